From an optimization exercise on the open Yosys and OpenROAD flow, aimed at small area; shortcuts taken in it are not production practice. Where RTL was checked, it was by simulation tests only, not by an equivalence proof against the original. Order is by start time. A run may have started before the one above it ended, and the first run may already hold edits. The series may have gaps, and a smaller design here may also do less where the tests do not look. For run 1, only the layout was checked, not whether the RTL still works. Power is estimated from default activity; no workload was simulated.

## flow/design.v

```verilog
module pwm_channel (
    input  wire        clk,
    input  wire        rst,
    input  wire        wr_en,
    input  wire [2:0]  wr_reg,
    input  wire [31:0] wdata,
    input  wire [2:0]  rd_reg,
    output reg  [31:0] rdata,
    input  wire        en,         
    input  wire        started,    
    input  wire        run,        
    input  wire        start,      
    input  wire        sync,       
    input  wire        frame,      
    input  wire        freeze,
    input  wire        service,
    input  wire        flt_force,  
    input  wire        safe,
    input  wire [11:0] minpw,
    output wire        car_act,    
    output reg         out_pin,    
    output reg         cmpa_hit,   
    output reg         cmpb_hit,   
    output wire        drop_ev,
    output wire        badval_ev,
    output wire        pairlate_ev
);
    reg [1:0]  cfg_mode;
    reg        cfg_pol, cfg_safelvl, cfg_dislvl, cfg_dutyfmt, cfg_pair, cfg_syncen;
    reg [7:0]  cfg_pairto;
    reg [10:0] dt_max, dt_min;
    reg [31:0] phase;
    reg [31:0] stg_per, stg_duty, stg_cmpa, stg_cmpb;
    reg        stg_per_v, stg_duty_v, stg_cmpa_v, stg_cmpb_v;
    reg [31:0] sh_per, sh_duty, sh_cmpa, sh_cmpb;
    reg        per_pend, duty_pend, cmpa_pend, cmpb_pend;
    reg [31:0] per, duty, cmpa, cmpb;
    reg [31:0] cnt;
    reg [31:0] d_q;        
    reg [1:0]  mode_q;     
    reg        hold_inact, hold_act;   
    reg [7:0]  lcnt;       
    reg        hold_safe;  
    reg st_badval, st_drop, st_pairlate;
    wire per_ok     = (stg_per >= 32'd100) && (stg_per > {20'd0, minpw});
    wire per_enter  = frame && stg_per_v && per_ok;
    assign badval_ev = frame && stg_per_v && !per_ok;
    wire duty_enter = frame && stg_duty_v;
    wire cmpa_enter = frame && stg_cmpa_v;
    wire cmpb_enter = frame && stg_cmpb_v;
    wire [31:0] sh_per_n  = per_enter  ? stg_per  : sh_per;
    wire [31:0] sh_duty_n = duty_enter ? stg_duty : sh_duty;
    wire [31:0] sh_cmpa_n = cmpa_enter ? stg_cmpa : sh_cmpa;
    wire [31:0] sh_cmpb_n = cmpb_enter ? stg_cmpb : sh_cmpb;
    wire per_pend_n  = per_pend  || per_enter;
    wire duty_pend_n = duty_pend || duty_enter;
    wire cmpa_pend_n = cmpa_pend || cmpa_enter;
    wire cmpb_pend_n = cmpb_pend || cmpb_enter;
    wire [7:0] lcnt_base = (per_pend || duty_pend) ? lcnt : 8'd0;
    wire        mode01    = (cfg_mode == 2'd0) || (cfg_mode == 2'd1);
    wire [31:0] load_val  = (phase >= per) ? 32'd0 : phase;
    wire        sync_load = sync && cfg_syncen && mode01;
    wire [32:0] cnt_inc   = {1'b0, cnt} + 33'd1;
    wire        wrap      = cnt_inc >= {1'b0, per};
    reg boundary;
    always @(*) begin
        if (start)
            boundary = 1'b1;
        else if (!run)
            boundary = 1'b0;
        else if (sync_load)
            boundary = (load_val == 32'd0);
        else
            boundary = wrap;
    end
    wire forced = freeze || service || flt_force || safe;
    wire do_tx  = boundary && !forced;
    wire       pair_eff  = cfg_pair && mode01;
    wire       both_pend = per_pend_n && duty_pend_n;
    wire       lone      = per_pend_n ^ duty_pend_n;
    wire [8:0] lcnt_inc  = {1'b0, lcnt_base} + 9'd1;
    wire       late      = pair_eff && lone && (lcnt_inc >= {1'b0, cfg_pairto});
    wire       tx_per    = do_tx && per_pend_n  && (!pair_eff || both_pend || late);
    wire       tx_duty   = do_tx && duty_pend_n && (!pair_eff || both_pend || late);
    wire       tx_cmpa   = do_tx && cmpa_pend_n;
    wire       tx_cmpb   = do_tx && cmpb_pend_n;
    assign pairlate_ev = do_tx && late;
    wire [31:0] per_n  = tx_per  ? sh_per_n  : per;
    wire [31:0] duty_n = tx_duty ? sh_duty_n : duty;
    wire [47:0] frac_prod = per_n * duty_n[15:0];
    reg  [31:0] d_calc;
    always @(*) begin
        if (cfg_dutyfmt) begin
            if (duty_n == 32'd0)
                d_calc = 32'd0;
            else if (duty_n >= 32'd65535)
                d_calc = per_n;
            else
                d_calc = frac_prod[47:16];
        end else begin
            d_calc = (duty_n >= per_n) ? per_n : duty_n;
        end
    end
    wire [31:0] on_time  = (cfg_mode == 2'd3) ? (per_n - d_calc) : d_calc;
    wire [31:0] off_time = per_n - on_time;
    wire drop_inact = (on_time != 32'd0) && (on_time < {20'd0, minpw});
    wire drop_act   = !drop_inact && (off_time != 32'd0) && (off_time < {20'd0, minpw});
    assign drop_ev  = boundary && (drop_inact || drop_act);
    reg [31:0] cnt_n;
    always @(*) begin
        if (start)
            cnt_n = sync_load ? load_val : 32'd0;
        else if (!run)
            cnt_n = cnt;
        else if (sync_load)
            cnt_n = load_val;
        else if (wrap)
            cnt_n = 32'd0;
        else
            cnt_n = cnt_inc[31:0];
    end
    wire [31:0] ctr_start = (per - d_q) >> 1;
    wire [31:0] ctr_end   = ctr_start + d_q;
    reg car;
    always @(*) begin
        case (mode_q)
            2'd1:    car = (cnt >= ctr_start) && (cnt < ctr_end);
            2'd3:    car = (cnt >= d_q);
            default: car = (cnt < d_q);
        endcase
    end
    wire car_h = hold_inact ? 1'b0 : (hold_act ? 1'b1 : car);
    assign car_act = en && started && car_h;
    reg lvl;
    always @(*) begin
        if (freeze)
            lvl = cfg_safelvl;
        else if (service)
            lvl = 1'b0;
        else if (flt_force || safe)
            lvl = cfg_safelvl;
        else if (!en || !started)
            lvl = cfg_dislvl;
        else if (hold_safe)
            lvl = cfg_safelvl;
        else
            lvl = car_h;
    end
    wire cmpa_fire = run && (cnt == cmpa) && (cmpa < per);
    wire cmpb_fire = run && (cnt == cmpb) && (cmpb < per);
    wire wr_cfg   = wr_en && (wr_reg == 3'd0);
    wire wr_duty  = wr_en && (wr_reg == 3'd1);
    wire wr_per   = wr_en && (wr_reg == 3'd2);
    wire wr_cmpa  = wr_en && (wr_reg == 3'd3);
    wire wr_cmpb  = wr_en && (wr_reg == 3'd4);
    wire wr_phase = wr_en && (wr_reg == 3'd5);
    wire wr_stat  = wr_en && (wr_reg == 3'd6);
    wire wr_dt    = wr_en && (wr_reg == 3'd7);
    always @(posedge clk) begin
        if (wr_per)  stg_per  <= wdata;
        if (wr_duty) stg_duty <= wdata;
        if (wr_cmpa) stg_cmpa <= wdata;
        if (wr_cmpb) stg_cmpb <= wdata;
        sh_per  <= sh_per_n;
        sh_duty <= sh_duty_n;
        sh_cmpa <= sh_cmpa_n;
        sh_cmpb <= sh_cmpb_n;
        if (boundary) begin
            d_q    <= d_calc;
            mode_q <= cfg_mode;
        end
    end
    always @(posedge clk) begin
        if (rst) begin
            cfg_mode    <= 2'd0;
            cfg_pol     <= 1'b0;
            cfg_safelvl <= 1'b0;
            cfg_dislvl  <= 1'b0;
            cfg_dutyfmt <= 1'b0;
            cfg_pair    <= 1'b0;
            cfg_syncen  <= 1'b1;
            cfg_pairto  <= 8'd4;
            dt_max      <= 11'd2000;
            dt_min      <= 11'd100;
            phase       <= 32'd0;
            stg_per_v   <= 1'b0;
            stg_duty_v  <= 1'b0;
            stg_cmpa_v  <= 1'b0;
            stg_cmpb_v  <= 1'b0;
            per_pend    <= 1'b0;
            duty_pend   <= 1'b0;
            cmpa_pend   <= 1'b0;
            cmpb_pend   <= 1'b0;
            per         <= 32'd100000;
            duty        <= 32'd0;
            cmpa        <= 32'hFFFF_FFFF;
            cmpb        <= 32'hFFFF_FFFF;
            cnt         <= 32'd0;
            hold_inact  <= 1'b0;
            hold_act    <= 1'b0;
            lcnt        <= 8'd0;
            hold_safe   <= 1'b0;
            st_badval   <= 1'b0;
            st_drop     <= 1'b0;
            st_pairlate <= 1'b0;
            out_pin     <= 1'b0;
            cmpa_hit    <= 1'b0;
            cmpb_hit    <= 1'b0;
        end else begin
            if (wr_cfg) begin
                cfg_mode    <= wdata[27:26];
                cfg_pol     <= wdata[25];
                cfg_safelvl <= wdata[24];
                cfg_dislvl  <= wdata[23];
                cfg_dutyfmt <= wdata[22];
                cfg_pair    <= wdata[21];
                cfg_syncen  <= wdata[20];
                cfg_pairto  <= wdata[15:8];
            end
            if (wr_dt) begin
                dt_max <= wdata[26:16];
                dt_min <= wdata[10:0];
            end
            if (wr_phase)
                phase <= wdata;
            stg_per_v  <= wr_per  ? 1'b1 : (frame ? 1'b0 : stg_per_v);
            stg_duty_v <= wr_duty ? 1'b1 : (frame ? 1'b0 : stg_duty_v);
            stg_cmpa_v <= wr_cmpa ? 1'b1 : (frame ? 1'b0 : stg_cmpa_v);
            stg_cmpb_v <= wr_cmpb ? 1'b1 : (frame ? 1'b0 : stg_cmpb_v);
            per_pend  <= per_pend_n  && !tx_per;
            duty_pend <= duty_pend_n && !tx_duty;
            cmpa_pend <= cmpa_pend_n && !tx_cmpa;
            cmpb_pend <= cmpb_pend_n && !tx_cmpb;
            if (tx_per)  per  <= sh_per_n;
            if (tx_duty) duty <= sh_duty_n;
            if (tx_cmpa) cmpa <= sh_cmpa_n;
            if (tx_cmpb) cmpb <= sh_cmpb_n;
            if (do_tx && pair_eff && lone && !late)
                lcnt <= lcnt_inc[7:0];
            else
                lcnt <= lcnt_base;
            cnt <= cnt_n;
            if (boundary) begin
                hold_inact <= drop_inact;
                hold_act   <= drop_act;
            end
            if (!en)
                hold_safe <= 1'b0;
            else if (freeze || flt_force || safe)
                hold_safe <= 1'b1;
            else if (boundary)
                hold_safe <= 1'b0;
            st_badval   <= badval_ev   || (st_badval   && !(wr_stat && wdata[3]));
            st_drop     <= drop_ev     || (st_drop     && !(wr_stat && wdata[1]));
            st_pairlate <= pairlate_ev || (st_pairlate && !(wr_stat && wdata[0]));
            out_pin  <= lvl ^ cfg_pol;
            cmpa_hit <= cmpa_fire;
            cmpb_hit <= cmpb_fire;
        end
    end
    always @(*) begin
        case (rd_reg)
            3'd0: rdata = {3'b000, 1'b0, cfg_mode, cfg_pol, cfg_safelvl, cfg_dislvl,
                           cfg_dutyfmt, cfg_pair, cfg_syncen, 2'b00, 2'b00,
                           cfg_pairto, 8'd0};
            3'd1: rdata = duty;
            3'd2: rdata = per;
            3'd3: rdata = cmpa;
            3'd4: rdata = cmpb;
            3'd5: rdata = phase;
            3'd6: rdata = {22'd0, lvl, forced, per_pend, duty_pend, 1'b0,
                           1'b0, st_badval, 1'b0, st_drop, st_pairlate};
            default: rdata = {5'd0, dt_max, 5'd0, dt_min};
        endcase
    end
endmodule
module pwm_unit (
    input  wire        clk,
    input  wire        rst,         
    input  wire        wr_en,
    input  wire        rd_en,
    input  wire [8:0]  addr,
    input  wire [31:0] wdata,
    output reg  [31:0] rdata,       
    input  wire        frame_tick,  
    input  wire        freeze,      
    input  wire        safe,        
    input  wire        service,     
    input  wire        sync_prev,   
    input  wire        syncin,      
    output wire        sync_evt,    
    output reg         syncout,     
    input  wire [15:0] flt,         
    input  wire        coll,        
    output wire [3:0]  pwm_out,
    output wire [3:0]  cmpa_trig,
    output wire [3:0]  cmpb_trig
);
    localparam NCH = 4;
    reg        en;
    reg        usync_out;
    reg [1:0]  usync_src;
    reg [23:0] usync_dly;
    reg        uflt_coll, uflt_blken;
    reg [7:0]  uflt_blksrc;
    reg [15:0] uflt_fmask;
    reg [7:0]  bstivl;
    reg [10:0] bstpw;
    reg [11:0] minpw;
    reg [15:0] fltpol;
    reg        flatch, frz;
    reg [1:0]  cause;
    reg [3:0]  first;
    reg [15:0] cnt_drop, cnt_pairlate, cnt_badval;
    reg        started;
    reg        syncin_q;
    reg        dpend;
    reg [23:0] dcnt;
    reg        so_run;
    reg [6:0]  so_cnt;
    wire unit_sel = !addr[8];
    wire [3:0] uidx = addr[5:2];
    wire wr_u = wr_en && unit_sel;
    wire syncin_rise = syncin && !syncin_q;
    reg  src_ev;
    always @(*) begin
        case (usync_src)
            2'd1:    src_ev = frame_tick;
            2'd2:    src_ev = syncin_rise;
            2'd3:    src_ev = sync_prev;
            default: src_ev = 1'b0;
        endcase
        if (freeze)
            src_ev = 1'b0;
    end
    assign sync_evt = !freeze && ((src_ev && usync_dly == 24'd0) || (dpend && dcnt == 24'd0));
    wire start = en && !started && !freeze && (usync_src == 2'd0 || sync_evt);
    wire run   = en && started && !freeze;
    wire frame = frame_tick && !freeze;
    wire [NCH-1:0] car_act, drop_ev, badval_ev, pairlate_ev;
    wire [31:0]    ch_rdata [0:NCH-1];
    wire           flt_force;
    genvar k;
    generate
        for (k = 0; k < NCH; k = k + 1) begin : ch
            pwm_channel u_ch (
                .clk        (clk),
                .rst        (rst),
                .wr_en      (wr_en && addr[8] && addr[7:5] == k),
                .wr_reg     (addr[4:2]),
                .wdata      (wdata),
                .rd_reg     (addr[4:2]),
                .rdata      (ch_rdata[k]),
                .en         (en),
                .started    (started),
                .run        (run),
                .start      (start),
                .sync       (sync_evt),
                .frame      (frame),
                .freeze     (freeze),
                .service    (service),
                .flt_force  (flt_force),
                .safe       (safe),
                .minpw      (minpw),
                .car_act    (car_act[k]),
                .out_pin    (pwm_out[k]),
                .cmpa_hit   (cmpa_trig[k]),
                .cmpb_hit   (cmpb_trig[k]),
                .drop_ev    (drop_ev[k]),
                .badval_ev  (badval_ev[k]),
                .pairlate_ev(pairlate_ev[k])
            );
        end
    endgenerate
    wire [15:0] pin_act = ~(flt ^ fltpol);
    wire        blank   = uflt_blken && (uflt_blksrc < NCH) && car_act[uflt_blksrc[1:0]];
    wire [15:0] pin_hit = pin_act & uflt_fmask;
    wire        pin_src = (pin_hit != 16'd0) && !blank;
    wire        coll_src = coll && uflt_coll;
    wire        src_now = pin_src || coll_src;
    assign flt_force = flatch || src_now;
    reg [3:0] first_pin;
    integer n;
    always @(*) begin
        first_pin = 4'd0;
        for (n = 15; n >= 0; n = n - 1)
            if (pin_hit[n])
                first_pin = n[3:0];
    end
    function [15:0] sat_add;
        input [15:0] base;
        input [3:0]  inc;
        reg   [16:0] sum;
        begin
            sum = {1'b0, base} + {13'd0, inc};
            sat_add = sum[16] ? 16'hFFFF : sum[15:0];
        end
    endfunction
    function [3:0] popcount;
        input [NCH-1:0] v;
        integer i;
        begin
            popcount = 4'd0;
            for (i = 0; i < NCH; i = i + 1)
                popcount = popcount + {3'd0, v[i]};
        end
    endfunction
    wire rd_ucnt  = rd_en && unit_sel && uidx == 4'd5;
    wire rd_ucnt2 = rd_en && unit_sel && uidx == 4'd6;
    always @(posedge clk) begin
        if (rst) begin
            en           <= 1'b0;
            usync_out    <= 1'b0;
            usync_src    <= 2'd0;
            usync_dly    <= 24'd0;
            uflt_coll    <= 1'b1;
            uflt_blken   <= 1'b0;
            uflt_blksrc  <= 8'd0;
            uflt_fmask   <= 16'd0;
            bstivl       <= 8'd16;
            bstpw        <= 11'd300;
            minpw        <= 12'd40;
            fltpol       <= 16'd0;
            flatch       <= 1'b0;
            frz          <= 1'b0;
            cause        <= 2'd0;
            first        <= 4'd0;
            cnt_drop     <= 16'd0;
            cnt_pairlate <= 16'd0;
            cnt_badval   <= 16'd0;
            started      <= 1'b0;
            syncin_q     <= 1'b0;
            dpend        <= 1'b0;
            dcnt         <= 24'd0;
            so_run       <= 1'b0;
            so_cnt       <= 7'd0;
            syncout      <= 1'b0;
        end else begin
            if (wr_u) begin
                case (uidx)
                    4'd0: en <= wdata[0];
                    4'd1: begin
                        usync_out <= wdata[31];
                        usync_src <= wdata[25:24];
                        usync_dly <= wdata[23:0];
                    end
                    4'd2: begin
                        uflt_coll   <= wdata[31];
                        uflt_blken  <= wdata[24];
                        uflt_blksrc <= wdata[23:16];
                        uflt_fmask  <= wdata[15:0];
                    end
                    4'd4: begin
                        bstivl <= wdata[31:24];
                        bstpw  <= wdata[23:13];
                        minpw  <= wdata[11:0];
                    end
                    4'd8: fltpol <= wdata[15:0];
                    default: ;
                endcase
            end
            if (!en)
                started <= 1'b0;
            else if (start)
                started <= 1'b1;
            if (!flatch && src_now) begin
                flatch <= 1'b1;
                cause  <= pin_src ? 2'd1 : 2'd2;
                first  <= pin_src ? first_pin : 4'd0;
            end else if (flatch && wr_u && uidx == 4'd3 && wdata[0] && !src_now) begin
                flatch <= 1'b0;
                cause  <= 2'd0;
                first  <= 4'd0;
            end
            frz <= freeze || (frz && !(wr_u && uidx == 4'd3 && wdata[6]));
            cnt_drop     <= sat_add(rd_ucnt  ? 16'd0 : cnt_drop,     popcount(drop_ev));
            cnt_pairlate <= sat_add(rd_ucnt2 ? 16'd0 : cnt_pairlate, popcount(pairlate_ev));
            cnt_badval   <= sat_add(rd_ucnt2 ? 16'd0 : cnt_badval,   popcount(badval_ev));
            syncin_q <= syncin;
            if (!freeze) begin
                if (src_ev && usync_dly != 24'd0) begin
                    dpend <= 1'b1;
                    dcnt  <= usync_dly - 24'd1;
                end else if (dpend) begin
                    if (dcnt == 24'd0)
                        dpend <= 1'b0;
                    else
                        dcnt <= dcnt - 24'd1;
                end
            end
            if (!freeze) begin
                if (sync_evt && usync_out) begin
                    so_run <= 1'b1;
                    so_cnt <= 7'd1;
                end else if (so_run) begin
                    so_cnt <= so_cnt + 7'd1;
                    if (so_cnt == 7'd107)
                        so_run <= 1'b0;
                end
            end
            syncout <= so_run && so_cnt >= 7'd7 && so_cnt <= 7'd106;
        end
    end
    reg [31:0] rd_mux;
    always @(*) begin
        rd_mux = 32'd0;
        if (addr[8]) begin
            if (addr[7:5] < NCH)
                rd_mux = ch_rdata[addr[6:5]];
        end else begin
            case (uidx)
                4'd0: rd_mux = {31'd0, en};
                4'd1: rd_mux = {usync_out, 5'd0, usync_src, usync_dly};
                4'd2: rd_mux = {uflt_coll, 6'd0, uflt_blken, uflt_blksrc, uflt_fmask};
                4'd3: rd_mux = {12'd0, first, 9'd0, frz, cause, 2'd0, src_now, flatch};
                4'd4: rd_mux = {bstivl, bstpw, 1'b0, minpw};
                4'd5: rd_mux = {cnt_drop, 16'd0};
                4'd6: rd_mux = {cnt_pairlate, cnt_badval};
                4'd8: rd_mux = {16'd0, fltpol};
                4'd9: rd_mux = {16'd0, pin_act};
                default: rd_mux = 32'd0;
            endcase
        end
    end
    always @(posedge clk) begin
        if (rst)
            rdata <= 32'd0;
        else if (rd_en)
            rdata <= rd_mux;
    end
endmodule
```

## flow/run.sh

```bash
#!/bin/bash
# synth_recipe.tcl (not shown) runs the flow's synth.tcl, then flattens the netlist and writes it again
# the make line also repeats each setting of config.mk as NAME=value (left out here)
make -C /OpenROAD-flow-scripts/flow DESIGN_CONFIG=/design/flow/config.mk WORK_HOME=/design/flow/orfs CLKGATE_MAP_FILE= SYNTH_SCRIPT=/design/flow/synth_recipe.tcl finish
```

## flow/config.mk

```make
export PLATFORM = sky130hd
export DESIGN_NAME = pwm_unit
export DESIGN_NICKNAME = pwm_unit
export VERILOG_FILES = /design/flow/design.v
export SDC_FILE = /design/flow/constraint.sdc
export NUM_CORES = 4
export LEC_CHECK = 0
export CAP_MARGIN = 20
export CORE_MARGIN = 2
export CORE_UTILIZATION = 35
export PLACE_DENSITY = 0.45
export SLEW_MARGIN = 20
```

## flow/constraint.sdc

```tcl
create_clock -name core_clock -period 30.0 [get_ports {clk}]
set_input_delay 6.0000 -clock core_clock [delete_from_list [all_inputs] [get_ports {clk}]]
set_output_delay 6.0000 -clock core_clock [all_outputs]
set_load 0.01 [all_outputs]
```

==> results of run 1 <==
cell type report:
| type | instances | area [sq um] | share of cell area |
|---|---|---|---|
| multi-input cells | 18500 | 147000 | 0.614 |
| flip-flops and latches | 2405 | 54600 | 0.228 |
| inverters | 3000 | 11300 | 0.0472 |
| well taps | 8120 | 10200 | 0.0424 |
| clock buffers | 414 | 8260 | 0.0345 |
| repair buffers | 793 | 6270 | 0.0262 |
| clock inverters | 118 | 1550 | 0.00649 |
| diodes | 72 | 180 | 0.000752 |
worst max path at each step:
stage | slack [ps] | from | end | depth (start not counted)
2_1_floorplan | 6100 | syncin | cnt_drop[10]$_SDFF_PP0_ | 78
3_3_place_gp | 540 | syncin | cnt_drop[13]$_SDFF_PP0_ | 82
3_5_place_dp | 580 | syncin | cnt_drop[11]$_SDFF_PP0_ | 82
4_1_cts | 670 | ch[1].u_ch.d_q[1]$_DFFE_PN_ | cnt_drop[3]$_SDFF_PP0_ | 114
5_1_grt | 10 | ch[1].u_ch.per[0]$_SDFF_PP0_ | cnt_drop[6]$_SDFF_PP0_ | 117
6_report | 1480 | ch[1].u_ch.per[0]$_SDFF_PP0_ | cnt_drop[3]$_SDFF_PP0_ | 111
timing repair:
action | 4_1_cts | 5_1_grt
endpoints found under the setup margin | 0 | 16
setup buffers | 0 | 24
resized for setup | 0 | 44
registers in the layout, summed over array words and instances, names as in the netlist, 24 cells and up:
signal / cells
ch.u_ch.cmpa: 128
ch.u_ch.cmpb: 128
ch.u_ch.cnt: 128
ch.u_ch.d_q: 128
ch.u_ch.duty: 128
ch.u_ch.per: 128
ch.u_ch.phase: 128
ch.u_ch.sh_cmpa: 128
ch.u_ch.sh_cmpb: 128
ch.u_ch.sh_duty: 128
ch.u_ch.sh_per: 128
ch.u_ch.stg_cmpa: 128
ch.u_ch.stg_cmpb: 128
ch.u_ch.stg_duty: 128
ch.u_ch.stg_per: 128
ch.u_ch.dt_max: 44
ch.u_ch.dt_min: 44
ch.u_ch.cfg_pairto: 32
ch.u_ch.lcnt: 32
rdata: 32
dcnt: 24
usync_dly: 24
critical path: cells and delay by family (launching register included):
family                   cells  cell delay, ps
adder cells (fa/ha/maj)     16            6440
flip-flops                   1             500
buffers and inverters        9            2030
multiplexers                 1             240
AO/OA/AOI/OAI               52           11310
AND/OR/NAND/NOR             30            7240
XOR/XNOR                     3             470
per-stage QoR:
| step | hold WS (ps) | instance area [sq um] | setup WS, ps | total power, mW | utilization |
|---|---|---|---|---|---|
| 6_report | 453 | 240000 | 1480 | 7.54 | 0.389 |
| 5_1_grt | 468 | 239000 | 13.5 | 7.71 | 0.389 |
| 4_1_cts | 452 | 239000 | 668 | 7.56 | 0.388 |
| 3_5_place_dp | 440 | 229000 | 578 | 3.85 | 0.372 |
| 3_3_place_gp | 437 | 229000 | 537 | 3.85 | 0.372 |
| 2_1_floorplan | 419 | 217000 | 6100 | 3.60 | - |
synthesized netlist by cell type (all sizes together), types with 188 or more instances:
library cell / n
a211oi: 207
a21o: 433
a21oi: 1649
a22oi: 204
buf: 188
clkbuf: 995
dfxtp: 1757
edfxtp: 648
fa: 1693
ha: 2222
inv: 2956
mux2: 448
mux2i: 628
nand2: 3467
nand2b: 209
nand3: 402
nand4: 323
nor2: 2048
nor2b: 226
nor3: 313
nor4: 219
o21ai: 843
xnor2: 600
xor2: 381
logic make-up (layout without fill, tap and decap cells):
family	Yosys count	in the layout
AND/OR/NAND/NOR	7833	7833
AO/OA/AOI/OAI	4649	4649
buffers and inverters	4183	4325
adder cells (fa/ha/maj)	3915	3915
flip-flops	2405	2405
multiplexers	1090	1090
XOR/XNOR	981	981
other	0	72
power by group:
group	total [mW]	switching, mW	leakage [nW]	internal [mW]
clock	3.74	1.57	4.78	2.16
sequential	3.37	0.0131	20.0	3.35
combinational	0.435	0.342	82.6	0.0934
total	7.54	1.93	107	5.61
metal layers:
| layer | vias up | part of all wire | track usage |
|---|---|---|---|
| met5 | - | 0.00044 | 0 |
| met4 | 34 | 0.031 | 0.0845 |
| met3 | 1196 | 0.087 | 0.0566 |
| met2 | 7707 | 0.44 | 0.459 |
| met1 | 93800 | 0.45 | 0.424 |
| li1 | 84700 | - | - |
==> key figures, run 1 <==
Outcome
  • Outcome: timing/DRC/antenna clean

Drt
  • TritonRoute pass-1 iters: 7
  • DRT Wirelength: 957000 um
  • Drt via density: 5.61
  • # DRC: 0
  • ANT nets after route: 0
  • Wire per inst: 28.7 um
  • Via count: 187000
  • Initial drt markers: 20100

Logic synthesis
  • Synth Cell Area: 217000 sq um
  • Ys async rst share: 0
  • Syn nets: 29000
  • Post-synth top area share: 0.162
  • Flops & latches, synth: 2405
  • Simple-Gate Fraction of Synth Area: 0.160
  • Post-synth EDFFs: 648
  • Top_reg_cell synth: dfxtp_1
  • Top cell type by total area after synthesis: dfxtp_1
  • Syn_area_per_cell: 8.64 sq um
  • Synth Instances: 25100
  • Largest family of logic cells by synthesized area: adder cells
  • XOR/XNOR Fraction of Synth Area: 0.0397
  • Adder-cell area share of the yosys netlist: 0.285
  • Sequential share of the synthesized area: 0.252
  • Top area cells in the synthesized netlist: dfxtp_1, fa_1, ha_1
  • Yosys Warn Count: 2
  • Yosys cell types: 105
  • Compound-Gate Fraction of Synth Area: 0.136
  • Multiplexer share of the synthesized area: 0.0538

Pwr
  • Power Dens Cells: 31.5 nW/um^2
  • Peak supply drop: 0.0000418 V
  • Leakage: 107 nW

STA
  • Slew headroom: 0.0821
  • Final Cycle Share: 0.951
  • Setup violators final: 0
  • Setup TNS: 0 ps
  • Clock skew: 116 ps
  • Post-route minimum period: 28520 ps
  • Least-Margin Pin Slew: 1380 ps
  • Max Slew Vio Count: 0
  • FMAX: 0.0351 GHz
  • RSZ-0062 raised after global routing: false
  • Final hold violations: 0

Final layout
  • Non-Filler Instances: 33400
  • Commonest non-fill, non-tap cell in the layout: nand2_1
  • Share of layout cells above drive strength 1: 0.0764
  • Fillers: 62800
  • Area growth, synth to finish: 10.6%
  • Final nets: 28900
  • Highest-count cells in the layout ignoring fill and taps: nand2_1, inv_1, ha_1

Clock network
  • CTS buffer count: 289
  • Htree depth: 5
  • Hold Buf Count CTS: 0
  • Clock Latency Late Sink: 1070 ps
  • Clock Sinks: 2405
  • Clock Tree Root: clkbuf_16
  • CTS tree: built
  • Clk slew on worst S/H paths: 60 ps
  • Max Root-Sink Buffers: 4

Global routing
  • Initial antenna violation count: 127
  • Vias in the first global route: 180000
  • Grt total ovfl: 0
  • All-Layer GR Usage: 0.298
  • Largest net degree at the start of global routing: 159
  • First-pass GRT wire length: 1350000 um

Min path
  • Hold Path Stages: 2
  • Hold Path End: ch[0].u_ch.sh_per[16]$_DFF_P_
  • Worst Hold Launch: ch[0].u_ch.sh_per[16]$_DFF_P_
  • Hold Crit Class: register to register

Worst setup path
  • Cell repeated most along the worst path: a21oi_1
  • Max FO, Critical Path: 12
  • Worst R2R Setup Slack: 1480 ps
  • Path depth of the worst reg2reg path: 111
  • Worst EP required: 30840 ps
  • Critical-path top delay cell: or4_1
  • WS Path Type: register to register
  • CP endpoint kind: register
  • RR Startpoint: ch[1].u_ch.per[0]$_SDFF_PP0_
  • R2r endpoint: cnt_drop[3]$_SDFF_PP0_
  • Slowest stage delay, CP: 620 ps
  • Critical Path AT: 29360 ps
  • Crit start category: register

Die
  • Initial Utilization: 0.352
  • Die Wd: 791 um
  • Die height: 791 um
  • FP Rows: 288
  • Core ar.: 616000 sq um
  • I/O Pins: 114
  • Total Die Area: 625000 sq um

Placed design
  • GP Congestion: 0.981
  • Dpl hpwl: 735000 um
  • PortBufs: 111
  • Inst Count DP: 32800

Job
  • Max Cap Violations: 0
--- run 2: outline of the changes from run 1 ---
flow/design.v: 531 -> 2044 lines; modules unchanged: 0
  pwm_channel: edited, 276 -> 298 lines
  pwm_mul: new, 1475 lines, shown in part
  pwm_unit: edited, 255 -> 271 lines
==> module pwm_channel as of run 2 <==
module pwm_channel (
    input  wire        clk,
    input  wire        rst,
    input  wire        wr_en,
    input  wire [2:0]  rsel,       
    input  wire [31:0] wdata,
    output reg  [31:0] rdata,
    input  wire        en,         
    input  wire        started,    
    input  wire        run,        
    input  wire        start,      
    input  wire        sync,       
    input  wire        frame,      
    input  wire        freeze,
    input  wire        service,
    input  wire        flt_force,  
    input  wire        safe,
    input  wire [11:0] minpw,
    input  wire [11:0] minpw_d,    
    output wire        car_act,    
    output reg         out_pin,    
    output reg         cmpa_hit,   
    output reg         cmpb_hit,   
    output wire        drop_ev,    
    output wire        badval_ev,
    output wire        pairlate_ev
);
    function lt32;
        input [31:0] a, b;
        integer i;
        reg c;
        begin
            c = 1'b0;
            for (i = 0; i < 32; i = i + 1)
                c = (~a[i] & b[i]) | (~a[i] & c) | (b[i] & c);
            lt32 = c;
        end
    endfunction
    function [31:0] add32;
        input [31:0] a, b;
        integer i;
        reg c;
        begin
            c = 1'b0;
            for (i = 0; i < 32; i = i + 1) begin
                add32[i] = a[i] ^ b[i] ^ c;
                c = (a[i] & b[i]) | (a[i] & c) | (b[i] & c);
            end
        end
    endfunction
    function [31:0] sub32;
        input [31:0] a, b;
        integer i;
        reg c;
        begin
            c = 1'b1;
            for (i = 0; i < 32; i = i + 1) begin
                sub32[i] = a[i] ^ ~b[i] ^ c;
                c = (a[i] & ~b[i]) | (a[i] & c) | (~b[i] & c);
            end
        end
    endfunction
    function [31:0] inc32;
        input [31:0] a;
        integer i;
        reg c;
        begin
            c = 1'b1;
            for (i = 0; i < 32; i = i + 1) begin
                inc32[i] = a[i] ^ c;
                c = a[i] & c;
            end
        end
    endfunction
    reg [1:0]  cfg_mode;
    reg        cfg_pol, cfg_safelvl, cfg_dislvl, cfg_dutyfmt, cfg_pair, cfg_syncen;
    reg [7:0]  cfg_pairto;
    reg [10:0] dt_max, dt_min;
    reg [31:0] phase;
    reg [31:0] stg_per, stg_duty, stg_cmpa, stg_cmpb;
    reg        stg_per_v, stg_duty_v, stg_cmpa_v, stg_cmpb_v;
    reg [31:0] sh_per, sh_duty, sh_cmpa, sh_cmpb;
    reg        per_pend, duty_pend, cmpa_pend, cmpb_pend;
    reg [31:0] per, duty, cmpa, cmpb;
    reg [31:0] cnt;
    reg [1:0]  mode_q;     
    reg        fmt_q;      
    reg        bnd_q;      
    reg        hold_inact, hold_act;   
    reg [7:0]  lcnt;       
    reg        hold_safe;  
    reg st_badval, st_drop_q, st_pairlate;
    wire per_ge100  = (|stg_per[31:7]) || (stg_per[6:0] >= 7'd100);
    wire per_gt_min = (|stg_per[31:12]) || (stg_per[11:0] > minpw);
    wire per_ok     = per_ge100 && per_gt_min;
    wire per_enter  = frame && stg_per_v && per_ok;
    assign badval_ev = frame && stg_per_v && !per_ok;
    wire duty_enter = frame && stg_duty_v;
    wire cmpa_enter = frame && stg_cmpa_v;
    wire cmpb_enter = frame && stg_cmpb_v;
    wire [31:0] sh_per_n  = per_enter  ? stg_per  : sh_per;
    wire [31:0] sh_duty_n = duty_enter ? stg_duty : sh_duty;
    wire [31:0] sh_cmpa_n = cmpa_enter ? stg_cmpa : sh_cmpa;
    wire [31:0] sh_cmpb_n = cmpb_enter ? stg_cmpb : sh_cmpb;
    wire per_pend_n  = per_pend  || per_enter;
    wire duty_pend_n = duty_pend || duty_enter;
    wire cmpa_pend_n = cmpa_pend || cmpa_enter;
    wire cmpb_pend_n = cmpb_pend || cmpb_enter;
    wire [7:0] lcnt_base = (per_pend || duty_pend) ? lcnt : 8'd0;
    wire        mode01    = !cfg_mode[1];
    wire        ph_ge_per = !lt32(phase, per);
    wire        lv_zero   = ph_ge_per || (phase == 32'd0);
    wire        sync_load = sync && cfg_syncen && mode01;
    wire [31:0] cnt_inc   = inc32(cnt);
    wire        wrap      = !lt32(cnt_inc, per);       
    wire        over      = wrap && (cnt_inc != per);   
    wire boundary = start || (run && (sync_load ? lv_zero : wrap));
    wire forced = freeze || service || flt_force || safe;
    wire do_tx  = boundary && !forced;
    wire       pair_eff  = cfg_pair && mode01;
    wire       both_pend = per_pend_n && duty_pend_n;
    wire       lone      = per_pend_n ^ duty_pend_n;
    wire [8:0] lcnt_inc  = {1'b0, lcnt_base} + 9'd1;
    wire       late      = pair_eff && lone && (lcnt_inc >= {1'b0, cfg_pairto});
    wire       tx_per    = do_tx && per_pend_n  && (!pair_eff || both_pend || late);
    wire       tx_duty   = do_tx && duty_pend_n && (!pair_eff || both_pend || late);
    wire       tx_cmpa   = do_tx && cmpa_pend_n;
    wire       tx_cmpb   = do_tx && cmpb_pend_n;
    assign pairlate_ev = do_tx && late;
    wire [31:0] prod;
    pwm_mul u_mul (.p(per), .u(duty[15:0]), .q(prod));
    wire        duty_big = (|duty[31:16]) || (&duty[15:0]);
    wire        sel_per  = fmt_q ? duty_big : lt32(per, duty);
    wire [31:0] dval     = sel_per ? per : (fmt_q ? prod : duty);
    wire [31:0] yval     = sub32(per, dval);           
    wire        m1   = (mode_q == 2'd1);
    wire        m3   = (mode_q == 2'd3);
    wire [31:0] s_m  = m1 ? {1'b0, yval[31:1]} : 32'd0;
    wire [31:0] hi   = add32(dval, s_m);
    wire        ge_lo = !lt32(cnt, s_m);
    wire        lt_hi = lt32(cnt, hi);
    wire        car  = m3 ? !lt_hi : (ge_lo && lt_hi);
    wire d_nz    = |dval;
    wire y_nz    = |yval;
    wire d_small = !(|dval[31:12]) && (dval[11:0] < minpw_d);
    wire y_small = !(|yval[31:12]) && (yval[11:0] < minpw_d);
    wire drop_inact = m3 ? (y_nz && y_small) : (d_nz && d_small);
    wire drop_act   = !drop_inact && (m3 ? (d_nz && d_small) : (y_nz && y_small));
    assign drop_ev  = bnd_q && (drop_inact || drop_act);
    wire h_inact = bnd_q ? drop_inact : hold_inact;
    wire h_act   = bnd_q ? drop_act   : hold_act;
    wire car_h   = !h_inact && (h_act || car);
    assign car_act = en && started && car_h;
    wire use_load = (start || run) && sync_load;
    wire use_inc  = run && !sync_load && !wrap;
    wire use_zero = (start && !sync_load) || (run && !sync_load && wrap);
    wire [31:0] cnt_n = use_load ? (ph_ge_per ? 32'd0 : phase) :
                        use_inc  ? cnt_inc :
                        use_zero ? 32'd0 : cnt;
    reg lvl;
    always @(*) begin
        if (freeze)
            lvl = cfg_safelvl;
        else if (service)
            lvl = 1'b0;
        else if (flt_force || safe)
            lvl = cfg_safelvl;
        else if (!en || !started)
            lvl = cfg_dislvl;
        else if (hold_safe)
            lvl = cfg_safelvl;
        else
            lvl = car_h;
    end
    wire cmpa_fire = run && (cnt == cmpa) && !over;
    wire cmpb_fire = run && (cnt == cmpb) && !over;
    wire wr_cfg   = wr_en && (rsel == 3'd0);
    wire wr_duty  = wr_en && (rsel == 3'd1);
    wire wr_per   = wr_en && (rsel == 3'd2);
    wire wr_cmpa  = wr_en && (rsel == 3'd3);
    wire wr_cmpb  = wr_en && (rsel == 3'd4);
    wire wr_phase = wr_en && (rsel == 3'd5);
    wire wr_stat  = wr_en && (rsel == 3'd6);
    wire wr_dt    = wr_en && (rsel == 3'd7);
    wire st_drop = st_drop_q || drop_ev;
    always @(posedge clk) begin
        if (wr_per)  stg_per  <= wdata;
        if (wr_duty) stg_duty <= wdata;
        if (wr_cmpa) stg_cmpa <= wdata;
        if (wr_cmpb) stg_cmpb <= wdata;
        if (per_enter)  sh_per  <= stg_per;
        if (duty_enter) sh_duty <= stg_duty;
        if (cmpa_enter) sh_cmpa <= stg_cmpa;
        if (cmpb_enter) sh_cmpb <= stg_cmpb;
        if (boundary) begin
            mode_q <= cfg_mode;
            fmt_q  <= cfg_dutyfmt;
        end
        cnt        <= cnt_n;
        hold_inact <= h_inact;
        hold_act   <= h_act;
        if (do_tx && pair_eff && lone && !late)
            lcnt <= lcnt_inc[7:0];
        else
            lcnt <= lcnt_base;
        if (!en)
            hold_safe <= 1'b0;
        else if (freeze || flt_force || safe)
            hold_safe <= 1'b1;
        else if (boundary)
            hold_safe <= 1'b0;
    end
    always @(posedge clk) begin
        if (rst) begin
            cfg_mode    <= 2'd0;
            cfg_pol     <= 1'b0;
            cfg_safelvl <= 1'b0;
            cfg_dislvl  <= 1'b0;
            cfg_dutyfmt <= 1'b0;
            cfg_pair    <= 1'b0;
            cfg_syncen  <= 1'b1;
            cfg_pairto  <= 8'd4;
            dt_max      <= 11'd2000;
            dt_min      <= 11'd100;
            phase       <= 32'd0;
            stg_per_v   <= 1'b0;
            stg_duty_v  <= 1'b0;
            stg_cmpa_v  <= 1'b0;
            stg_cmpb_v  <= 1'b0;
            per_pend    <= 1'b0;
            duty_pend   <= 1'b0;
            cmpa_pend   <= 1'b0;
            cmpb_pend   <= 1'b0;
            per         <= 32'd100000;
            duty        <= 32'd0;
            cmpa        <= 32'hFFFF_FFFF;
            cmpb        <= 32'hFFFF_FFFF;
            bnd_q       <= 1'b0;
            st_badval   <= 1'b0;
            st_drop_q   <= 1'b0;
            st_pairlate <= 1'b0;
            out_pin     <= 1'b0;
            cmpa_hit    <= 1'b0;
            cmpb_hit    <= 1'b0;
        end else begin
            if (wr_cfg) begin
                cfg_mode    <= wdata[27:26];
                cfg_pol     <= wdata[25];
                cfg_safelvl <= wdata[24];
                cfg_dislvl  <= wdata[23];
                cfg_dutyfmt <= wdata[22];
                cfg_pair    <= wdata[21];
                cfg_syncen  <= wdata[20];
                cfg_pairto  <= wdata[15:8];
            end
            if (wr_dt) begin
                dt_max <= wdata[26:16];
                dt_min <= wdata[10:0];
            end
            if (wr_phase)
                phase <= wdata;
            stg_per_v  <= wr_per  || (stg_per_v  && !frame);
            stg_duty_v <= wr_duty || (stg_duty_v && !frame);
            stg_cmpa_v <= wr_cmpa || (stg_cmpa_v && !frame);
            stg_cmpb_v <= wr_cmpb || (stg_cmpb_v && !frame);
            per_pend  <= per_pend_n  && !tx_per;
            duty_pend <= duty_pend_n && !tx_duty;
            cmpa_pend <= cmpa_pend_n && !tx_cmpa;
            cmpb_pend <= cmpb_pend_n && !tx_cmpb;
            if (tx_per)  per  <= sh_per_n;
            if (tx_duty) duty <= sh_duty_n;
            if (tx_cmpa) cmpa <= sh_cmpa_n;
            if (tx_cmpb) cmpb <= sh_cmpb_n;
            bnd_q <= boundary;
            st_badval   <= badval_ev   || (st_badval   && !(wr_stat && wdata[3]));
            st_drop_q   <= st_drop && !(wr_stat && wdata[1]);
            st_pairlate <= pairlate_ev || (st_pairlate && !(wr_stat && wdata[0]));
            out_pin  <= lvl ^ cfg_pol;
            cmpa_hit <= cmpa_fire;
            cmpb_hit <= cmpb_fire;
        end
    end
    always @(*) begin
        case (rsel)
            3'd0: rdata = {4'd0, cfg_mode, cfg_pol, cfg_safelvl, cfg_dislvl,
                           cfg_dutyfmt, cfg_pair, cfg_syncen, 4'd0,
                           cfg_pairto, 8'd0};
            3'd1: rdata = duty;
            3'd2: rdata = per;
            3'd3: rdata = cmpa;
            3'd4: rdata = cmpb;
            3'd5: rdata = phase;
            3'd6: rdata = {22'd0, lvl, forced, per_pend, duty_pend, 2'b00,
                           st_badval, 1'b0, st_drop, st_pairlate};
            default: rdata = {5'd0, dt_max, 5'd0, dt_min};
        endcase
    end
endmodule
==> module pwm_mul as of run 2, first 59 of 1475 lines <==
module pwm_mul (input wire [31:0] p, input wire [15:0] u, output wire [31:0] q);
  wire pp0_0 = p[0] & u[0];
  wire pp0_1 = p[1] & u[0];
  wire pp0_2 = p[2] & u[0];
  wire pp0_3 = p[3] & u[0];
  wire pp0_4 = p[4] & u[0];
  wire pp0_5 = p[5] & u[0];
  wire pp0_6 = p[6] & u[0];
  wire pp0_7 = p[7] & u[0];
  wire pp0_8 = p[8] & u[0];
  wire pp0_9 = p[9] & u[0];
  wire pp0_10 = p[10] & u[0];
  wire pp0_11 = p[11] & u[0];
  wire pp0_12 = p[12] & u[0];
  wire pp0_13 = p[13] & u[0];
  wire pp0_14 = p[14] & u[0];
  wire pp0_15 = p[15] & u[0];
  wire pp0_16 = p[16] & u[0];
  wire pp0_17 = p[17] & u[0];
  wire pp0_18 = p[18] & u[0];
  wire pp0_19 = p[19] & u[0];
  wire pp0_20 = p[20] & u[0];
  wire pp0_21 = p[21] & u[0];
  wire pp0_22 = p[22] & u[0];
  wire pp0_23 = p[23] & u[0];
  wire pp0_24 = p[24] & u[0];
  wire pp0_25 = p[25] & u[0];
  wire pp0_26 = p[26] & u[0];
  wire pp0_27 = p[27] & u[0];
  wire pp0_28 = p[28] & u[0];
  wire pp0_29 = p[29] & u[0];
  wire pp0_30 = p[30] & u[0];
  wire pp0_31 = p[31] & u[0];
  wire pp1_0 = p[0] & u[1];
  wire pp1_1 = p[1] & u[1];
  wire pp1_2 = p[2] & u[1];
  wire pp1_3 = p[3] & u[1];
  wire pp1_4 = p[4] & u[1];
  wire pp1_5 = p[5] & u[1];
  wire pp1_6 = p[6] & u[1];
  wire pp1_7 = p[7] & u[1];
  wire pp1_8 = p[8] & u[1];
  wire pp1_9 = p[9] & u[1];
  wire pp1_10 = p[10] & u[1];
  wire pp1_11 = p[11] & u[1];
  wire pp1_12 = p[12] & u[1];
  wire pp1_13 = p[13] & u[1];
  wire pp1_14 = p[14] & u[1];
  wire pp1_15 = p[15] & u[1];
  wire pp1_16 = p[16] & u[1];
  wire pp1_17 = p[17] & u[1];
  wire pp1_18 = p[18] & u[1];
  wire pp1_19 = p[19] & u[1];
  wire pp1_20 = p[20] & u[1];
  wire pp1_21 = p[21] & u[1];
  wire pp1_22 = p[22] & u[1];
  wire pp1_23 = p[23] & u[1];
  wire pp1_24 = p[24] & u[1];
  wire pp1_25 = p[25] & u[1];
==> module pwm_unit, changes in run 2 <==
@@ -32,15 +32,14 @@
     reg [10:0] bstpw;
     reg [11:0] minpw;
+    reg [11:0] minpw_d;
     reg [15:0] fltpol;
     reg        flatch, frz;
     reg [1:0]  cause;
     reg [3:0]  first;
-    reg [15:0] cnt_drop, cnt_pairlate, cnt_badval;
+    reg [15:0] cnt_drop_q, cnt_pairlate, cnt_badval;
     reg        started;
     reg        syncin_q;
-    reg        dpend;
-    reg [23:0] dcnt;
-    reg        so_run;
-    reg [6:0]  so_cnt;
+    reg [23:0] dcnt;       
+    reg [6:0]  so_cnt;     
     wire unit_sel = !addr[8];
     wire [3:0] uidx = addr[5:2];
@@ -55,8 +54,20 @@
             default: src_ev = 1'b0;
         endcase
-        if (freeze)
-            src_ev = 1'b0;
-    end
-    assign sync_evt = !freeze && ((src_ev && usync_dly == 24'd0) || (dpend && dcnt == 24'd0));
+    end
+    wire dly_zero = (usync_dly == 24'd0);
+    wire dcnt_one = (dcnt == 24'd1);
+    assign sync_evt = !freeze && ((src_ev && dly_zero) || dcnt_one);
+    function [23:0] dec24;
+        input [23:0] a;
+        integer i;
+        reg b;
+        begin
+            b = 1'b1;
+            for (i = 0; i < 24; i = i + 1) begin
+                dec24[i] = a[i] ^ b;
+                b = ~a[i] & b;
+            end
+        end
+    endfunction
     wire start = en && !started && !freeze && (usync_src == 2'd0 || sync_evt);
     wire run   = en && started && !freeze;
@@ -72,7 +83,6 @@
                 .rst        (rst),
                 .wr_en      (wr_en && addr[8] && addr[7:5] == k),
-                .wr_reg     (addr[4:2]),
+                .rsel       (addr[4:2]),
                 .wdata      (wdata),
-                .rd_reg     (addr[4:2]),
                 .rdata      (ch_rdata[k]),
                 .en         (en),
@@ -87,4 +97,5 @@
                 .safe       (safe),
                 .minpw      (minpw),
+                .minpw_d    (minpw_d),
                 .car_act    (car_act[k]),
                 .out_pin    (pwm_out[k]),
@@ -98,5 +109,5 @@
     endgenerate
     wire [15:0] pin_act = ~(flt ^ fltpol);
-    wire        blank   = uflt_blken && (uflt_blksrc < NCH) && car_act[uflt_blksrc[1:0]];
+    wire        blank   = uflt_blken && (uflt_blksrc[7:2] == 6'd0) && car_act[uflt_blksrc[1:0]];
     wire [15:0] pin_hit = pin_act & uflt_fmask;
     wire        pin_src = (pin_hit != 16'd0) && !blank;
@@ -114,22 +125,38 @@
     function [15:0] sat_add;
         input [15:0] base;
-        input [3:0]  inc;
-        reg   [16:0] sum;
+        input [2:0]  inc;
+        integer i;
+        reg c;
+        reg [15:0] s;
         begin
-            sum = {1'b0, base} + {13'd0, inc};
-            sat_add = sum[16] ? 16'hFFFF : sum[15:0];
+            c = 1'b0;
+            for (i = 0; i < 16; i = i + 1) begin
+                if (i < 3) begin
+                    s[i] = base[i] ^ inc[i] ^ c;
+                    c = (base[i] & inc[i]) | (base[i] & c) | (inc[i] & c);
+                end else begin
+                    s[i] = base[i] ^ c;
+                    c = base[i] & c;
+                end
+            end
+            sat_add = c ? 16'hFFFF : s;
         end
     endfunction
-    function [3:0] popcount;
+    function [2:0] popcount;
         input [NCH-1:0] v;
         integer i;
         begin
-            popcount = 4'd0;
+            popcount = 3'd0;
             for (i = 0; i < NCH; i = i + 1)
-                popcount = popcount + {3'd0, v[i]};
+                popcount = popcount + {2'd0, v[i]};
         end
     endfunction
     wire rd_ucnt  = rd_en && unit_sel && uidx == 4'd5;
     wire rd_ucnt2 = rd_en && unit_sel && uidx == 4'd6;
+    wire [15:0] cnt_drop = sat_add(cnt_drop_q, popcount(drop_ev));
+    always @(posedge clk) begin
+        syncin_q <= syncin;
+        minpw_d  <= minpw;
+    end
     always @(posedge clk) begin
         if (rst) begin
@@ -150,12 +177,9 @@
             cause        <= 2'd0;
             first        <= 4'd0;
-            cnt_drop     <= 16'd0;
+            cnt_drop_q   <= 16'd0;
             cnt_pairlate <= 16'd0;
             cnt_badval   <= 16'd0;
             started      <= 1'b0;
-            syncin_q     <= 1'b0;
-            dpend        <= 1'b0;
             dcnt         <= 24'd0;
-            so_run       <= 1'b0;
             so_cnt       <= 7'd0;
             syncout      <= 1'b0;
@@ -198,30 +222,22 @@
             end
             frz <= freeze || (frz && !(wr_u && uidx == 4'd3 && wdata[6]));
-            cnt_drop     <= sat_add(rd_ucnt  ? 16'd0 : cnt_drop,     popcount(drop_ev));
+            cnt_drop_q   <= rd_ucnt ? 16'd0 : cnt_drop;
             cnt_pairlate <= sat_add(rd_ucnt2 ? 16'd0 : cnt_pairlate, popcount(pairlate_ev));
             cnt_badval   <= sat_add(rd_ucnt2 ? 16'd0 : cnt_badval,   popcount(badval_ev));
-            syncin_q <= syncin;
             if (!freeze) begin
-                if (src_ev && usync_dly != 24'd0) begin
-                    dpend <= 1'b1;
-                    dcnt  <= usync_dly - 24'd1;
-                end else if (dpend) begin
-                    if (dcnt == 24'd0)
-                        dpend <= 1'b0;
-                    else
-                        dcnt <= dcnt - 24'd1;
-                end
+                if (src_ev && !dly_zero)
+                    dcnt <= usync_dly;
+                else if (dcnt != 24'd0)
+                    dcnt <= dec24(dcnt);
             end
             if (!freeze) begin
-                if (sync_evt && usync_out) begin
-                    so_run <= 1'b1;
+                if (sync_evt && usync_out)
                     so_cnt <= 7'd1;
-                end else if (so_run) begin
+                else if (so_cnt == 7'd107)
+                    so_cnt <= 7'd0;
+                else if (so_cnt != 7'd0)
                     so_cnt <= so_cnt + 7'd1;
-                    if (so_cnt == 7'd107)
-                        so_run <= 1'b0;
-                end
-            end
-            syncout <= so_run && so_cnt >= 7'd7 && so_cnt <= 7'd106;
+            end
+            syncout <= so_cnt >= 7'd7 && so_cnt <= 7'd106;
         end
     end
@@ -230,5 +246,5 @@
         rd_mux = 32'd0;
         if (addr[8]) begin
-            if (addr[7:5] < NCH)
+            if (!addr[7])
                 rd_mux = ch_rdata[addr[6:5]];
         end else begin
@@ -250,5 +266,5 @@
         if (rst)
             rdata <= 32'd0;
-        else if (rd_en)
+        else
             rdata <= rd_mux;
     end
--- a/flow/config.mk
+++ b/flow/config.mk
@@ -6,7 +6,8 @@
 export NUM_CORES = 4
 export LEC_CHECK = 0
+export ABC_AREA = 1
 export CAP_MARGIN = 20
 export CORE_MARGIN = 2
-export CORE_UTILIZATION = 35
-export PLACE_DENSITY = 0.45
+export CORE_UTILIZATION = 50
+export PLACE_DENSITY = 0.6
 export SLEW_MARGIN = 20
==> run 2 against run 1 <==
Final cell count fell by 19%. Power down 6.8%. Sequential cell count decreased by 110. Synthesized area fell by 16%. Non-clock buffer count down 238. Via count shrank 17%. Combinational power is 7.6% lower. Global-route usage grew 9.6 points. Hold slack worse by 99 ps. Utilization up 15 points.
==> key figures, run 2 <==
Outcome
  • Outcome: timing/DRC/antenna clean

Drt
  • ANT nets after route: 0
  • TritonRoute pass-1 iters: 7
  • Drt via density: 5.80
  • Via count: 156000
  • DRT Wirelength: 730000 um
  • Wire per inst: 27.1 um
  • Initial drt markers: 20800
  • # DRC: 0

Logic synthesis
  • Synth Instances: 22000
  • Syn_area_per_cell: 8.22 sq um
  • Yosys Warn Count: 2
  • Top area cells in the synthesized netlist: fa_1, dfxtp_1, inv_1
  • Syn nets: 24600
  • Top cell type by total area after synthesis: fa_1
  • Post-synth top area share: 0.213
  • Most frequent cell after synthesis: inv_1
  • Yosys cell types: 92
  • Ys async rst share: 0
  • Top_reg_cell synth: dfxtp_1
  • Post-synth top cells: inv_1, nand2_1, fa_1
  • Flops & latches, synth: 2295
  • Synth Cell Area: 181000 sq um
  • Post-synth EDFFs: 652
  • Sequential share of the synthesized area: 0.290

Min path
  • Hold Path Stages: 0
  • Hold Crit Class: register to register
  • Hold Path End: minpw_d[8]$_DFF_P_
  • Worst Hold Launch: minpw[8]$_SDFFE_PP0P_

Clock network
  • Max Root-Sink Buffers: 4
  • Htree depth: 5
  • Clock Tree Root: clkbuf_16
  • Setup Buffers After CTS: 0
  • Clock Latency Late Sink: 940 ps
  • CTS buffer count: 270
  • CTS tree: built
  • Clock Sinks: 2295
  • Clk slew on worst S/H paths: 70 ps

STA
  • Setup violators final: 0
  • Final hold violations: 0
  • Setup TNS: 0 ps
  • Final Cycle Share: 0.968
  • RSZ-0062 raised after global routing: false
  • Least-Margin Pin Slew: 1350 ps
  • Clock skew: 52.0 ps
  • Max Slew Vio Count: 0
  • FMAX: 0.0344 GHz
  • Slew headroom: 0.103
  • Post-route minimum period: 29050 ps

Final layout
  • Final nets: 24300
  • Highest-count cells in the layout ignoring fill and taps: inv_1, nand2_1, fa_1
  • Fillers: 34500
  • Area occupied by registers: 52500 sq um
  • Commonest non-fill, non-tap cell in the layout: inv_1
  • Area growth, synth to finish: 7.22%
  • Area of the multi-input gates: 101000 sq um
  • Share of layout cells above drive strength 1: 0.0851

Die
  • FP Rows: 221
  • Initial Utilization: 0.501
  • I/O Pins: 114
  • Die height: 606 um
  • Core ar.: 361000 sq um
  • Total Die Area: 367000 sq um
  • Die Wd: 606 um

Placed design
  • Dpl hpwl: 532000 um
  • GP Congestion: 1.05
  • PortBufs: 111

Worst setup path
  • WS Path Type: register to register
  • RR Startpoint: ch[0].u_ch.per[9]$_SDFFE_PP1P_
  • Worst R2R Setup Slack: 950 ps
  • Crit start category: register
  • Max FO, Critical Path: 15
  • Path depth of the worst reg2reg path: 90
  • CP endpoint kind: register
  • Critical Path AT: 29790 ps
  • Slowest stage delay, CP: 830 ps
  • Worst EP required: 30750 ps
  • Critical-path top delay cell: dfxtp_1
  • R2r endpoint: cnt_pairlate[10]$_SDFF_PP0_
  • Cell repeated most along the worst path: fa_1

Pwr
  • Design Power: 7.03 mW
  • Leakage: 95.8 nW
  • Peak supply drop: 0.0000504 V
  • Power Dens Cells: 36.2 nW/um^2

Global routing
  • Initial antenna violation count: 116
  • Grt total ovfl: 0
  • Vias in the first global route: 148000
  • Largest net degree at the start of global routing: 130
  • All-Layer GR Usage: 0.394
  • First-pass GRT wire length: 1040000 um

Job
  • Max Cap Violations: 0
[run 2: layer usage]
metal	vias to the layer above	part of all wire	GRT usage	wire, um
met5	-	0.00061	0.00300	447
met4	44	0.065	0.227	47200
met3	1951	0.13	0.119	93400
met2	9409	0.42	0.581	310000
met1	76300	0.38	0.511	279000
li1	68300	-	-	-
[run 2: area by class of cell]
cell class                      count  area share
Antenna cell                      154     0.00198
Clock buffer                      379      0.0394
Clock inverter                    116     0.00670
Inverter                         5583       0.108
Multi-Input combinational cell  13000       0.520
Sequential cell                  2295       0.270
Tap cell                         4794      0.0309
Timing Repair Buffer              555      0.0228
[run 2: how the worst max path moves through the flow]
stage / startpoint / to / slack, ps / cells past startpoint
after CTS: ch[0].u_ch.duty[0]$_SDFFE_PP0P_ / cnt_pairlate[14]$_SDFF_PP0_ / 830 / 91
after floorplan: ch[0].u_ch.per[12]$_SDFFE_PP0P_ / cnt_pairlate[10]$_SDFF_PP0_ / 3850 / 93
after detailed placement: ch[0].u_ch.duty[1]$_SDFFE_PP0P_ / cnt_pairlate[2]$_SDFF_PP0_ / 850 / 91
final: ch[0].u_ch.per[9]$_SDFFE_PP1P_ / cnt_pairlate[10]$_SDFF_PP0_ / 950 / 90
after global placement: ch[0].u_ch.duty[0]$_SDFFE_PP0P_ / cnt_pairlate[6]$_SDFF_PP0_ / 1100 / 91
after global routing: ch[0].u_ch.per[4]$_SDFFE_PP0P_ / cnt_pairlate[7]$_SDFF_PP0_ / 80 / 97
[run 2: repair_timing]
item | CTS | global route
setup endpoints to repair | 0 | 15
hold buffers | 0 | 0
resized for setup | 0 | 4
[run 2: power breakdown]
| part | internal [mW] | leakage, nW | switching (mW) | total [mW] |
|---|---|---|---|---|
| logic | 0.0884 | 72.3 | 0.314 | 0.402 |
| registers | 3.21 | 19.1 | 0.0136 | 3.23 |
| clock network | 1.94 | 4.36 | 1.46 | 3.40 |
| total | 5.24 | 95.8 | 1.78 | 7.03 |
[run 2: cells by family (layout without fill, tap and decap cells)]
group / Yosys count / after routing / synth area share
other cells: 0 / 154 / 0
fa+ha+maj: 2496 / 2496 / 0.252
flops: 2295 / 2295 / 0.290
mux: 437 / 437 / 0.0272
compound gates: 3609 / 3609 / 0.122
xor+xnor: 94 / 94 / 0.00455
buf+inv: 6711 / 6633 / 0.156
simple gates: 6403 / 6403 / 0.149
[run 2: critical path, delay by kind of cell, from the launching register on]
| kind | cells | cell delay, ps |
|---|---|---|
| fa+ha+maj | 55 | 21890 |
| compound gates | 8 | 1740 |
| flops | 1 | 830 |
| simple gates | 18 | 3120 |
| buf+inv | 9 | 1240 |
[run 2: metrics by stage]
step           area, sq um  std cells  hold slack [ps]  worst slack [ps]  utilization
6_report            194000      26900              354               954        0.537
5_1_grt             194000      26800              357              76.4        0.537
4_1_cts             194000      26800              353               832        0.536
3_5_place_dp        185000      26300              341               850        0.511
3_3_place_gp        185000      26300              333              1100        0.511
2_1_floorplan       181000      22000              331              3850            -
==> run 3, diff against run 2 <==
==> flow/design.v (replaced) <==
module pwm_channel (
    input  wire        clk,
    input  wire        rst,
    input  wire        wr_en,
    input  wire [2:0]  rsel,       
    input  wire [31:0] wdata,
    output reg  [31:0] rdata,
    input  wire        en,         
    input  wire        started,    
    input  wire        run,        
    input  wire        start,      
    input  wire        sync,       
    input  wire        frame,      
    input  wire        freeze,
    input  wire        service,
    input  wire        flt_force,  
    input  wire        safe,
    input  wire [11:0] minpw,
    input  wire [11:0] minpw_d,    
    output wire        car_act,    
    output reg         out_pin,    
    output reg         cmpa_hit,   
    output reg         cmpb_hit,   
    output wire        drop_ev,    
    output wire        badval_ev,
    output wire        pairlate_ev
);
    reg [1:0]  cfg_mode;
    reg        cfg_pol, cfg_safelvl, cfg_dislvl, cfg_dutyfmt, cfg_pair, cfg_syncen;
    reg [7:0]  cfg_pairto;
    reg [10:0] dt_max, dt_min;
    reg [31:0] phase;
    reg [31:0] stg_per, stg_duty, stg_cmpa, stg_cmpb;
    reg        stg_per_v, stg_duty_v, stg_cmpa_v, stg_cmpb_v;
    reg [31:0] sh_per, sh_duty, sh_cmpa, sh_cmpb;
    reg        per_pend, duty_pend, cmpa_pend, cmpb_pend;
    reg [31:0] per, duty, cmpa, cmpb;
    reg [31:0] cnt;
    reg [1:0]  mode_q;     
    reg        fmt_q;      
    reg        bnd_q;      
    reg        hold_inact, hold_act;   
    reg [7:0]  lcnt;       
    reg        hold_safe;  
    reg st_badval, st_drop_q, st_pairlate;
    wire per_ge100  = (|stg_per[31:7]) || (stg_per[6:0] >= 7'd100);
    wire per_gt_min = (|stg_per[31:12]) || (stg_per[11:0] > minpw);
    wire per_ok     = per_ge100 && per_gt_min;
    wire per_enter  = frame && stg_per_v && per_ok;
    assign badval_ev = frame && stg_per_v && !per_ok;
    wire duty_enter = frame && stg_duty_v;
    wire cmpa_enter = frame && stg_cmpa_v;
    wire cmpb_enter = frame && stg_cmpb_v;
    wire [31:0] sh_per_n  = per_enter  ? stg_per  : sh_per;
    wire [31:0] sh_duty_n = duty_enter ? stg_duty : sh_duty;
    wire [31:0] sh_cmpa_n = cmpa_enter ? stg_cmpa : sh_cmpa;
    wire [31:0] sh_cmpb_n = cmpb_enter ? stg_cmpb : sh_cmpb;
    wire per_pend_n  = per_pend  || per_enter;
    wire duty_pend_n = duty_pend || duty_enter;
    wire cmpa_pend_n = cmpa_pend || cmpa_enter;
    wire cmpb_pend_n = cmpb_pend || cmpb_enter;
    wire [7:0] lcnt_base = (per_pend || duty_pend) ? lcnt : 8'd0;
    wire        mode01    = !cfg_mode[1];
    wire        ph_lt_per;
    pwm_lt32 u_ph (.a(phase), .b(per), .lt(ph_lt_per));
    wire        ph_ge_per = !ph_lt_per;
    wire        lv_zero   = ph_ge_per || (phase == 32'd0);
    wire        sync_load = sync && cfg_syncen && mode01;
    wire [31:0] cnt_inc;
    pwm_inc32 u_inc (.a(cnt), .y(cnt_inc));
    wire        inc_lt_per;
    pwm_lt32 u_wrap (.a(cnt_inc), .b(per), .lt(inc_lt_per));
    wire        wrap      = !inc_lt_per;               
    wire        over      = wrap && (cnt_inc != per);   
    wire boundary = start || (run && (sync_load ? lv_zero : wrap));
    wire forced = freeze || service || flt_force || safe;
    wire do_tx  = boundary && !forced;
    wire       pair_eff  = cfg_pair && mode01;
    wire       both_pend = per_pend_n && duty_pend_n;
    wire       lone      = per_pend_n ^ duty_pend_n;
    wire [8:0] lcnt_inc  = {1'b0, lcnt_base} + 9'd1;
    wire       late      = pair_eff && lone && (lcnt_inc >= {1'b0, cfg_pairto});
    wire       tx_per    = do_tx && per_pend_n  && (!pair_eff || both_pend || late);
    wire       tx_duty   = do_tx && duty_pend_n && (!pair_eff || both_pend || late);
    wire       tx_cmpa   = do_tx && cmpa_pend_n;
    wire       tx_cmpb   = do_tx && cmpb_pend_n;
    assign pairlate_ev = do_tx && late;
    wire [31:0] prod;
    pwm_mul u_mul (.p(per), .u(duty[15:0]), .q(prod));
    wire        duty_big = (|duty[31:16]) || (&duty[15:0]);
    wire [31:0] dv       = fmt_q ? prod : duty;
    wire [31:0] yv;                                    
    wire        yv_c;                                  
    pwm_sub32 u_y (.a(per), .b(dv), .y(yv), .co(yv_c));
    wire        sel_per  = fmt_q ? duty_big : !yv_c;
    wire        m1   = (mode_q == 2'd1);
    wire        m3   = (mode_q == 2'd3);
    wire        lt_d, lt_s, lt_e;
    pwm_lt32 u_ld (.a(cnt), .b(dv), .lt(lt_d));
    pwm_lt32 u_ls (.a(cnt), .b({1'b0, yv[31:1]}), .lt(lt_s));
    pwm_cmp3 u_le (.c(cnt), .p(per), .d(dv), .lt(lt_e));
    wire        car_dv  = m3 ? !lt_d : (m1 ? (!lt_s && lt_e) : lt_d);
    wire        car_per = m3 ? over : !over;
    wire        car     = sel_per ? car_per : car_dv;
    wire p_small  = !(|per[31:12]) && (per[11:0] < minpw_d);
    wire d_nz     = sel_per || (|dv);
    wire d_small  = sel_per ? p_small : (!(|dv[31:12]) && (dv[11:0] < minpw_d));
    wire y_nz     = !sel_per && (|yv);
    wire y_small  = !(|yv[31:12]) && (yv[11:0] < minpw_d);
    wire drop_inact = m3 ? (y_nz && y_small) : (d_nz && d_small);
    wire drop_act   = !drop_inact && (m3 ? (d_nz && d_small) : (y_nz && y_small));
    assign drop_ev  = bnd_q && (drop_inact || drop_act);
    wire h_inact = bnd_q ? drop_inact : hold_inact;
    wire h_act   = bnd_q ? drop_act   : hold_act;
    wire car_h   = !h_inact && (h_act || car);
    assign car_act = en && started && car_h;
    wire use_load = (start || run) && sync_load;
    wire use_inc  = run && !sync_load && !wrap;
    wire use_zero = (start && !sync_load) || (run && !sync_load && wrap);
    wire [31:0] cnt_n = use_load ? (ph_ge_per ? 32'd0 : phase) :
                        use_inc  ? cnt_inc :
                        use_zero ? 32'd0 : cnt;
    reg lvl;
    always @(*) begin
        if (freeze)
            lvl = cfg_safelvl;
        else if (service)
            lvl = 1'b0;
        else if (flt_force || safe)
            lvl = cfg_safelvl;
        else if (!en || !started)
            lvl = cfg_dislvl;
        else if (hold_safe)
            lvl = cfg_safelvl;
        else
            lvl = car_h;
    end
    wire cmpa_fire = run && (cnt == cmpa) && !over;
    wire cmpb_fire = run && (cnt == cmpb) && !over;
    wire wr_cfg   = wr_en && (rsel == 3'd0);
    wire wr_duty  = wr_en && (rsel == 3'd1);
    wire wr_per   = wr_en && (rsel == 3'd2);
    wire wr_cmpa  = wr_en && (rsel == 3'd3);
    wire wr_cmpb  = wr_en && (rsel == 3'd4);
    wire wr_phase = wr_en && (rsel == 3'd5);
    wire wr_stat  = wr_en && (rsel == 3'd6);
    wire wr_dt    = wr_en && (rsel == 3'd7);
    wire st_drop = st_drop_q || drop_ev;
    always @(posedge clk) begin
        if (wr_per)  stg_per  <= wdata;
        if (wr_duty) stg_duty <= wdata;
        if (wr_cmpa) stg_cmpa <= wdata;
        if (wr_cmpb) stg_cmpb <= wdata;
        if (per_enter)  sh_per  <= stg_per;
        if (duty_enter) sh_duty <= stg_duty;
        if (cmpa_enter) sh_cmpa <= stg_cmpa;
        if (cmpb_enter) sh_cmpb <= stg_cmpb;
        if (boundary) begin
            mode_q <= cfg_mode;
            fmt_q  <= cfg_dutyfmt;
        end
        cnt        <= cnt_n;
        hold_inact <= h_inact;
        hold_act   <= h_act;
        if (do_tx && pair_eff && lone && !late)
            lcnt <= lcnt_inc[7:0];
        else
            lcnt <= lcnt_base;
        if (!en)
            hold_safe <= 1'b0;
        else if (freeze || flt_force || safe)
            hold_safe <= 1'b1;
        else if (boundary)
            hold_safe <= 1'b0;
    end
    always @(posedge clk) begin
        if (rst) begin
            cfg_mode    <= 2'd0;
            cfg_pol     <= 1'b0;
            cfg_safelvl <= 1'b0;
            cfg_dislvl  <= 1'b0;
            cfg_dutyfmt <= 1'b0;
            cfg_pair    <= 1'b0;
            cfg_syncen  <= 1'b1;
            cfg_pairto  <= 8'd4;
            dt_max      <= 11'd2000;
            dt_min      <= 11'd100;
            phase       <= 32'd0;
            stg_per_v   <= 1'b0;
            stg_duty_v  <= 1'b0;
            stg_cmpa_v  <= 1'b0;
            stg_cmpb_v  <= 1'b0;
            per_pend    <= 1'b0;
            duty_pend   <= 1'b0;
            cmpa_pend   <= 1'b0;
            cmpb_pend   <= 1'b0;
            per         <= 32'd100000;
            duty        <= 32'd0;
            cmpa        <= 32'hFFFF_FFFF;
            cmpb        <= 32'hFFFF_FFFF;
            bnd_q       <= 1'b0;
            st_badval   <= 1'b0;
            st_drop_q   <= 1'b0;
            st_pairlate <= 1'b0;
            out_pin     <= 1'b0;
            cmpa_hit    <= 1'b0;
            cmpb_hit    <= 1'b0;
        end else begin
            if (wr_cfg) begin
                cfg_mode    <= wdata[27:26];
                cfg_pol     <= wdata[25];
                cfg_safelvl <= wdata[24];
                cfg_dislvl  <= wdata[23];
                cfg_dutyfmt <= wdata[22];
                cfg_pair    <= wdata[21];
                cfg_syncen  <= wdata[20];
                cfg_pairto  <= wdata[15:8];
            end
            if (wr_dt) begin
                dt_max <= wdata[26:16];
                dt_min <= wdata[10:0];
            end
            if (wr_phase)
                phase <= wdata;
            stg_per_v  <= wr_per  || (stg_per_v  && !frame);
            stg_duty_v <= wr_duty || (stg_duty_v && !frame);
            stg_cmpa_v <= wr_cmpa || (stg_cmpa_v && !frame);
            stg_cmpb_v <= wr_cmpb || (stg_cmpb_v && !frame);
            per_pend  <= per_pend_n  && !tx_per;
            duty_pend <= duty_pend_n && !tx_duty;
            cmpa_pend <= cmpa_pend_n && !tx_cmpa;
            cmpb_pend <= cmpb_pend_n && !tx_cmpb;
            if (tx_per)  per  <= sh_per_n;
            if (tx_duty) duty <= sh_duty_n;
            if (tx_cmpa) cmpa <= sh_cmpa_n;
            if (tx_cmpb) cmpb <= sh_cmpb_n;
            bnd_q <= boundary;
            st_badval   <= badval_ev   || (st_badval   && !(wr_stat && wdata[3]));
            st_drop_q   <= st_drop && !(wr_stat && wdata[1]);
            st_pairlate <= pairlate_ev || (st_pairlate && !(wr_stat && wdata[0]));
            out_pin  <= lvl ^ cfg_pol;
            cmpa_hit <= cmpa_fire;
            cmpb_hit <= cmpb_fire;
        end
    end
    always @(*) begin
        case (rsel)
            3'd0: rdata = {4'd0, cfg_mode, cfg_pol, cfg_safelvl, cfg_dislvl,
                           cfg_dutyfmt, cfg_pair, cfg_syncen, 4'd0,
                           cfg_pairto, 8'd0};
            3'd1: rdata = duty;
            3'd2: rdata = per;
            3'd3: rdata = cmpa;
            3'd4: rdata = cmpb;
            3'd5: rdata = phase;
            3'd6: rdata = {22'd0, lvl, forced, per_pend, duty_pend, 2'b00,
                           st_badval, 1'b0, st_drop, st_pairlate};
            default: rdata = {5'd0, dt_max, 5'd0, dt_min};
        endcase
    end
endmodule
module pwm_lt32 (input wire [31:0] a, input wire [31:0] b, output wire lt);
    wire [32:0] c;
    assign c[0] = 1'b0;
    genvar i;
    generate
        for (i = 0; i < 32; i = i + 1) begin : g
            pwm_maj u (.a(~a[i]), .b(b[i]), .c(c[i]), .y(c[i+1]));
        end
    endgenerate
    assign lt = c[32];
endmodule
module pwm_cmp3 (input wire [31:0] c, input wire [31:0] p, input wire [31:0] d,
                 output wire lt);
    wire [32:0] kn;    
    wire [32:0] nc;    
    wire [31:0] sn;    
    assign kn[1] = p[0] & d[0];
    assign nc[1] = 1'b0;
    genvar i;
    generate
        for (i = 1; i < 32; i = i + 1) begin : g
            pwm_fa u (.a(~c[i-1]), .b(p[i]), .c(d[i]), .s(sn[i]), .co(kn[i+1]));
            pwm_maj m (.a(sn[i]), .b(kn[i]), .c(nc[i]), .y(nc[i+1]));
        end
    endgenerate
    pwm_maj mt (.a(~c[31]), .b(kn[32]), .c(nc[32]), .y(lt));
endmodule
module pwm_sub32 (input wire [31:0] a, input wire [31:0] b, output wire [31:0] y,
                  output wire co);
    wire [32:0] c;
    assign c[0] = 1'b1;
    genvar i;
    generate
        for (i = 0; i < 32; i = i + 1) begin : g
            pwm_fa u (.a(a[i]), .b(~b[i]), .c(c[i]), .s(y[i]), .co(c[i+1]));
        end
    endgenerate
    assign co = c[32];
endmodule
module pwm_inc32 (input wire [31:0] a, output wire [31:0] y);
    wire [32:0] c;
    assign c[0] = 1'b1;
    genvar i;
    generate
        for (i = 0; i < 32; i = i + 1) begin : g
            pwm_ha u (.a(a[i]), .b(c[i]), .s(y[i]), .co(c[i+1]));
        end
    endgenerate
endmodule
module pwm_maj (input wire a, input wire b, input wire c, output wire y);
    assign y = (a & b) | (a & c) | (b & c);
endmodule
module pwm_mul (input wire [31:0] p, input wire [15:0] u, output wire [31:0] q);
  wire w1 = u[0] ^ 1'b0;
  wire w2 = (u[1] & ~u[0] & ~1'b0) | (~u[1] & u[0] & 1'b0);
  wire w3 = ((p[0] & w1)) ^ u[1];
  wire w4;
  pwm_bpp bw4 (.a(p[1]), .b(p[0]), .one(w1), .two(w2), .neg(u[1]), .y(w4));
  wire w5;
  pwm_bpp bw5 (.a(p[2]), .b(p[1]), .one(w1), .two(w2), .neg(u[1]), .y(w5));
  wire w6;
  pwm_bpp bw6 (.a(p[3]), .b(p[2]), .one(w1), .two(w2), .neg(u[1]), .y(w6));
  wire w7;
  pwm_bpp bw7 (.a(p[4]), .b(p[3]), .one(w1), .two(w2), .neg(u[1]), .y(w7));
  wire w8;
  pwm_bpp bw8 (.a(p[5]), .b(p[4]), .one(w1), .two(w2), .neg(u[1]), .y(w8));
  wire w9;
  pwm_bpp bw9 (.a(p[6]), .b(p[5]), .one(w1), .two(w2), .neg(u[1]), .y(w9));
  wire w10;
  pwm_bpp bw10 (.a(p[7]), .b(p[6]), .one(w1), .two(w2), .neg(u[1]), .y(w10));
  wire w11;
  pwm_bpp bw11 (.a(p[8]), .b(p[7]), .one(w1), .two(w2), .neg(u[1]), .y(w11));
  wire w12;
  pwm_bpp bw12 (.a(p[9]), .b(p[8]), .one(w1), .two(w2), .neg(u[1]), .y(w12));
  wire w13;
  pwm_bpp bw13 (.a(p[10]), .b(p[9]), .one(w1), .two(w2), .neg(u[1]), .y(w13));
  wire w14;
  pwm_bpp bw14 (.a(p[11]), .b(p[10]), .one(w1), .two(w2), .neg(u[1]), .y(w14));
  wire w15;
  pwm_bpp bw15 (.a(p[12]), .b(p[11]), .one(w1), .two(w2), .neg(u[1]), .y(w15));
  wire w16;
  pwm_bpp bw16 (.a(p[13]), .b(p[12]), .one(w1), .two(w2), .neg(u[1]), .y(w16));
  wire w17;
  pwm_bpp bw17 (.a(p[14]), .b(p[13]), .one(w1), .two(w2), .neg(u[1]), .y(w17));
  wire w18;
  pwm_bpp bw18 (.a(p[15]), .b(p[14]), .one(w1), .two(w2), .neg(u[1]), .y(w18));
  wire w19;
  pwm_bpp bw19 (.a(p[16]), .b(p[15]), .one(w1), .two(w2), .neg(u[1]), .y(w19));
  wire w20;
  pwm_bpp bw20 (.a(p[17]), .b(p[16]), .one(w1), .two(w2), .neg(u[1]), .y(w20));
  wire w21;
  pwm_bpp bw21 (.a(p[18]), .b(p[17]), .one(w1), .two(w2), .neg(u[1]), .y(w21));
  wire w22;
  pwm_bpp bw22 (.a(p[19]), .b(p[18]), .one(w1), .two(w2), .neg(u[1]), .y(w22));
  wire w23;
  pwm_bpp bw23 (.a(p[20]), .b(p[19]), .one(w1), .two(w2), .neg(u[1]), .y(w23));
  wire w24;
  pwm_bpp bw24 (.a(p[21]), .b(p[20]), .one(w1), .two(w2), .neg(u[1]), .y(w24));
  wire w25;
  pwm_bpp bw25 (.a(p[22]), .b(p[21]), .one(w1), .two(w2), .neg(u[1]), .y(w25));
  wire w26;
  pwm_bpp bw26 (.a(p[23]), .b(p[22]), .one(w1), .two(w2), .neg(u[1]), .y(w26));
  wire w27;
  pwm_bpp bw27 (.a(p[24]), .b(p[23]), .one(w1), .two(w2), .neg(u[1]), .y(w27));
  wire w28;
  pwm_bpp bw28 (.a(p[25]), .b(p[24]), .one(w1), .two(w2), .neg(u[1]), .y(w28));
  wire w29;
  pwm_bpp bw29 (.a(p[26]), .b(p[25]), .one(w1), .two(w2), .neg(u[1]), .y(w29));
  wire w30;
  pwm_bpp bw30 (.a(p[27]), .b(p[26]), .one(w1), .two(w2), .neg(u[1]), .y(w30));
  wire w31;
  pwm_bpp bw31 (.a(p[28]), .b(p[27]), .one(w1), .two(w2), .neg(u[1]), .y(w31));
  wire w32;
  pwm_bpp bw32 (.a(p[29]), .b(p[28]), .one(w1), .two(w2), .neg(u[1]), .y(w32));
  wire w33;
  pwm_bpp bw33 (.a(p[30]), .b(p[29]), .one(w1), .two(w2), .neg(u[1]), .y(w33));
  wire w34;
  pwm_bpp bw34 (.a(p[31]), .b(p[30]), .one(w1), .two(w2), .neg(u[1]), .y(w34));
  wire w35 = ((p[31] & w2)) ^ u[1];
  wire w36 = ~u[1];
  wire w37 = u[2] ^ u[1];
  wire w38 = (u[3] & ~u[2] & ~u[1]) | (~u[3] & u[2] & u[1]);
  wire w39 = ((p[0] & w37)) ^ u[3];
  wire w40;
  pwm_bpp bw40 (.a(p[1]), .b(p[0]), .one(w37), .two(w38), .neg(u[3]), .y(w40));
  wire w41;
  pwm_bpp bw41 (.a(p[2]), .b(p[1]), .one(w37), .two(w38), .neg(u[3]), .y(w41));
  wire w42;
  pwm_bpp bw42 (.a(p[3]), .b(p[2]), .one(w37), .two(w38), .neg(u[3]), .y(w42));
  wire w43;
  pwm_bpp bw43 (.a(p[4]), .b(p[3]), .one(w37), .two(w38), .neg(u[3]), .y(w43));
  wire w44;
  pwm_bpp bw44 (.a(p[5]), .b(p[4]), .one(w37), .two(w38), .neg(u[3]), .y(w44));
  wire w45;
  pwm_bpp bw45 (.a(p[6]), .b(p[5]), .one(w37), .two(w38), .neg(u[3]), .y(w45));
  wire w46;
  pwm_bpp bw46 (.a(p[7]), .b(p[6]), .one(w37), .two(w38), .neg(u[3]), .y(w46));
  wire w47;
  pwm_bpp bw47 (.a(p[8]), .b(p[7]), .one(w37), .two(w38), .neg(u[3]), .y(w47));
  wire w48;
  pwm_bpp bw48 (.a(p[9]), .b(p[8]), .one(w37), .two(w38), .neg(u[3]), .y(w48));
  wire w49;
  pwm_bpp bw49 (.a(p[10]), .b(p[9]), .one(w37), .two(w38), .neg(u[3]), .y(w49));
  wire w50;
  pwm_bpp bw50 (.a(p[11]), .b(p[10]), .one(w37), .two(w38), .neg(u[3]), .y(w50));
  wire w51;
  pwm_bpp bw51 (.a(p[12]), .b(p[11]), .one(w37), .two(w38), .neg(u[3]), .y(w51));
  wire w52;
  pwm_bpp bw52 (.a(p[13]), .b(p[12]), .one(w37), .two(w38), .neg(u[3]), .y(w52));
  wire w53;
  pwm_bpp bw53 (.a(p[14]), .b(p[13]), .one(w37), .two(w38), .neg(u[3]), .y(w53));
  wire w54;
  pwm_bpp bw54 (.a(p[15]), .b(p[14]), .one(w37), .two(w38), .neg(u[3]), .y(w54));
  wire w55;
  pwm_bpp bw55 (.a(p[16]), .b(p[15]), .one(w37), .two(w38), .neg(u[3]), .y(w55));
  wire w56;
  pwm_bpp bw56 (.a(p[17]), .b(p[16]), .one(w37), .two(w38), .neg(u[3]), .y(w56));
  wire w57;
  pwm_bpp bw57 (.a(p[18]), .b(p[17]), .one(w37), .two(w38), .neg(u[3]), .y(w57));
  wire w58;
  pwm_bpp bw58 (.a(p[19]), .b(p[18]), .one(w37), .two(w38), .neg(u[3]), .y(w58));
  wire w59;
  pwm_bpp bw59 (.a(p[20]), .b(p[19]), .one(w37), .two(w38), .neg(u[3]), .y(w59));
  wire w60;
  pwm_bpp bw60 (.a(p[21]), .b(p[20]), .one(w37), .two(w38), .neg(u[3]), .y(w60));
  wire w61;
  pwm_bpp bw61 (.a(p[22]), .b(p[21]), .one(w37), .two(w38), .neg(u[3]), .y(w61));
  wire w62;
  pwm_bpp bw62 (.a(p[23]), .b(p[22]), .one(w37), .two(w38), .neg(u[3]), .y(w62));
  wire w63;
  pwm_bpp bw63 (.a(p[24]), .b(p[23]), .one(w37), .two(w38), .neg(u[3]), .y(w63));
  wire w64;
  pwm_bpp bw64 (.a(p[25]), .b(p[24]), .one(w37), .two(w38), .neg(u[3]), .y(w64));
  wire w65;
  pwm_bpp bw65 (.a(p[26]), .b(p[25]), .one(w37), .two(w38), .neg(u[3]), .y(w65));
  wire w66;
  pwm_bpp bw66 (.a(p[27]), .b(p[26]), .one(w37), .two(w38), .neg(u[3]), .y(w66));
  wire w67;
  pwm_bpp bw67 (.a(p[28]), .b(p[27]), .one(w37), .two(w38), .neg(u[3]), .y(w67));
  wire w68;
  pwm_bpp bw68 (.a(p[29]), .b(p[28]), .one(w37), .two(w38), .neg(u[3]), .y(w68));
  wire w69;
  pwm_bpp bw69 (.a(p[30]), .b(p[29]), .one(w37), .two(w38), .neg(u[3]), .y(w69));
  wire w70;
  pwm_bpp bw70 (.a(p[31]), .b(p[30]), .one(w37), .two(w38), .neg(u[3]), .y(w70));
  wire w71 = ((p[31] & w38)) ^ u[3];
  wire w72 = ~u[3];
  wire w73 = u[4] ^ u[3];
  wire w74 = (u[5] & ~u[4] & ~u[3]) | (~u[5] & u[4] & u[3]);
  wire w75 = ((p[0] & w73)) ^ u[5];
  wire w76;
  pwm_bpp bw76 (.a(p[1]), .b(p[0]), .one(w73), .two(w74), .neg(u[5]), .y(w76));
  wire w77;
  pwm_bpp bw77 (.a(p[2]), .b(p[1]), .one(w73), .two(w74), .neg(u[5]), .y(w77));
  wire w78;
  pwm_bpp bw78 (.a(p[3]), .b(p[2]), .one(w73), .two(w74), .neg(u[5]), .y(w78));
  wire w79;
  pwm_bpp bw79 (.a(p[4]), .b(p[3]), .one(w73), .two(w74), .neg(u[5]), .y(w79));
  wire w80;
  pwm_bpp bw80 (.a(p[5]), .b(p[4]), .one(w73), .two(w74), .neg(u[5]), .y(w80));
  wire w81;
  pwm_bpp bw81 (.a(p[6]), .b(p[5]), .one(w73), .two(w74), .neg(u[5]), .y(w81));
  wire w82;
  pwm_bpp bw82 (.a(p[7]), .b(p[6]), .one(w73), .two(w74), .neg(u[5]), .y(w82));
  wire w83;
  pwm_bpp bw83 (.a(p[8]), .b(p[7]), .one(w73), .two(w74), .neg(u[5]), .y(w83));
  wire w84;
  pwm_bpp bw84 (.a(p[9]), .b(p[8]), .one(w73), .two(w74), .neg(u[5]), .y(w84));
  wire w85;
  pwm_bpp bw85 (.a(p[10]), .b(p[9]), .one(w73), .two(w74), .neg(u[5]), .y(w85));
  wire w86;
  pwm_bpp bw86 (.a(p[11]), .b(p[10]), .one(w73), .two(w74), .neg(u[5]), .y(w86));
  wire w87;
  pwm_bpp bw87 (.a(p[12]), .b(p[11]), .one(w73), .two(w74), .neg(u[5]), .y(w87));
  wire w88;
  pwm_bpp bw88 (.a(p[13]), .b(p[12]), .one(w73), .two(w74), .neg(u[5]), .y(w88));
  wire w89;
  pwm_bpp bw89 (.a(p[14]), .b(p[13]), .one(w73), .two(w74), .neg(u[5]), .y(w89));
  wire w90;
  pwm_bpp bw90 (.a(p[15]), .b(p[14]), .one(w73), .two(w74), .neg(u[5]), .y(w90));
  wire w91;
  pwm_bpp bw91 (.a(p[16]), .b(p[15]), .one(w73), .two(w74), .neg(u[5]), .y(w91));
  wire w92;
  pwm_bpp bw92 (.a(p[17]), .b(p[16]), .one(w73), .two(w74), .neg(u[5]), .y(w92));
  wire w93;
  pwm_bpp bw93 (.a(p[18]), .b(p[17]), .one(w73), .two(w74), .neg(u[5]), .y(w93));
  wire w94;
  pwm_bpp bw94 (.a(p[19]), .b(p[18]), .one(w73), .two(w74), .neg(u[5]), .y(w94));
  wire w95;
  pwm_bpp bw95 (.a(p[20]), .b(p[19]), .one(w73), .two(w74), .neg(u[5]), .y(w95));
  wire w96;
  pwm_bpp bw96 (.a(p[21]), .b(p[20]), .one(w73), .two(w74), .neg(u[5]), .y(w96));
  wire w97;
  pwm_bpp bw97 (.a(p[22]), .b(p[21]), .one(w73), .two(w74), .neg(u[5]), .y(w97));
  wire w98;
  pwm_bpp bw98 (.a(p[23]), .b(p[22]), .one(w73), .two(w74), .neg(u[5]), .y(w98));
  wire w99;
  pwm_bpp bw99 (.a(p[24]), .b(p[23]), .one(w73), .two(w74), .neg(u[5]), .y(w99));
  wire w100;
  pwm_bpp bw100 (.a(p[25]), .b(p[24]), .one(w73), .two(w74), .neg(u[5]), .y(w100));
  wire w101;
  pwm_bpp bw101 (.a(p[26]), .b(p[25]), .one(w73), .two(w74), .neg(u[5]), .y(w101));
  wire w102;
  pwm_bpp bw102 (.a(p[27]), .b(p[26]), .one(w73), .two(w74), .neg(u[5]), .y(w102));
  wire w103;
  pwm_bpp bw103 (.a(p[28]), .b(p[27]), .one(w73), .two(w74), .neg(u[5]), .y(w103));
  wire w104;
  pwm_bpp bw104 (.a(p[29]), .b(p[28]), .one(w73), .two(w74), .neg(u[5]), .y(w104));
  wire w105;
  pwm_bpp bw105 (.a(p[30]), .b(p[29]), .one(w73), .two(w74), .neg(u[5]), .y(w105));
  wire w106;
  pwm_bpp bw106 (.a(p[31]), .b(p[30]), .one(w73), .two(w74), .neg(u[5]), .y(w106));
  wire w107 = ((p[31] & w74)) ^ u[5];
  wire w108 = ~u[5];
  wire w109 = u[6] ^ u[5];
  wire w110 = (u[7] & ~u[6] & ~u[5]) | (~u[7] & u[6] & u[5]);
  wire w111 = ((p[0] & w109)) ^ u[7];
  wire w112;
  pwm_bpp bw112 (.a(p[1]), .b(p[0]), .one(w109), .two(w110), .neg(u[7]), .y(w112));
  wire w113;
  pwm_bpp bw113 (.a(p[2]), .b(p[1]), .one(w109), .two(w110), .neg(u[7]), .y(w113));
  wire w114;
  pwm_bpp bw114 (.a(p[3]), .b(p[2]), .one(w109), .two(w110), .neg(u[7]), .y(w114));
  wire w115;
  pwm_bpp bw115 (.a(p[4]), .b(p[3]), .one(w109), .two(w110), .neg(u[7]), .y(w115));
  wire w116;
  pwm_bpp bw116 (.a(p[5]), .b(p[4]), .one(w109), .two(w110), .neg(u[7]), .y(w116));
  wire w117;
  pwm_bpp bw117 (.a(p[6]), .b(p[5]), .one(w109), .two(w110), .neg(u[7]), .y(w117));
  wire w118;
  pwm_bpp bw118 (.a(p[7]), .b(p[6]), .one(w109), .two(w110), .neg(u[7]), .y(w118));
  wire w119;
  pwm_bpp bw119 (.a(p[8]), .b(p[7]), .one(w109), .two(w110), .neg(u[7]), .y(w119));
  wire w120;
  pwm_bpp bw120 (.a(p[9]), .b(p[8]), .one(w109), .two(w110), .neg(u[7]), .y(w120));
  wire w121;
  pwm_bpp bw121 (.a(p[10]), .b(p[9]), .one(w109), .two(w110), .neg(u[7]), .y(w121));
  wire w122;
  pwm_bpp bw122 (.a(p[11]), .b(p[10]), .one(w109), .two(w110), .neg(u[7]), .y(w122));
  wire w123;
  pwm_bpp bw123 (.a(p[12]), .b(p[11]), .one(w109), .two(w110), .neg(u[7]), .y(w123));
  wire w124;
  pwm_bpp bw124 (.a(p[13]), .b(p[12]), .one(w109), .two(w110), .neg(u[7]), .y(w124));
  wire w125;
  pwm_bpp bw125 (.a(p[14]), .b(p[13]), .one(w109), .two(w110), .neg(u[7]), .y(w125));
  wire w126;
  pwm_bpp bw126 (.a(p[15]), .b(p[14]), .one(w109), .two(w110), .neg(u[7]), .y(w126));
  wire w127;
  pwm_bpp bw127 (.a(p[16]), .b(p[15]), .one(w109), .two(w110), .neg(u[7]), .y(w127));
  wire w128;
  pwm_bpp bw128 (.a(p[17]), .b(p[16]), .one(w109), .two(w110), .neg(u[7]), .y(w128));
  wire w129;
  pwm_bpp bw129 (.a(p[18]), .b(p[17]), .one(w109), .two(w110), .neg(u[7]), .y(w129));
  wire w130;
  pwm_bpp bw130 (.a(p[19]), .b(p[18]), .one(w109), .two(w110), .neg(u[7]), .y(w130));
  wire w131;
  pwm_bpp bw131 (.a(p[20]), .b(p[19]), .one(w109), .two(w110), .neg(u[7]), .y(w131));
  wire w132;
  pwm_bpp bw132 (.a(p[21]), .b(p[20]), .one(w109), .two(w110), .neg(u[7]), .y(w132));
  wire w133;
  pwm_bpp bw133 (.a(p[22]), .b(p[21]), .one(w109), .two(w110), .neg(u[7]), .y(w133));
  wire w134;
  pwm_bpp bw134 (.a(p[23]), .b(p[22]), .one(w109), .two(w110), .neg(u[7]), .y(w134));
  wire w135;
  pwm_bpp bw135 (.a(p[24]), .b(p[23]), .one(w109), .two(w110), .neg(u[7]), .y(w135));
  wire w136;
  pwm_bpp bw136 (.a(p[25]), .b(p[24]), .one(w109), .two(w110), .neg(u[7]), .y(w136));
  wire w137;
  pwm_bpp bw137 (.a(p[26]), .b(p[25]), .one(w109), .two(w110), .neg(u[7]), .y(w137));
  wire w138;
  pwm_bpp bw138 (.a(p[27]), .b(p[26]), .one(w109), .two(w110), .neg(u[7]), .y(w138));
  wire w139;
  pwm_bpp bw139 (.a(p[28]), .b(p[27]), .one(w109), .two(w110), .neg(u[7]), .y(w139));
  wire w140;
  pwm_bpp bw140 (.a(p[29]), .b(p[28]), .one(w109), .two(w110), .neg(u[7]), .y(w140));
  wire w141;
  pwm_bpp bw141 (.a(p[30]), .b(p[29]), .one(w109), .two(w110), .neg(u[7]), .y(w141));
  wire w142;
  pwm_bpp bw142 (.a(p[31]), .b(p[30]), .one(w109), .two(w110), .neg(u[7]), .y(w142));
  wire w143 = ((p[31] & w110)) ^ u[7];
  wire w144 = ~u[7];
  wire w145 = u[8] ^ u[7];
  wire w146 = (u[9] & ~u[8] & ~u[7]) | (~u[9] & u[8] & u[7]);
  wire w147 = ((p[0] & w145)) ^ u[9];
  wire w148;
  pwm_bpp bw148 (.a(p[1]), .b(p[0]), .one(w145), .two(w146), .neg(u[9]), .y(w148));
  wire w149;
  pwm_bpp bw149 (.a(p[2]), .b(p[1]), .one(w145), .two(w146), .neg(u[9]), .y(w149));
  wire w150;
  pwm_bpp bw150 (.a(p[3]), .b(p[2]), .one(w145), .two(w146), .neg(u[9]), .y(w150));
  wire w151;
  pwm_bpp bw151 (.a(p[4]), .b(p[3]), .one(w145), .two(w146), .neg(u[9]), .y(w151));
  wire w152;
  pwm_bpp bw152 (.a(p[5]), .b(p[4]), .one(w145), .two(w146), .neg(u[9]), .y(w152));
  wire w153;
  pwm_bpp bw153 (.a(p[6]), .b(p[5]), .one(w145), .two(w146), .neg(u[9]), .y(w153));
  wire w154;
  pwm_bpp bw154 (.a(p[7]), .b(p[6]), .one(w145), .two(w146), .neg(u[9]), .y(w154));
  wire w155;
  pwm_bpp bw155 (.a(p[8]), .b(p[7]), .one(w145), .two(w146), .neg(u[9]), .y(w155));
  wire w156;
  pwm_bpp bw156 (.a(p[9]), .b(p[8]), .one(w145), .two(w146), .neg(u[9]), .y(w156));
  wire w157;
  pwm_bpp bw157 (.a(p[10]), .b(p[9]), .one(w145), .two(w146), .neg(u[9]), .y(w157));
  wire w158;
  pwm_bpp bw158 (.a(p[11]), .b(p[10]), .one(w145), .two(w146), .neg(u[9]), .y(w158));
  wire w159;
  pwm_bpp bw159 (.a(p[12]), .b(p[11]), .one(w145), .two(w146), .neg(u[9]), .y(w159));
  wire w160;
  pwm_bpp bw160 (.a(p[13]), .b(p[12]), .one(w145), .two(w146), .neg(u[9]), .y(w160));
  wire w161;
  pwm_bpp bw161 (.a(p[14]), .b(p[13]), .one(w145), .two(w146), .neg(u[9]), .y(w161));
  wire w162;
  pwm_bpp bw162 (.a(p[15]), .b(p[14]), .one(w145), .two(w146), .neg(u[9]), .y(w162));
  wire w163;
  pwm_bpp bw163 (.a(p[16]), .b(p[15]), .one(w145), .two(w146), .neg(u[9]), .y(w163));
  wire w164;
  pwm_bpp bw164 (.a(p[17]), .b(p[16]), .one(w145), .two(w146), .neg(u[9]), .y(w164));
  wire w165;
  pwm_bpp bw165 (.a(p[18]), .b(p[17]), .one(w145), .two(w146), .neg(u[9]), .y(w165));
  wire w166;
  pwm_bpp bw166 (.a(p[19]), .b(p[18]), .one(w145), .two(w146), .neg(u[9]), .y(w166));
  wire w167;
  pwm_bpp bw167 (.a(p[20]), .b(p[19]), .one(w145), .two(w146), .neg(u[9]), .y(w167));
  wire w168;
  pwm_bpp bw168 (.a(p[21]), .b(p[20]), .one(w145), .two(w146), .neg(u[9]), .y(w168));
  wire w169;
  pwm_bpp bw169 (.a(p[22]), .b(p[21]), .one(w145), .two(w146), .neg(u[9]), .y(w169));
  wire w170;
  pwm_bpp bw170 (.a(p[23]), .b(p[22]), .one(w145), .two(w146), .neg(u[9]), .y(w170));
  wire w171;
  pwm_bpp bw171 (.a(p[24]), .b(p[23]), .one(w145), .two(w146), .neg(u[9]), .y(w171));
  wire w172;
  pwm_bpp bw172 (.a(p[25]), .b(p[24]), .one(w145), .two(w146), .neg(u[9]), .y(w172));
  wire w173;
  pwm_bpp bw173 (.a(p[26]), .b(p[25]), .one(w145), .two(w146), .neg(u[9]), .y(w173));
  wire w174;
  pwm_bpp bw174 (.a(p[27]), .b(p[26]), .one(w145), .two(w146), .neg(u[9]), .y(w174));
  wire w175;
  pwm_bpp bw175 (.a(p[28]), .b(p[27]), .one(w145), .two(w146), .neg(u[9]), .y(w175));
  wire w176;
  pwm_bpp bw176 (.a(p[29]), .b(p[28]), .one(w145), .two(w146), .neg(u[9]), .y(w176));
  wire w177;
  pwm_bpp bw177 (.a(p[30]), .b(p[29]), .one(w145), .two(w146), .neg(u[9]), .y(w177));
  wire w178;
  pwm_bpp bw178 (.a(p[31]), .b(p[30]), .one(w145), .two(w146), .neg(u[9]), .y(w178));
  wire w179 = ((p[31] & w146)) ^ u[9];
  wire w180 = ~u[9];
  wire w181 = u[10] ^ u[9];
  wire w182 = (u[11] & ~u[10] & ~u[9]) | (~u[11] & u[10] & u[9]);
  wire w183 = ((p[0] & w181)) ^ u[11];
  wire w184;
  pwm_bpp bw184 (.a(p[1]), .b(p[0]), .one(w181), .two(w182), .neg(u[11]), .y(w184));
  wire w185;
  pwm_bpp bw185 (.a(p[2]), .b(p[1]), .one(w181), .two(w182), .neg(u[11]), .y(w185));
  wire w186;
  pwm_bpp bw186 (.a(p[3]), .b(p[2]), .one(w181), .two(w182), .neg(u[11]), .y(w186));
  wire w187;
  pwm_bpp bw187 (.a(p[4]), .b(p[3]), .one(w181), .two(w182), .neg(u[11]), .y(w187));
  wire w188;
  pwm_bpp bw188 (.a(p[5]), .b(p[4]), .one(w181), .two(w182), .neg(u[11]), .y(w188));
  wire w189;
  pwm_bpp bw189 (.a(p[6]), .b(p[5]), .one(w181), .two(w182), .neg(u[11]), .y(w189));
  wire w190;
  pwm_bpp bw190 (.a(p[7]), .b(p[6]), .one(w181), .two(w182), .neg(u[11]), .y(w190));
  wire w191;
  pwm_bpp bw191 (.a(p[8]), .b(p[7]), .one(w181), .two(w182), .neg(u[11]), .y(w191));
  wire w192;
  pwm_bpp bw192 (.a(p[9]), .b(p[8]), .one(w181), .two(w182), .neg(u[11]), .y(w192));
  wire w193;
  pwm_bpp bw193 (.a(p[10]), .b(p[9]), .one(w181), .two(w182), .neg(u[11]), .y(w193));
  wire w194;
  pwm_bpp bw194 (.a(p[11]), .b(p[10]), .one(w181), .two(w182), .neg(u[11]), .y(w194));
  wire w195;
  pwm_bpp bw195 (.a(p[12]), .b(p[11]), .one(w181), .two(w182), .neg(u[11]), .y(w195));
  wire w196;
  pwm_bpp bw196 (.a(p[13]), .b(p[12]), .one(w181), .two(w182), .neg(u[11]), .y(w196));
  wire w197;
  pwm_bpp bw197 (.a(p[14]), .b(p[13]), .one(w181), .two(w182), .neg(u[11]), .y(w197));
  wire w198;
  pwm_bpp bw198 (.a(p[15]), .b(p[14]), .one(w181), .two(w182), .neg(u[11]), .y(w198));
  wire w199;
  pwm_bpp bw199 (.a(p[16]), .b(p[15]), .one(w181), .two(w182), .neg(u[11]), .y(w199));
  wire w200;
  pwm_bpp bw200 (.a(p[17]), .b(p[16]), .one(w181), .two(w182), .neg(u[11]), .y(w200));
  wire w201;
  pwm_bpp bw201 (.a(p[18]), .b(p[17]), .one(w181), .two(w182), .neg(u[11]), .y(w201));
  wire w202;
  pwm_bpp bw202 (.a(p[19]), .b(p[18]), .one(w181), .two(w182), .neg(u[11]), .y(w202));
  wire w203;
  pwm_bpp bw203 (.a(p[20]), .b(p[19]), .one(w181), .two(w182), .neg(u[11]), .y(w203));
  wire w204;
  pwm_bpp bw204 (.a(p[21]), .b(p[20]), .one(w181), .two(w182), .neg(u[11]), .y(w204));
  wire w205;
  pwm_bpp bw205 (.a(p[22]), .b(p[21]), .one(w181), .two(w182), .neg(u[11]), .y(w205));
  wire w206;
  pwm_bpp bw206 (.a(p[23]), .b(p[22]), .one(w181), .two(w182), .neg(u[11]), .y(w206));
  wire w207;
  pwm_bpp bw207 (.a(p[24]), .b(p[23]), .one(w181), .two(w182), .neg(u[11]), .y(w207));
  wire w208;
  pwm_bpp bw208 (.a(p[25]), .b(p[24]), .one(w181), .two(w182), .neg(u[11]), .y(w208));
  wire w209;
  pwm_bpp bw209 (.a(p[26]), .b(p[25]), .one(w181), .two(w182), .neg(u[11]), .y(w209));
  wire w210;
  pwm_bpp bw210 (.a(p[27]), .b(p[26]), .one(w181), .two(w182), .neg(u[11]), .y(w210));
  wire w211;
  pwm_bpp bw211 (.a(p[28]), .b(p[27]), .one(w181), .two(w182), .neg(u[11]), .y(w211));
  wire w212;
  pwm_bpp bw212 (.a(p[29]), .b(p[28]), .one(w181), .two(w182), .neg(u[11]), .y(w212));
  wire w213;
  pwm_bpp bw213 (.a(p[30]), .b(p[29]), .one(w181), .two(w182), .neg(u[11]), .y(w213));
  wire w214;
  pwm_bpp bw214 (.a(p[31]), .b(p[30]), .one(w181), .two(w182), .neg(u[11]), .y(w214));
  wire w215 = ((p[31] & w182)) ^ u[11];
  wire w216 = ~u[11];
  wire w217 = u[12] ^ u[11];
  wire w218 = (u[13] & ~u[12] & ~u[11]) | (~u[13] & u[12] & u[11]);
  wire w219 = ((p[0] & w217)) ^ u[13];
  wire w220;
  pwm_bpp bw220 (.a(p[1]), .b(p[0]), .one(w217), .two(w218), .neg(u[13]), .y(w220));
  wire w221;
  pwm_bpp bw221 (.a(p[2]), .b(p[1]), .one(w217), .two(w218), .neg(u[13]), .y(w221));
  wire w222;
  pwm_bpp bw222 (.a(p[3]), .b(p[2]), .one(w217), .two(w218), .neg(u[13]), .y(w222));
  wire w223;
  pwm_bpp bw223 (.a(p[4]), .b(p[3]), .one(w217), .two(w218), .neg(u[13]), .y(w223));
  wire w224;
  pwm_bpp bw224 (.a(p[5]), .b(p[4]), .one(w217), .two(w218), .neg(u[13]), .y(w224));
  wire w225;
  pwm_bpp bw225 (.a(p[6]), .b(p[5]), .one(w217), .two(w218), .neg(u[13]), .y(w225));
  wire w226;
  pwm_bpp bw226 (.a(p[7]), .b(p[6]), .one(w217), .two(w218), .neg(u[13]), .y(w226));
  wire w227;
  pwm_bpp bw227 (.a(p[8]), .b(p[7]), .one(w217), .two(w218), .neg(u[13]), .y(w227));
  wire w228;
  pwm_bpp bw228 (.a(p[9]), .b(p[8]), .one(w217), .two(w218), .neg(u[13]), .y(w228));
  wire w229;
  pwm_bpp bw229 (.a(p[10]), .b(p[9]), .one(w217), .two(w218), .neg(u[13]), .y(w229));
  wire w230;
  pwm_bpp bw230 (.a(p[11]), .b(p[10]), .one(w217), .two(w218), .neg(u[13]), .y(w230));
  wire w231;
  pwm_bpp bw231 (.a(p[12]), .b(p[11]), .one(w217), .two(w218), .neg(u[13]), .y(w231));
  wire w232;
  pwm_bpp bw232 (.a(p[13]), .b(p[12]), .one(w217), .two(w218), .neg(u[13]), .y(w232));
  wire w233;
  pwm_bpp bw233 (.a(p[14]), .b(p[13]), .one(w217), .two(w218), .neg(u[13]), .y(w233));
  wire w234;
  pwm_bpp bw234 (.a(p[15]), .b(p[14]), .one(w217), .two(w218), .neg(u[13]), .y(w234));
  wire w235;
  pwm_bpp bw235 (.a(p[16]), .b(p[15]), .one(w217), .two(w218), .neg(u[13]), .y(w235));
  wire w236;
  pwm_bpp bw236 (.a(p[17]), .b(p[16]), .one(w217), .two(w218), .neg(u[13]), .y(w236));
  wire w237;
  pwm_bpp bw237 (.a(p[18]), .b(p[17]), .one(w217), .two(w218), .neg(u[13]), .y(w237));
  wire w238;
  pwm_bpp bw238 (.a(p[19]), .b(p[18]), .one(w217), .two(w218), .neg(u[13]), .y(w238));
  wire w239;
  pwm_bpp bw239 (.a(p[20]), .b(p[19]), .one(w217), .two(w218), .neg(u[13]), .y(w239));
  wire w240;
  pwm_bpp bw240 (.a(p[21]), .b(p[20]), .one(w217), .two(w218), .neg(u[13]), .y(w240));
  wire w241;
  pwm_bpp bw241 (.a(p[22]), .b(p[21]), .one(w217), .two(w218), .neg(u[13]), .y(w241));
  wire w242;
  pwm_bpp bw242 (.a(p[23]), .b(p[22]), .one(w217), .two(w218), .neg(u[13]), .y(w242));
  wire w243;
  pwm_bpp bw243 (.a(p[24]), .b(p[23]), .one(w217), .two(w218), .neg(u[13]), .y(w243));
  wire w244;
  pwm_bpp bw244 (.a(p[25]), .b(p[24]), .one(w217), .two(w218), .neg(u[13]), .y(w244));
  wire w245;
  pwm_bpp bw245 (.a(p[26]), .b(p[25]), .one(w217), .two(w218), .neg(u[13]), .y(w245));
  wire w246;
  pwm_bpp bw246 (.a(p[27]), .b(p[26]), .one(w217), .two(w218), .neg(u[13]), .y(w246));
  wire w247;
  pwm_bpp bw247 (.a(p[28]), .b(p[27]), .one(w217), .two(w218), .neg(u[13]), .y(w247));
  wire w248;
  pwm_bpp bw248 (.a(p[29]), .b(p[28]), .one(w217), .two(w218), .neg(u[13]), .y(w248));
  wire w249;
  pwm_bpp bw249 (.a(p[30]), .b(p[29]), .one(w217), .two(w218), .neg(u[13]), .y(w249));
  wire w250;
  pwm_bpp bw250 (.a(p[31]), .b(p[30]), .one(w217), .two(w218), .neg(u[13]), .y(w250));
  wire w251 = ((p[31] & w218)) ^ u[13];
  wire w252 = ~u[13];
  wire w253 = u[14] ^ u[13];
  wire w254 = (u[15] & ~u[14] & ~u[13]) | (~u[15] & u[14] & u[13]);
  wire w255 = ((p[0] & w253)) ^ u[15];
  wire w256;
  pwm_bpp bw256 (.a(p[1]), .b(p[0]), .one(w253), .two(w254), .neg(u[15]), .y(w256));
  wire w257;
  pwm_bpp bw257 (.a(p[2]), .b(p[1]), .one(w253), .two(w254), .neg(u[15]), .y(w257));
  wire w258;
  pwm_bpp bw258 (.a(p[3]), .b(p[2]), .one(w253), .two(w254), .neg(u[15]), .y(w258));
  wire w259;
  pwm_bpp bw259 (.a(p[4]), .b(p[3]), .one(w253), .two(w254), .neg(u[15]), .y(w259));
  wire w260;
  pwm_bpp bw260 (.a(p[5]), .b(p[4]), .one(w253), .two(w254), .neg(u[15]), .y(w260));
  wire w261;
  pwm_bpp bw261 (.a(p[6]), .b(p[5]), .one(w253), .two(w254), .neg(u[15]), .y(w261));
  wire w262;
  pwm_bpp bw262 (.a(p[7]), .b(p[6]), .one(w253), .two(w254), .neg(u[15]), .y(w262));
  wire w263;
  pwm_bpp bw263 (.a(p[8]), .b(p[7]), .one(w253), .two(w254), .neg(u[15]), .y(w263));
  wire w264;
  pwm_bpp bw264 (.a(p[9]), .b(p[8]), .one(w253), .two(w254), .neg(u[15]), .y(w264));
  wire w265;
  pwm_bpp bw265 (.a(p[10]), .b(p[9]), .one(w253), .two(w254), .neg(u[15]), .y(w265));
  wire w266;
  pwm_bpp bw266 (.a(p[11]), .b(p[10]), .one(w253), .two(w254), .neg(u[15]), .y(w266));
  wire w267;
  pwm_bpp bw267 (.a(p[12]), .b(p[11]), .one(w253), .two(w254), .neg(u[15]), .y(w267));
  wire w268;
  pwm_bpp bw268 (.a(p[13]), .b(p[12]), .one(w253), .two(w254), .neg(u[15]), .y(w268));
  wire w269;
  pwm_bpp bw269 (.a(p[14]), .b(p[13]), .one(w253), .two(w254), .neg(u[15]), .y(w269));
  wire w270;
  pwm_bpp bw270 (.a(p[15]), .b(p[14]), .one(w253), .two(w254), .neg(u[15]), .y(w270));
  wire w271;
  pwm_bpp bw271 (.a(p[16]), .b(p[15]), .one(w253), .two(w254), .neg(u[15]), .y(w271));
  wire w272;
  pwm_bpp bw272 (.a(p[17]), .b(p[16]), .one(w253), .two(w254), .neg(u[15]), .y(w272));
  wire w273;
  pwm_bpp bw273 (.a(p[18]), .b(p[17]), .one(w253), .two(w254), .neg(u[15]), .y(w273));
  wire w274;
  pwm_bpp bw274 (.a(p[19]), .b(p[18]), .one(w253), .two(w254), .neg(u[15]), .y(w274));
  wire w275;
  pwm_bpp bw275 (.a(p[20]), .b(p[19]), .one(w253), .two(w254), .neg(u[15]), .y(w275));
  wire w276;
  pwm_bpp bw276 (.a(p[21]), .b(p[20]), .one(w253), .two(w254), .neg(u[15]), .y(w276));
  wire w277;
  pwm_bpp bw277 (.a(p[22]), .b(p[21]), .one(w253), .two(w254), .neg(u[15]), .y(w277));
  wire w278;
  pwm_bpp bw278 (.a(p[23]), .b(p[22]), .one(w253), .two(w254), .neg(u[15]), .y(w278));
  wire w279;
  pwm_bpp bw279 (.a(p[24]), .b(p[23]), .one(w253), .two(w254), .neg(u[15]), .y(w279));
  wire w280;
  pwm_bpp bw280 (.a(p[25]), .b(p[24]), .one(w253), .two(w254), .neg(u[15]), .y(w280));
  wire w281;
  pwm_bpp bw281 (.a(p[26]), .b(p[25]), .one(w253), .two(w254), .neg(u[15]), .y(w281));
  wire w282;
  pwm_bpp bw282 (.a(p[27]), .b(p[26]), .one(w253), .two(w254), .neg(u[15]), .y(w282));
  wire w283;
  pwm_bpp bw283 (.a(p[28]), .b(p[27]), .one(w253), .two(w254), .neg(u[15]), .y(w283));
  wire w284;
  pwm_bpp bw284 (.a(p[29]), .b(p[28]), .one(w253), .two(w254), .neg(u[15]), .y(w284));
  wire w285;
  pwm_bpp bw285 (.a(p[30]), .b(p[29]), .one(w253), .two(w254), .neg(u[15]), .y(w285));
  wire w286;
  pwm_bpp bw286 (.a(p[31]), .b(p[30]), .one(w253), .two(w254), .neg(u[15]), .y(w286));
  wire w287 = ((p[31] & w254)) ^ u[15];
  wire w288 = ~u[15];
  wire w289 = p[0] & u[15];
  wire w290 = p[1] & u[15];
  wire w291 = p[2] & u[15];
  wire w292 = p[3] & u[15];
  wire w293 = p[4] & u[15];
  wire w294 = p[5] & u[15];
  wire w295 = p[6] & u[15];
  wire w296 = p[7] & u[15];
  wire w297 = p[8] & u[15];
  wire w298 = p[9] & u[15];
  wire w299 = p[10] & u[15];
  wire w300 = p[11] & u[15];
  wire w301 = p[12] & u[15];
  wire w302 = p[13] & u[15];
  wire w303 = p[14] & u[15];
  wire w304 = p[15] & u[15];
  wire w305 = p[16] & u[15];
  wire w306 = p[17] & u[15];
  wire w307 = p[18] & u[15];
  wire w308 = p[19] & u[15];
  wire w309 = p[20] & u[15];
  wire w310 = p[21] & u[15];
  wire w311 = p[22] & u[15];
  wire w312 = p[23] & u[15];
  wire w313 = p[24] & u[15];
  wire w314 = p[25] & u[15];
  wire w315 = p[26] & u[15];
  wire w316 = p[27] & u[15];
  wire w317 = p[28] & u[15];
  wire w318 = p[29] & u[15];
  wire w319 = p[30] & u[15];
  wire w320 = p[31] & u[15];
  wire w321 = ~w306;
  wire w322 = ~w306;
  wire w323 = ~w309;
  wire w324 = ~w311;
  wire w325 = ~w313;
  wire w326 = ~w315;
  wire w327 = ~w317;
  wire w328 = ~w319;
  wire w329, w330;
  pwm_ha hw329 (.a(w13), .b(w47), .s(w329), .co(w330));
  wire w331, w332;
  pwm_ha hw331 (.a(w14), .b(w48), .s(w331), .co(w332));
  wire w333, w334;
  pwm_fa fw333 (.a(w15), .b(w49), .c(w83), .s(w333), .co(w334));
  wire w335, w336;
  pwm_ha hw335 (.a(w117), .b(w151), .s(w335), .co(w336));
  wire w337, w338;
  pwm_fa fw337 (.a(w16), .b(w50), .c(w84), .s(w337), .co(w338));
  wire w339, w340;
  pwm_ha hw339 (.a(w118), .b(w152), .s(w339), .co(w340));
  wire w341, w342;
  pwm_fa fw341 (.a(w17), .b(w51), .c(w85), .s(w341), .co(w342));
  wire w343, w344;
  pwm_fa fw343 (.a(w119), .b(w153), .c(w187), .s(w343), .co(w344));
  wire w345, w346;
  pwm_ha hw345 (.a(w221), .b(w255), .s(w345), .co(w346));
  wire w347, w348;
  pwm_fa fw347 (.a(w18), .b(w52), .c(w86), .s(w347), .co(w348));
  wire w349, w350;
  pwm_fa fw349 (.a(w120), .b(w154), .c(w188), .s(w349), .co(w350));
  wire w351, w352;
  pwm_ha hw351 (.a(w222), .b(w256), .s(w351), .co(w352));
  wire w353, w354;
  pwm_fa fw353 (.a(w19), .b(w53), .c(w87), .s(w353), .co(w354));
  wire w355, w356;
  pwm_fa fw355 (.a(w121), .b(w155), .c(w189), .s(w355), .co(w356));
  wire w357, w358;
  pwm_fa fw357 (.a(w223), .b(w257), .c(w289), .s(w357), .co(w358));
  wire w359, w360;
  pwm_fa fw359 (.a(w20), .b(w54), .c(w88), .s(w359), .co(w360));
  wire w361, w362;
  pwm_fa fw361 (.a(w122), .b(w156), .c(w190), .s(w361), .co(w362));
  wire w363, w364;
  pwm_fa fw363 (.a(w224), .b(w258), .c(w290), .s(w363), .co(w364));
  wire w365, w366;
  pwm_fa fw365 (.a(w21), .b(w55), .c(w89), .s(w365), .co(w366));
  wire w367, w368;
  pwm_fa fw367 (.a(w123), .b(w157), .c(w191), .s(w367), .co(w368));
  wire w369, w370;
  pwm_fa fw369 (.a(w225), .b(w259), .c(w291), .s(w369), .co(w370));
  wire w371, w372;
  pwm_fa fw371 (.a(w22), .b(w56), .c(w90), .s(w371), .co(w372));
  wire w373, w374;
  pwm_fa fw373 (.a(w124), .b(w158), .c(w192), .s(w373), .co(w374));
  wire w375, w376;
  pwm_fa fw375 (.a(w226), .b(w260), .c(w292), .s(w375), .co(w376));
  wire w377, w378;
  pwm_fa fw377 (.a(w23), .b(w57), .c(w91), .s(w377), .co(w378));
  wire w379, w380;
  pwm_fa fw379 (.a(w125), .b(w159), .c(w193), .s(w379), .co(w380));
  wire w381, w382;
  pwm_fa fw381 (.a(w227), .b(w261), .c(w293), .s(w381), .co(w382));
  wire w383, w384;
  pwm_fa fw383 (.a(w24), .b(w58), .c(w92), .s(w383), .co(w384));
  wire w385, w386;
  pwm_fa fw385 (.a(w126), .b(w160), .c(w194), .s(w385), .co(w386));
  wire w387, w388;
  pwm_fa fw387 (.a(w228), .b(w262), .c(w294), .s(w387), .co(w388));
  wire w389, w390;
  pwm_fa fw389 (.a(w25), .b(w59), .c(w93), .s(w389), .co(w390));
  wire w391, w392;
  pwm_fa fw391 (.a(w127), .b(w161), .c(w195), .s(w391), .co(w392));
  wire w393, w394;
  pwm_fa fw393 (.a(w229), .b(w263), .c(w295), .s(w393), .co(w394));
  wire w395, w396;
  pwm_fa fw395 (.a(w26), .b(w60), .c(w94), .s(w395), .co(w396));
  wire w397, w398;
  pwm_fa fw397 (.a(w128), .b(w162), .c(w196), .s(w397), .co(w398));
  wire w399, w400;
  pwm_fa fw399 (.a(w230), .b(w264), .c(w296), .s(w399), .co(w400));
  wire w401, w402;
  pwm_fa fw401 (.a(w27), .b(w61), .c(w95), .s(w401), .co(w402));
  wire w403, w404;
  pwm_fa fw403 (.a(w129), .b(w163), .c(w197), .s(w403), .co(w404));
  wire w405, w406;
  pwm_fa fw405 (.a(w231), .b(w265), .c(w297), .s(w405), .co(w406));
  wire w407, w408;
  pwm_fa fw407 (.a(w28), .b(w62), .c(w96), .s(w407), .co(w408));
  wire w409, w410;
  pwm_fa fw409 (.a(w130), .b(w164), .c(w198), .s(w409), .co(w410));
  wire w411, w412;
  pwm_fa fw411 (.a(w232), .b(w266), .c(w298), .s(w411), .co(w412));
  wire w413, w414;
  pwm_fa fw413 (.a(w29), .b(w63), .c(w97), .s(w413), .co(w414));
  wire w415, w416;
  pwm_fa fw415 (.a(w131), .b(w165), .c(w199), .s(w415), .co(w416));
  wire w417, w418;
  pwm_fa fw417 (.a(w233), .b(w267), .c(w299), .s(w417), .co(w418));
  wire w419, w420;
  pwm_fa fw419 (.a(w30), .b(w64), .c(w98), .s(w419), .co(w420));
  wire w421, w422;
  pwm_fa fw421 (.a(w132), .b(w166), .c(w200), .s(w421), .co(w422));
  wire w423, w424;
  pwm_fa fw423 (.a(w234), .b(w268), .c(w300), .s(w423), .co(w424));
  wire w425, w426;
  pwm_fa fw425 (.a(w31), .b(w65), .c(w99), .s(w425), .co(w426));
  wire w427, w428;
  pwm_fa fw427 (.a(w133), .b(w167), .c(w201), .s(w427), .co(w428));
  wire w429, w430;
  pwm_fa fw429 (.a(w235), .b(w269), .c(w301), .s(w429), .co(w430));
  wire w431, w432;
  pwm_fa fw431 (.a(w32), .b(w66), .c(w100), .s(w431), .co(w432));
  wire w433, w434;
  pwm_fa fw433 (.a(w134), .b(w168), .c(w202), .s(w433), .co(w434));
  wire w435, w436;
  pwm_fa fw435 (.a(w236), .b(w270), .c(w302), .s(w435), .co(w436));
  wire w437, w438;
  pwm_fa fw437 (.a(w33), .b(w67), .c(w101), .s(w437), .co(w438));
  wire w439, w440;
  pwm_fa fw439 (.a(w135), .b(w169), .c(w203), .s(w439), .co(w440));
  wire w441, w442;
  pwm_fa fw441 (.a(w237), .b(w271), .c(w303), .s(w441), .co(w442));
  wire w443, w444;
  pwm_fa fw443 (.a(w34), .b(w68), .c(w102), .s(w443), .co(w444));
  wire w445, w446;
  pwm_fa fw445 (.a(w136), .b(w170), .c(w204), .s(w445), .co(w446));
  wire w447, w448;
  pwm_fa fw447 (.a(w238), .b(w272), .c(w304), .s(w447), .co(w448));
  wire w449, w450;
  pwm_fa fw449 (.a(w35), .b(w69), .c(w103), .s(w449), .co(w450));
  wire w451, w452;
  pwm_fa fw451 (.a(w137), .b(w171), .c(w205), .s(w451), .co(w452));
  wire w453, w454;
  pwm_fa fw453 (.a(w239), .b(w273), .c(w305), .s(w453), .co(w454));
  wire w455, w456;
  pwm_fa fw455 (.a(w36), .b(w70), .c(w104), .s(w455), .co(w456));
  wire w457, w458;
  pwm_fa fw457 (.a(w138), .b(w172), .c(w206), .s(w457), .co(w458));
  wire w459, w460;
  pwm_fa fw459 (.a(w240), .b(w274), .c(w321), .s(w459), .co(w460));
  wire w461, w462;
  pwm_fa fw461 (.a(w71), .b(w105), .c(w139), .s(w461), .co(w462));
  wire w463, w464;
  pwm_fa fw463 (.a(w173), .b(w207), .c(w241), .s(w463), .co(w464));
  wire w465, w466;
  pwm_fa fw465 (.a(w275), .b(w307), .c(w322), .s(w465), .co(w466));
  wire w467, w468;
  pwm_fa fw467 (.a(w72), .b(w106), .c(w140), .s(w467), .co(w468));
  wire w469, w470;
  pwm_fa fw469 (.a(w174), .b(w208), .c(w242), .s(w469), .co(w470));
  wire w471, w472;
  pwm_fa fw471 (.a(w276), .b(w308), .c(w306), .s(w471), .co(w472));
  wire w473, w474;
  pwm_fa fw473 (.a(w107), .b(w141), .c(w175), .s(w473), .co(w474));
  wire w475, w476;
  pwm_fa fw475 (.a(w209), .b(w243), .c(w277), .s(w475), .co(w476));
  wire w477, w478;
  pwm_fa fw477 (.a(w108), .b(w142), .c(w176), .s(w477), .co(w478));
  wire w479, w480;
  pwm_fa fw479 (.a(w210), .b(w244), .c(w278), .s(w479), .co(w480));
  wire w481, w482;
  pwm_fa fw481 (.a(w143), .b(w177), .c(w211), .s(w481), .co(w482));
  wire w483, w484;
  pwm_fa fw483 (.a(w144), .b(w178), .c(w212), .s(w483), .co(w484));
  wire w485, w486;
  pwm_ha hw485 (.a(w9), .b(w43), .s(w485), .co(w486));
  wire w487, w488;
  pwm_ha hw487 (.a(w10), .b(w44), .s(w487), .co(w488));
  wire w489, w490;
  pwm_fa fw489 (.a(w11), .b(w45), .c(w79), .s(w489), .co(w490));
  wire w491, w492;
  pwm_ha hw491 (.a(w113), .b(w147), .s(w491), .co(w492));
  wire w493, w494;
  pwm_fa fw493 (.a(w12), .b(w46), .c(w80), .s(w493), .co(w494));
  wire w495, w496;
  pwm_ha hw495 (.a(w114), .b(w148), .s(w495), .co(w496));
  wire w497, w498;
  pwm_fa fw497 (.a(w329), .b(w81), .c(w115), .s(w497), .co(w498));
  wire w499, w500;
  pwm_fa fw499 (.a(w149), .b(w183), .c(u[11]), .s(w499), .co(w500));
  wire w501, w502;
  pwm_fa fw501 (.a(w330), .b(w331), .c(w82), .s(w501), .co(w502));
  wire w503, w504;
  pwm_fa fw503 (.a(w116), .b(w150), .c(w184), .s(w503), .co(w504));
  wire w505, w506;
  pwm_fa fw505 (.a(w332), .b(w333), .c(w335), .s(w505), .co(w506));
  wire w507, w508;
  pwm_fa fw507 (.a(w185), .b(w219), .c(u[13]), .s(w507), .co(w508));
  wire w509, w510;
  pwm_fa fw509 (.a(w334), .b(w336), .c(w337), .s(w509), .co(w510));
  wire w511, w512;
  pwm_fa fw511 (.a(w339), .b(w186), .c(w220), .s(w511), .co(w512));
  wire w513, w514;
  pwm_fa fw513 (.a(w338), .b(w340), .c(w341), .s(w513), .co(w514));
  wire w515, w516;
  pwm_fa fw515 (.a(w343), .b(w345), .c(u[15]), .s(w515), .co(w516));
  wire w517, w518;
  pwm_fa fw517 (.a(w342), .b(w344), .c(w346), .s(w517), .co(w518));
  wire w519, w520;
  pwm_fa fw519 (.a(w347), .b(w349), .c(w351), .s(w519), .co(w520));
  wire w521, w522;
  pwm_fa fw521 (.a(w348), .b(w350), .c(w352), .s(w521), .co(w522));
  wire w523, w524;
  pwm_fa fw523 (.a(w353), .b(w355), .c(w357), .s(w523), .co(w524));
  wire w525, w526;
  pwm_fa fw525 (.a(w354), .b(w356), .c(w358), .s(w525), .co(w526));
  wire w527, w528;
  pwm_fa fw527 (.a(w359), .b(w361), .c(w363), .s(w527), .co(w528));
  wire w529, w530;
  pwm_fa fw529 (.a(w360), .b(w362), .c(w364), .s(w529), .co(w530));
  wire w531, w532;
  pwm_fa fw531 (.a(w365), .b(w367), .c(w369), .s(w531), .co(w532));
  wire w533, w534;
  pwm_fa fw533 (.a(w366), .b(w368), .c(w370), .s(w533), .co(w534));
  wire w535, w536;
  pwm_fa fw535 (.a(w371), .b(w373), .c(w375), .s(w535), .co(w536));
  wire w537, w538;
  pwm_fa fw537 (.a(w372), .b(w374), .c(w376), .s(w537), .co(w538));
  wire w539, w540;
  pwm_fa fw539 (.a(w377), .b(w379), .c(w381), .s(w539), .co(w540));
  wire w541, w542;
  pwm_fa fw541 (.a(w378), .b(w380), .c(w382), .s(w541), .co(w542));
  wire w543, w544;
  pwm_fa fw543 (.a(w383), .b(w385), .c(w387), .s(w543), .co(w544));
  wire w545, w546;
  pwm_fa fw545 (.a(w384), .b(w386), .c(w388), .s(w545), .co(w546));
  wire w547, w548;
  pwm_fa fw547 (.a(w389), .b(w391), .c(w393), .s(w547), .co(w548));
  wire w549, w550;
  pwm_fa fw549 (.a(w390), .b(w392), .c(w394), .s(w549), .co(w550));
  wire w551, w552;
  pwm_fa fw551 (.a(w395), .b(w397), .c(w399), .s(w551), .co(w552));
  wire w553, w554;
  pwm_fa fw553 (.a(w396), .b(w398), .c(w400), .s(w553), .co(w554));
  wire w555, w556;
  pwm_fa fw555 (.a(w401), .b(w403), .c(w405), .s(w555), .co(w556));
  wire w557, w558;
  pwm_fa fw557 (.a(w402), .b(w404), .c(w406), .s(w557), .co(w558));
  wire w559, w560;
  pwm_fa fw559 (.a(w407), .b(w409), .c(w411), .s(w559), .co(w560));
  wire w561, w562;
  pwm_fa fw561 (.a(w408), .b(w410), .c(w412), .s(w561), .co(w562));
  wire w563, w564;
  pwm_fa fw563 (.a(w413), .b(w415), .c(w417), .s(w563), .co(w564));
  wire w565, w566;
  pwm_fa fw565 (.a(w414), .b(w416), .c(w418), .s(w565), .co(w566));
  wire w567, w568;
  pwm_fa fw567 (.a(w419), .b(w421), .c(w423), .s(w567), .co(w568));
  wire w569, w570;
  pwm_fa fw569 (.a(w420), .b(w422), .c(w424), .s(w569), .co(w570));
  wire w571, w572;
  pwm_fa fw571 (.a(w425), .b(w427), .c(w429), .s(w571), .co(w572));
  wire w573, w574;
  pwm_fa fw573 (.a(w426), .b(w428), .c(w430), .s(w573), .co(w574));
  wire w575, w576;
  pwm_fa fw575 (.a(w431), .b(w433), .c(w435), .s(w575), .co(w576));
  wire w577, w578;
  pwm_fa fw577 (.a(w432), .b(w434), .c(w436), .s(w577), .co(w578));
  wire w579, w580;
  pwm_fa fw579 (.a(w437), .b(w439), .c(w441), .s(w579), .co(w580));
  wire w581, w582;
  pwm_fa fw581 (.a(w438), .b(w440), .c(w442), .s(w581), .co(w582));
  wire w583, w584;
  pwm_fa fw583 (.a(w443), .b(w445), .c(w447), .s(w583), .co(w584));
  wire w585, w586;
  pwm_fa fw585 (.a(w444), .b(w446), .c(w448), .s(w585), .co(w586));
  wire w587, w588;
  pwm_fa fw587 (.a(w449), .b(w451), .c(w453), .s(w587), .co(w588));
  wire w589, w590;
  pwm_fa fw589 (.a(w450), .b(w452), .c(w454), .s(w589), .co(w590));
  wire w591, w592;
  pwm_fa fw591 (.a(w455), .b(w457), .c(w459), .s(w591), .co(w592));
  wire w593, w594;
  pwm_fa fw593 (.a(w456), .b(w458), .c(w460), .s(w593), .co(w594));
  wire w595, w596;
  pwm_fa fw595 (.a(w461), .b(w463), .c(w465), .s(w595), .co(w596));
  wire w597, w598;
  pwm_fa fw597 (.a(w462), .b(w464), .c(w466), .s(w597), .co(w598));
  wire w599, w600;
  pwm_fa fw599 (.a(w467), .b(w469), .c(w471), .s(w599), .co(w600));
  wire w601, w602;
  pwm_fa fw601 (.a(w468), .b(w470), .c(w472), .s(w601), .co(w602));
  wire w603, w604;
  pwm_fa fw603 (.a(w473), .b(w475), .c(w323), .s(w603), .co(w604));
  wire w605, w606;
  pwm_fa fw605 (.a(w474), .b(w476), .c(w477), .s(w605), .co(w606));
  wire w607, w608;
  pwm_fa fw607 (.a(w479), .b(w310), .c(w309), .s(w607), .co(w608));
  wire w609, w610;
  pwm_fa fw609 (.a(w478), .b(w480), .c(w481), .s(w609), .co(w610));
  wire w611, w612;
  pwm_fa fw611 (.a(w245), .b(w279), .c(w324), .s(w611), .co(w612));
  wire w613, w614;
  pwm_fa fw613 (.a(w482), .b(w483), .c(w246), .s(w613), .co(w614));
  wire w615, w616;
  pwm_fa fw615 (.a(w280), .b(w312), .c(w311), .s(w615), .co(w616));
  wire w617, w618;
  pwm_fa fw617 (.a(w484), .b(w179), .c(w213), .s(w617), .co(w618));
  wire w619, w620;
  pwm_fa fw619 (.a(w247), .b(w281), .c(w325), .s(w619), .co(w620));
  wire w621, w622;
  pwm_fa fw621 (.a(w180), .b(w214), .c(w248), .s(w621), .co(w622));
  wire w623, w624;
  pwm_fa fw623 (.a(w282), .b(w314), .c(w313), .s(w623), .co(w624));
  wire w625, w626;
  pwm_fa fw625 (.a(w215), .b(w249), .c(w283), .s(w625), .co(w626));
  wire w627, w628;
  pwm_fa fw627 (.a(w216), .b(w250), .c(w284), .s(w627), .co(w628));
  wire w629, w630;
  pwm_ha hw629 (.a(w7), .b(w41), .s(w629), .co(w630));
  wire w631, w632;
  pwm_ha hw631 (.a(w8), .b(w42), .s(w631), .co(w632));
  wire w633, w634;
  pwm_fa fw633 (.a(w485), .b(w77), .c(w111), .s(w633), .co(w634));
  wire w635, w636;
  pwm_fa fw635 (.a(w486), .b(w487), .c(w78), .s(w635), .co(w636));
  wire w637, w638;
  pwm_fa fw637 (.a(w488), .b(w489), .c(w491), .s(w637), .co(w638));
  wire w639, w640;
  pwm_fa fw639 (.a(w490), .b(w492), .c(w493), .s(w639), .co(w640));
  wire w641, w642;
  pwm_fa fw641 (.a(w494), .b(w496), .c(w497), .s(w641), .co(w642));
  wire w643, w644;
  pwm_fa fw643 (.a(w498), .b(w500), .c(w501), .s(w643), .co(w644));
  wire w645, w646;
  pwm_fa fw645 (.a(w502), .b(w504), .c(w505), .s(w645), .co(w646));
  wire w647, w648;
  pwm_fa fw647 (.a(w506), .b(w508), .c(w509), .s(w647), .co(w648));
  wire w649, w650;
  pwm_fa fw649 (.a(w510), .b(w512), .c(w513), .s(w649), .co(w650));
  wire w651, w652;
  pwm_fa fw651 (.a(w514), .b(w516), .c(w517), .s(w651), .co(w652));
  wire w653, w654;
  pwm_fa fw653 (.a(w518), .b(w520), .c(w521), .s(w653), .co(w654));
  wire w655, w656;
  pwm_fa fw655 (.a(w522), .b(w524), .c(w525), .s(w655), .co(w656));
  wire w657, w658;
  pwm_fa fw657 (.a(w526), .b(w528), .c(w529), .s(w657), .co(w658));
  wire w659, w660;
  pwm_fa fw659 (.a(w530), .b(w532), .c(w533), .s(w659), .co(w660));
  wire w661, w662;
  pwm_fa fw661 (.a(w534), .b(w536), .c(w537), .s(w661), .co(w662));
  wire w663, w664;
  pwm_fa fw663 (.a(w538), .b(w540), .c(w541), .s(w663), .co(w664));
  wire w665, w666;
  pwm_fa fw665 (.a(w542), .b(w544), .c(w545), .s(w665), .co(w666));
  wire w667, w668;
  pwm_fa fw667 (.a(w546), .b(w548), .c(w549), .s(w667), .co(w668));
  wire w669, w670;
  pwm_fa fw669 (.a(w550), .b(w552), .c(w553), .s(w669), .co(w670));
  wire w671, w672;
  pwm_fa fw671 (.a(w554), .b(w556), .c(w557), .s(w671), .co(w672));
  wire w673, w674;
  pwm_fa fw673 (.a(w558), .b(w560), .c(w561), .s(w673), .co(w674));
  wire w675, w676;
  pwm_fa fw675 (.a(w562), .b(w564), .c(w565), .s(w675), .co(w676));
  wire w677, w678;
  pwm_fa fw677 (.a(w566), .b(w568), .c(w569), .s(w677), .co(w678));
  wire w679, w680;
  pwm_fa fw679 (.a(w570), .b(w572), .c(w573), .s(w679), .co(w680));
  wire w681, w682;
  pwm_fa fw681 (.a(w574), .b(w576), .c(w577), .s(w681), .co(w682));
  wire w683, w684;
  pwm_fa fw683 (.a(w578), .b(w580), .c(w581), .s(w683), .co(w684));
  wire w685, w686;
  pwm_fa fw685 (.a(w582), .b(w584), .c(w585), .s(w685), .co(w686));
  wire w687, w688;
  pwm_fa fw687 (.a(w586), .b(w588), .c(w589), .s(w687), .co(w688));
  wire w689, w690;
  pwm_fa fw689 (.a(w590), .b(w592), .c(w593), .s(w689), .co(w690));
  wire w691, w692;
  pwm_fa fw691 (.a(w594), .b(w596), .c(w597), .s(w691), .co(w692));
  wire w693, w694;
  pwm_fa fw693 (.a(w598), .b(w600), .c(w601), .s(w693), .co(w694));
  wire w695, w696;
  pwm_fa fw695 (.a(w602), .b(w604), .c(w605), .s(w695), .co(w696));
  wire w697, w698;
  pwm_fa fw697 (.a(w606), .b(w608), .c(w609), .s(w697), .co(w698));
  wire w699, w700;
  pwm_fa fw699 (.a(w610), .b(w612), .c(w613), .s(w699), .co(w700));
  wire w701, w702;
  pwm_fa fw701 (.a(w614), .b(w616), .c(w617), .s(w701), .co(w702));
  wire w703, w704;
  pwm_fa fw703 (.a(w618), .b(w620), .c(w621), .s(w703), .co(w704));
  wire w705, w706;
  pwm_fa fw705 (.a(w622), .b(w624), .c(w625), .s(w705), .co(w706));
  wire w707, w708;
  pwm_fa fw707 (.a(w626), .b(w627), .c(w316), .s(w707), .co(w708));
  wire w709, w710;
  pwm_fa fw709 (.a(w628), .b(w251), .c(w285), .s(w709), .co(w710));
  wire w711, w712;
  pwm_fa fw711 (.a(w252), .b(w286), .c(w318), .s(w711), .co(w712));
  wire w713, w714;
  pwm_ha hw713 (.a(w5), .b(w39), .s(w713), .co(w714));
  wire w715, w716;
  pwm_ha hw715 (.a(w6), .b(w40), .s(w715), .co(w716));
  wire w717, w718;
  pwm_fa fw717 (.a(w629), .b(w75), .c(u[5]), .s(w717), .co(w718));
  wire w719, w720;
  pwm_fa fw719 (.a(w630), .b(w631), .c(w76), .s(w719), .co(w720));
  wire w721, w722;
  pwm_fa fw721 (.a(w632), .b(w633), .c(u[7]), .s(w721), .co(w722));
  wire w723, w724;
  pwm_fa fw723 (.a(w634), .b(w635), .c(w112), .s(w723), .co(w724));
  wire w725, w726;
  pwm_fa fw725 (.a(w636), .b(w637), .c(u[9]), .s(w725), .co(w726));
  wire w727, w728;
  pwm_fa fw727 (.a(w638), .b(w639), .c(w495), .s(w727), .co(w728));
  wire w729, w730;
  pwm_fa fw729 (.a(w640), .b(w641), .c(w499), .s(w729), .co(w730));
  wire w731, w732;
  pwm_fa fw731 (.a(w642), .b(w643), .c(w503), .s(w731), .co(w732));
  wire w733, w734;
  pwm_fa fw733 (.a(w644), .b(w645), .c(w507), .s(w733), .co(w734));
  wire w735, w736;
  pwm_fa fw735 (.a(w646), .b(w647), .c(w511), .s(w735), .co(w736));
  wire w737, w738;
  pwm_fa fw737 (.a(w648), .b(w649), .c(w515), .s(w737), .co(w738));
  wire w739, w740;
  pwm_fa fw739 (.a(w650), .b(w651), .c(w519), .s(w739), .co(w740));
  wire w741, w742;
  pwm_fa fw741 (.a(w652), .b(w653), .c(w523), .s(w741), .co(w742));
  wire w743, w744;
  pwm_fa fw743 (.a(w654), .b(w655), .c(w527), .s(w743), .co(w744));
  wire w745, w746;
  pwm_fa fw745 (.a(w656), .b(w657), .c(w531), .s(w745), .co(w746));
  wire w747, w748;
  pwm_fa fw747 (.a(w658), .b(w659), .c(w535), .s(w747), .co(w748));
  wire w749, w750;
  pwm_fa fw749 (.a(w660), .b(w661), .c(w539), .s(w749), .co(w750));
  wire w751, w752;
  pwm_fa fw751 (.a(w662), .b(w663), .c(w543), .s(w751), .co(w752));
  wire w753, w754;
  pwm_fa fw753 (.a(w664), .b(w665), .c(w547), .s(w753), .co(w754));
  wire w755, w756;
  pwm_fa fw755 (.a(w666), .b(w667), .c(w551), .s(w755), .co(w756));
  wire w757, w758;
  pwm_fa fw757 (.a(w668), .b(w669), .c(w555), .s(w757), .co(w758));
  wire w759, w760;
  pwm_fa fw759 (.a(w670), .b(w671), .c(w559), .s(w759), .co(w760));
  wire w761, w762;
  pwm_fa fw761 (.a(w672), .b(w673), .c(w563), .s(w761), .co(w762));
  wire w763, w764;
  pwm_fa fw763 (.a(w674), .b(w675), .c(w567), .s(w763), .co(w764));
  wire w765, w766;
  pwm_fa fw765 (.a(w676), .b(w677), .c(w571), .s(w765), .co(w766));
  wire w767, w768;
  pwm_fa fw767 (.a(w678), .b(w679), .c(w575), .s(w767), .co(w768));
  wire w769, w770;
  pwm_fa fw769 (.a(w680), .b(w681), .c(w579), .s(w769), .co(w770));
  wire w771, w772;
  pwm_fa fw771 (.a(w682), .b(w683), .c(w583), .s(w771), .co(w772));
  wire w773, w774;
  pwm_fa fw773 (.a(w684), .b(w685), .c(w587), .s(w773), .co(w774));
  wire w775, w776;
  pwm_fa fw775 (.a(w686), .b(w687), .c(w591), .s(w775), .co(w776));
  wire w777, w778;
  pwm_fa fw777 (.a(w688), .b(w689), .c(w595), .s(w777), .co(w778));
  wire w779, w780;
  pwm_fa fw779 (.a(w690), .b(w691), .c(w599), .s(w779), .co(w780));
  wire w781, w782;
  pwm_fa fw781 (.a(w692), .b(w693), .c(w603), .s(w781), .co(w782));
  wire w783, w784;
  pwm_fa fw783 (.a(w694), .b(w695), .c(w607), .s(w783), .co(w784));
  wire w785, w786;
  pwm_fa fw785 (.a(w696), .b(w697), .c(w611), .s(w785), .co(w786));
  wire w787, w788;
  pwm_fa fw787 (.a(w698), .b(w699), .c(w615), .s(w787), .co(w788));
  wire w789, w790;
  pwm_fa fw789 (.a(w700), .b(w701), .c(w619), .s(w789), .co(w790));
  wire w791, w792;
  pwm_fa fw791 (.a(w702), .b(w703), .c(w623), .s(w791), .co(w792));
  wire w793, w794;
  pwm_fa fw793 (.a(w704), .b(w705), .c(w326), .s(w793), .co(w794));
  wire w795, w796;
  pwm_fa fw795 (.a(w706), .b(w707), .c(w315), .s(w795), .co(w796));
  wire w797, w798;
  pwm_fa fw797 (.a(w708), .b(w709), .c(w327), .s(w797), .co(w798));
  wire w799, w800;
  pwm_fa fw799 (.a(w710), .b(w711), .c(w317), .s(w799), .co(w800));
  wire w801, w802;
  pwm_fa fw801 (.a(w712), .b(w287), .c(w328), .s(w801), .co(w802));
  wire w803, w804;
  pwm_fa fw803 (.a(w288), .b(w320), .c(w319), .s(w803), .co(w804));
  wire w805, w806;
  pwm_ha hw805 (.a(w3), .b(u[1]), .s(w805), .co(w806));
  wire w807 = 1'b0 | (w4 & w806);
  wire w808, w809;
  pwm_ha hw808 (.a(w713), .b(u[3]), .s(w808), .co(w809));
  wire w810 = w809 | (w808 & w807);
  wire w811, w812;
  pwm_ha hw811 (.a(w714), .b(w715), .s(w811), .co(w812));
  wire w813 = w812 | (w811 & w810);
  wire w814, w815;
  pwm_ha hw814 (.a(w716), .b(w717), .s(w814), .co(w815));
  wire w816 = w815 | (w814 & w813);
  wire w817, w818;
  pwm_ha hw817 (.a(w718), .b(w719), .s(w817), .co(w818));
  wire w819 = w818 | (w817 & w816);
  wire w820, w821;
  pwm_ha hw820 (.a(w720), .b(w721), .s(w820), .co(w821));
  wire w822 = w821 | (w820 & w819);
  wire w823, w824;
  pwm_ha hw823 (.a(w722), .b(w723), .s(w823), .co(w824));
  wire w825 = w824 | (w823 & w822);
  wire w826, w827;
  pwm_ha hw826 (.a(w724), .b(w725), .s(w826), .co(w827));
  wire w828 = w827 | (w826 & w825);
  wire w829, w830;
  pwm_ha hw829 (.a(w726), .b(w727), .s(w829), .co(w830));
  wire w831 = w830 | (w829 & w828);
  wire w832, w833;
  pwm_ha hw832 (.a(w728), .b(w729), .s(w832), .co(w833));
  wire w834 = w833 | (w832 & w831);
  wire w835, w836;
  pwm_ha hw835 (.a(w730), .b(w731), .s(w835), .co(w836));
  wire w837 = w836 | (w835 & w834);
  wire w838, w839;
  pwm_ha hw838 (.a(w732), .b(w733), .s(w838), .co(w839));
  wire w840 = w839 | (w838 & w837);
  wire w841, w842;
  pwm_ha hw841 (.a(w734), .b(w735), .s(w841), .co(w842));
  wire w843 = w842 | (w841 & w840);
  wire w844, w845;
  pwm_ha hw844 (.a(w736), .b(w737), .s(w844), .co(w845));
  wire w846 = w845 | (w844 & w843);
  wire w847, w848;
  pwm_ha hw847 (.a(w738), .b(w739), .s(w847), .co(w848));
  wire w849 = w848 | (w847 & w846);
  wire w850, w851;
  pwm_fa fw850 (.a(w740), .b(w741), .c(w849), .s(w850), .co(w851));
  wire w852, w853;
  pwm_fa fw852 (.a(w742), .b(w743), .c(w851), .s(w852), .co(w853));
  wire w854, w855;
  pwm_fa fw854 (.a(w744), .b(w745), .c(w853), .s(w854), .co(w855));
  wire w856, w857;
  pwm_fa fw856 (.a(w746), .b(w747), .c(w855), .s(w856), .co(w857));
  wire w858, w859;
  pwm_fa fw858 (.a(w748), .b(w749), .c(w857), .s(w858), .co(w859));
  wire w860, w861;
  pwm_fa fw860 (.a(w750), .b(w751), .c(w859), .s(w860), .co(w861));
  wire w862, w863;
  pwm_fa fw862 (.a(w752), .b(w753), .c(w861), .s(w862), .co(w863));
  wire w864, w865;
  pwm_fa fw864 (.a(w754), .b(w755), .c(w863), .s(w864), .co(w865));
  wire w866, w867;
  pwm_fa fw866 (.a(w756), .b(w757), .c(w865), .s(w866), .co(w867));
  wire w868, w869;
  pwm_fa fw868 (.a(w758), .b(w759), .c(w867), .s(w868), .co(w869));
  wire w870, w871;
  pwm_fa fw870 (.a(w760), .b(w761), .c(w869), .s(w870), .co(w871));
  wire w872, w873;
  pwm_fa fw872 (.a(w762), .b(w763), .c(w871), .s(w872), .co(w873));
  wire w874, w875;
  pwm_fa fw874 (.a(w764), .b(w765), .c(w873), .s(w874), .co(w875));
  wire w876, w877;
  pwm_fa fw876 (.a(w766), .b(w767), .c(w875), .s(w876), .co(w877));
  wire w878, w879;
  pwm_fa fw878 (.a(w768), .b(w769), .c(w877), .s(w878), .co(w879));
  wire w880, w881;
  pwm_fa fw880 (.a(w770), .b(w771), .c(w879), .s(w880), .co(w881));
  wire w882, w883;
  pwm_fa fw882 (.a(w772), .b(w773), .c(w881), .s(w882), .co(w883));
  wire w884, w885;
  pwm_fa fw884 (.a(w774), .b(w775), .c(w883), .s(w884), .co(w885));
  wire w886, w887;
  pwm_fa fw886 (.a(w776), .b(w777), .c(w885), .s(w886), .co(w887));
  wire w888, w889;
  pwm_fa fw888 (.a(w778), .b(w779), .c(w887), .s(w888), .co(w889));
  wire w890, w891;
  pwm_fa fw890 (.a(w780), .b(w781), .c(w889), .s(w890), .co(w891));
  wire w892, w893;
  pwm_fa fw892 (.a(w782), .b(w783), .c(w891), .s(w892), .co(w893));
  wire w894, w895;
  pwm_fa fw894 (.a(w784), .b(w785), .c(w893), .s(w894), .co(w895));
  wire w896, w897;
  pwm_fa fw896 (.a(w786), .b(w787), .c(w895), .s(w896), .co(w897));
  wire w898, w899;
  pwm_fa fw898 (.a(w788), .b(w789), .c(w897), .s(w898), .co(w899));
  wire w900, w901;
  pwm_fa fw900 (.a(w790), .b(w791), .c(w899), .s(w900), .co(w901));
  wire w902, w903;
  pwm_fa fw902 (.a(w792), .b(w793), .c(w901), .s(w902), .co(w903));
  wire w904, w905;
  pwm_fa fw904 (.a(w794), .b(w795), .c(w903), .s(w904), .co(w905));
  wire w906, w907;
  pwm_fa fw906 (.a(w796), .b(w797), .c(w905), .s(w906), .co(w907));
  wire w908, w909;
  pwm_fa fw908 (.a(w798), .b(w799), .c(w907), .s(w908), .co(w909));
  wire w910, w911;
  pwm_fa fw910 (.a(w800), .b(w801), .c(w909), .s(w910), .co(w911));
  wire w912, w913;
  pwm_fa fw912 (.a(w802), .b(w803), .c(w911), .s(w912), .co(w913));
  assign q = {w912, w910, w908, w906, w904, w902, w900, w898, w896, w894, w892, w890, w888, w886, w884, w882, w880, w878, w876, w874, w872, w870, w868, w866, w864, w862, w860, w858, w856, w854, w852, w850};
endmodule
module pwm_fa (input wire a, input wire b, input wire c, output wire s, output wire co);
  assign s  = a ^ b ^ c;
  assign co = (a & b) | (a & c) | (b & c);
endmodule
module pwm_bpp (input wire a, input wire b, input wire one, input wire two, input wire neg, output wire y);
  assign y = ((a & one) | (b & two)) ^ neg;
endmodule
module pwm_ha (input wire a, input wire b, output wire s, output wire co);
  assign s  = a ^ b;
  assign co = a & b;
endmodule
module pwm_unit (
    input  wire        clk,
    input  wire        rst,         
    input  wire        wr_en,
    input  wire        rd_en,
    input  wire [8:0]  addr,
    input  wire [31:0] wdata,
    output reg  [31:0] rdata,       
    input  wire        frame_tick,  
    input  wire        freeze,      
    input  wire        safe,        
    input  wire        service,     
    input  wire        sync_prev,   
    input  wire        syncin,      
    output wire        sync_evt,    
    output reg         syncout,     
    input  wire [15:0] flt,         
    input  wire        coll,        
    output wire [3:0]  pwm_out,
    output wire [3:0]  cmpa_trig,
    output wire [3:0]  cmpb_trig
);
    localparam NCH = 4;
    reg        en;
    reg        usync_out;
    reg [1:0]  usync_src;
    reg [23:0] usync_dly;
    reg        uflt_coll, uflt_blken;
    reg [7:0]  uflt_blksrc;
    reg [15:0] uflt_fmask;
    reg [7:0]  bstivl;
    reg [10:0] bstpw;
    reg [11:0] minpw;
    reg [11:0] minpw_d;
    reg [15:0] fltpol;
    reg        flatch, frz;
    reg [1:0]  cause;
    reg [3:0]  first;
    reg [15:0] cnt_drop_q, cnt_pairlate_q, cnt_badval;
    reg [2:0]  n_pairlate;   
    reg        started;
    reg        syncin_q;
    reg [23:0] dcnt;       
    reg [6:0]  so_cnt;     
    wire unit_sel = !addr[8];
    wire [3:0] uidx = addr[5:2];
    wire wr_u = wr_en && unit_sel;
    wire syncin_rise = syncin && !syncin_q;
    reg  src_ev;
    always @(*) begin
        case (usync_src)
            2'd1:    src_ev = frame_tick;
            2'd2:    src_ev = syncin_rise;
            2'd3:    src_ev = sync_prev;
            default: src_ev = 1'b0;
        endcase
    end
    wire dly_zero = (usync_dly == 24'd0);
    wire dcnt_one = (dcnt == 24'd1);
    assign sync_evt = !freeze && ((src_ev && dly_zero) || dcnt_one);
    function [23:0] dec24;
        input [23:0] a;
        integer i;
        reg b;
        begin
            b = 1'b1;
            for (i = 0; i < 24; i = i + 1) begin
                dec24[i] = a[i] ^ b;
                b = ~a[i] & b;
            end
        end
    endfunction
    wire start = en && !started && !freeze && (usync_src == 2'd0 || sync_evt);
    wire run   = en && started && !freeze;
    wire frame = frame_tick && !freeze;
    wire [NCH-1:0] car_act, drop_ev, badval_ev, pairlate_ev;
    wire [31:0]    ch_rdata [0:NCH-1];
    wire           flt_force;
    genvar k;
    generate
        for (k = 0; k < NCH; k = k + 1) begin : ch
            pwm_channel u_ch (
                .clk        (clk),
                .rst        (rst),
                .wr_en      (wr_en && addr[8] && addr[7:5] == k),
                .rsel       (addr[4:2]),
                .wdata      (wdata),
                .rdata      (ch_rdata[k]),
                .en         (en),
                .started    (started),
                .run        (run),
                .start      (start),
                .sync       (sync_evt),
                .frame      (frame),
                .freeze     (freeze),
                .service    (service),
                .flt_force  (flt_force),
                .safe       (safe),
                .minpw      (minpw),
                .minpw_d    (minpw_d),
                .car_act    (car_act[k]),
                .out_pin    (pwm_out[k]),
                .cmpa_hit   (cmpa_trig[k]),
                .cmpb_hit   (cmpb_trig[k]),
                .drop_ev    (drop_ev[k]),
                .badval_ev  (badval_ev[k]),
                .pairlate_ev(pairlate_ev[k])
            );
        end
    endgenerate
    wire [15:0] pin_act = ~(flt ^ fltpol);
    wire        blank   = uflt_blken && (uflt_blksrc[7:2] == 6'd0) && car_act[uflt_blksrc[1:0]];
    wire [15:0] pin_hit = pin_act & uflt_fmask;
    wire        pin_src = (pin_hit != 16'd0) && !blank;
    wire        coll_src = coll && uflt_coll;
    wire        src_now = pin_src || coll_src;
    assign flt_force = flatch || src_now;
    reg [3:0] first_pin;
    integer n;
    always @(*) begin
        first_pin = 4'd0;
        for (n = 15; n >= 0; n = n - 1)
            if (pin_hit[n])
                first_pin = n[3:0];
    end
    function [15:0] sat_add;
        input [15:0] base;
        input [2:0]  inc;
        integer i;
        reg [3:0]  low;
        reg        all1;
        reg [15:0] s;
        begin
            low  = {1'b0, base[2:0]} + {1'b0, inc};
            s    = {base[15:3], low[2:0]};
            all1 = 1'b1;
            for (i = 3; i < 16; i = i + 1) begin
                s[i] = base[i] ^ (low[3] & all1);
                all1 = all1 & base[i];
            end
            sat_add = (low[3] & all1) ? 16'hFFFF : s;
        end
    endfunction
    function [2:0] popcount;
        input [NCH-1:0] v;
        integer i;
        begin
            popcount = 3'd0;
            for (i = 0; i < NCH; i = i + 1)
                popcount = popcount + {2'd0, v[i]};
        end
    endfunction
    wire rd_ucnt  = rd_en && unit_sel && uidx == 4'd5;
    wire rd_ucnt2 = rd_en && unit_sel && uidx == 4'd6;
    wire [15:0] cnt_drop = sat_add(cnt_drop_q, popcount(drop_ev));
    wire [15:0] cnt_pairlate = sat_add(cnt_pairlate_q, n_pairlate);
    always @(posedge clk) begin
        syncin_q <= syncin;
        minpw_d  <= minpw;
    end
    always @(posedge clk) begin
        if (rst) begin
            en           <= 1'b0;
            usync_out    <= 1'b0;
            usync_src    <= 2'd0;
            usync_dly    <= 24'd0;
            uflt_coll    <= 1'b1;
            uflt_blken   <= 1'b0;
            uflt_blksrc  <= 8'd0;
            uflt_fmask   <= 16'd0;
            bstivl       <= 8'd16;
            bstpw        <= 11'd300;
            minpw        <= 12'd40;
            fltpol       <= 16'd0;
            flatch       <= 1'b0;
            frz          <= 1'b0;
            cause        <= 2'd0;
            first        <= 4'd0;
            cnt_drop_q   <= 16'd0;
            cnt_pairlate_q <= 16'd0;
            n_pairlate   <= 3'd0;
            cnt_badval   <= 16'd0;
            started      <= 1'b0;
            dcnt         <= 24'd0;
            so_cnt       <= 7'd0;
            syncout      <= 1'b0;
        end else begin
            if (wr_u) begin
                case (uidx)
                    4'd0: en <= wdata[0];
                    4'd1: begin
                        usync_out <= wdata[31];
                        usync_src <= wdata[25:24];
                        usync_dly <= wdata[23:0];
                    end
                    4'd2: begin
                        uflt_coll   <= wdata[31];
                        uflt_blken  <= wdata[24];
                        uflt_blksrc <= wdata[23:16];
                        uflt_fmask  <= wdata[15:0];
                    end
                    4'd4: begin
                        bstivl <= wdata[31:24];
                        bstpw  <= wdata[23:13];
                        minpw  <= wdata[11:0];
                    end
                    4'd8: fltpol <= wdata[15:0];
                    default: ;
                endcase
            end
            if (!en)
                started <= 1'b0;
            else if (start)
                started <= 1'b1;
            if (!flatch && src_now) begin
                flatch <= 1'b1;
                cause  <= pin_src ? 2'd1 : 2'd2;
                first  <= pin_src ? first_pin : 4'd0;
            end else if (flatch && wr_u && uidx == 4'd3 && wdata[0] && !src_now) begin
                flatch <= 1'b0;
                cause  <= 2'd0;
                first  <= 4'd0;
            end
            frz <= freeze || (frz && !(wr_u && uidx == 4'd3 && wdata[6]));
            cnt_drop_q   <= rd_ucnt ? 16'd0 : cnt_drop;
            cnt_pairlate_q <= rd_ucnt2 ? 16'd0 : cnt_pairlate;
            n_pairlate     <= popcount(pairlate_ev);
            cnt_badval   <= sat_add(rd_ucnt2 ? 16'd0 : cnt_badval,   popcount(badval_ev));
            if (!freeze) begin
                if (src_ev && !dly_zero)
                    dcnt <= usync_dly;
                else if (dcnt != 24'd0)
                    dcnt <= dec24(dcnt);
            end
            if (!freeze) begin
                if (sync_evt && usync_out)
                    so_cnt <= 7'd1;
                else if (so_cnt == 7'd107)
                    so_cnt <= 7'd0;
                else if (so_cnt != 7'd0)
                    so_cnt <= so_cnt + 7'd1;
            end
            syncout <= so_cnt >= 7'd7 && so_cnt <= 7'd106;
        end
    end
    reg [31:0] rd_mux;
    always @(*) begin
        rd_mux = 32'd0;
        if (addr[8]) begin
            if (!addr[7])
                rd_mux = ch_rdata[addr[6:5]];
        end else begin
            case (uidx)
                4'd0: rd_mux = {31'd0, en};
                4'd1: rd_mux = {usync_out, 5'd0, usync_src, usync_dly};
                4'd2: rd_mux = {uflt_coll, 6'd0, uflt_blken, uflt_blksrc, uflt_fmask};
                4'd3: rd_mux = {12'd0, first, 9'd0, frz, cause, 2'd0, src_now, flatch};
                4'd4: rd_mux = {bstivl, bstpw, 1'b0, minpw};
                4'd5: rd_mux = {cnt_drop, 16'd0};
                4'd6: rd_mux = {cnt_pairlate, cnt_badval};
                4'd8: rd_mux = {16'd0, fltpol};
                4'd9: rd_mux = {16'd0, pin_act};
                default: rd_mux = 32'd0;
            endcase
        end
    end
    always @(posedge clk) begin
        if (rst)
            rdata <= 32'd0;
        else
            rdata <= rd_mux;
    end
endmodule
--- a/flow/config.mk
+++ b/flow/config.mk
@@ -6,8 +6,9 @@
 export NUM_CORES = 4
 export LEC_CHECK = 0
-export ABC_AREA = 1
 export CAP_MARGIN = 20
 export CORE_MARGIN = 2
-export CORE_UTILIZATION = 50
-export PLACE_DENSITY = 0.6
+export CORE_UTILIZATION = 60
+export PLACE_DENSITY = 0.7
 export SLEW_MARGIN = 20
+export SYNTH_HIERARCHICAL = 1
+export SYNTH_MINIMUM_KEEP_SIZE = 0
==> run 3 against run 2 <==
Via count decreased by 15%. Final cell count decreased by 28%. Sequential power about the same. Sequential share of layout area increased by 1.9 points. Routed wire length fell by 8.5%. Highest routed layer unchanged. Count of clock-buffer cells in the layout down 49. Die area down 23%. Synthesized cell count down 31%.
==> key figures, run 3 <==
Pwr
  • Net switching power: 1.74 mW
  • Leakage: 68.7 nW
  • Clk pwr share: 0.459
  • Power Dens Cells: 37.9 nW/um^2
  • Int Pwr: 5.15 mW
  • Sequential share of power: 0.471
  • Comb pwr share: 0.071
  • Design Power: 6.89 mW
  • Peak supply drop: 0.0000623 V
  • Switching Fraction: 0.253

Worst setup path
  • CP endpoint: ch[2].u_ch.duty[24]$_SDFFE_PP0P_
  • Worst R2R Setup Slack: 3130 ps
  • Max FO, Critical Path: 32
  • CP delay by family, top: adder cells
  • Critical Path AT: 27670 ps
  • WS Path Type: register to register
  • Cell repeated most along the worst path: fa_1
  • Crit start category: register
  • Critical-path top delay cell: and2_2
  • R2r endpoint: ch[2].u_ch.duty[24]$_SDFFE_PP0P_
  • CP startpoint: ch[1].u_ch.duty[1]$_SDFFE_PP0P_
  • Path depth of the worst reg2reg path: 68
  • CP endpoint kind: register
  • Worst EP required: 30800 ps
  • RR Startpoint: ch[1].u_ch.duty[1]$_SDFFE_PP0P_
  • Slowest stage delay, CP: 980 ps
  • CP bufs+invs: 4
  • Worst path depth: 68

Placed design
  • Dpl hpwl: 458000 um
  • Placed cell area: 173000 sq um
  • PortBufs: 111
  • GP Congestion: 1.05
  • Inst Count DP: 18800

Clock network
  • CTS tree: built
  • Htree depth: 4
  • Clock Sinks: 2298
  • Clk slew on worst S/H paths: 60 ps
  • Clock Latency Late Sink: 980 ps
  • Hold Buf Count CTS: 0
  • CTS buffer count: 241
  • Setup Buffers After CTS: 0
  • Max Root-Sink Buffers: 4
  • Post-CTS sizing: 0
  • Clock Tree Root: clkbuf_16

STA
  • Final Cycle Share: 0.896
  • RSZ-0062 raised after global routing: false
  • FMAX: 0.0372 GHz
  • Setup TNS: 0 ps
  • Max Slew Vio Count: 0
  • Slew headroom: 0.117
  • Setup violators final: 0
  • Post-route minimum period: 26870 ps
  • Least-Margin Pin Slew: 1330 ps
  • Hold slack: 455 ps
  • Clock skew: 94.9 ps
  • Final hold violations: 0

Drt
  • TritonRoute pass-1 iters: 9
  • ANT nets after route: 0
  • # DRC: 0
  • Initial drt markers: 18200
  • Via count: 133000
  • Wire per inst: 34.6 um
  • DRT Wirelength: 668000 um
  • Drt via density: 6.87

Logic synthesis
  • Synth Instances: 15200
  • Yosys Warn Count: 8
  • Yosys cell types: 109
  • Post-synth top cells: dfxtp_1, fa_1, xnor2_1
  • Syn_area_per_cell: 10.9 sq um
  • Ys async rst share: 0
  • Most frequent cell after synthesis: dfxtp_1
  • Sequential share of the synthesized area: 0.315
  • Syn nets: 17100
  • Top_reg_cell synth: dfxtp_1
  • Post-synth EDFFs: 652
  • Flops & latches, synth: 2298
  • Top area cells in the synthesized netlist: dfxtp_1, fa_1, edfxtp_1
  • Post-synth top area share: 0.198
  • Top cell type by total area after synthesis: dfxtp_1
  • Synth Cell Area: 167000 sq um

Die
  • Die height: 531 um
  • I/O Pins: 114
  • Initial Utilization: 0.603
  • Core ar.: 276000 sq um
  • Total Die Area: 282000 sq um
  • FP Rows: 193
  • Die Wd: 531 um

Global routing
  • All-Layer GR Usage: 0.467
  • Grt total ovfl: 0
  • Largest net degree at the start of global routing: 157
  • Initial antenna violation count: 102
  • Vias in the first global route: 131000
  • First-pass GRT wire length: 946000 um

Min path
  • Hold Crit Class: register to register

Final layout
  • Non-Filler Instances: 19300
  • Area growth, synth to finish: 9.18%
  • Final nets: 17200
  • Commonest non-fill, non-tap cell in the layout: dfxtp_1
  • Highest-count cells in the layout ignoring fill and taps: dfxtp_1, fa_1, xnor2_1
  • Design area: 182000 sq um
  • Share of layout cells above drive strength 1: 0.226

Job
  • Max Cap Violations: 0

Outcome
  • Outcome: timing/DRC/antenna clean
==> run 3: cell type report <==
| class | instances | area (sq um) |
|---|---|---|
| Antenna cell | 78 | 195 |
| Clock buffer | 330 | 6940 |
| Multi-Input combinational cell | 11200 | 108000 |
| Tap cell | 3705 | 4640 |
| Clock inverter | 123 | 1390 |
| Fill cell | 21400 | 94500 |
| Inverter | 1076 | 4040 |
| Timing Repair Buffer | 539 | 4310 |
| Sequential cell | 2298 | 52600 |
==> run 3: worst min path at each step <==
stage                                            startpoint                                 to  depth (start not counted)
after floorplan                       minpw[6]$_SDFFE_PP0P_                 minpw_d[6]$_DFF_P_                          0
after global placement        ch[1].u_ch.hold_inact$_DFF_P_      ch[1].u_ch.hold_inact$_DFF_P_                          1
after detailed placement      ch[3].u_ch.hold_inact$_DFF_P_      ch[3].u_ch.hold_inact$_DFF_P_                          1
after CTS                 ch[2].u_ch.dt_max[5]$_SDFFE_PP0P_  ch[2].u_ch.dt_max[5]$_SDFFE_PP0P_                          2
after global routing      ch[1].u_ch.dt_max[5]$_SDFFE_PP0P_  ch[1].u_ch.dt_max[5]$_SDFFE_PP0P_                          2
final                     ch[2].u_ch.dt_max[5]$_SDFFE_PP0P_  ch[2].u_ch.dt_max[5]$_SDFFE_PP0P_                          2
==> run 3: power groups by stage <==
stage | logic (mW) | registers (mW) | clock network, mW
floorplan | 0.251 | 3.30 | 0
global placement | 0.452 | 3.31 | 0
detailed placement | 0.462 | 3.31 | 0
CTS | 0.464 | 3.24 | 3.15
global route | 0.501 | 3.25 | 3.27
finish | 0.487 | 3.24 | 3.16
==> run 3: per-stage QoR <==
step,worst slack (ps),utilization
after floorplan,4610,-
after global placement,4040,0.626
after detailed placement,3860,0.627
after CTS,3640,0.657
after global routing,2640,0.658
final,3130,0.658
==> run 3: per-layer routing <==
metal / share of wire / track usage / routed length, um / vias up
li1: - / - / - / 53900
met1: 0.36 / 0.592 / 240000 / 66200
met2: 0.42 / 0.674 / 282000 / 9909
met3: 0.13 / 0.134 / 85900 / 2543
met4: 0.089 / 0.356 / 59500 / 40
met5: 0.00040 / 0 / 264 / -
==> run 3: modules after synthesis (local to each module, per instance), a selection <==
module / copies in the design / flip-flops and latches
pwm_lt32: 16 / 0
pwm_mul: 4 / 0
pwm_sub32: 4 / 0
pwm_bpp: 992 / 0
pwm_cmp3: 4 / 0
pwm_channel: 4 / 515
pwm_maj: 640 / 0
pwm_ha: 244 / 0
pwm_fa: 1276 / 0
pwm_inc32: 4 / 0
==> run 3: worst register-to-register path: cells and delay by family, from the launching register on <==
kind	cells	cell delay (ps)
adder cells (fa/ha/maj)	40	16670
AO/OA/AOI/OAI	11	2550
flip-flops	1	780
XOR/XNOR	1	260
multiplexers	4	1170
AND/OR/NAND/NOR	8	4090
buffers and inverters	4	1210
==> run 3: logic make-up after synthesis <==
family,after synthesis,share of synthesized area
adder cells (fa/ha/maj),2424,0.235
XOR/XNOR,1541,0.0810
flip-flops,2298,0.315
buffers and inverters,1768,0.0448
other,32,0.000721
multiplexers,1290,0.0869
AO/OA/AOI/OAI,2744,0.145
AND/OR/NAND/NOR,3134,0.0919
--- run 4: outline of the changes from run 3 ---
flow/design.v: 1761 -> 2271 lines; modules unchanged: 6
  pwm_channel: edited, 261 -> 261 lines
  pwm_lt32: edited, 11 -> 11 lines
  pwm_cmp3: edited, 16 -> 16 lines
  pwm_ge32: new, 11 lines
  pwm_mul: edited, 1164 -> 1660 lines, shown in part
  pwm_ao22: new, 3 lines
  pwm_xor2: new, 3 lines
  removed: pwm_bpp
==> module pwm_channel, changes in run 4 <==
@@ -62,14 +62,13 @@
     wire [7:0] lcnt_base = (per_pend || duty_pend) ? lcnt : 8'd0;
     wire        mode01    = !cfg_mode[1];
-    wire        ph_lt_per;
-    pwm_lt32 u_ph (.a(phase), .b(per), .lt(ph_lt_per));
-    wire        ph_ge_per = !ph_lt_per;
+    wire [31:0] per_inv   = ~per;
+    wire        ph_ge_per;                             
+    pwm_ge32 u_ph (.an(per_inv), .b(phase), .ge(ph_ge_per));
     wire        lv_zero   = ph_ge_per || (phase == 32'd0);
     wire        sync_load = sync && cfg_syncen && mode01;
     wire [31:0] cnt_inc;
     pwm_inc32 u_inc (.a(cnt), .y(cnt_inc));
-    wire        inc_lt_per;
-    pwm_lt32 u_wrap (.a(cnt_inc), .b(per), .lt(inc_lt_per));
-    wire        wrap      = !inc_lt_per;               
+    wire        wrap;                                  
+    pwm_ge32 u_wrap (.an(per_inv), .b(cnt_inc), .ge(wrap));
     wire        over      = wrap && (cnt_inc != per);   
     wire boundary = start || (run && (sync_load ? lv_zero : wrap));
@@ -97,7 +96,8 @@
     wire        m3   = (mode_q == 2'd3);
     wire        lt_d, lt_s, lt_e;
-    pwm_lt32 u_ld (.a(cnt), .b(dv), .lt(lt_d));
-    pwm_lt32 u_ls (.a(cnt), .b({1'b0, yv[31:1]}), .lt(lt_s));
-    pwm_cmp3 u_le (.c(cnt), .p(per), .d(dv), .lt(lt_e));
+    wire [31:0] cnt_inv = ~cnt;
+    pwm_lt32 u_ld (.an(cnt_inv), .b(dv), .lt(lt_d));
+    pwm_lt32 u_ls (.an(cnt_inv), .b({1'b0, yv[31:1]}), .lt(lt_s));
+    pwm_cmp3 u_le (.cn(cnt_inv), .p(per), .d(dv), .lt(lt_e));
     wire        car_dv  = m3 ? !lt_d : (m1 ? (!lt_s && lt_e) : lt_d);
     wire        car_per = m3 ? over : !over;
==> module pwm_lt32 as of run 4 <==
module pwm_lt32 (input wire [31:0] an, input wire [31:0] b, output wire lt);
    wire [32:0] c;
    assign c[0] = 1'b0;
    genvar i;
    generate
        for (i = 0; i < 32; i = i + 1) begin : g
            pwm_maj u (.a(an[i]), .b(b[i]), .c(c[i]), .y(c[i+1]));
        end
    endgenerate
    assign lt = c[32];
endmodule
==> module pwm_cmp3 as of run 4 <==
module pwm_cmp3 (input wire [31:0] cn, input wire [31:0] p, input wire [31:0] d,
                 output wire lt);
    wire [32:0] kn;    
    wire [32:0] nc;    
    wire [31:0] sn;    
    assign kn[1] = p[0] & d[0];
    assign nc[1] = 1'b0;
    genvar i;
    generate
        for (i = 1; i < 32; i = i + 1) begin : g
            pwm_fa u (.a(cn[i-1]), .b(p[i]), .c(d[i]), .s(sn[i]), .co(kn[i+1]));
            pwm_maj m (.a(sn[i]), .b(kn[i]), .c(nc[i]), .y(nc[i+1]));
        end
    endgenerate
    pwm_maj mt (.a(cn[31]), .b(kn[32]), .c(nc[32]), .y(lt));
endmodule
==> module pwm_ge32 as of run 4 <==
module pwm_ge32 (input wire [31:0] an, input wire [31:0] b, output wire ge);
    wire [32:0] c;
    assign c[0] = 1'b1;
    genvar i;
    generate
        for (i = 0; i < 32; i = i + 1) begin : g
            pwm_maj u (.a(an[i]), .b(b[i]), .c(c[i]), .y(c[i+1]));
        end
    endgenerate
    assign ge = c[32];
endmodule
==> module pwm_mul, changes in run 4, first 38 of 2467 lines <==
@@ -4,1161 +4,1657 @@
   wire w3 = ((p[0] & w1)) ^ u[1];
   wire w4;
-  pwm_bpp bw4 (.a(p[1]), .b(p[0]), .one(w1), .two(w2), .neg(u[1]), .y(w4));
+  pwm_ao22 aw4 (.a(p[1]), .b(w1), .c(p[0]), .d(w2), .y(w4));
   wire w5;
-  pwm_bpp bw5 (.a(p[2]), .b(p[1]), .one(w1), .two(w2), .neg(u[1]), .y(w5));
+  pwm_xor2 xw5 (.a(w4), .b(u[1]), .y(w5));
   wire w6;
-  pwm_bpp bw6 (.a(p[3]), .b(p[2]), .one(w1), .two(w2), .neg(u[1]), .y(w6));
+  pwm_ao22 aw6 (.a(p[2]), .b(w1), .c(p[1]), .d(w2), .y(w6));
   wire w7;
-  pwm_bpp bw7 (.a(p[4]), .b(p[3]), .one(w1), .two(w2), .neg(u[1]), .y(w7));
+  pwm_xor2 xw7 (.a(w6), .b(u[1]), .y(w7));
   wire w8;
-  pwm_bpp bw8 (.a(p[5]), .b(p[4]), .one(w1), .two(w2), .neg(u[1]), .y(w8));
+  pwm_ao22 aw8 (.a(p[3]), .b(w1), .c(p[2]), .d(w2), .y(w8));
   wire w9;
-  pwm_bpp bw9 (.a(p[6]), .b(p[5]), .one(w1), .two(w2), .neg(u[1]), .y(w9));
+  pwm_xor2 xw9 (.a(w8), .b(u[1]), .y(w9));
   wire w10;
-  pwm_bpp bw10 (.a(p[7]), .b(p[6]), .one(w1), .two(w2), .neg(u[1]), .y(w10));
+  pwm_ao22 aw10 (.a(p[4]), .b(w1), .c(p[3]), .d(w2), .y(w10));
   wire w11;
-  pwm_bpp bw11 (.a(p[8]), .b(p[7]), .one(w1), .two(w2), .neg(u[1]), .y(w11));
+  pwm_xor2 xw11 (.a(w10), .b(u[1]), .y(w11));
   wire w12;
-  pwm_bpp bw12 (.a(p[9]), .b(p[8]), .one(w1), .two(w2), .neg(u[1]), .y(w12));
+  pwm_ao22 aw12 (.a(p[5]), .b(w1), .c(p[4]), .d(w2), .y(w12));
   wire w13;
-  pwm_bpp bw13 (.a(p[10]), .b(p[9]), .one(w1), .two(w2), .neg(u[1]), .y(w13));
+  pwm_xor2 xw13 (.a(w12), .b(u[1]), .y(w13));
   wire w14;
-  pwm_bpp bw14 (.a(p[11]), .b(p[10]), .one(w1), .two(w2), .neg(u[1]), .y(w14));
+  pwm_ao22 aw14 (.a(p[6]), .b(w1), .c(p[5]), .d(w2), .y(w14));
   wire w15;
-  pwm_bpp bw15 (.a(p[12]), .b(p[11]), .one(w1), .two(w2), .neg(u[1]), .y(w15));
+  pwm_xor2 xw15 (.a(w14), .b(u[1]), .y(w15));
==> module pwm_ao22 as of run 4 <==
module pwm_ao22 (input wire a, input wire b, input wire c, input wire d, output wire y);
  assign y = (a & b) | (c & d);
endmodule
==> module pwm_xor2 as of run 4 <==
module pwm_xor2 (input wire a, input wire b, output wire y);
  assign y = a ^ b;
endmodule
--- a/flow/config.mk
+++ b/flow/config.mk
@@ -9,4 +9,6 @@
 export CORE_MARGIN = 2
 export CORE_UTILIZATION = 60
+export CTS_CLUSTER_DIAMETER = 120
+export CTS_CLUSTER_SIZE = 20
 export PLACE_DENSITY = 0.7
 export SLEW_MARGIN = 20
==> run 4 against run 3 <==
Sequential power hardly changed. Count of clock-buffer cells in the layout fell by 102. Still clean on timing, DRC and antenna. Clock power is 34% lower. Critical path type unchanged. Synthesized cell count up 0.60%. Highest routed layer unchanged. Non-clock buffer count rose by 26.
==> key figures, run 4 <==
Clock network
  • CTS tree: built
  • Htree depth: 4
  • Max Root-Sink Buffers: 4
  • Clock Sinks: 2298
  • Clock Tree Root: clkbuf_16
  • Clock Latency Late Sink: 900 ps
  • Hold Buf Count CTS: 0
  • Setup Buffers After CTS: 0
  • CTS buffer count: 143
  • Clk slew on worst S/H paths: 120 ps
  • Post-CTS sizing: 0

Die
  • I/O Pins: 114
  • Die height: 522 um
  • Initial Utilization: 0.602
  • Total Die Area: 273000 sq um
  • Core ar.: 268000 sq um
  • FP Rows: 190
  • Die Wd: 522 um

Final layout
  • Commonest non-fill, non-tap cell in the layout: nand2_1
  • Non-Filler Instances: 19000
  • Highest-count cells in the layout ignoring fill and taps: nand2_1, dfxtp_1, xor2_1
  • Share of layout cells above drive strength 1: 0.140
  • Area growth, synth to finish: 6.41%
  • Final nets: 17100

Logic synthesis
  • Most frequent cell after synthesis: nand2_1
  • Post-synth top area share: 0.204
  • Top cell type by total area after synthesis: dfxtp_1
  • Ys async rst share: 0
  • Yosys cell types: 103
  • Syn_area_per_cell: 10.5 sq um
  • Syn nets: 17200
  • Synth Cell Area: 161000 sq um
  • Top_reg_cell synth: dfxtp_1
  • Yosys Warn Count: 8
  • Post-synth top cells: nand2_1, dfxtp_1, xor2_1
  • Flops & latches, synth: 2298
  • Post-synth EDFFs: 652
  • Sequential share of the synthesized area: 0.326
  • Synth Instances: 15300
  • Top area cells in the synthesized netlist: dfxtp_1, fa_1, edfxtp_1

Pwr
  • Comb pwr share: 0.082
  • Power Dens Cells: 33.7 nW/um^2
  • Design Power: 5.78 mW
  • Net switching power: 1.50 mW
  • Int Pwr: 4.28 mW
  • Peak supply drop: 0.0000536 V
  • Sequential share of power: 0.560
  • Switching Fraction: 0.260
  • Clk pwr share: 0.359
  • Leakage: 77.2 nW

Worst setup path
  • RR Startpoint: ch[0].u_ch.duty[3]$_SDFFE_PP0P_
  • Path depth of the worst reg2reg path: 70
  • Slowest stage delay, CP: 650 ps
  • Worst EP required: 30760 ps
  • Critical-path top delay cell: a21oi_1
  • Max FO, Critical Path: 34
  • WS Path Type: register to register
  • Cell repeated most along the worst path: fa_1
  • CP endpoint kind: register
  • Critical Path AT: 26820 ps
  • Crit start category: register
  • CP startpoint: ch[0].u_ch.duty[3]$_SDFFE_PP0P_

Global routing
  • GR Layer Usage met2: 0.650
  • First-pass GRT wire length: 872000 um
  • All-Layer GR Usage: 0.438
  • Vias in the first global route: 124000
  • Grt met1 use: 0.573
  • Initial antenna violation count: 65
  • GR Util met3: 0.108
  • Grt peak-use layer: met2
  • Largest net degree at the start of global routing: 133
  • Grt total ovfl: 0

STA
  • Slew headroom: 0.121
  • Clock skew: 69.0 ps
  • Max Slew Vio Count: 0
  • Least-Margin Pin Slew: 1320 ps
  • Final hold violations: 0
  • Final Cycle Share: 0.869
  • Post-route minimum period: 26060 ps
  • Setup violators final: 0
  • RSZ-0062 raised after global routing: false
  • Hold slack: 440 ps
  • Worst setup margin: 3940 ps
  • Setup TNS: 0 ps
  • FMAX: 0.0384 GHz

Drt
  • DRT Wirelength: 608000 um
  • Initial drt markers: 17900
  • Via count: 128000
  • # DRC: 0
  • Wire per inst: 32.0 um
  • Drt via density: 6.74
  • TritonRoute pass-1 iters: 8
  • ANT nets after route: 0

Min path
  • Worst Hold Launch: ch[2].u_ch.cfg_mode[0]$_SDFFE_PP0P_
  • Hold Crit Class: register to register
  • Hold Path Stages: 0

Outcome
  • Outcome: timing/DRC/antenna clean

Placed design
  • GP Congestion: 1.06
  • Inst Count DP: 18700
  • Dpl hpwl: 425000 um
  • Dpl ws: 4300 ps
  • PortBufs: 111

Job
  • Max Cap Violations: 0
[run 4: cell count changes in the layout (fill, tap and decap cells not counted), moves of 169 or more]
cell / before / now
nand2_1: 1160 / 1668
xor2_1: 304 / 1396
mux2i_1: 551 / 382
nand2b_1: 341 / 80
a22o_1: 166 / 1130
a22oi_2: 992 / 3
xnor2_1: 1209 / 99
inv_1: 1076 / 693
[run 4: critical path, delay by kind of cell, from the launching register on]
family,cells,cell delay [ps]
buf+inv,5,1430
flops,1,610
fa+ha+maj,41,16690
simple gates,9,2900
xor+xnor,2,680
compound gates,11,3050
mux,2,520
[run 4: layout make-up]
cell class              count  area [sq um]
diodes                     53           133
clock buffers             228          3910
clock inverters            22           328
fillers                 22200         96100
inverters                 697          2620
multi-input cells       11600        103000
flip-flops and latches   2298         52600
well taps                3552          4440
repair buffers            565          4500
[run 4: logic make-up after synthesis]
logic type,after synthesis,share of synthesized area
fa+ha+maj,2424,0.243
other cells,32,0.000745
simple gates,3597,0.103
mux,1015,0.0710
compound gates,2986,0.135
flops,2298,0.326
xor+xnor,1523,0.0827
buf+inv,1448,0.0382
[run 4: per-layer routing]
metal / routed length, um / vias up
li1: - / 54300
met1: 226000 / 63700
met2: 263000 / 8180
met3: 72600 / 1862
met4: 46500 / 36
met5: 265 / -
[run 4: path summary, 6_finish.rpt]
path,endpoint,slack (ps)
worst max-delay path,n_pairlate[1]$_SDFF_PP0_,3940
worst min-delay path,ch[2].u_ch.mode_q[0]$_DFFE_PN_,440
worst max register to register,n_pairlate[1]$_SDFF_PP0_,3940
worst min register to register,ch[2].u_ch.mode_q[0]$_DFFE_PN_,440
[run 4: per-stage QoR]
step / cell area (sq um) / utilization
after floorplan: 161000 / -
after global placement: 167000 / 0.624
after detailed placement: 167000 / 0.624
after CTS: 171000 / 0.640
after global routing: 171000 / 0.641
final: 172000 / 0.641
[run 4: per-module statistics from Yosys, one instance, submodules excluded, excerpt]
module     area (sq um)  flip-flops and latches  cells inside  copies in the design
pwm_unit          12400                     238          1459                     1
pwm_mul            1050                       0           174                     4
pwm_sub32           124                       0            33                     4
pwm_fa             20.0                       0             1                  1276
pwm_maj            11.3                       0             1                   640
pwm_cmp3           10.0                       0             2                     4
pwm_xor2           8.76                       0             1                   992
pwm_ge32           3.75                       0             1                     8
[run 4: power groups by stage]
stage | clock network [mW] | registers [mW] | logic, mW
4_1_cts | 2.06 | 3.23 | 0.450
5_1_grt | 2.17 | 3.24 | 0.489
3_5_place_dp | 0 | 3.31 | 0.448
6_report | 2.07 | 3.23 | 0.471
2_1_floorplan | 0 | 3.30 | 0.246
3_3_place_gp | 0 | 3.31 | 0.444

==> re-timing with driven ports <==
Ports are ideal in the flow. The routed layouts listed here were re-timed in OpenROAD.
Step 1: set_driving_cell puts a clkbuf_16 on clk and a buf_2 on each other input, an assumption about the parent block.
Step 2 adds t to the input delays and takes it off the output delays; t is the mean of the earliest and latest rising clock arrival at the registers after step 1. Input paths then give back, and output paths get back, about the clock's delay inside the block.
Slacks: ideal ports / drivers / drivers and shift; pairs: ideal ports / drivers.
| run | t, ns | slack for setup (ns) | worst setup path at the end | latest minus earliest clock arrival (ns) | worst slew at a driven data input, ns |
|---|---|---|---|---|---|
| run 1 | 1.097 | 1.476 / 1.476 / 0.873 | input to register | 0.116 / 0.116 | 0.31 |
| run 2 | 1.024 | 0.954 / 0.954 / 0.954 | register to register | 0.052 / 0.052 | 0.27 |
| run 3 | 1.042 | 3.131 / 3.131 / 3.131 | register to register | 0.097 / 0.097 | 0.22 |
| run 4 | 0.982 | 3.936 / 3.936 / 3.936 | register to register | 0.070 / 0.069 | 0.25 |
After both steps setup and hold are still met in every run listed. For run 1, which loses most, drivers alone change the setup slack by 0.000 ns; drivers and shift together by -0.603 ns.
